This design comes from an exercise in tuning for small area, a short achievable clock period and few clock cycles per item on the open sky130 flow, not from production work.
At most, simulation tests tie the RTL to the original design; equivalence was not proved.
Order is by start time. A run may have started before the one above it ended, and the first run may already hold edits.
The series may have gaps, and a smaller design here may also do less where the tests do not look.
No functional check of the RTL was part of run 1.

**flow/run.sh**
```bash
#!/bin/bash
# synth_recipe.tcl (not shown) runs the flow's synth.tcl, then flattens the netlist and writes it again
# the make line also repeats each setting of config.mk as NAME=value (left out here)
make -C /OpenROAD-flow-scripts/flow DESIGN_CONFIG=/design/flow/config.mk WORK_HOME=/design/flow/orfs CLKGATE_MAP_FILE= SYNTH_SCRIPT=/design/flow/synth_recipe.tcl finish
```
**flow/config.mk**
```make
export PLATFORM = sky130hd
export DESIGN_NAME = husk_dec
export DESIGN_NICKNAME = husk_dec
export VERILOG_FILES = /design/flow/design.v
export SDC_FILE = /design/flow/constraint.sdc
export NUM_CORES = 4
export LEC_CHECK = 0
export CAP_MARGIN = 20
export CORE_MARGIN = 2
export CORE_UTILIZATION = 25
export SLEW_MARGIN = 20
```
**flow/constraint.sdc**
```tcl
create_clock -name core_clock -period 30.0 [get_ports {clk}]
set_input_delay 6.0000 -clock core_clock [delete_from_list [all_inputs] [get_ports {clk}]]
set_output_delay 6.0000 -clock core_clock [all_outputs]
set_load 0.01 [all_outputs]
```
**flow/design.v**
```verilog
module husk_dec (
    input  wire         clk,
    input  wire         rst,
    input  wire         in_valid,
    output wire         in_ready,
    input  wire         in_mode,
    input  wire [255:0] in_data,
    input  wire [31:0]  in_check,
    output reg          out_valid,
    output reg  [255:0] out_data,
    output reg  [31:0]  out_check,
    output reg  [1:0]   out_status
);
  function [7:0] gf_mul;
    input [7:0] a;
    input [7:0] b;
    integer k;
    reg [7:0] p;
    reg [7:0] s;
    begin
      p = 8'h00;
      s = a;
      for (k = 0; k < 8; k = k + 1) begin
        if (b[k]) p = p ^ s;
        s = {s[6:0], 1'b0} ^ (s[7] ? 8'h1D : 8'h00);
      end
      gf_mul = p;
    end
  endfunction
  function [7:0] gf_apow;
    input integer n;
    begin
      case (n % 255)
        0: gf_apow = 8'h01;
        1: gf_apow = 8'h02;
        2: gf_apow = 8'h04;
        3: gf_apow = 8'h08;
        4: gf_apow = 8'h10;
        5: gf_apow = 8'h20;
        6: gf_apow = 8'h40;
        7: gf_apow = 8'h80;
        8: gf_apow = 8'h1D;
        9: gf_apow = 8'h3A;
        10: gf_apow = 8'h74;
        11: gf_apow = 8'hE8;
        12: gf_apow = 8'hCD;
        13: gf_apow = 8'h87;
        14: gf_apow = 8'h13;
        15: gf_apow = 8'h26;
        16: gf_apow = 8'h4C;
        17: gf_apow = 8'h98;
        18: gf_apow = 8'h2D;
        19: gf_apow = 8'h5A;
        20: gf_apow = 8'hB4;
        21: gf_apow = 8'h75;
        22: gf_apow = 8'hEA;
        23: gf_apow = 8'hC9;
        24: gf_apow = 8'h8F;
        25: gf_apow = 8'h03;
        26: gf_apow = 8'h06;
        27: gf_apow = 8'h0C;
        28: gf_apow = 8'h18;
        29: gf_apow = 8'h30;
        30: gf_apow = 8'h60;
        31: gf_apow = 8'hC0;
        32: gf_apow = 8'h9D;
        33: gf_apow = 8'h27;
        34: gf_apow = 8'h4E;
        35: gf_apow = 8'h9C;
        36: gf_apow = 8'h25;
        37: gf_apow = 8'h4A;
        38: gf_apow = 8'h94;
        39: gf_apow = 8'h35;
        40: gf_apow = 8'h6A;
        41: gf_apow = 8'hD4;
        42: gf_apow = 8'hB5;
        43: gf_apow = 8'h77;
        44: gf_apow = 8'hEE;
        45: gf_apow = 8'hC1;
        46: gf_apow = 8'h9F;
        47: gf_apow = 8'h23;
        48: gf_apow = 8'h46;
        49: gf_apow = 8'h8C;
        50: gf_apow = 8'h05;
        51: gf_apow = 8'h0A;
        52: gf_apow = 8'h14;
        53: gf_apow = 8'h28;
        54: gf_apow = 8'h50;
        55: gf_apow = 8'hA0;
        56: gf_apow = 8'h5D;
        57: gf_apow = 8'hBA;
        58: gf_apow = 8'h69;
        59: gf_apow = 8'hD2;
        60: gf_apow = 8'hB9;
        61: gf_apow = 8'h6F;
        62: gf_apow = 8'hDE;
        63: gf_apow = 8'hA1;
        64: gf_apow = 8'h5F;
        65: gf_apow = 8'hBE;
        66: gf_apow = 8'h61;
        67: gf_apow = 8'hC2;
        68: gf_apow = 8'h99;
        69: gf_apow = 8'h2F;
        70: gf_apow = 8'h5E;
        71: gf_apow = 8'hBC;
        72: gf_apow = 8'h65;
        73: gf_apow = 8'hCA;
        74: gf_apow = 8'h89;
        75: gf_apow = 8'h0F;
        76: gf_apow = 8'h1E;
        77: gf_apow = 8'h3C;
        78: gf_apow = 8'h78;
        79: gf_apow = 8'hF0;
        80: gf_apow = 8'hFD;
        81: gf_apow = 8'hE7;
        82: gf_apow = 8'hD3;
        83: gf_apow = 8'hBB;
        84: gf_apow = 8'h6B;
        85: gf_apow = 8'hD6;
        86: gf_apow = 8'hB1;
        87: gf_apow = 8'h7F;
        88: gf_apow = 8'hFE;
        89: gf_apow = 8'hE1;
        90: gf_apow = 8'hDF;
        91: gf_apow = 8'hA3;
        92: gf_apow = 8'h5B;
        93: gf_apow = 8'hB6;
        94: gf_apow = 8'h71;
        95: gf_apow = 8'hE2;
        96: gf_apow = 8'hD9;
        97: gf_apow = 8'hAF;
        98: gf_apow = 8'h43;
        99: gf_apow = 8'h86;
        100: gf_apow = 8'h11;
        101: gf_apow = 8'h22;
        102: gf_apow = 8'h44;
        103: gf_apow = 8'h88;
        104: gf_apow = 8'h0D;
        105: gf_apow = 8'h1A;
        106: gf_apow = 8'h34;
        107: gf_apow = 8'h68;
        108: gf_apow = 8'hD0;
        109: gf_apow = 8'hBD;
        110: gf_apow = 8'h67;
        111: gf_apow = 8'hCE;
        112: gf_apow = 8'h81;
        113: gf_apow = 8'h1F;
        114: gf_apow = 8'h3E;
        115: gf_apow = 8'h7C;
        116: gf_apow = 8'hF8;
        117: gf_apow = 8'hED;
        118: gf_apow = 8'hC7;
        119: gf_apow = 8'h93;
        120: gf_apow = 8'h3B;
        121: gf_apow = 8'h76;
        122: gf_apow = 8'hEC;
        123: gf_apow = 8'hC5;
        124: gf_apow = 8'h97;
        125: gf_apow = 8'h33;
        126: gf_apow = 8'h66;
        127: gf_apow = 8'hCC;
        128: gf_apow = 8'h85;
        129: gf_apow = 8'h17;
        130: gf_apow = 8'h2E;
        131: gf_apow = 8'h5C;
        132: gf_apow = 8'hB8;
        133: gf_apow = 8'h6D;
        134: gf_apow = 8'hDA;
        135: gf_apow = 8'hA9;
        136: gf_apow = 8'h4F;
        137: gf_apow = 8'h9E;
        138: gf_apow = 8'h21;
        139: gf_apow = 8'h42;
        140: gf_apow = 8'h84;
        141: gf_apow = 8'h15;
        142: gf_apow = 8'h2A;
        143: gf_apow = 8'h54;
        144: gf_apow = 8'hA8;
        145: gf_apow = 8'h4D;
        146: gf_apow = 8'h9A;
        147: gf_apow = 8'h29;
        148: gf_apow = 8'h52;
        149: gf_apow = 8'hA4;
        150: gf_apow = 8'h55;
        151: gf_apow = 8'hAA;
        152: gf_apow = 8'h49;
        153: gf_apow = 8'h92;
        154: gf_apow = 8'h39;
        155: gf_apow = 8'h72;
        156: gf_apow = 8'hE4;
        157: gf_apow = 8'hD5;
        158: gf_apow = 8'hB7;
        159: gf_apow = 8'h73;
        160: gf_apow = 8'hE6;
        161: gf_apow = 8'hD1;
        162: gf_apow = 8'hBF;
        163: gf_apow = 8'h63;
        164: gf_apow = 8'hC6;
        165: gf_apow = 8'h91;
        166: gf_apow = 8'h3F;
        167: gf_apow = 8'h7E;
        168: gf_apow = 8'hFC;
        169: gf_apow = 8'hE5;
        170: gf_apow = 8'hD7;
        171: gf_apow = 8'hB3;
        172: gf_apow = 8'h7B;
        173: gf_apow = 8'hF6;
        174: gf_apow = 8'hF1;
        175: gf_apow = 8'hFF;
        176: gf_apow = 8'hE3;
        177: gf_apow = 8'hDB;
        178: gf_apow = 8'hAB;
        179: gf_apow = 8'h4B;
        180: gf_apow = 8'h96;
        181: gf_apow = 8'h31;
        182: gf_apow = 8'h62;
        183: gf_apow = 8'hC4;
        184: gf_apow = 8'h95;
        185: gf_apow = 8'h37;
        186: gf_apow = 8'h6E;
        187: gf_apow = 8'hDC;
        188: gf_apow = 8'hA5;
        189: gf_apow = 8'h57;
        190: gf_apow = 8'hAE;
        191: gf_apow = 8'h41;
        192: gf_apow = 8'h82;
        193: gf_apow = 8'h19;
        194: gf_apow = 8'h32;
        195: gf_apow = 8'h64;
        196: gf_apow = 8'hC8;
        197: gf_apow = 8'h8D;
        198: gf_apow = 8'h07;
        199: gf_apow = 8'h0E;
        200: gf_apow = 8'h1C;
        201: gf_apow = 8'h38;
        202: gf_apow = 8'h70;
        203: gf_apow = 8'hE0;
        204: gf_apow = 8'hDD;
        205: gf_apow = 8'hA7;
        206: gf_apow = 8'h53;
        207: gf_apow = 8'hA6;
        208: gf_apow = 8'h51;
        209: gf_apow = 8'hA2;
        210: gf_apow = 8'h59;
        211: gf_apow = 8'hB2;
        212: gf_apow = 8'h79;
        213: gf_apow = 8'hF2;
        214: gf_apow = 8'hF9;
        215: gf_apow = 8'hEF;
        216: gf_apow = 8'hC3;
        217: gf_apow = 8'h9B;
        218: gf_apow = 8'h2B;
        219: gf_apow = 8'h56;
        220: gf_apow = 8'hAC;
        221: gf_apow = 8'h45;
        222: gf_apow = 8'h8A;
        223: gf_apow = 8'h09;
        224: gf_apow = 8'h12;
        225: gf_apow = 8'h24;
        226: gf_apow = 8'h48;
        227: gf_apow = 8'h90;
        228: gf_apow = 8'h3D;
        229: gf_apow = 8'h7A;
        230: gf_apow = 8'hF4;
        231: gf_apow = 8'hF5;
        232: gf_apow = 8'hF7;
        233: gf_apow = 8'hF3;
        234: gf_apow = 8'hFB;
        235: gf_apow = 8'hEB;
        236: gf_apow = 8'hCB;
        237: gf_apow = 8'h8B;
        238: gf_apow = 8'h0B;
        239: gf_apow = 8'h16;
        240: gf_apow = 8'h2C;
        241: gf_apow = 8'h58;
        242: gf_apow = 8'hB0;
        243: gf_apow = 8'h7D;
        244: gf_apow = 8'hFA;
        245: gf_apow = 8'hE9;
        246: gf_apow = 8'hCF;
        247: gf_apow = 8'h83;
        248: gf_apow = 8'h1B;
        249: gf_apow = 8'h36;
        250: gf_apow = 8'h6C;
        251: gf_apow = 8'hD8;
        252: gf_apow = 8'hAD;
        253: gf_apow = 8'h47;
        254: gf_apow = 8'h8E;
        default: gf_apow = 8'h00;
      endcase
    end
  endfunction
  function [7:0] gf_inv;
    input [7:0] a;
    begin
      case (a)
        8'h01: gf_inv = 8'h01;
        8'h02: gf_inv = 8'h8E;
        8'h03: gf_inv = 8'hF4;
        8'h04: gf_inv = 8'h47;
        8'h05: gf_inv = 8'hA7;
        8'h06: gf_inv = 8'h7A;
        8'h07: gf_inv = 8'hBA;
        8'h08: gf_inv = 8'hAD;
        8'h09: gf_inv = 8'h9D;
        8'h0A: gf_inv = 8'hDD;
        8'h0B: gf_inv = 8'h98;
        8'h0C: gf_inv = 8'h3D;
        8'h0D: gf_inv = 8'hAA;
        8'h0E: gf_inv = 8'h5D;
        8'h0F: gf_inv = 8'h96;
        8'h10: gf_inv = 8'hD8;
        8'h11: gf_inv = 8'h72;
        8'h12: gf_inv = 8'hC0;
        8'h13: gf_inv = 8'h58;
        8'h14: gf_inv = 8'hE0;
        8'h15: gf_inv = 8'h3E;
        8'h16: gf_inv = 8'h4C;
        8'h17: gf_inv = 8'h66;
        8'h18: gf_inv = 8'h90;
        8'h19: gf_inv = 8'hDE;
        8'h1A: gf_inv = 8'h55;
        8'h1B: gf_inv = 8'h80;
        8'h1C: gf_inv = 8'hA0;
        8'h1D: gf_inv = 8'h83;
        8'h1E: gf_inv = 8'h4B;
        8'h1F: gf_inv = 8'h2A;
        8'h20: gf_inv = 8'h6C;
        8'h21: gf_inv = 8'hED;
        8'h22: gf_inv = 8'h39;
        8'h23: gf_inv = 8'h51;
        8'h24: gf_inv = 8'h60;
        8'h25: gf_inv = 8'h56;
        8'h26: gf_inv = 8'h2C;
        8'h27: gf_inv = 8'h8A;
        8'h28: gf_inv = 8'h70;
        8'h29: gf_inv = 8'hD0;
        8'h2A: gf_inv = 8'h1F;
        8'h2B: gf_inv = 8'h4A;
        8'h2C: gf_inv = 8'h26;
        8'h2D: gf_inv = 8'h8B;
        8'h2E: gf_inv = 8'h33;
        8'h2F: gf_inv = 8'h6E;
        8'h30: gf_inv = 8'h48;
        8'h31: gf_inv = 8'h89;
        8'h32: gf_inv = 8'h6F;
        8'h33: gf_inv = 8'h2E;
        8'h34: gf_inv = 8'hA4;
        8'h35: gf_inv = 8'hC3;
        8'h36: gf_inv = 8'h40;
        8'h37: gf_inv = 8'h5E;
        8'h38: gf_inv = 8'h50;
        8'h39: gf_inv = 8'h22;
        8'h3A: gf_inv = 8'hCF;
        8'h3B: gf_inv = 8'hA9;
        8'h3C: gf_inv = 8'hAB;
        8'h3D: gf_inv = 8'h0C;
        8'h3E: gf_inv = 8'h15;
        8'h3F: gf_inv = 8'hE1;
        8'h40: gf_inv = 8'h36;
        8'h41: gf_inv = 8'h5F;
        8'h42: gf_inv = 8'hF8;
        8'h43: gf_inv = 8'hD5;
        8'h44: gf_inv = 8'h92;
        8'h45: gf_inv = 8'h4E;
        8'h46: gf_inv = 8'hA6;
        8'h47: gf_inv = 8'h04;
        8'h48: gf_inv = 8'h30;
        8'h49: gf_inv = 8'h88;
        8'h4A: gf_inv = 8'h2B;
        8'h4B: gf_inv = 8'h1E;
        8'h4C: gf_inv = 8'h16;
        8'h4D: gf_inv = 8'h67;
        8'h4E: gf_inv = 8'h45;
        8'h4F: gf_inv = 8'h93;
        8'h50: gf_inv = 8'h38;
        8'h51: gf_inv = 8'h23;
        8'h52: gf_inv = 8'h68;
        8'h53: gf_inv = 8'h8C;
        8'h54: gf_inv = 8'h81;
        8'h55: gf_inv = 8'h1A;
        8'h56: gf_inv = 8'h25;
        8'h57: gf_inv = 8'h61;
        8'h58: gf_inv = 8'h13;
        8'h59: gf_inv = 8'hC1;
        8'h5A: gf_inv = 8'hCB;
        8'h5B: gf_inv = 8'h63;
        8'h5C: gf_inv = 8'h97;
        8'h5D: gf_inv = 8'h0E;
        8'h5E: gf_inv = 8'h37;
        8'h5F: gf_inv = 8'h41;
        8'h60: gf_inv = 8'h24;
        8'h61: gf_inv = 8'h57;
        8'h62: gf_inv = 8'hCA;
        8'h63: gf_inv = 8'h5B;
        8'h64: gf_inv = 8'hB9;
        8'h65: gf_inv = 8'hC4;
        8'h66: gf_inv = 8'h17;
        8'h67: gf_inv = 8'h4D;
        8'h68: gf_inv = 8'h52;
        8'h69: gf_inv = 8'h8D;
        8'h6A: gf_inv = 8'hEF;
        8'h6B: gf_inv = 8'hB3;
        8'h6C: gf_inv = 8'h20;
        8'h6D: gf_inv = 8'hEC;
        8'h6E: gf_inv = 8'h2F;
        8'h6F: gf_inv = 8'h32;
        8'h70: gf_inv = 8'h28;
        8'h71: gf_inv = 8'hD1;
        8'h72: gf_inv = 8'h11;
        8'h73: gf_inv = 8'hD9;
        8'h74: gf_inv = 8'hE9;
        8'h75: gf_inv = 8'hFB;
        8'h76: gf_inv = 8'hDA;
        8'h77: gf_inv = 8'h79;
        8'h78: gf_inv = 8'hDB;
        8'h79: gf_inv = 8'h77;
        8'h7A: gf_inv = 8'h06;
        8'h7B: gf_inv = 8'hBB;
        8'h7C: gf_inv = 8'h84;
        8'h7D: gf_inv = 8'hCD;
        8'h7E: gf_inv = 8'hFE;
        8'h7F: gf_inv = 8'hFC;
        8'h80: gf_inv = 8'h1B;
        8'h81: gf_inv = 8'h54;
        8'h82: gf_inv = 8'hA1;
        8'h83: gf_inv = 8'h1D;
        8'h84: gf_inv = 8'h7C;
        8'h85: gf_inv = 8'hCC;
        8'h86: gf_inv = 8'hE4;
        8'h87: gf_inv = 8'hB0;
        8'h88: gf_inv = 8'h49;
        8'h89: gf_inv = 8'h31;
        8'h8A: gf_inv = 8'h27;
        8'h8B: gf_inv = 8'h2D;
        8'h8C: gf_inv = 8'h53;
        8'h8D: gf_inv = 8'h69;
        8'h8E: gf_inv = 8'h02;
        8'h8F: gf_inv = 8'hF5;
        8'h90: gf_inv = 8'h18;
        8'h91: gf_inv = 8'hDF;
        8'h92: gf_inv = 8'h44;
        8'h93: gf_inv = 8'h4F;
        8'h94: gf_inv = 8'h9B;
        8'h95: gf_inv = 8'hBC;
        8'h96: gf_inv = 8'h0F;
        8'h97: gf_inv = 8'h5C;
        8'h98: gf_inv = 8'h0B;
        8'h99: gf_inv = 8'hDC;
        8'h9A: gf_inv = 8'hBD;
        8'h9B: gf_inv = 8'h94;
        8'h9C: gf_inv = 8'hAC;
        8'h9D: gf_inv = 8'h09;
        8'h9E: gf_inv = 8'hC7;
        8'h9F: gf_inv = 8'hA2;
        8'hA0: gf_inv = 8'h1C;
        8'hA1: gf_inv = 8'h82;
        8'hA2: gf_inv = 8'h9F;
        8'hA3: gf_inv = 8'hC6;
        8'hA4: gf_inv = 8'h34;
        8'hA5: gf_inv = 8'hC2;
        8'hA6: gf_inv = 8'h46;
        8'hA7: gf_inv = 8'h05;
        8'hA8: gf_inv = 8'hCE;
        8'hA9: gf_inv = 8'h3B;
        8'hAA: gf_inv = 8'h0D;
        8'hAB: gf_inv = 8'h3C;
        8'hAC: gf_inv = 8'h9C;
        8'hAD: gf_inv = 8'h08;
        8'hAE: gf_inv = 8'hBE;
        8'hAF: gf_inv = 8'hB7;
        8'hB0: gf_inv = 8'h87;
        8'hB1: gf_inv = 8'hE5;
        8'hB2: gf_inv = 8'hEE;
        8'hB3: gf_inv = 8'h6B;
        8'hB4: gf_inv = 8'hEB;
        8'hB5: gf_inv = 8'hF2;
        8'hB6: gf_inv = 8'hBF;
        8'hB7: gf_inv = 8'hAF;
        8'hB8: gf_inv = 8'hC5;
        8'hB9: gf_inv = 8'h64;
        8'hBA: gf_inv = 8'h07;
        8'hBB: gf_inv = 8'h7B;
        8'hBC: gf_inv = 8'h95;
        8'hBD: gf_inv = 8'h9A;
        8'hBE: gf_inv = 8'hAE;
        8'hBF: gf_inv = 8'hB6;
        8'hC0: gf_inv = 8'h12;
        8'hC1: gf_inv = 8'h59;
        8'hC2: gf_inv = 8'hA5;
        8'hC3: gf_inv = 8'h35;
        8'hC4: gf_inv = 8'h65;
        8'hC5: gf_inv = 8'hB8;
        8'hC6: gf_inv = 8'hA3;
        8'hC7: gf_inv = 8'h9E;
        8'hC8: gf_inv = 8'hD2;
        8'hC9: gf_inv = 8'hF7;
        8'hCA: gf_inv = 8'h62;
        8'hCB: gf_inv = 8'h5A;
        8'hCC: gf_inv = 8'h85;
        8'hCD: gf_inv = 8'h7D;
        8'hCE: gf_inv = 8'hA8;
        8'hCF: gf_inv = 8'h3A;
        8'hD0: gf_inv = 8'h29;
        8'hD1: gf_inv = 8'h71;
        8'hD2: gf_inv = 8'hC8;
        8'hD3: gf_inv = 8'hF6;
        8'hD4: gf_inv = 8'hF9;
        8'hD5: gf_inv = 8'h43;
        8'hD6: gf_inv = 8'hD7;
        8'hD7: gf_inv = 8'hD6;
        8'hD8: gf_inv = 8'h10;
        8'hD9: gf_inv = 8'h73;
        8'hDA: gf_inv = 8'h76;
        8'hDB: gf_inv = 8'h78;
        8'hDC: gf_inv = 8'h99;
        8'hDD: gf_inv = 8'h0A;
        8'hDE: gf_inv = 8'h19;
        8'hDF: gf_inv = 8'h91;
        8'hE0: gf_inv = 8'h14;
        8'hE1: gf_inv = 8'h3F;
        8'hE2: gf_inv = 8'hE6;
        8'hE3: gf_inv = 8'hF0;
        8'hE4: gf_inv = 8'h86;
        8'hE5: gf_inv = 8'hB1;
        8'hE6: gf_inv = 8'hE2;
        8'hE7: gf_inv = 8'hF1;
        8'hE8: gf_inv = 8'hFA;
        8'hE9: gf_inv = 8'h74;
        8'hEA: gf_inv = 8'hF3;
        8'hEB: gf_inv = 8'hB4;
        8'hEC: gf_inv = 8'h6D;
        8'hED: gf_inv = 8'h21;
        8'hEE: gf_inv = 8'hB2;
        8'hEF: gf_inv = 8'h6A;
        8'hF0: gf_inv = 8'hE3;
        8'hF1: gf_inv = 8'hE7;
        8'hF2: gf_inv = 8'hB5;
        8'hF3: gf_inv = 8'hEA;
        8'hF4: gf_inv = 8'h03;
        8'hF5: gf_inv = 8'h8F;
        8'hF6: gf_inv = 8'hD3;
        8'hF7: gf_inv = 8'hC9;
        8'hF8: gf_inv = 8'h42;
        8'hF9: gf_inv = 8'hD4;
        8'hFA: gf_inv = 8'hE8;
        8'hFB: gf_inv = 8'h75;
        8'hFC: gf_inv = 8'h7F;
        8'hFD: gf_inv = 8'hFF;
        8'hFE: gf_inv = 8'h7E;
        8'hFF: gf_inv = 8'hFD;
        default: gf_inv = 8'h00;
      endcase
    end
  endfunction
  function [7:0] pos_x;
    input [5:0] p;
    begin
      case (p)
        6'd0: pos_x = 8'h9C;
        6'd1: pos_x = 8'h4E;
        6'd2: pos_x = 8'h27;
        6'd3: pos_x = 8'h9D;
        6'd4: pos_x = 8'hC0;
        6'd5: pos_x = 8'h60;
        6'd6: pos_x = 8'h30;
        6'd7: pos_x = 8'h18;
        6'd8: pos_x = 8'h0C;
        6'd9: pos_x = 8'h06;
        6'd10: pos_x = 8'h03;
        6'd11: pos_x = 8'h8F;
        6'd12: pos_x = 8'hC9;
        6'd13: pos_x = 8'hEA;
        6'd14: pos_x = 8'h75;
        6'd15: pos_x = 8'hB4;
        6'd16: pos_x = 8'h5A;
        6'd17: pos_x = 8'h2D;
        6'd18: pos_x = 8'h98;
        6'd19: pos_x = 8'h4C;
        6'd20: pos_x = 8'h26;
        6'd21: pos_x = 8'h13;
        6'd22: pos_x = 8'h87;
        6'd23: pos_x = 8'hCD;
        6'd24: pos_x = 8'hE8;
        6'd25: pos_x = 8'h74;
        6'd26: pos_x = 8'h3A;
        6'd27: pos_x = 8'h1D;
        6'd28: pos_x = 8'h80;
        6'd29: pos_x = 8'h40;
        6'd30: pos_x = 8'h20;
        6'd31: pos_x = 8'h10;
        6'd32: pos_x = 8'h08;
        6'd33: pos_x = 8'h04;
        6'd34: pos_x = 8'h02;
        6'd35: pos_x = 8'h01;
        default: pos_x = 8'h00;
      endcase
    end
  endfunction
  reg         r_valid;
  reg         r_mode;
  reg [255:0] r_data;
  reg [31:0]  r_check;
  assign in_ready = 1'b1;
  always @(posedge clk) begin
    if (rst) begin
      r_valid <= 1'b0;
    end else begin
      r_valid <= in_valid;
    end
    if (in_valid) begin
      r_mode  <= in_mode;
      r_data  <= in_data;
      r_check <= in_check;
    end
  end
  wire [7:0] c [0:35];
  genvar gj;
  generate
    for (gj = 0; gj < 32; gj = gj + 1) begin : g_cdata
      assign c[gj] = r_data[8*gj +: 8];
    end
    for (gj = 0; gj < 4; gj = gj + 1) begin : g_ccheck
      assign c[32+gj] = r_check[8*gj +: 8] ^ 8'hFF;
    end
  endgenerate
  reg [7:0] s0, s1, s2, s3;
  integer j;
  always @(*) begin
    s0 = 8'h00;
    s1 = 8'h00;
    s2 = 8'h00;
    s3 = 8'h00;
    for (j = 0; j < 36; j = j + 1) begin
      s0 = s0 ^ c[j];
      s1 = s1 ^ gf_mul(c[j], gf_apow(35 - j));
      s2 = s2 ^ gf_mul(c[j], gf_apow(2 * (35 - j)));
      s3 = s3 ^ gf_mul(c[j], gf_apow(3 * (35 - j)));
    end
  end
  wire intact = (s0 == 8'h00) && (s1 == 8'h00) && (s2 == 8'h00) && (s3 == 8'h00);
  wire [7:0] x_one = gf_mul(s1, gf_inv(s0));
  wire       one_consistent = (s0 != 8'h00) &&
                              (s2 == gf_mul(s1, x_one)) &&
                              (s3 == gf_mul(s2, x_one));
  wire [35:0] hit_one;
  generate
    for (gj = 0; gj < 36; gj = gj + 1) begin : g_hit_one
      assign hit_one[gj] = (x_one == gf_apow(35 - gj));
    end
  endgenerate
  wire one_ok = one_consistent && (hit_one != 36'd0);
  wire [7:0] det     = gf_mul(s1, s1) ^ gf_mul(s0, s2);
  wire [7:0] inv_det = gf_inv(det);
  wire [7:0] sig1    = gf_mul(gf_mul(s1, s2) ^ gf_mul(s0, s3), inv_det);
  wire [7:0] sig2    = gf_mul(gf_mul(s1, s3) ^ gf_mul(s2, s2), inv_det);
  wire [35:0] root;
  generate
    for (gj = 0; gj < 36; gj = gj + 1) begin : g_root
      assign root[gj] = ((gf_apow(2 * (35 - gj)) ^ gf_mul(sig1, gf_apow(35 - gj)) ^ sig2) == 8'h00);
    end
  endgenerate
  reg [5:0] p1, p2;
  reg [1:0] nroots;
  integer k;
  always @(*) begin
    p1 = 6'd0;
    p2 = 6'd0;
    nroots = 2'd0;
    for (k = 0; k < 36; k = k + 1) begin
      if (root[k]) begin
        if (nroots == 2'd0) p1 = k[5:0];
        else if (nroots == 2'd1) p2 = k[5:0];
        if (nroots != 2'd3) nroots = nroots + 2'd1;
      end
    end
  end
  wire [7:0] x1 = pos_x(p1);
  wire [7:0] x2 = pos_x(p2);
  wire [7:0] y1 = gf_mul(s1 ^ gf_mul(s0, x2), gf_inv(x1 ^ x2));
  wire [7:0] y2 = s0 ^ y1;
  wire two_ok = (det != 8'h00) && (nroots == 2'd2);
  reg [1:0]   status;
  reg [287:0] err;
  integer m;
  always @(*) begin
    err = 288'd0;
    if (intact) begin
      status = 2'd0;
    end else if (one_ok) begin
      status = 2'd1;
      for (m = 0; m < 36; m = m + 1)
        if (hit_one[m]) err[8*m +: 8] = s0;
    end else if (r_mode && two_ok) begin
      status = 2'd2;
      for (m = 0; m < 36; m = m + 1) begin
        if (m[5:0] == p1) err[8*m +: 8] = y1;
        if (m[5:0] == p2) err[8*m +: 8] = y2;
      end
    end else begin
      status = 2'd3;
    end
  end
  always @(posedge clk) begin
    if (rst) begin
      out_valid <= 1'b0;
    end else begin
      out_valid <= r_valid;
    end
    if (r_valid) begin
      out_data   <= r_data ^ err[255:0];
      out_check  <= r_check ^ err[287:256];
      out_status <= status;
    end
  end
endmodule
```
==> results of run 1 <==
## cells by family after synthesis
group | synth area share (%)
AO/OA/AOI/OAI | 16.5
XOR/XNOR | 40.4
multiplexers | 2.37
buffers and inverters | 5.63
other | 0.00435
adder cells (fa/ha/maj) | 0.991
flip-flops | 20.2
AND/OR/NAND/NOR | 13.9
## final cells by class
type | instances | area [µm²]
timing repair buffer | 2011 | 17300
clock buffer | 89 | 1970
inverter | 165 | 621
antenna | 36 | 90.1
tap | 4557 | 5700
multi-input combinational | 8192 | 64600
fill | 35945 | 235000
clock inverter | 44 | 544
sequential | 581 | 17400
## worst min path at each step
stage | slack [ps] | end | depth (start not counted) | from
floorplan | 590 | out_check[19] | 1 | r_check[19]
global placement | 730 | out_check[30] | 1 | r_check[30]
detailed placement | 730 | out_check[30] | 1 | r_check[30]
CTS | 750 | out_check[30] | 1 | r_check[30]
global route | 770 | out_check[30] | 1 | r_check[30]
finish | 800 | out_check[30] | 1 | r_check[30]
## routing by layer
layer / vias up / GRT usage [%]
met5: - / 0
met4: 50 / 22.6
met3: 1603 / 13.0
met2: 7626 / 51.1
met1: 45628 / 47.5
li1: 36864 / -
## critical path, delay by kind of cell, from the launching register on
family / cells / cell delay, ps
AND/OR/NAND/NOR: 11 / 2700
buffers and inverters: 18 / 3840
multiplexers: 7 / 1590
adder cells (fa/ha/maj): 2 / 860
AO/OA/AOI/OAI: 31 / 9860
flip-flops: 1 / 1110
XOR/XNOR: 20 / 8720
## sequential cells by signal (all words and copies together) (netlist names)
register / flops
out_valid: 1
out_data: 256
r_mode: 1
out_check: 32
r_valid: 1
r_data: 256
r_check: 32
out_status: 2
## layout by cell type, fill, tap and decap left out, types with 67 or more instances in the layout
master	netlist	routed
o22ai_1	67	67
inv_1	137	136
nor2_1	964	962
a21oi_1	594	594
o21ai_0	552	550
clkbuf_16	0	77
xnor3_1	441	430
nand2_1	804	804
clkdlybuf4s50_1	0	581
mux2i_1	98	98
buf_4	64	1368
or3_1	68	67
nand3_1	216	216
a31oi_1	89	88
xor2_1	651	639
xnor2_2	24	71
nor3_1	219	209
edfxtp_1	579	579
xnor2_1	1900	1849
## stage by stage
stage	util [%]	setup WS, ps	hold slack, ps	cells	instance area [µm²]
global route	31.5	480	765	15642	108000
finish	31.6	839	797	15675	108000
global placement	30.8	1810	729	15502	105000
detailed placement	30.8	2040	725	15506	106000
floorplan	-	5730	592	9815	86100
CTS	31.5	1870	748	15639	108000
==> metrics.md, run 1 <==
| Metric | Value |
|---|---|
| Chip Height | 591 µm |
| Iteration-0 DRC Markers | 16,318 |
| Longest Clk Path Bufs | 3 |
| IO Port Bufs | roughly 580 |
| Die span in x | a little under 600 µm |
| Uppermost layer routed | met5 |
| Via count | slightly above 90,000 |
| WL met1 | approximately 270,000 µm |
| First-pass GRT wire length | between 800,000 and 900,000 µm |
| Die area | ~350,000 µm² |
| WL/cell | ~43 µm |
| Vias in the first global route | a little over 80,000 |
| Routability cong. | about 1.1 |
| Post-Syn Nets | about 10,000 |
| Top-count cell post-synth | xnor2_1 |
| TritonRoute pass-1 iters | 9 |
| Metal2 WL | about 260,000 µm |
| Worst-Skew Late Latency | ~760 ps |
| Max Slew Vio Count | 0 |
| CP Max Fanout | 36 |
| EDFF count, synth | approximately 580 |
| Yosys warnings | 1 |
| WL final | 666,000 µm |
| Post-Syn Instances | about 10,000 |
| Post-CTS Hold Buffers | 0 |
| Setup TNS | 0 ps |
| Synthesized cell area | around 86,000 µm² |
| Flop-to-flop setup slack | 840 ps |
| Status | finished clean |
| Fmax | about 34 MHz |
| Asr flop ratio synth | 0% |
| DP Wirelength | between 500,000 and 600,000 µm |
| Worst Path Arrival | slightly below 30,000 ps |
| Final setup viols | 0 |
| Worst setup path startpoint | r_data[101] |
| CORE AREA | ~340,000 µm² |
| Worst setup EP type | flip-flop |
| Max Cap Viol | 0 |
| Remaining global-route overflow | 0 |
| Slew HR | around 6.5% |
| Antenna-violating nets left | 0 |
| Post-synth top cells | xnor2_1, nor2_1, nand2_1, xor2_1, a21oi_1 |
| Setup Crit Path Kind | flip-flop to flip-flop |
| Seq cells post-synth | slightly below 600 |
| Distinct cell type count after synthesis | around 140 |
| Synth area leader | edfxtp_1 |
| Yosys top cell area share | around a fifth |
| FP Rows | about 220 |
| I/O pins | 584 |
| Post-CTS Resized | 0 |
| TritonCTS clock tree | built |
| Worst-Margin Slew | roughly 1400 ps |
| Critical Path Sink | out_data[16] |
| Crit start category | flip-flop |
| Syn_area_per_cell | about 8.8 µm² |
| Largest net degree at the start of global routing | about 120 |
| CP max stage delay | ~1100 ps |
| Worst Skew | between 60 and 70 ps |
| Initial antenna violation count | between 50 and 60 |
| Reg-to-reg endpoint | out_data[16] |
| Clk sinks | about 580 |
| Starting Density | roughly a quarter |
| CTS Root Cell | clkbuf_16 |
| Synth area leaders | edfxtp_1, xnor2_1, xnor3_1 |
| RSZ-0062 raised after global routing | false |
| Area growth, synth to finish | 25.7% |
| DRC | 0 |
| Total track usage | a little over a third |
| Most used cell, CP | buf_4 |
| FF-to-FF Start | r_data[101] |
| Worst-case reg-to-reg path depth | 89 |
| CTS clk-pin slew, worst paths | 70 ps |
| DR WL met3 | 85,800 µm |
| Share of cells above drive strength 1 | 16.9% |
| Part of the cycle the worst path needs | between 90% and 100% |
| Worst hold path class | flip-flop to flip-flop |
| Critical Path RT | between 30,000 and 40,000 ps |
| Final count of hold timing violations | 0 |
| Max stage delay cell, worst path | a221oi_1 |
| Share of the yosys chip area belonging to registers | 20.2% |
| Final min period | 29,160 ps |
| Layout Nets | 11,383 |
| DR vias/cell | 5.85 |
| CTS buffer count | 75 |
| Post-synth top flop | edfxtp_1 |
| CTS H-tree depth | 3 |
| Post-CTS setup buffer count | 0 |
Power of run 1 is left out: the tool's default activity adds up to more than one toggle a clock period on the data nets, which glitch-free logic cannot reach.
==> run 2: changes to the inputs <==
==> flow/design.v (replaced) <==
module husk_dec (
    input  wire         clk,
    input  wire         rst,
    input  wire         in_valid,
    output wire         in_ready,
    input  wire         in_mode,
    input  wire [255:0] in_data,
    input  wire [31:0]  in_check,
    output wire         out_valid,
    output wire [255:0] out_data,
    output wire [31:0]  out_check,
    output wire [1:0]   out_status
);
  function [3:0] m16;
    input [3:0] a;
    input [3:0] b;
    reg [6:0] p;
    begin
      p = ({7{b[0]}} & {3'b0, a}) ^ ({7{b[1]}} & {2'b0, a, 1'b0}) ^
          ({7{b[2]}} & {1'b0, a, 2'b0}) ^ ({7{b[3]}} & {a, 3'b0});
      m16 = p[3:0] ^ {p[6:4], 1'b0} ^ {1'b0, p[6:4]};
    end
  endfunction
  function [3:0] inv16;
    input [3:0] a;
    begin
      case (a)
        4'h0: inv16 = 4'h0;
        4'h1: inv16 = 4'h1;
        4'h2: inv16 = 4'h9;
        4'h3: inv16 = 4'hE;
        4'h4: inv16 = 4'hD;
        4'h5: inv16 = 4'hB;
        4'h6: inv16 = 4'h7;
        4'h7: inv16 = 4'h6;
        4'h8: inv16 = 4'hF;
        4'h9: inv16 = 4'h2;
        4'hA: inv16 = 4'hC;
        4'hB: inv16 = 4'h5;
        4'hC: inv16 = 4'hA;
        4'hD: inv16 = 4'h4;
        4'hE: inv16 = 4'h3;
        4'hF: inv16 = 4'h8;
        default: inv16 = 4'h0;
      endcase
    end
  endfunction
  function [3:0] mlam;
    input [3:0] a;
    begin
      mlam[0] = a[0] ^ a[1];
      mlam[1] = a[2];
      mlam[2] = a[3];
      mlam[3] = a[0];
    end
  endfunction
  function [3:0] sq16;
    input [3:0] a;
    begin
      sq16[0] = a[0] ^ a[2];
      sq16[1] = a[2];
      sq16[2] = a[1] ^ a[3];
      sq16[3] = a[3];
    end
  endfunction
  function [7:0] cmul;
    input [7:0] u;
    input [7:0] v;
    reg [3:0] hh, ll, mm;
    begin
      hh = m16(u[7:4], v[7:4]);
      ll = m16(u[3:0], v[3:0]);
      mm = m16(u[7:4] ^ u[3:0], v[7:4] ^ v[3:0]);
      cmul = {mm ^ ll, ll ^ mlam(hh)};
    end
  endfunction
  function [7:0] cinv;
    input [7:0] u;
    reg [3:0] a1, a0, d, di;
    begin
      a1 = u[7:4];
      a0 = u[3:0];
      d = mlam(sq16(a1)) ^ m16(a1, a0) ^ sq16(a0);
      di = inv16(d);
      cinv = {m16(a1, di), m16(a1 ^ a0, di)};
    end
  endfunction
  function [7:0] csq;
    input [7:0] a;
    begin
      csq[0] = a[0] ^ a[2] ^ a[4];
      csq[1] = a[2] ^ a[5] ^ a[7];
      csq[2] = a[1] ^ a[3] ^ a[7];
      csq[3] = a[3] ^ a[4] ^ a[6];
      csq[4] = a[4] ^ a[6];
      csq[5] = a[6];
      csq[6] = a[5] ^ a[7];
      csq[7] = a[7];
    end
  endfunction
  function [7:0] clsol;
    input [7:0] a;
    begin
      clsol[0] = a[0];
      clsol[1] = a[0] ^ a[1] ^ a[3] ^ a[6] ^ a[7];
      clsol[2] = a[0] ^ a[3] ^ a[4] ^ a[7];
      clsol[3] = a[1] ^ a[2] ^ a[4] ^ a[5] ^ a[7];
      clsol[4] = a[3] ^ a[4] ^ a[7];
      clsol[5] = a[4] ^ a[5];
      clsol[6] = a[4];
      clsol[7] = a[5] ^ a[6] ^ a[7];
    end
  endfunction
  function [7:0] tocomp;
    input [7:0] a;
    begin
      tocomp[0] = a[0] ^ a[1] ^ a[3];
      tocomp[1] = a[1] ^ a[5];
      tocomp[2] = a[1] ^ a[3] ^ a[4] ^ a[7];
      tocomp[3] = a[1] ^ a[2] ^ a[5];
      tocomp[4] = a[4] ^ a[7];
      tocomp[5] = a[1] ^ a[3] ^ a[4];
      tocomp[6] = a[2] ^ a[5] ^ a[6];
      tocomp[7] = a[5];
    end
  endfunction
  function [7:0] frcomp;
    input [7:0] a;
    begin
      frcomp[0] = a[0] ^ a[2] ^ a[4];
      frcomp[1] = a[1] ^ a[7];
      frcomp[2] = a[1] ^ a[3];
      frcomp[3] = a[1] ^ a[2] ^ a[4] ^ a[7];
      frcomp[4] = a[2] ^ a[4] ^ a[5];
      frcomp[5] = a[7];
      frcomp[6] = a[1] ^ a[3] ^ a[6] ^ a[7];
      frcomp[7] = a[2] ^ a[5];
    end
  endfunction
  wire [287:0] cw;
  wire [0:0] mode;
  wire [7:0] S0;
  reg [287:0] cw_r1;
  wire [7:0] S1;
  wire [7:0] S2;
  wire [7:0] S3;
  wire [7:0] C0;
  wire [7:0] C1;
  wire [7:0] C2;
  wire [7:0] C3;
  wire [7:0] P12;
  wire [7:0] P03;
  wire [7:0] P13;
  wire [7:0] P02;
  wire [7:0] D;
  wire [7:0] A;
  wire [7:0] B;
  wire [0:0] dz;
  wire [0:0] az;
  wire [7:0] N;
  wire [7:0] M;
  wire [7:0] invM;
  reg [7:0] M_r2;
  wire [7:0] Q;
  reg [7:0] N_r2;
  wire [7:0] sig2;
  reg [7:0] B_r2;
  wire [7:0] invA;
  reg [7:0] A_r2;
  wire [7:0] t;
  reg [7:0] D_r2;
  wire [7:0] c;
  wire [0:0] trc;
  wire [7:0] z0;
  wire [7:0] z0p;
  reg [0:0] dz_r2;
  wire [7:0] x1;
  reg [7:0] Q_r3;
  reg [7:0] z0p_r3;
  wire [7:0] x2;
  wire [7:0] y1d;
  reg [7:0] C1_r2;
  reg [7:0] C1_r3;
  reg [7:0] t_r3;
  reg [7:0] C0_r2;
  reg [7:0] C0_r3;
  reg [7:0] z0_r3;
  wire [0:0] m1;
  wire [0:0] m2;
  wire [35:0] h1;
  wire [35:0] h2;
  wire [0:0] intact;
  wire [0:0] single;
  reg [0:0] dz_r3;
  reg [0:0] az_r2;
  reg [0:0] az_r3;
  wire [0:0] double;
  reg [0:0] mode_r1;
  reg [0:0] mode_r2;
  reg [0:0] mode_r3;
  reg [0:0] trc_r3;
  wire [1:0] status;
  reg [0:0] intact_r2;
  reg [0:0] intact_r3;
  wire [7:0] y1n;
  wire [7:0] Y1;
  reg [7:0] S0_r2;
  reg [7:0] S0_r3;
  wire [7:0] Y2;
  wire [287:0] err;
  wire [287:0] res;
  reg [287:0] cw_r2;
  reg [287:0] cw_r3;
  reg [287:0] res_r4;
  reg [1:0] status_r4;
  reg [4:1] vld;
  assign cw = {in_check, in_data};
  assign mode = in_mode;
  wire [1335:0] sx;
  assign sx[0] = cw_r1[51] ^ cw_r1[133];
  assign sx[1] = cw_r1[62] ^ cw_r1[124];
  assign sx[2] = cw_r1[113] ^ cw_r1[149];
  assign sx[3] = cw_r1[24] ^ cw_r1[42];
  assign sx[4] = cw_r1[114] ^ cw_r1[202];
  assign sx[5] = cw_r1[60] ^ cw_r1[87];
  assign sx[6] = cw_r1[106] ^ cw_r1[194];
  assign sx[7] = cw_r1[25] ^ cw_r1[52];
  assign sx[8] = cw_r1[96] ^ cw_r1[132];
  assign sx[9] = cw_r1[71] ^ sx[0];
  assign sx[10] = cw_r1[122] ^ sx[2];
  assign sx[11] = cw_r1[104] ^ cw_r1[192];
  assign sx[12] = cw_r1[15] ^ cw_r1[183];
  assign sx[13] = cw_r1[70] ^ cw_r1[142];
  assign sx[14] = cw_r1[4] ^ cw_r1[172];
  assign sx[15] = cw_r1[34] ^ cw_r1[61];
  assign sx[16] = cw_r1[0] ^ cw_r1[54];
  assign sx[17] = cw_r1[35] ^ cw_r1[131];
  assign sx[18] = cw_r1[112] ^ cw_r1[139];
  assign sx[19] = cw_r1[40] ^ cw_r1[48];
  assign sx[20] = cw_r1[36] ^ cw_r1[78];
  assign sx[21] = cw_r1[123] ^ cw_r1[211];
  assign sx[22] = cw_r1[31] ^ cw_r1[175];
  assign sx[23] = cw_r1[49] ^ cw_r1[59];
  assign sx[24] = cw_r1[45] ^ sx[5];
  assign sx[25] = cw_r1[150] ^ sx[4];
  assign sx[26] = cw_r1[19] ^ cw_r1[163];
  assign sx[27] = cw_r1[20] ^ cw_r1[164];
  assign sx[28] = cw_r1[1] ^ cw_r1[55];
  assign sx[29] = cw_r1[5] ^ cw_r1[29];
  assign sx[30] = cw_r1[30] ^ cw_r1[174];
  assign sx[31] = cw_r1[193] ^ cw_r1[238];
  assign sx[32] = cw_r1[44] ^ cw_r1[76];
  assign sx[33] = cw_r1[32] ^ cw_r1[77];
  assign sx[34] = cw_r1[41] ^ cw_r1[86];
  assign sx[35] = cw_r1[116] ^ cw_r1[204];
  assign sx[36] = cw_r1[121] ^ cw_r1[143];
  assign sx[37] = cw_r1[21] ^ cw_r1[165];
  assign sx[38] = cw_r1[126] ^ cw_r1[214];
  assign sx[39] = cw_r1[22] ^ cw_r1[166];
  assign sx[40] = cw_r1[18] ^ cw_r1[162];
  assign sx[41] = cw_r1[47] ^ cw_r1[191];
  assign sx[42] = cw_r1[115] ^ cw_r1[203];
  assign sx[43] = cw_r1[13] ^ cw_r1[157];
  assign sx[44] = cw_r1[8] ^ cw_r1[152];
  assign sx[45] = cw_r1[88] ^ cw_r1[151];
  assign sx[46] = cw_r1[125] ^ cw_r1[213];
  assign sx[47] = cw_r1[11] ^ cw_r1[155];
  assign sx[48] = cw_r1[10] ^ cw_r1[154];
  assign sx[49] = cw_r1[56] ^ cw_r1[66];
  assign sx[50] = cw_r1[9] ^ cw_r1[153];
  assign sx[51] = cw_r1[184] ^ cw_r1[243];
  assign sx[52] = cw_r1[97] ^ cw_r1[185];
  assign sx[53] = cw_r1[23] ^ cw_r1[167];
  assign sx[54] = cw_r1[216] ^ cw_r1[270];
  assign sx[55] = cw_r1[69] ^ sx[3];
  assign sx[56] = cw_r1[135] ^ sx[1];
  assign sx[57] = cw_r1[140] ^ sx[11];
  assign sx[58] = cw_r1[79] ^ cw_r1[130];
  assign sx[59] = cw_r1[67] ^ cw_r1[259];
  assign sx[60] = cw_r1[234] ^ cw_r1[279];
  assign sx[61] = cw_r1[33] ^ cw_r1[129];
  assign sx[62] = cw_r1[12] ^ cw_r1[156];
  assign sx[63] = cw_r1[181] ^ cw_r1[247];
  assign sx[64] = cw_r1[38] ^ cw_r1[182];
  assign sx[65] = cw_r1[6] ^ cw_r1[227];
  assign sx[66] = cw_r1[2] ^ cw_r1[146];
  assign sx[67] = cw_r1[57] ^ cw_r1[249];
  assign sx[68] = cw_r1[3] ^ cw_r1[147];
  assign sx[69] = cw_r1[262] ^ cw_r1[271];
  assign sx[70] = cw_r1[46] ^ cw_r1[190];
  assign sx[71] = cw_r1[134] ^ cw_r1[222];
  assign sx[72] = cw_r1[16] ^ cw_r1[43];
  assign sx[73] = cw_r1[105] ^ cw_r1[141];
  assign sx[74] = cw_r1[26] ^ cw_r1[53];
  assign sx[75] = cw_r1[159] ^ sx[21];
  assign sx[76] = cw_r1[7] ^ sx[22];
  assign sx[77] = sx[7] ^ sx[15];
  assign sx[78] = cw_r1[28] ^ sx[14];
  assign sx[79] = cw_r1[242] ^ sx[6];
  assign sx[80] = cw_r1[63] ^ sx[20];
  assign sx[81] = cw_r1[128] ^ sx[17];
  assign sx[82] = cw_r1[39] ^ sx[12];
  assign sx[83] = cw_r1[148] ^ sx[18];
  assign sx[84] = cw_r1[173] ^ sx[29];
  assign sx[85] = cw_r1[170] ^ sx[9];
  assign sx[86] = cw_r1[255] ^ sx[10];
  assign sx[87] = cw_r1[119] ^ cw_r1[207];
  assign sx[88] = cw_r1[188] ^ cw_r1[236];
  assign sx[89] = cw_r1[99] ^ cw_r1[187];
  assign sx[90] = cw_r1[180] ^ cw_r1[246];
  assign sx[91] = cw_r1[74] ^ cw_r1[138];
  assign sx[92] = cw_r1[210] ^ cw_r1[220];
  assign sx[93] = cw_r1[244] ^ cw_r1[253];
  assign sx[94] = cw_r1[89] ^ cw_r1[177];
  assign sx[95] = cw_r1[17] ^ cw_r1[161];
  assign sx[96] = cw_r1[118] ^ cw_r1[206];
  assign sx[97] = cw_r1[50] ^ cw_r1[237];
  assign sx[98] = cw_r1[107] ^ cw_r1[195];
  assign sx[99] = cw_r1[120] ^ cw_r1[245];
  assign sx[100] = cw_r1[199] ^ cw_r1[225];
  assign sx[101] = cw_r1[219] ^ cw_r1[229];
  assign sx[102] = cw_r1[109] ^ cw_r1[197];
  assign sx[103] = cw_r1[75] ^ cw_r1[235];
  assign sx[104] = cw_r1[221] ^ cw_r1[231];
  assign sx[105] = cw_r1[108] ^ cw_r1[196];
  assign sx[106] = cw_r1[254] ^ cw_r1[263];
  assign sx[107] = cw_r1[117] ^ cw_r1[205];
  assign sx[108] = cw_r1[14] ^ cw_r1[158];
  assign sx[109] = cw_r1[98] ^ cw_r1[186];
  assign sx[110] = cw_r1[268] ^ sx[32];
  assign sx[111] = cw_r1[252] ^ sx[54];
  assign sx[112] = cw_r1[145] ^ sx[28];
  assign sx[113] = cw_r1[144] ^ sx[16];
  assign sx[114] = cw_r1[232] ^ sx[8];
  assign sx[115] = cw_r1[230] ^ sx[13];
  assign sx[116] = cw_r1[226] ^ cw_r1[248];
  assign sx[117] = cw_r1[64] ^ cw_r1[179];
  assign sx[118] = cw_r1[37] ^ cw_r1[261];
  assign sx[119] = cw_r1[58] ^ cw_r1[85];
  assign sx[120] = cw_r1[176] ^ cw_r1[224];
  assign sx[121] = cw_r1[201] ^ cw_r1[228];
  assign sx[122] = cw_r1[208] ^ cw_r1[218];
  assign sx[123] = cw_r1[27] ^ cw_r1[171];
  assign sx[124] = cw_r1[68] ^ cw_r1[260];
  assign sx[125] = cw_r1[212] ^ cw_r1[239];
  assign sx[126] = cw_r1[168] ^ cw_r1[198];
  assign sx[127] = cw_r1[169] ^ cw_r1[178];
  assign sx[128] = cw_r1[127] ^ cw_r1[215];
  assign sx[129] = sx[38] ^ sx[51];
  assign sx[130] = cw_r1[136] ^ sx[26];
  assign sx[131] = cw_r1[94] ^ sx[23];
  assign sx[132] = sx[63] ^ sx[100];
  assign sx[133] = cw_r1[103] ^ sx[19];
  assign sx[134] = sx[36] ^ sx[49];
  assign sx[135] = cw_r1[217] ^ sx[69];
  assign sx[136] = cw_r1[209] ^ sx[43];
  assign sx[137] = cw_r1[233] ^ sx[52];
  assign sx[138] = sx[42] ^ sx[45];
  assign sx[139] = cw_r1[137] ^ sx[27];
  assign sx[140] = sx[30] ^ sx[68];
  assign sx[141] = cw_r1[189] ^ sx[24];
  assign sx[142] = sx[25] ^ sx[57];
  assign sx[143] = sx[61] ^ sx[80];
  assign sx[144] = sx[55] ^ sx[60];
  assign sx[145] = cw_r1[200] ^ sx[83];
  assign sx[146] = sx[47] ^ sx[81];
  assign sx[147] = cw_r1[92] ^ cw_r1[102];
  assign sx[148] = cw_r1[83] ^ cw_r1[93];
  assign sx[149] = cw_r1[72] ^ cw_r1[82];
  assign sx[150] = cw_r1[258] ^ cw_r1[269];
  assign sx[151] = cw_r1[160] ^ cw_r1[223];
  assign sx[152] = cw_r1[65] ^ cw_r1[73];
  assign sx[153] = cw_r1[81] ^ cw_r1[91];
  assign sx[154] = sx[39] ^ sx[72];
  assign sx[155] = sx[33] ^ sx[34];
  assign sx[156] = sx[35] ^ sx[94];
  assign sx[157] = cw_r1[278] ^ sx[40];
  assign sx[158] = sx[31] ^ sx[44];
  assign sx[159] = sx[58] ^ sx[70];
  assign sx[160] = cw_r1[266] ^ sx[91];
  assign sx[161] = cw_r1[110] ^ sx[96];
  assign sx[162] = cw_r1[100] ^ sx[105];
  assign sx[163] = sx[53] ^ sx[101];
  assign sx[164] = cw_r1[111] ^ sx[87];
  assign sx[165] = sx[46] ^ sx[107];
  assign sx[166] = sx[75] ^ sx[92];
  assign sx[167] = sx[48] ^ sx[77];
  assign sx[168] = sx[41] ^ sx[56];
  assign sx[169] = sx[78] ^ sx[112];
  assign sx[170] = sx[66] ^ sx[84];
  assign sx[171] = sx[62] ^ sx[82];
  assign sx[172] = sx[86] ^ sx[121];
  assign sx[173] = cw_r1[240] ^ cw_r1[251];
  assign sx[174] = cw_r1[80] ^ cw_r1[90];
  assign sx[175] = sx[73] ^ sx[97];
  assign sx[176] = sx[37] ^ sx[102];
  assign sx[177] = sx[65] ^ sx[106];
  assign sx[178] = sx[64] ^ sx[108];
  assign sx[179] = sx[90] ^ sx[120];
  assign sx[180] = sx[89] ^ sx[98];
  assign sx[181] = cw_r1[225] ^ sx[50];
  assign sx[182] = sx[99] ^ sx[119];
  assign sx[183] = cw_r1[250] ^ sx[104];
  assign sx[184] = sx[71] ^ sx[125];
  assign sx[185] = cw_r1[241] ^ sx[59];
  assign sx[186] = cw_r1[101] ^ sx[116];
  assign sx[187] = sx[74] ^ sx[128];
  assign sx[188] = sx[113] ^ sx[140];
  assign sx[189] = sx[130] ^ sx[154];
  assign sx[190] = sx[67] ^ sx[133];
  assign sx[191] = sx[88] ^ sx[162];
  assign sx[192] = sx[139] ^ sx[163];
  assign sx[193] = cw_r1[95] ^ sx[175];
  assign sx[194] = sx[114] ^ sx[129];
  assign sx[195] = cw_r1[84] ^ sx[131];
  assign sx[196] = cw_r1[68] ^ sx[110];
  assign sx[197] = sx[85] ^ sx[111];
  assign sx[198] = sx[76] ^ sx[167];
  assign sx[199] = sx[142] ^ sx[192];
  assign sx[200] = sx[166] ^ sx[172];
  assign sx[201] = cw_r1[57] ^ cw_r1[257];
  assign sx[202] = cw_r1[53] ^ cw_r1[277];
  assign sx[203] = cw_r1[256] ^ cw_r1[267];
  assign sx[204] = sx[103] ^ sx[126];
  assign sx[205] = cw_r1[261] ^ sx[148];
  assign sx[206] = sx[127] ^ sx[151];
  assign sx[207] = cw_r1[229] ^ sx[118];
  assign sx[208] = cw_r1[265] ^ sx[152];
  assign sx[209] = cw_r1[121] ^ sx[95];
  assign sx[210] = cw_r1[235] ^ sx[93];
  assign sx[211] = sx[124] ^ sx[173];
  assign sx[212] = cw_r1[27] ^ sx[153];
  assign sx[213] = sx[117] ^ sx[161];
  assign sx[214] = sx[155] ^ sx[157];
  assign sx[215] = sx[79] ^ sx[109];
  assign sx[216] = sx[134] ^ sx[149];
  assign sx[217] = sx[132] ^ sx[187];
  assign sx[218] = sx[122] ^ sx[190];
  assign sx[219] = sx[146] ^ sx[178];
  assign sx[220] = sx[138] ^ sx[143];
  assign sx[221] = sx[159] ^ sx[169];
  assign sx[222] = sx[136] ^ sx[188];
  assign sx[223] = sx[123] ^ sx[141];
  assign sx[224] = cw_r1[70] ^ cw_r1[203];
  assign sx[225] = cw_r1[69] ^ cw_r1[253];
  assign sx[226] = cw_r1[212] ^ cw_r1[252];
  assign sx[227] = cw_r1[120] ^ cw_r1[232];
  assign sx[228] = cw_r1[184] ^ cw_r1[247];
  assign sx[229] = cw_r1[54] ^ cw_r1[60];
  assign sx[230] = cw_r1[63] ^ cw_r1[287];
  assign sx[231] = cw_r1[236] ^ cw_r1[276];
  assign sx[232] = cw_r1[55] ^ cw_r1[87];
  assign sx[233] = cw_r1[35] ^ cw_r1[279];
  assign sx[234] = cw_r1[218] ^ cw_r1[250];
  assign sx[235] = cw_r1[86] ^ cw_r1[270];
  assign sx[236] = cw_r1[75] ^ cw_r1[122];
  assign sx[237] = cw_r1[15] ^ cw_r1[71];
  assign sx[238] = cw_r1[61] ^ cw_r1[77];
  assign sx[239] = cw_r1[51] ^ cw_r1[213];
  assign sx[240] = cw_r1[134] ^ cw_r1[238];
  assign sx[241] = cw_r1[93] ^ cw_r1[181];
  assign sx[242] = cw_r1[227] ^ cw_r1[267];
  assign sx[243] = cw_r1[79] ^ cw_r1[151];
  assign sx[244] = cw_r1[193] ^ cw_r1[241];
  assign sx[245] = cw_r1[40] ^ cw_r1[62];
  assign sx[246] = cw_r1[129] ^ cw_r1[240];
  assign sx[247] = cw_r1[208] ^ cw_r1[272];
  assign sx[248] = cw_r1[113] ^ cw_r1[281];
  assign sx[249] = sx[6] ^ sx[52];
  assign sx[250] = sx[7] ^ sx[37];
  assign sx[251] = sx[8] ^ sx[73];
  assign sx[252] = cw_r1[139] ^ sx[203];
  assign sx[253] = sx[39] ^ sx[147];
  assign sx[254] = cw_r1[201] ^ sx[67];
  assign sx[255] = cw_r1[275] ^ sx[103];
  assign sx[256] = sx[64] ^ sx[65];
  assign sx[257] = cw_r1[264] ^ sx[44];
  assign sx[258] = cw_r1[85] ^ sx[202];
  assign sx[259] = sx[12] ^ sx[14];
  assign sx[260] = sx[34] ^ sx[174];
  assign sx[261] = sx[3] ^ sx[150];
  assign sx[262] = cw_r1[280] ^ sx[19];
  assign sx[263] = cw_r1[191] ^ sx[201];
  assign sx[264] = sx[88] ^ sx[237];
  assign sx[265] = cw_r1[66] ^ sx[182];
  assign sx[266] = sx[79] ^ sx[137];
  assign sx[267] = cw_r1[130] ^ sx[205];
  assign sx[268] = cw_r1[245] ^ sx[176];
  assign sx[269] = sx[138] ^ sx[184];
  assign sx[270] = sx[137] ^ sx[248];
  assign sx[271] = sx[24] ^ sx[135];
  assign sx[272] = sx[185] ^ sx[233];
  assign sx[273] = sx[23] ^ sx[212];
  assign sx[274] = sx[114] ^ sx[177];
  assign sx[275] = sx[179] ^ sx[180];
  assign sx[276] = cw_r1[161] ^ sx[259];
  assign sx[277] = sx[25] ^ sx[165];
  assign sx[278] = sx[48] ^ sx[160];
  assign sx[279] = sx[186] ^ sx[239];
  assign sx[280] = cw_r1[248] ^ sx[10];
  assign sx[281] = sx[156] ^ sx[164];
  assign sx[282] = cw_r1[172] ^ sx[113];
  assign sx[283] = cw_r1[176] ^ sx[115];
  assign sx[284] = sx[71] ^ sx[115];
  assign sx[285] = cw_r1[231] ^ sx[164];
  assign sx[286] = sx[82] ^ sx[232];
  assign sx[287] = cw_r1[44] ^ sx[210];
  assign sx[288] = cw_r1[141] ^ sx[183];
  assign sx[289] = cw_r1[226] ^ sx[135];
  assign sx[290] = sx[99] ^ sx[144];
  assign sx[291] = cw_r1[33] ^ sx[144];
  assign sx[292] = sx[145] ^ sx[246];
  assign sx[293] = cw_r1[190] ^ sx[213];
  assign sx[294] = sx[41] ^ sx[170];
  assign sx[295] = sx[168] ^ sx[211];
  assign sx[296] = sx[249] ^ sx[283];
  assign sx[297] = cw_r1[244] ^ sx[191];
  assign sx[298] = sx[50] ^ sx[266];
  assign sx[299] = sx[204] ^ sx[275];
  assign sx[300] = sx[194] ^ sx[260];
  assign sx[301] = sx[56] ^ sx[86];
  assign sx[302] = sx[122] ^ sx[171];
  assign sx[303] = sx[146] ^ sx[216];
  assign sx[304] = cw_r1[215] ^ sx[274];
  assign sx[305] = sx[158] ^ sx[196];
  assign sx[306] = sx[1] ^ sx[199];
  assign sx[307] = sx[189] ^ sx[221];
  assign sx[308] = sx[158] ^ sx[197];
  assign sx[309] = cw_r1[246] ^ sx[198];
  assign sx[310] = cw_r1[221] ^ sx[220];
  assign sx[311] = cw_r1[142] ^ sx[223];
  assign sx[312] = cw_r1[127] ^ cw_r1[212];
  assign sx[313] = cw_r1[126] ^ cw_r1[224];
  assign sx[314] = cw_r1[50] ^ cw_r1[58];
  assign sx[315] = cw_r1[219] ^ cw_r1[237];
  assign sx[316] = cw_r1[64] ^ cw_r1[286];
  assign sx[317] = cw_r1[114] ^ cw_r1[128];
  assign sx[318] = cw_r1[56] ^ cw_r1[115];
  assign sx[319] = cw_r1[99] ^ cw_r1[200];
  assign sx[320] = cw_r1[5] ^ cw_r1[70];
  assign sx[321] = cw_r1[81] ^ cw_r1[273];
  assign sx[322] = cw_r1[80] ^ cw_r1[88];
  assign sx[323] = cw_r1[150] ^ cw_r1[262];
  assign sx[324] = cw_r1[76] ^ cw_r1[111];
  assign sx[325] = cw_r1[34] ^ cw_r1[274];
  assign sx[326] = cw_r1[169] ^ cw_r1[254];
  assign sx[327] = cw_r1[6] ^ cw_r1[78];
  assign sx[328] = cw_r1[32] ^ cw_r1[282];
  assign sx[329] = cw_r1[180] ^ cw_r1[183];
  assign sx[330] = cw_r1[38] ^ cw_r1[192];
  assign sx[331] = cw_r1[45] ^ cw_r1[101];
  assign sx[332] = cw_r1[6] ^ cw_r1[138];
  assign sx[333] = cw_r1[182] ^ cw_r1[236];
  assign sx[334] = cw_r1[16] ^ cw_r1[32];
  assign sx[335] = cw_r1[239] ^ cw_r1[260];
  assign sx[336] = cw_r1[73] ^ cw_r1[273];
  assign sx[337] = cw_r1[1] ^ cw_r1[257];
  assign sx[338] = cw_r1[97] ^ cw_r1[136];
  assign sx[339] = cw_r1[124] ^ cw_r1[220];
  assign sx[340] = cw_r1[143] ^ cw_r1[255];
  assign sx[341] = cw_r1[59] ^ cw_r1[251];
  assign sx[342] = cw_r1[48] ^ cw_r1[177];
  assign sx[343] = cw_r1[132] ^ cw_r1[140];
  assign sx[344] = cw_r1[7] ^ cw_r1[173];
  assign sx[345] = cw_r1[72] ^ cw_r1[104];
  assign sx[346] = cw_r1[216] ^ cw_r1[228];
  assign sx[347] = cw_r1[84] ^ cw_r1[121];
  assign sx[348] = cw_r1[43] ^ cw_r1[67];
  assign sx[349] = cw_r1[175] ^ cw_r1[277];
  assign sx[350] = cw_r1[46] ^ cw_r1[110];
  assign sx[351] = cw_r1[50] ^ cw_r1[95];
  assign sx[352] = cw_r1[108] ^ cw_r1[189];
  assign sx[353] = cw_r1[171] ^ cw_r1[182];
  assign sx[354] = cw_r1[107] ^ cw_r1[169];
  assign sx[355] = cw_r1[159] ^ cw_r1[271];
  assign sx[356] = cw_r1[223] ^ cw_r1[263];
  assign sx[357] = cw_r1[210] ^ cw_r1[285];
  assign sx[358] = cw_r1[23] ^ cw_r1[109];
  assign sx[359] = cw_r1[3] ^ cw_r1[89];
  assign sx[360] = cw_r1[24] ^ cw_r1[234];
  assign sx[361] = cw_r1[92] ^ cw_r1[284];
  assign sx[362] = cw_r1[91] ^ cw_r1[106];
  assign sx[363] = cw_r1[90] ^ cw_r1[282];
  assign sx[364] = cw_r1[164] ^ cw_r1[204];
  assign sx[365] = cw_r1[47] ^ cw_r1[123];
  assign sx[366] = cw_r1[130] ^ cw_r1[170];
  assign sx[367] = cw_r1[41] ^ cw_r1[269];
  assign sx[368] = cw_r1[243] ^ cw_r1[283];
  assign sx[369] = cw_r1[117] ^ cw_r1[271];
  assign sx[370] = cw_r1[2] ^ cw_r1[201];
  assign sx[371] = cw_r1[98] ^ cw_r1[131];
  assign sx[372] = cw_r1[82] ^ cw_r1[145];
  assign sx[373] = cw_r1[119] ^ cw_r1[233];
  assign sx[374] = cw_r1[21] ^ cw_r1[25];
  assign sx[375] = cw_r1[4] ^ cw_r1[137];
  assign sx[376] = cw_r1[0] ^ cw_r1[144];
  assign sx[377] = cw_r1[36] ^ cw_r1[259];
  assign sx[378] = cw_r1[158] ^ cw_r1[230];
  assign sx[379] = cw_r1[74] ^ cw_r1[274];
  assign sx[380] = cw_r1[258] ^ cw_r1[262];
  assign sx[381] = cw_r1[14] ^ cw_r1[223];
  assign sx[382] = cw_r1[67] ^ cw_r1[214];
  assign sx[383] = cw_r1[11] ^ cw_r1[179];
  assign sx[384] = cw_r1[199] ^ cw_r1[247];
  assign sx[385] = cw_r1[209] ^ cw_r1[217];
  assign sx[386] = cw_r1[112] ^ cw_r1[160];
  assign sx[387] = cw_r1[246] ^ cw_r1[286];
  assign sx[388] = cw_r1[42] ^ cw_r1[65];
  assign sx[389] = cw_r1[94] ^ cw_r1[102];
  assign sx[390] = cw_r1[26] ^ cw_r1[226];
  assign sx[391] = sx[104] ^ sx[109];
  assign sx[392] = sx[225] ^ sx[359];
  assign sx[393] = cw_r1[168] ^ sx[72];
  assign sx[394] = sx[15] ^ sx[90];
  assign sx[395] = sx[63] ^ sx[230];
  assign sx[396] = cw_r1[49] ^ sx[324];
  assign sx[397] = sx[21] ^ sx[123];
  assign sx[398] = cw_r1[9] ^ sx[89];
  assign sx[399] = sx[59] ^ sx[335];
  assign sx[400] = sx[227] ^ sx[334];
  assign sx[401] = sx[30] ^ sx[328];
  assign sx[402] = sx[95] ^ sx[362];
  assign sx[403] = sx[35] ^ sx[106];
  assign sx[404] = cw_r1[143] ^ sx[18];
  assign sx[405] = cw_r1[205] ^ sx[241];
  assign sx[406] = sx[224] ^ sx[330];
  assign sx[407] = sx[243] ^ sx[356];
  assign sx[408] = sx[49] ^ sx[381];
  assign sx[409] = cw_r1[174] ^ sx[382];
  assign sx[410] = sx[127] ^ sx[352];
  assign sx[411] = sx[46] ^ sx[69];
  assign sx[412] = sx[45] ^ sx[116];
  assign sx[413] = sx[238] ^ sx[369];
  assign sx[414] = cw_r1[35] ^ sx[96];
  assign sx[415] = cw_r1[37] ^ sx[320];
  assign sx[416] = sx[332] ^ sx[378];
  assign sx[417] = cw_r1[140] ^ sx[247];
  assign sx[418] = cw_r1[254] ^ sx[235];
  assign sx[419] = cw_r1[74] ^ sx[231];
  assign sx[420] = cw_r1[71] ^ sx[53];
  assign sx[421] = cw_r1[17] ^ sx[105];
  assign sx[422] = sx[26] ^ sx[109];
  assign sx[423] = sx[66] ^ sx[374];
  assign sx[424] = cw_r1[83] ^ sx[318];
  assign sx[425] = sx[54] ^ sx[240];
  assign sx[426] = sx[117] ^ sx[150];
  assign sx[427] = cw_r1[60] ^ sx[27];
  assign sx[428] = cw_r1[118] ^ sx[31];
  assign sx[429] = sx[118] ^ sx[244];
  assign sx[430] = cw_r1[85] ^ sx[36];
  assign sx[431] = cw_r1[148] ^ sx[35];
  assign sx[432] = sx[74] ^ sx[344];
  assign sx[433] = sx[102] ^ sx[338];
  assign sx[434] = cw_r1[96] ^ sx[120];
  assign sx[435] = sx[316] ^ sx[370];
  assign sx[436] = cw_r1[100] ^ sx[360];
  assign sx[437] = sx[8] ^ sx[101];
  assign sx[438] = sx[348] ^ sx[358];
  assign sx[439] = sx[47] ^ sx[346];
  assign sx[440] = cw_r1[125] ^ sx[317];
  assign sx[441] = cw_r1[187] ^ sx[108];
  assign sx[442] = cw_r1[268] ^ sx[60];
  assign sx[443] = sx[93] ^ sx[315];
  assign sx[444] = cw_r1[238] ^ sx[70];
  assign sx[445] = cw_r1[25] ^ sx[337];
  assign sx[446] = sx[16] ^ sx[33];
  assign sx[447] = cw_r1[13] ^ sx[226];
  assign sx[448] = sx[128] ^ sx[340];
  assign sx[449] = cw_r1[84] ^ sx[124];
  assign sx[450] = sx[51] ^ sx[372];
  assign sx[451] = cw_r1[43] ^ sx[68];
  assign sx[452] = sx[13] ^ sx[326];
  assign sx[453] = cw_r1[22] ^ sx[95];
  assign sx[454] = sx[92] ^ sx[373];
  assign sx[455] = sx[97] ^ sx[126];
  assign sx[456] = cw_r1[97] ^ sx[62];
  assign sx[457] = sx[342] ^ sx[375];
  assign sx[458] = sx[42] ^ sx[242];
  assign sx[459] = sx[0] ^ sx[31];
  assign sx[460] = cw_r1[12] ^ sx[371];
  assign sx[461] = sx[91] ^ sx[313];
  assign sx[462] = cw_r1[116] ^ sx[245];
  assign sx[463] = sx[234] ^ sx[366];
  assign sx[464] = sx[329] ^ sx[354];
  assign sx[465] = sx[28] ^ sx[351];
  assign sx[466] = sx[236] ^ sx[388];
  assign sx[467] = sx[4] ^ sx[40];
  assign sx[468] = sx[319] ^ sx[447];
  assign sx[469] = cw_r1[138] ^ sx[209];
  assign sx[470] = cw_r1[263] ^ sx[412];
  assign sx[471] = sx[181] ^ sx[333];
  assign sx[472] = sx[57] ^ sx[452];
  assign sx[473] = cw_r1[278] ^ sx[161];
  assign sx[474] = sx[160] ^ sx[253];
  assign sx[475] = sx[228] ^ sx[264];
  assign sx[476] = sx[254] ^ sx[462];
  assign sx[477] = sx[156] ^ sx[391];
  assign sx[478] = sx[76] ^ sx[355];
  assign sx[479] = sx[250] ^ sx[399];
  assign sx[480] = sx[229] ^ sx[442];
  assign sx[481] = sx[43] ^ sx[207];
  assign sx[482] = sx[78] ^ sx[262];
  assign sx[483] = cw_r1[211] ^ sx[206];
  assign sx[484] = sx[110] ^ sx[112];
  assign sx[485] = sx[9] ^ sx[13];
  assign sx[486] = sx[32] ^ sx[55];
  assign sx[487] = sx[413] ^ sx[432];
  assign sx[488] = sx[256] ^ sx[455];
  assign sx[489] = sx[75] ^ sx[132];
  assign sx[490] = sx[153] ^ sx[261];
  assign sx[491] = cw_r1[252] ^ sx[408];
  assign sx[492] = sx[58] ^ sx[84];
  assign sx[493] = sx[133] ^ sx[252];
  assign sx[494] = sx[176] ^ sx[336];
  assign sx[495] = sx[151] ^ sx[159];
  assign sx[496] = sx[50] ^ sx[208];
  assign sx[497] = cw_r1[163] ^ sx[251];
  assign sx[498] = sx[181] ^ sx[365];
  assign sx[499] = cw_r1[10] ^ sx[115];
  assign sx[500] = sx[182] ^ sx[465];
  assign sx[501] = sx[98] ^ sx[403];
  assign sx[502] = cw_r1[222] ^ sx[263];
  assign sx[503] = sx[392] ^ sx[395];
  assign sx[504] = cw_r1[220] ^ sx[136];
  assign sx[505] = cw_r1[256] ^ sx[400];
  assign sx[506] = sx[22] ^ sx[258];
  assign sx[507] = sx[129] ^ sx[414];
  assign sx[508] = sx[174] ^ sx[417];
  assign sx[509] = sx[139] ^ sx[393];
  assign sx[510] = sx[53] ^ sx[441];
  assign sx[511] = sx[131] ^ sx[185];
  assign sx[512] = sx[147] ^ sx[406];
  assign sx[513] = sx[257] ^ sx[461];
  assign sx[514] = cw_r1[284] ^ sx[76];
  assign sx[515] = cw_r1[133] ^ sx[165];
  assign sx[516] = cw_r1[251] ^ sx[79];
  assign sx[517] = sx[394] ^ sx[435];
  assign sx[518] = cw_r1[152] ^ sx[282];
  assign sx[519] = sx[85] ^ sx[272];
  assign sx[520] = sx[207] ^ sx[217];
  assign sx[521] = sx[419] ^ sx[495];
  assign sx[522] = sx[149] ^ sx[171];
  assign sx[523] = sx[107] ^ sx[507];
  assign sx[524] = sx[81] ^ sx[215];
  assign sx[525] = sx[273] ^ sx[492];
  assign sx[526] = sx[169] ^ sx[516];
  assign sx[527] = sx[143] ^ sx[189];
  assign sx[528] = sx[271] ^ sx[281];
  assign sx[529] = sx[170] ^ sx[380];
  assign sx[530] = sx[288] ^ sx[446];
  assign sx[531] = sx[141] ^ sx[513];
  assign sx[532] = sx[157] ^ sx[280];
  assign sx[533] = sx[193] ^ sx[468];
  assign sx[534] = sx[284] ^ sx[444];
  assign sx[535] = sx[195] ^ sx[196];
  assign sx[536] = sx[217] ^ sx[424];
  assign sx[537] = sx[265] ^ sx[277];
  assign sx[538] = sx[111] ^ sx[471];
  assign sx[539] = sx[269] ^ sx[477];
  assign sx[540] = sx[287] ^ sx[289];
  assign sx[541] = sx[145] ^ sx[177];
  assign sx[542] = sx[285] ^ sx[474];
  assign sx[543] = sx[140] ^ sx[483];
  assign sx[544] = sx[398] ^ sx[494];
  assign sx[545] = sx[195] ^ sx[460];
  assign sx[546] = sx[191] ^ sx[504];
  assign sx[547] = sx[276] ^ sx[377];
  assign sx[548] = cw_r1[39] ^ sx[267];
  assign sx[549] = sx[194] ^ sx[438];
  assign sx[550] = sx[214] ^ sx[439];
  assign sx[551] = cw_r1[278] ^ sx[493];
  assign sx[552] = cw_r1[124] ^ sx[142];
  assign sx[553] = sx[155] ^ sx[193];
  assign sx[554] = cw_r1[65] ^ sx[279];
  assign sx[555] = sx[77] ^ sx[509];
  assign sx[556] = cw_r1[5] ^ sx[278];
  assign sx[557] = sx[80] ^ sx[497];
  assign sx[558] = sx[134] ^ sx[486];
  assign sx[559] = sx[268] ^ sx[401];
  assign sx[560] = sx[130] ^ sx[470];
  assign sx[561] = sx[286] ^ sx[448];
  assign sx[562] = sx[426] ^ sx[476];
  assign sx[563] = sx[293] ^ sx[480];
  assign sx[564] = sx[304] ^ sx[349];
  assign sx[565] = sx[290] ^ sx[541];
  assign sx[566] = cw_r1[58] ^ sx[222];
  assign sx[567] = sx[299] ^ sx[556];
  assign sx[568] = sx[301] ^ sx[551];
  assign sx[569] = sx[292] ^ sx[484];
  assign sx[570] = sx[302] ^ sx[538];
  assign sx[571] = sx[218] ^ sx[456];
  assign sx[572] = sx[294] ^ sx[379];
  assign sx[573] = sx[296] ^ sx[539];
  assign sx[574] = sx[20] ^ sx[197];
  assign sx[575] = sx[219] ^ sx[540];
  assign sx[576] = sx[255] ^ sx[519];
  assign sx[577] = sx[291] ^ sx[433];
  assign sx[578] = cw_r1[162] ^ sx[300];
  assign sx[579] = sx[297] ^ sx[343];
  assign sx[580] = sx[305] ^ sx[475];
  assign sx[581] = sx[524] ^ sx[537];
  assign sx[582] = sx[270] ^ sx[525];
  assign sx[583] = sx[303] ^ sx[499];
  assign sx[584] = sx[295] ^ sx[411];
  assign sx[585] = cw_r1[120] ^ sx[298];
  assign sx[586] = sx[404] ^ sx[527];
  assign sx[587] = sx[152] ^ sx[535];
  assign sx[588] = sx[528] ^ sx[550];
  assign sx[589] = sx[200] ^ sx[496];
  assign sx[590] = sx[125] ^ sx[310];
  assign sx[591] = cw_r1[198] ^ sx[311];
  assign sx[592] = sx[200] ^ sx[416];
  assign sx[593] = cw_r1[283] ^ sx[306];
  assign sx[594] = sx[218] ^ sx[309];
  assign sx[595] = sx[308] ^ sx[450];
  assign sx[596] = sx[198] ^ sx[307];
  assign sx[597] = cw_r1[24] ^ cw_r1[56];
  assign sx[598] = cw_r1[64] ^ cw_r1[72];
  assign sx[599] = cw_r1[128] ^ cw_r1[136];
  assign sx[600] = cw_r1[168] ^ cw_r1[184];
  assign sx[601] = cw_r1[200] ^ cw_r1[216];
  assign sx[602] = cw_r1[240] ^ cw_r1[248];
  assign sx[603] = sx[11] ^ sx[247];
  assign sx[604] = sx[322] ^ sx[376];
  assign sx[605] = sx[386] ^ sx[597];
  assign sx[606] = sx[598] ^ sx[599];
  assign sx[607] = sx[600] ^ sx[601];
  assign sx[608] = sx[602] ^ sx[257];
  assign sx[609] = sx[262] ^ sx[434];
  assign sx[610] = sx[603] ^ sx[604];
  assign sx[611] = sx[605] ^ sx[606];
  assign sx[612] = sx[607] ^ sx[505];
  assign sx[613] = sx[608] ^ sx[609];
  assign sx[614] = sx[610] ^ sx[611];
  assign sx[615] = sx[612] ^ sx[613];
  assign sx[616] = sx[614] ^ sx[615];
  assign sx[617] = cw_r1[41] ^ cw_r1[49];
  assign sx[618] = cw_r1[105] ^ cw_r1[137];
  assign sx[619] = cw_r1[145] ^ cw_r1[169];
  assign sx[620] = sx[61] ^ sx[94];
  assign sx[621] = sx[244] ^ sx[321];
  assign sx[622] = sx[385] ^ sx[617];
  assign sx[623] = sx[618] ^ sx[619];
  assign sx[624] = sx[181] ^ sx[208];
  assign sx[625] = sx[209] ^ sx[254];
  assign sx[626] = sx[445] ^ sx[620];
  assign sx[627] = sx[621] ^ sx[622];
  assign sx[628] = sx[623] ^ sx[270];
  assign sx[629] = sx[624] ^ sx[625];
  assign sx[630] = sx[626] ^ sx[627];
  assign sx[631] = sx[628] ^ sx[629];
  assign sx[632] = sx[630] ^ sx[631];
  assign sx[633] = cw_r1[42] ^ cw_r1[66];
  assign sx[634] = cw_r1[82] ^ cw_r1[122];
  assign sx[635] = cw_r1[178] ^ cw_r1[210];
  assign sx[636] = cw_r1[234] ^ cw_r1[258];
  assign sx[637] = sx[66] ^ sx[314];
  assign sx[638] = sx[325] ^ sx[363];
  assign sx[639] = sx[390] ^ sx[633];
  assign sx[640] = sx[634] ^ sx[635];
  assign sx[641] = sx[636] ^ sx[463];
  assign sx[642] = sx[467] ^ sx[637];
  assign sx[643] = sx[638] ^ sx[639];
  assign sx[644] = sx[640] ^ sx[215];
  assign sx[645] = sx[278] ^ sx[641];
  assign sx[646] = sx[642] ^ sx[643];
  assign sx[647] = sx[644] ^ sx[645];
  assign sx[648] = sx[646] ^ sx[647];
  assign sx[649] = cw_r1[51] ^ cw_r1[83];
  assign sx[650] = cw_r1[91] ^ cw_r1[139];
  assign sx[651] = cw_r1[179] ^ cw_r1[219];
  assign sx[652] = sx[17] ^ sx[26];
  assign sx[653] = sx[47] ^ sx[59];
  assign sx[654] = sx[341] ^ sx[368];
  assign sx[655] = sx[649] ^ sx[650];
  assign sx[656] = sx[651] ^ sx[180];
  assign sx[657] = sx[255] ^ sx[397];
  assign sx[658] = sx[451] ^ sx[458];
  assign sx[659] = sx[652] ^ sx[653];
  assign sx[660] = sx[654] ^ sx[655];
  assign sx[661] = sx[656] ^ sx[657];
  assign sx[662] = sx[658] ^ sx[659];
  assign sx[663] = sx[660] ^ sx[661];
  assign sx[664] = sx[662] ^ sx[663];
  assign sx[665] = cw_r1[36] ^ cw_r1[52];
  assign sx[666] = cw_r1[180] ^ cw_r1[228];
  assign sx[667] = cw_r1[276] ^ sx[62];
  assign sx[668] = sx[226] ^ sx[339];
  assign sx[669] = sx[361] ^ sx[665];
  assign sx[670] = sx[666] ^ sx[78];
  assign sx[671] = sx[110] ^ sx[427];
  assign sx[672] = sx[431] ^ sx[449];
  assign sx[673] = sx[667] ^ sx[668];
  assign sx[674] = sx[669] ^ sx[670];
  assign sx[675] = sx[671] ^ sx[672];
  assign sx[676] = sx[673] ^ sx[674];
  assign sx[677] = sx[675] ^ sx[579];
  assign sx[678] = sx[676] ^ sx[677];
  assign sx[679] = cw_r1[141] ^ cw_r1[149];
  assign sx[680] = cw_r1[189] ^ cw_r1[221];
  assign sx[681] = cw_r1[237] ^ cw_r1[269];
  assign sx[682] = cw_r1[285] ^ sx[225];
  assign sx[683] = sx[238] ^ sx[241];
  assign sx[684] = sx[331] ^ sx[679];
  assign sx[685] = sx[680] ^ sx[681];
  assign sx[686] = sx[84] ^ sx[258];
  assign sx[687] = sx[682] ^ sx[683];
  assign sx[688] = sx[684] ^ sx[685];
  assign sx[689] = sx[268] ^ sx[481];
  assign sx[690] = sx[515] ^ sx[686];
  assign sx[691] = sx[687] ^ sx[688];
  assign sx[692] = sx[689] ^ sx[690];
  assign sx[693] = sx[691] ^ sx[692];
  assign sx[694] = cw_r1[54] ^ cw_r1[62];
  assign sx[695] = cw_r1[198] ^ sx[30];
  assign sx[696] = sx[38] ^ sx[39];
  assign sx[697] = sx[323] ^ sx[327];
  assign sx[698] = sx[387] ^ sx[389];
  assign sx[699] = sx[694] ^ sx[178];
  assign sx[700] = sx[418] ^ sx[695];
  assign sx[701] = sx[696] ^ sx[697];
  assign sx[702] = sx[698] ^ sx[473];
  assign sx[703] = sx[699] ^ sx[700];
  assign sx[704] = sx[701] ^ sx[534];
  assign sx[705] = sx[702] ^ sx[703];
  assign sx[706] = sx[704] ^ sx[705];
  assign sx[707] = cw_r1[95] ^ cw_r1[103];
  assign sx[708] = cw_r1[135] ^ cw_r1[239];
  assign sx[709] = cw_r1[279] ^ sx[41];
  assign sx[710] = sx[230] ^ sx[384];
  assign sx[711] = sx[707] ^ sx[708];
  assign sx[712] = sx[407] ^ sx[420];
  assign sx[713] = sx[709] ^ sx[710];
  assign sx[714] = sx[711] ^ sx[285];
  assign sx[715] = sx[478] ^ sx[712];
  assign sx[716] = sx[713] ^ sx[561];
  assign sx[717] = sx[714] ^ sx[715];
  assign sx[718] = sx[716] ^ sx[717];
  assign sx[719] = cw_r1[78] ^ cw_r1[80];
  assign sx[720] = cw_r1[168] ^ cw_r1[280];
  assign sx[721] = sx[5] ^ sx[36];
  assign sx[722] = sx[46] ^ sx[51];
  assign sx[723] = sx[98] ^ sx[339];
  assign sx[724] = sx[719] ^ sx[720];
  assign sx[725] = sx[25] ^ sx[83];
  assign sx[726] = sx[111] ^ sx[251];
  assign sx[727] = sx[459] ^ sx[721];
  assign sx[728] = sx[722] ^ sx[723];
  assign sx[729] = sx[724] ^ sx[481];
  assign sx[730] = sx[489] ^ sx[725];
  assign sx[731] = sx[726] ^ sx[727];
  assign sx[732] = sx[728] ^ sx[291];
  assign sx[733] = sx[729] ^ sx[730];
  assign sx[734] = sx[731] ^ sx[573];
  assign sx[735] = sx[732] ^ sx[733];
  assign sx[736] = sx[596] ^ sx[734];
  assign sx[737] = sx[735] ^ sx[736];
  assign sx[738] = cw_r1[8] ^ cw_r1[79];
  assign sx[739] = cw_r1[81] ^ cw_r1[143];
  assign sx[740] = cw_r1[281] ^ sx[38];
  assign sx[741] = sx[74] ^ sx[345];
  assign sx[742] = sx[738] ^ sx[739];
  assign sx[743] = sx[10] ^ sx[180];
  assign sx[744] = sx[206] ^ sx[420];
  assign sx[745] = sx[421] ^ sx[740];
  assign sx[746] = sx[741] ^ sx[742];
  assign sx[747] = sx[168] ^ sx[170];
  assign sx[748] = sx[508] ^ sx[515];
  assign sx[749] = sx[743] ^ sx[744];
  assign sx[750] = sx[745] ^ sx[746];
  assign sx[751] = sx[555] ^ sx[747];
  assign sx[752] = sx[748] ^ sx[749];
  assign sx[753] = sx[750] ^ sx[573];
  assign sx[754] = sx[575] ^ sx[751];
  assign sx[755] = sx[752] ^ sx[753];
  assign sx[756] = sx[754] ^ sx[755];
  assign sx[757] = cw_r1[18] ^ cw_r1[44];
  assign sx[758] = cw_r1[202] ^ cw_r1[218];
  assign sx[759] = cw_r1[264] ^ sx[16];
  assign sx[760] = sx[117] ^ sx[363];
  assign sx[761] = sx[757] ^ sx[758];
  assign sx[762] = sx[24] ^ sx[56];
  assign sx[763] = sx[212] ^ sx[759];
  assign sx[764] = sx[760] ^ sx[761];
  assign sx[765] = sx[469] ^ sx[762];
  assign sx[766] = sx[763] ^ sx[764];
  assign sx[767] = sx[296] ^ sx[520];
  assign sx[768] = sx[522] ^ sx[523];
  assign sx[769] = sx[543] ^ sx[544];
  assign sx[770] = sx[546] ^ sx[765];
  assign sx[771] = sx[766] ^ sx[308];
  assign sx[772] = sx[565] ^ sx[767];
  assign sx[773] = sx[768] ^ sx[769];
  assign sx[774] = sx[770] ^ sx[590];
  assign sx[775] = sx[596] ^ sx[771];
  assign sx[776] = sx[772] ^ sx[773];
  assign sx[777] = sx[774] ^ sx[775];
  assign sx[778] = sx[776] ^ sx[777];
  assign sx[779] = cw_r1[92] ^ cw_r1[100];
  assign sx[780] = cw_r1[101] ^ cw_r1[154];
  assign sx[781] = cw_r1[188] ^ cw_r1[208];
  assign sx[782] = cw_r1[237] ^ cw_r1[256];
  assign sx[783] = cw_r1[261] ^ sx[40];
  assign sx[784] = sx[45] ^ sx[87];
  assign sx[785] = sx[90] ^ sx[779];
  assign sx[786] = sx[780] ^ sx[781];
  assign sx[787] = sx[782] ^ sx[402];
  assign sx[788] = sx[783] ^ sx[784];
  assign sx[789] = sx[785] ^ sx[786];
  assign sx[790] = sx[282] ^ sx[787];
  assign sx[791] = sx[788] ^ sx[789];
  assign sx[792] = sx[293] ^ sx[536];
  assign sx[793] = sx[557] ^ sx[790];
  assign sx[794] = sx[791] ^ sx[572];
  assign sx[795] = sx[575] ^ sx[577];
  assign sx[796] = sx[792] ^ sx[793];
  assign sx[797] = sx[589] ^ sx[591];
  assign sx[798] = sx[593] ^ sx[595];
  assign sx[799] = sx[794] ^ sx[795];
  assign sx[800] = sx[796] ^ sx[797];
  assign sx[801] = sx[798] ^ sx[799];
  assign sx[802] = sx[800] ^ sx[801];
  assign sx[803] = cw_r1[110] ^ cw_r1[128];
  assign sx[804] = cw_r1[146] ^ cw_r1[155];
  assign sx[805] = cw_r1[173] ^ cw_r1[180];
  assign sx[806] = cw_r1[186] ^ cw_r1[195];
  assign sx[807] = cw_r1[243] ^ cw_r1[275];
  assign sx[808] = sx[37] ^ sx[40];
  assign sx[809] = sx[49] ^ sx[93];
  assign sx[810] = sx[347] ^ sx[364];
  assign sx[811] = sx[803] ^ sx[804];
  assign sx[812] = sx[805] ^ sx[806];
  assign sx[813] = sx[807] ^ sx[135];
  assign sx[814] = sx[204] ^ sx[457];
  assign sx[815] = sx[808] ^ sx[809];
  assign sx[816] = sx[810] ^ sx[811];
  assign sx[817] = sx[812] ^ sx[143];
  assign sx[818] = sx[267] ^ sx[502];
  assign sx[819] = sx[514] ^ sx[813];
  assign sx[820] = sx[814] ^ sx[815];
  assign sx[821] = sx[816] ^ sx[222];
  assign sx[822] = sx[223] ^ sx[542];
  assign sx[823] = sx[554] ^ sx[817];
  assign sx[824] = sx[818] ^ sx[819];
  assign sx[825] = sx[820] ^ sx[565];
  assign sx[826] = sx[570] ^ sx[821];
  assign sx[827] = sx[822] ^ sx[823];
  assign sx[828] = sx[824] ^ sx[825];
  assign sx[829] = sx[826] ^ sx[827];
  assign sx[830] = sx[828] ^ sx[829];
  assign sx[831] = cw_r1[131] ^ cw_r1[138];
  assign sx[832] = cw_r1[147] ^ cw_r1[156];
  assign sx[833] = cw_r1[165] ^ cw_r1[183];
  assign sx[834] = cw_r1[196] ^ cw_r1[199];
  assign sx[835] = cw_r1[258] ^ sx[103];
  assign sx[836] = sx[106] ^ sx[231];
  assign sx[837] = sx[242] ^ sx[347];
  assign sx[838] = sx[357] ^ sx[389];
  assign sx[839] = sx[831] ^ sx[832];
  assign sx[840] = sx[833] ^ sx[834];
  assign sx[841] = sx[57] ^ sx[136];
  assign sx[842] = sx[206] ^ sx[396];
  assign sx[843] = sx[405] ^ sx[409];
  assign sx[844] = sx[415] ^ sx[443];
  assign sx[845] = sx[835] ^ sx[836];
  assign sx[846] = sx[837] ^ sx[838];
  assign sx[847] = sx[839] ^ sx[840];
  assign sx[848] = sx[265] ^ sx[289];
  assign sx[849] = sx[510] ^ sx[841];
  assign sx[850] = sx[842] ^ sx[843];
  assign sx[851] = sx[844] ^ sx[845];
  assign sx[852] = sx[846] ^ sx[847];
  assign sx[853] = sx[172] ^ sx[292];
  assign sx[854] = sx[848] ^ sx[849];
  assign sx[855] = sx[850] ^ sx[851];
  assign sx[856] = sx[852] ^ sx[307];
  assign sx[857] = sx[853] ^ sx[854];
  assign sx[858] = sx[855] ^ sx[594];
  assign sx[859] = sx[856] ^ sx[857];
  assign sx[860] = sx[858] ^ sx[859];
  assign sx[861] = cw_r1[103] ^ cw_r1[157];
  assign sx[862] = cw_r1[166] ^ cw_r1[179];
  assign sx[863] = cw_r1[197] ^ cw_r1[206];
  assign sx[864] = cw_r1[209] ^ cw_r1[245];
  assign sx[865] = sx[74] ^ sx[119];
  assign sx[866] = sx[245] ^ sx[387];
  assign sx[867] = sx[861] ^ sx[862];
  assign sx[868] = sx[863] ^ sx[864];
  assign sx[869] = sx[209] ^ sx[463];
  assign sx[870] = sx[865] ^ sx[866];
  assign sx[871] = sx[867] ^ sx[868];
  assign sx[872] = sx[145] ^ sx[511];
  assign sx[873] = sx[869] ^ sx[870];
  assign sx[874] = sx[871] ^ sx[199];
  assign sx[875] = sx[219] ^ sx[294];
  assign sx[876] = sx[553] ^ sx[872];
  assign sx[877] = sx[873] ^ sx[200];
  assign sx[878] = sx[564] ^ sx[580];
  assign sx[879] = sx[874] ^ sx[875];
  assign sx[880] = sx[876] ^ sx[877];
  assign sx[881] = sx[878] ^ sx[879];
  assign sx[882] = sx[880] ^ sx[881];
  assign sx[883] = cw_r1[7] ^ cw_r1[131];
  assign sx[884] = cw_r1[167] ^ cw_r1[207];
  assign sx[885] = cw_r1[269] ^ cw_r1[287];
  assign sx[886] = sx[37] ^ sx[124];
  assign sx[887] = sx[228] ^ sx[341];
  assign sx[888] = sx[883] ^ sx[884];
  assign sx[889] = sx[885] ^ sx[55];
  assign sx[890] = sx[179] ^ sx[437];
  assign sx[891] = sx[459] ^ sx[886];
  assign sx[892] = sx[887] ^ sx[888];
  assign sx[893] = sx[171] ^ sx[188];
  assign sx[894] = sx[193] ^ sx[214];
  assign sx[895] = sx[889] ^ sx[890];
  assign sx[896] = sx[891] ^ sx[892];
  assign sx[897] = sx[552] ^ sx[893];
  assign sx[898] = sx[894] ^ sx[895];
  assign sx[899] = sx[896] ^ sx[585];
  assign sx[900] = sx[897] ^ sx[898];
  assign sx[901] = sx[590] ^ sx[591];
  assign sx[902] = sx[592] ^ sx[899];
  assign sx[903] = sx[900] ^ sx[901];
  assign sx[904] = sx[902] ^ sx[903];
  assign sx[905] = cw_r1[105] ^ cw_r1[135];
  assign sx[906] = cw_r1[224] ^ sx[15];
  assign sx[907] = sx[42] ^ sx[64];
  assign sx[908] = sx[93] ^ sx[104];
  assign sx[909] = sx[121] ^ sx[229];
  assign sx[910] = sx[314] ^ sx[350];
  assign sx[911] = sx[905] ^ sx[75];
  assign sx[912] = sx[165] ^ sx[187];
  assign sx[913] = sx[436] ^ sx[906];
  assign sx[914] = sx[907] ^ sx[908];
  assign sx[915] = sx[909] ^ sx[910];
  assign sx[916] = sx[482] ^ sx[485];
  assign sx[917] = sx[491] ^ sx[501];
  assign sx[918] = sx[911] ^ sx[912];
  assign sx[919] = sx[913] ^ sx[914];
  assign sx[920] = sx[915] ^ sx[298];
  assign sx[921] = sx[300] ^ sx[302];
  assign sx[922] = sx[305] ^ sx[529];
  assign sx[923] = sx[532] ^ sx[916];
  assign sx[924] = sx[917] ^ sx[918];
  assign sx[925] = sx[919] ^ sx[586];
  assign sx[926] = sx[920] ^ sx[921];
  assign sx[927] = sx[922] ^ sx[923];
  assign sx[928] = sx[924] ^ sx[925];
  assign sx[929] = sx[926] ^ sx[927];
  assign sx[930] = sx[928] ^ sx[929];
  assign sx[931] = cw_r1[6] ^ cw_r1[37];
  assign sx[932] = cw_r1[88] ^ cw_r1[111];
  assign sx[933] = sx[6] ^ sx[33];
  assign sx[934] = sx[59] ^ sx[67];
  assign sx[935] = sx[331] ^ sx[367];
  assign sx[936] = sx[931] ^ sx[932];
  assign sx[937] = sx[9] ^ sx[184];
  assign sx[938] = sx[421] ^ sx[422];
  assign sx[939] = sx[434] ^ sx[933];
  assign sx[940] = sx[934] ^ sx[935];
  assign sx[941] = sx[936] ^ sx[167];
  assign sx[942] = sx[287] ^ sx[498];
  assign sx[943] = sx[501] ^ sx[937];
  assign sx[944] = sx[938] ^ sx[939];
  assign sx[945] = sx[940] ^ sx[222];
  assign sx[946] = sx[290] ^ sx[523];
  assign sx[947] = sx[561] ^ sx[941];
  assign sx[948] = sx[942] ^ sx[943];
  assign sx[949] = sx[944] ^ sx[306];
  assign sx[950] = sx[582] ^ sx[945];
  assign sx[951] = sx[946] ^ sx[947];
  assign sx[952] = sx[948] ^ sx[949];
  assign sx[953] = sx[950] ^ sx[951];
  assign sx[954] = sx[952] ^ sx[953];
  assign sx[955] = cw_r1[45] ^ cw_r1[104];
  assign sx[956] = cw_r1[114] ^ cw_r1[142];
  assign sx[957] = cw_r1[176] ^ cw_r1[233];
  assign sx[958] = cw_r1[235] ^ cw_r1[253];
  assign sx[959] = cw_r1[260] ^ cw_r1[272];
  assign sx[960] = sx[1] ^ sx[3];
  assign sx[961] = sx[27] ^ sx[87];
  assign sx[962] = sx[89] ^ sx[240];
  assign sx[963] = sx[955] ^ sx[956];
  assign sx[964] = sx[957] ^ sx[958];
  assign sx[965] = sx[959] ^ sx[9];
  assign sx[966] = sx[156] ^ sx[162];
  assign sx[967] = sx[253] ^ sx[960];
  assign sx[968] = sx[961] ^ sx[962];
  assign sx[969] = sx[963] ^ sx[964];
  assign sx[970] = sx[215] ^ sx[288];
  assign sx[971] = sx[473] ^ sx[965];
  assign sx[972] = sx[966] ^ sx[967];
  assign sx[973] = sx[968] ^ sx[969];
  assign sx[974] = sx[303] ^ sx[518];
  assign sx[975] = sx[529] ^ sx[559];
  assign sx[976] = sx[560] ^ sx[970];
  assign sx[977] = sx[971] ^ sx[972];
  assign sx[978] = sx[973] ^ sx[309];
  assign sx[979] = sx[569] ^ sx[570];
  assign sx[980] = sx[578] ^ sx[974];
  assign sx[981] = sx[975] ^ sx[976];
  assign sx[982] = sx[977] ^ sx[592];
  assign sx[983] = sx[978] ^ sx[979];
  assign sx[984] = sx[980] ^ sx[981];
  assign sx[985] = sx[982] ^ sx[983];
  assign sx[986] = sx[984] ^ sx[985];
  assign sx[987] = cw_r1[19] ^ cw_r1[78];
  assign sx[988] = cw_r1[96] ^ cw_r1[178];
  assign sx[989] = sx[29] ^ sx[38];
  assign sx[990] = sx[224] ^ sx[227];
  assign sx[991] = sx[987] ^ sx[988];
  assign sx[992] = sx[184] ^ sx[989];
  assign sx[993] = sx[990] ^ sx[991];
  assign sx[994] = sx[272] ^ sx[279];
  assign sx[995] = sx[488] ^ sx[490];
  assign sx[996] = sx[491] ^ sx[992];
  assign sx[997] = sx[993] ^ sx[526];
  assign sx[998] = sx[544] ^ sx[548];
  assign sx[999] = sx[994] ^ sx[995];
  assign sx[1000] = sx[996] ^ sx[566];
  assign sx[1001] = sx[580] ^ sx[588];
  assign sx[1002] = sx[997] ^ sx[998];
  assign sx[1003] = sx[999] ^ sx[593];
  assign sx[1004] = sx[594] ^ sx[1000];
  assign sx[1005] = sx[1001] ^ sx[1002];
  assign sx[1006] = sx[1003] ^ sx[1004];
  assign sx[1007] = sx[1005] ^ sx[1006];
  assign sx[1008] = cw_r1[20] ^ cw_r1[28];
  assign sx[1009] = cw_r1[30] ^ cw_r1[106];
  assign sx[1010] = cw_r1[133] ^ cw_r1[158];
  assign sx[1011] = cw_r1[172] ^ cw_r1[188];
  assign sx[1012] = cw_r1[244] ^ sx[127];
  assign sx[1013] = sx[147] ^ sx[243];
  assign sx[1014] = sx[325] ^ sx[384];
  assign sx[1015] = sx[385] ^ sx[1008];
  assign sx[1016] = sx[1009] ^ sx[1010];
  assign sx[1017] = sx[1011] ^ sx[418];
  assign sx[1018] = sx[437] ^ sx[1012];
  assign sx[1019] = sx[1013] ^ sx[1014];
  assign sx[1020] = sx[1015] ^ sx[1016];
  assign sx[1021] = sx[144] ^ sx[166];
  assign sx[1022] = sx[195] ^ sx[479];
  assign sx[1023] = sx[488] ^ sx[514];
  assign sx[1024] = sx[1017] ^ sx[1018];
  assign sx[1025] = sx[1019] ^ sx[1020];
  assign sx[1026] = sx[530] ^ sx[531];
  assign sx[1027] = sx[532] ^ sx[562];
  assign sx[1028] = sx[1021] ^ sx[1022];
  assign sx[1029] = sx[1023] ^ sx[1024];
  assign sx[1030] = sx[1025] ^ sx[569];
  assign sx[1031] = sx[583] ^ sx[1026];
  assign sx[1032] = sx[1027] ^ sx[1028];
  assign sx[1033] = sx[1029] ^ sx[1030];
  assign sx[1034] = sx[1031] ^ sx[1032];
  assign sx[1035] = sx[1033] ^ sx[1034];
  assign sx[1036] = cw_r1[29] ^ cw_r1[31];
  assign sx[1037] = cw_r1[132] ^ cw_r1[160];
  assign sx[1038] = cw_r1[200] ^ cw_r1[270];
  assign sx[1039] = cw_r1[285] ^ sx[100];
  assign sx[1040] = sx[312] ^ sx[367];
  assign sx[1041] = sx[383] ^ sx[1036];
  assign sx[1042] = sx[1037] ^ sx[1038];
  assign sx[1043] = sx[183] ^ sx[211];
  assign sx[1044] = sx[423] ^ sx[464];
  assign sx[1045] = sx[1039] ^ sx[1040];
  assign sx[1046] = sx[1041] ^ sx[1042];
  assign sx[1047] = sx[141] ^ sx[487];
  assign sx[1048] = sx[500] ^ sx[1043];
  assign sx[1049] = sx[1044] ^ sx[1045];
  assign sx[1050] = sx[1046] ^ sx[534];
  assign sx[1051] = sx[548] ^ sx[552];
  assign sx[1052] = sx[1047] ^ sx[1048];
  assign sx[1053] = sx[1049] ^ sx[571];
  assign sx[1054] = sx[576] ^ sx[586];
  assign sx[1055] = sx[1050] ^ sx[1051];
  assign sx[1056] = sx[1052] ^ sx[589];
  assign sx[1057] = sx[1053] ^ sx[1054];
  assign sx[1058] = sx[1055] ^ sx[1056];
  assign sx[1059] = sx[1057] ^ sx[1058];
  assign sx[1060] = cw_r1[48] ^ cw_r1[52];
  assign sx[1061] = cw_r1[108] ^ cw_r1[113];
  assign sx[1062] = cw_r1[118] ^ cw_r1[181];
  assign sx[1063] = cw_r1[242] ^ cw_r1[266];
  assign sx[1064] = sx[34] ^ sx[48];
  assign sx[1065] = sx[73] ^ sx[390];
  assign sx[1066] = sx[1060] ^ sx[1061];
  assign sx[1067] = sx[1062] ^ sx[1063];
  assign sx[1068] = sx[183] ^ sx[397];
  assign sx[1069] = sx[429] ^ sx[453];
  assign sx[1070] = sx[1064] ^ sx[1065];
  assign sx[1071] = sx[1066] ^ sx[1067];
  assign sx[1072] = sx[269] ^ sx[505];
  assign sx[1073] = sx[517] ^ sx[1068];
  assign sx[1074] = sx[1069] ^ sx[1070];
  assign sx[1075] = sx[1071] ^ sx[199];
  assign sx[1076] = sx[521] ^ sx[545];
  assign sx[1077] = sx[558] ^ sx[1072];
  assign sx[1078] = sx[1073] ^ sx[1074];
  assign sx[1079] = sx[566] ^ sx[574];
  assign sx[1080] = sx[584] ^ sx[1075];
  assign sx[1081] = sx[1076] ^ sx[1077];
  assign sx[1082] = sx[1078] ^ sx[1079];
  assign sx[1083] = sx[1080] ^ sx[1081];
  assign sx[1084] = sx[1082] ^ sx[1083];
  assign sx[1085] = cw_r1[33] ^ cw_r1[40];
  assign sx[1086] = cw_r1[112] ^ sx[11];
  assign sx[1087] = sx[23] ^ sx[33];
  assign sx[1088] = sx[44] ^ sx[46];
  assign sx[1089] = sx[123] ^ sx[201];
  assign sx[1090] = sx[1085] ^ sx[250];
  assign sx[1091] = sx[407] ^ sx[429];
  assign sx[1092] = sx[431] ^ sx[454];
  assign sx[1093] = sx[458] ^ sx[466];
  assign sx[1094] = sx[467] ^ sx[1086];
  assign sx[1095] = sx[1087] ^ sx[1088];
  assign sx[1096] = sx[1089] ^ sx[168];
  assign sx[1097] = sx[271] ^ sx[284];
  assign sx[1098] = sx[469] ^ sx[503];
  assign sx[1099] = sx[506] ^ sx[1090];
  assign sx[1100] = sx[1091] ^ sx[1092];
  assign sx[1101] = sx[1093] ^ sx[1094];
  assign sx[1102] = sx[1095] ^ sx[219];
  assign sx[1103] = sx[526] ^ sx[533];
  assign sx[1104] = sx[549] ^ sx[1096];
  assign sx[1105] = sx[1097] ^ sx[1098];
  assign sx[1106] = sx[1099] ^ sx[1100];
  assign sx[1107] = sx[1101] ^ sx[1102];
  assign sx[1108] = sx[1103] ^ sx[1104];
  assign sx[1109] = sx[1105] ^ sx[1106];
  assign sx[1110] = sx[1107] ^ sx[1108];
  assign sx[1111] = sx[1109] ^ sx[1110];
  assign sx[1112] = cw_r1[59] ^ cw_r1[102];
  assign sx[1113] = cw_r1[120] ^ cw_r1[123];
  assign sx[1114] = cw_r1[202] ^ cw_r1[217];
  assign sx[1115] = cw_r1[227] ^ cw_r1[228];
  assign sx[1116] = cw_r1[249] ^ cw_r1[250];
  assign sx[1117] = cw_r1[277] ^ sx[2];
  assign sx[1118] = sx[17] ^ sx[70];
  assign sx[1119] = sx[97] ^ sx[118];
  assign sx[1120] = sx[119] ^ sx[353];
  assign sx[1121] = sx[386] ^ sx[1112];
  assign sx[1122] = sx[1113] ^ sx[1114];
  assign sx[1123] = sx[1115] ^ sx[1116];
  assign sx[1124] = sx[402] ^ sx[425];
  assign sx[1125] = sx[1117] ^ sx[1118];
  assign sx[1126] = sx[1119] ^ sx[1120];
  assign sx[1127] = sx[1121] ^ sx[1122];
  assign sx[1128] = sx[1123] ^ sx[168];
  assign sx[1129] = sx[213] ^ sx[286];
  assign sx[1130] = sx[472] ^ sx[479];
  assign sx[1131] = sx[482] ^ sx[487];
  assign sx[1132] = sx[1124] ^ sx[1125];
  assign sx[1133] = sx[1126] ^ sx[1127];
  assign sx[1134] = sx[220] ^ sx[554];
  assign sx[1135] = sx[558] ^ sx[1128];
  assign sx[1136] = sx[1129] ^ sx[1130];
  assign sx[1137] = sx[1131] ^ sx[1132];
  assign sx[1138] = sx[1133] ^ sx[567];
  assign sx[1139] = sx[578] ^ sx[1134];
  assign sx[1140] = sx[1135] ^ sx[1136];
  assign sx[1141] = sx[1137] ^ sx[1138];
  assign sx[1142] = sx[1139] ^ sx[1140];
  assign sx[1143] = sx[1141] ^ sx[1142];
  assign sx[1144] = cw_r1[34] ^ cw_r1[64];
  assign sx[1145] = cw_r1[76] ^ cw_r1[80];
  assign sx[1146] = cw_r1[150] ^ cw_r1[161];
  assign sx[1147] = cw_r1[239] ^ cw_r1[255];
  assign sx[1148] = sx[7] ^ sx[65];
  assign sx[1149] = sx[234] ^ sx[1144];
  assign sx[1150] = sx[1145] ^ sx[1146];
  assign sx[1151] = sx[1147] ^ sx[134];
  assign sx[1152] = sx[154] ^ sx[252];
  assign sx[1153] = sx[409] ^ sx[428];
  assign sx[1154] = sx[440] ^ sx[464];
  assign sx[1155] = sx[466] ^ sx[1148];
  assign sx[1156] = sx[1149] ^ sx[1150];
  assign sx[1157] = sx[85] ^ sx[190];
  assign sx[1158] = sx[512] ^ sx[1151];
  assign sx[1159] = sx[1152] ^ sx[1153];
  assign sx[1160] = sx[1154] ^ sx[1155];
  assign sx[1161] = sx[1156] ^ sx[295];
  assign sx[1162] = sx[297] ^ sx[518];
  assign sx[1163] = sx[520] ^ sx[557];
  assign sx[1164] = sx[1157] ^ sx[1158];
  assign sx[1165] = sx[1159] ^ sx[1160];
  assign sx[1166] = sx[582] ^ sx[588];
  assign sx[1167] = sx[1161] ^ sx[1162];
  assign sx[1168] = sx[1163] ^ sx[1164];
  assign sx[1169] = sx[1165] ^ sx[1166];
  assign sx[1170] = sx[1167] ^ sx[1168];
  assign sx[1171] = sx[1169] ^ sx[1170];
  assign sx[1172] = cw_r1[79] ^ cw_r1[86];
  assign sx[1173] = cw_r1[119] ^ cw_r1[153];
  assign sx[1174] = cw_r1[194] ^ cw_r1[214];
  assign sx[1175] = cw_r1[230] ^ cw_r1[241];
  assign sx[1176] = sx[4] ^ sx[72];
  assign sx[1177] = sx[322] ^ sx[364];
  assign sx[1178] = sx[1172] ^ sx[1173];
  assign sx[1179] = sx[1174] ^ sx[1175];
  assign sx[1180] = sx[163] ^ sx[405];
  assign sx[1181] = sx[410] ^ sx[422];
  assign sx[1182] = sx[430] ^ sx[445];
  assign sx[1183] = sx[1176] ^ sx[1177];
  assign sx[1184] = sx[1178] ^ sx[1179];
  assign sx[1185] = sx[273] ^ sx[280];
  assign sx[1186] = sx[512] ^ sx[1180];
  assign sx[1187] = sx[1181] ^ sx[1182];
  assign sx[1188] = sx[1183] ^ sx[1184];
  assign sx[1189] = sx[547] ^ sx[559];
  assign sx[1190] = sx[1185] ^ sx[1186];
  assign sx[1191] = sx[1187] ^ sx[1188];
  assign sx[1192] = sx[563] ^ sx[564];
  assign sx[1193] = sx[567] ^ sx[571];
  assign sx[1194] = sx[584] ^ sx[1189];
  assign sx[1195] = sx[1190] ^ sx[1191];
  assign sx[1196] = sx[595] ^ sx[1192];
  assign sx[1197] = sx[1193] ^ sx[1194];
  assign sx[1198] = sx[1195] ^ sx[1196];
  assign sx[1199] = sx[1197] ^ sx[1198];
  assign sx[1200] = cw_r1[46] ^ cw_r1[47];
  assign sx[1201] = cw_r1[77] ^ cw_r1[98];
  assign sx[1202] = cw_r1[107] ^ cw_r1[109];
  assign sx[1203] = cw_r1[129] ^ cw_r1[151];
  assign sx[1204] = cw_r1[204] ^ sx[94];
  assign sx[1205] = sx[148] ^ sx[368];
  assign sx[1206] = sx[376] ^ sx[1200];
  assign sx[1207] = sx[1201] ^ sx[1202];
  assign sx[1208] = sx[1203] ^ sx[132];
  assign sx[1209] = sx[186] ^ sx[423];
  assign sx[1210] = sx[427] ^ sx[428];
  assign sx[1211] = sx[443] ^ sx[1204];
  assign sx[1212] = sx[1205] ^ sx[1206];
  assign sx[1213] = sx[1207] ^ sx[276];
  assign sx[1214] = sx[277] ^ sx[490];
  assign sx[1215] = sx[506] ^ sx[508];
  assign sx[1216] = sx[511] ^ sx[1208];
  assign sx[1217] = sx[1209] ^ sx[1210];
  assign sx[1218] = sx[1211] ^ sx[1212];
  assign sx[1219] = sx[304] ^ sx[542];
  assign sx[1220] = sx[546] ^ sx[1213];
  assign sx[1221] = sx[1214] ^ sx[1215];
  assign sx[1222] = sx[1216] ^ sx[1217];
  assign sx[1223] = sx[1218] ^ sx[568];
  assign sx[1224] = sx[574] ^ sx[583];
  assign sx[1225] = sx[585] ^ sx[1219];
  assign sx[1226] = sx[1220] ^ sx[1221];
  assign sx[1227] = sx[1222] ^ sx[1223];
  assign sx[1228] = sx[1224] ^ sx[1225];
  assign sx[1229] = sx[1226] ^ sx[1227];
  assign sx[1230] = sx[1228] ^ sx[1229];
  assign sx[1231] = cw_r1[95] ^ cw_r1[209];
  assign sx[1232] = sx[5] ^ sx[126];
  assign sx[1233] = sx[202] ^ sx[321];
  assign sx[1234] = sx[361] ^ sx[383];
  assign sx[1235] = sx[1231] ^ sx[160];
  assign sx[1236] = sx[179] ^ sx[205];
  assign sx[1237] = sx[210] ^ sx[263];
  assign sx[1238] = sx[410] ^ sx[451];
  assign sx[1239] = sx[453] ^ sx[454];
  assign sx[1240] = sx[1232] ^ sx[1233];
  assign sx[1241] = sx[1234] ^ sx[485];
  assign sx[1242] = sx[510] ^ sx[1235];
  assign sx[1243] = sx[1236] ^ sx[1237];
  assign sx[1244] = sx[1238] ^ sx[1239];
  assign sx[1245] = sx[1240] ^ sx[221];
  assign sx[1246] = sx[522] ^ sx[530];
  assign sx[1247] = sx[1241] ^ sx[1242];
  assign sx[1248] = sx[1243] ^ sx[1244];
  assign sx[1249] = sx[568] ^ sx[577];
  assign sx[1250] = sx[581] ^ sx[587];
  assign sx[1251] = sx[1245] ^ sx[1246];
  assign sx[1252] = sx[1247] ^ sx[1248];
  assign sx[1253] = sx[1249] ^ sx[1250];
  assign sx[1254] = sx[1251] ^ sx[1252];
  assign sx[1255] = sx[1253] ^ sx[1254];
  assign sx[1256] = cw_r1[44] ^ cw_r1[45];
  assign sx[1257] = cw_r1[69] ^ cw_r1[73];
  assign sx[1258] = cw_r1[170] ^ cw_r1[257];
  assign sx[1259] = sx[43] ^ sx[71];
  assign sx[1260] = sx[148] ^ sx[150];
  assign sx[1261] = sx[173] ^ sx[203];
  assign sx[1262] = sx[323] ^ sx[357];
  assign sx[1263] = sx[1256] ^ sx[1257];
  assign sx[1264] = sx[1258] ^ sx[77];
  assign sx[1265] = sx[264] ^ sx[440];
  assign sx[1266] = sx[457] ^ sx[1259];
  assign sx[1267] = sx[1260] ^ sx[1261];
  assign sx[1268] = sx[1262] ^ sx[1263];
  assign sx[1269] = sx[145] ^ sx[214];
  assign sx[1270] = sx[216] ^ sx[472];
  assign sx[1271] = sx[489] ^ sx[500];
  assign sx[1272] = sx[1264] ^ sx[1265];
  assign sx[1273] = sx[1266] ^ sx[1267];
  assign sx[1274] = sx[1268] ^ sx[299];
  assign sx[1275] = sx[545] ^ sx[549];
  assign sx[1276] = sx[1269] ^ sx[1270];
  assign sx[1277] = sx[1271] ^ sx[1272];
  assign sx[1278] = sx[1273] ^ sx[310];
  assign sx[1279] = sx[563] ^ sx[572];
  assign sx[1280] = sx[1274] ^ sx[1275];
  assign sx[1281] = sx[1276] ^ sx[1277];
  assign sx[1282] = sx[1278] ^ sx[1279];
  assign sx[1283] = sx[1280] ^ sx[1281];
  assign sx[1284] = sx[1282] ^ sx[1283];
  assign sx[1285] = cw_r1[55] ^ cw_r1[193];
  assign sx[1286] = sx[19] ^ sx[58];
  assign sx[1287] = sx[61] ^ sx[108];
  assign sx[1288] = sx[235] ^ sx[327];
  assign sx[1289] = sx[345] ^ sx[350];
  assign sx[1290] = sx[353] ^ sx[1285];
  assign sx[1291] = sx[137] ^ sx[261];
  assign sx[1292] = sx[415] ^ sx[430];
  assign sx[1293] = sx[1286] ^ sx[1287];
  assign sx[1294] = sx[1288] ^ sx[1289];
  assign sx[1295] = sx[1290] ^ sx[281];
  assign sx[1296] = sx[502] ^ sx[517];
  assign sx[1297] = sx[1291] ^ sx[1292];
  assign sx[1298] = sx[1293] ^ sx[1294];
  assign sx[1299] = sx[301] ^ sx[531];
  assign sx[1300] = sx[533] ^ sx[536];
  assign sx[1301] = sx[543] ^ sx[560];
  assign sx[1302] = sx[1295] ^ sx[1296];
  assign sx[1303] = sx[1297] ^ sx[1298];
  assign sx[1304] = sx[576] ^ sx[579];
  assign sx[1305] = sx[587] ^ sx[1299];
  assign sx[1306] = sx[1300] ^ sx[1301];
  assign sx[1307] = sx[1302] ^ sx[1303];
  assign sx[1308] = sx[1304] ^ sx[1305];
  assign sx[1309] = sx[1306] ^ sx[1307];
  assign sx[1310] = sx[1308] ^ sx[1309];
  assign sx[1311] = cw_r1[14] ^ cw_r1[54];
  assign sx[1312] = cw_r1[90] ^ cw_r1[178];
  assign sx[1313] = sx[102] ^ sx[236];
  assign sx[1314] = sx[312] ^ sx[1311];
  assign sx[1315] = sx[1312] ^ sx[83];
  assign sx[1316] = sx[186] ^ sx[208];
  assign sx[1317] = sx[256] ^ sx[396];
  assign sx[1318] = sx[425] ^ sx[436];
  assign sx[1319] = sx[449] ^ sx[1313];
  assign sx[1320] = sx[1314] ^ sx[85];
  assign sx[1321] = sx[478] ^ sx[498];
  assign sx[1322] = sx[503] ^ sx[1315];
  assign sx[1323] = sx[1316] ^ sx[1317];
  assign sx[1324] = sx[1318] ^ sx[1319];
  assign sx[1325] = sx[521] ^ sx[547];
  assign sx[1326] = sx[553] ^ sx[555];
  assign sx[1327] = sx[562] ^ sx[1320];
  assign sx[1328] = sx[1321] ^ sx[1322];
  assign sx[1329] = sx[1323] ^ sx[1324];
  assign sx[1330] = sx[311] ^ sx[581];
  assign sx[1331] = sx[1325] ^ sx[1326];
  assign sx[1332] = sx[1327] ^ sx[1328];
  assign sx[1333] = sx[1329] ^ sx[1330];
  assign sx[1334] = sx[1331] ^ sx[1332];
  assign sx[1335] = sx[1333] ^ sx[1334];
  assign S0 = {sx[718], sx[706], sx[693], sx[678], sx[664], sx[648], sx[632], sx[616]};
  assign S1 = {sx[904], ~sx[882], ~sx[860], sx[830], ~sx[802], ~sx[778], sx[756], sx[737]};
  assign S2 = {sx[1111], ~sx[1084], sx[1059], ~sx[1035], ~sx[1007], ~sx[986], ~sx[954], sx[930]};
  assign S3 = {~sx[1335], ~sx[1310], ~sx[1284], ~sx[1255], sx[1230], sx[1199], sx[1171], sx[1143]};
  assign C0 = tocomp(S0);
  assign C1 = tocomp(S1);
  assign C2 = tocomp(S2);
  assign C3 = tocomp(S3);
  assign P12 = cmul(C1, C2);
  assign P03 = cmul(C0, C3);
  assign P13 = cmul(C1, C3);
  assign P02 = cmul(C0, C2);
  assign D = csq(C1) ^ P02;
  assign A = P12 ^ P03;
  assign B = P13 ^ csq(C2);
  assign dz = (D == 8'h00);
  assign az = (A == 8'h00);
  assign N = dz ? C1 : A;
  assign M = dz ? C0 : D;
  assign invM = cinv(M_r2);
  assign Q = cmul(N_r2, invM);
  assign sig2 = cmul(B_r2, invM);
  assign invA = cinv(A_r2);
  assign t = cmul(D_r2, invA);
  assign c = cmul(sig2, csq(t));
  assign trc = ^{c[7]};
  assign z0 = clsol(c);
  assign z0p = dz_r2 ? 8'h01 : z0;
  assign x1 = cmul(Q_r3, z0p_r3);
  assign x2 = x1 ^ Q_r3;
  assign y1d = cmul(C1_r3, t_r3) ^ cmul(C0_r3, z0_r3 ^ 8'h01);
  assign m1 = |{(x1 == 8'h01), (x1 == 8'h2F), (x1 == 8'h48), (x1 == 8'h25), (x1 == 8'h34), (x1 == 8'hCA), (x1 == 8'h40), (x1 == 8'h14), (x1 == 8'h58), (x1 == 8'hF4), (x1 == 8'hF6), (x1 == 8'hBB), (x1 == 8'h38), (x1 == 8'h72), (x1 == 8'h1A), (x1 == 8'hAD), (x1 == 8'h2D), (x1 == 8'h05), (x1 == 8'hA6), (x1 == 8'h7E), (x1 == 8'hA2), (x1 == 8'hF7), (x1 == 8'h94), (x1 == 8'h70), (x1 == 8'h57), (x1 == 8'h2E), (x1 == 8'h67), (x1 == 8'h6D), (x1 == 8'h11), (x1 == 8'hFE), (x1 == 8'h8A), (x1 == 8'h54), (x1 == 8'h4C), (x1 == 8'hAC), (x1 == 8'h02), (x1 == 8'h4D)};
  assign m2 = |{(x2 == 8'h01), (x2 == 8'h2F), (x2 == 8'h48), (x2 == 8'h25), (x2 == 8'h34), (x2 == 8'hCA), (x2 == 8'h40), (x2 == 8'h14), (x2 == 8'h58), (x2 == 8'hF4), (x2 == 8'hF6), (x2 == 8'hBB), (x2 == 8'h38), (x2 == 8'h72), (x2 == 8'h1A), (x2 == 8'hAD), (x2 == 8'h2D), (x2 == 8'h05), (x2 == 8'hA6), (x2 == 8'h7E), (x2 == 8'hA2), (x2 == 8'hF7), (x2 == 8'h94), (x2 == 8'h70), (x2 == 8'h57), (x2 == 8'h2E), (x2 == 8'h67), (x2 == 8'h6D), (x2 == 8'h11), (x2 == 8'hFE), (x2 == 8'h8A), (x2 == 8'h54), (x2 == 8'h4C), (x2 == 8'hAC), (x2 == 8'h02), (x2 == 8'h4D)};
  assign h1 = {(x1 == 8'h01), (x1 == 8'h2F), (x1 == 8'h48), (x1 == 8'h25), (x1 == 8'h34), (x1 == 8'hCA), (x1 == 8'h40), (x1 == 8'h14), (x1 == 8'h58), (x1 == 8'hF4), (x1 == 8'hF6), (x1 == 8'hBB), (x1 == 8'h38), (x1 == 8'h72), (x1 == 8'h1A), (x1 == 8'hAD), (x1 == 8'h2D), (x1 == 8'h05), (x1 == 8'hA6), (x1 == 8'h7E), (x1 == 8'hA2), (x1 == 8'hF7), (x1 == 8'h94), (x1 == 8'h70), (x1 == 8'h57), (x1 == 8'h2E), (x1 == 8'h67), (x1 == 8'h6D), (x1 == 8'h11), (x1 == 8'hFE), (x1 == 8'h8A), (x1 == 8'h54), (x1 == 8'h4C), (x1 == 8'hAC), (x1 == 8'h02), (x1 == 8'h4D)};
  assign h2 = {(x2 == 8'h01), (x2 == 8'h2F), (x2 == 8'h48), (x2 == 8'h25), (x2 == 8'h34), (x2 == 8'hCA), (x2 == 8'h40), (x2 == 8'h14), (x2 == 8'h58), (x2 == 8'hF4), (x2 == 8'hF6), (x2 == 8'hBB), (x2 == 8'h38), (x2 == 8'h72), (x2 == 8'h1A), (x2 == 8'hAD), (x2 == 8'h2D), (x2 == 8'h05), (x2 == 8'hA6), (x2 == 8'h7E), (x2 == 8'hA2), (x2 == 8'hF7), (x2 == 8'h94), (x2 == 8'h70), (x2 == 8'h57), (x2 == 8'h2E), (x2 == 8'h67), (x2 == 8'h6D), (x2 == 8'h11), (x2 == 8'hFE), (x2 == 8'h8A), (x2 == 8'h54), (x2 == 8'h4C), (x2 == 8'hAC), (x2 == 8'h02), (x2 == 8'h4D)};
  assign intact = (S0 == 8'h00) && (S1 == 8'h00) && (S2 == 8'h00) && (S3 == 8'h00);
  assign single = dz_r3 & az_r3 & m1;
  assign double = mode_r3 & ~dz_r3 & ~trc_r3 & m1 & m2;
  assign status = intact_r3 ? 2'd0 : single ? 2'd1 : double ? 2'd2 : 2'd3;
  assign y1n = frcomp(y1d);
  assign Y1 = single ? S0_r3 : (double ? y1n : 8'h00);
  assign Y2 = double ? (S0_r3 ^ y1n) : 8'h00;
  assign err[7:0] = ({8{h1[0]}} & Y1) | ({8{h2[0]}} & Y2);
  assign err[15:8] = ({8{h1[1]}} & Y1) | ({8{h2[1]}} & Y2);
  assign err[23:16] = ({8{h1[2]}} & Y1) | ({8{h2[2]}} & Y2);
  assign err[31:24] = ({8{h1[3]}} & Y1) | ({8{h2[3]}} & Y2);
  assign err[39:32] = ({8{h1[4]}} & Y1) | ({8{h2[4]}} & Y2);
  assign err[47:40] = ({8{h1[5]}} & Y1) | ({8{h2[5]}} & Y2);
  assign err[55:48] = ({8{h1[6]}} & Y1) | ({8{h2[6]}} & Y2);
  assign err[63:56] = ({8{h1[7]}} & Y1) | ({8{h2[7]}} & Y2);
  assign err[71:64] = ({8{h1[8]}} & Y1) | ({8{h2[8]}} & Y2);
  assign err[79:72] = ({8{h1[9]}} & Y1) | ({8{h2[9]}} & Y2);
  assign err[87:80] = ({8{h1[10]}} & Y1) | ({8{h2[10]}} & Y2);
  assign err[95:88] = ({8{h1[11]}} & Y1) | ({8{h2[11]}} & Y2);
  assign err[103:96] = ({8{h1[12]}} & Y1) | ({8{h2[12]}} & Y2);
  assign err[111:104] = ({8{h1[13]}} & Y1) | ({8{h2[13]}} & Y2);
  assign err[119:112] = ({8{h1[14]}} & Y1) | ({8{h2[14]}} & Y2);
  assign err[127:120] = ({8{h1[15]}} & Y1) | ({8{h2[15]}} & Y2);
  assign err[135:128] = ({8{h1[16]}} & Y1) | ({8{h2[16]}} & Y2);
  assign err[143:136] = ({8{h1[17]}} & Y1) | ({8{h2[17]}} & Y2);
  assign err[151:144] = ({8{h1[18]}} & Y1) | ({8{h2[18]}} & Y2);
  assign err[159:152] = ({8{h1[19]}} & Y1) | ({8{h2[19]}} & Y2);
  assign err[167:160] = ({8{h1[20]}} & Y1) | ({8{h2[20]}} & Y2);
  assign err[175:168] = ({8{h1[21]}} & Y1) | ({8{h2[21]}} & Y2);
  assign err[183:176] = ({8{h1[22]}} & Y1) | ({8{h2[22]}} & Y2);
  assign err[191:184] = ({8{h1[23]}} & Y1) | ({8{h2[23]}} & Y2);
  assign err[199:192] = ({8{h1[24]}} & Y1) | ({8{h2[24]}} & Y2);
  assign err[207:200] = ({8{h1[25]}} & Y1) | ({8{h2[25]}} & Y2);
  assign err[215:208] = ({8{h1[26]}} & Y1) | ({8{h2[26]}} & Y2);
  assign err[223:216] = ({8{h1[27]}} & Y1) | ({8{h2[27]}} & Y2);
  assign err[231:224] = ({8{h1[28]}} & Y1) | ({8{h2[28]}} & Y2);
  assign err[239:232] = ({8{h1[29]}} & Y1) | ({8{h2[29]}} & Y2);
  assign err[247:240] = ({8{h1[30]}} & Y1) | ({8{h2[30]}} & Y2);
  assign err[255:248] = ({8{h1[31]}} & Y1) | ({8{h2[31]}} & Y2);
  assign err[263:256] = ({8{h1[32]}} & Y1) | ({8{h2[32]}} & Y2);
  assign err[271:264] = ({8{h1[33]}} & Y1) | ({8{h2[33]}} & Y2);
  assign err[279:272] = ({8{h1[34]}} & Y1) | ({8{h2[34]}} & Y2);
  assign err[287:280] = ({8{h1[35]}} & Y1) | ({8{h2[35]}} & Y2);
  assign res = cw_r3 ^ err;
  assign in_ready = 1'b1;
  assign out_valid = vld[4];
  assign out_data = res_r4[255:0];
  assign out_check = res_r4[287:256];
  assign out_status = status_r4;
  always @(posedge clk) begin
    if (rst) vld <= 4'd0;
    else vld <= {vld[3:1], in_valid};
  end
  always @(posedge clk) begin
    cw_r1 <= cw;
    M_r2 <= M;
    N_r2 <= N;
    B_r2 <= B;
    A_r2 <= A;
    D_r2 <= D;
    dz_r2 <= dz;
    Q_r3 <= Q;
    z0p_r3 <= z0p;
    C1_r2 <= C1;
    C1_r3 <= C1_r2;
    t_r3 <= t;
    C0_r2 <= C0;
    C0_r3 <= C0_r2;
    z0_r3 <= z0;
    dz_r3 <= dz_r2;
    az_r2 <= az;
    az_r3 <= az_r2;
    mode_r1 <= mode;
    mode_r2 <= mode_r1;
    mode_r3 <= mode_r2;
    trc_r3 <= trc;
    intact_r2 <= intact;
    intact_r3 <= intact_r2;
    S0_r2 <= S0;
    S0_r3 <= S0_r2;
    cw_r2 <= cw_r1;
    cw_r3 <= cw_r2;
    res_r4 <= res;
    status_r4 <= status;
  end
endmodule
--- a/flow/config.mk
+++ b/flow/config.mk
@@ -7,5 +7,6 @@
 export LEC_CHECK = 0
 export CAP_MARGIN = 20
 export CORE_MARGIN = 2
-export CORE_UTILIZATION = 25
+export CORE_UTILIZATION = 50
+export PLACE_DENSITY = 0.65
 export SLEW_MARGIN = 20
==> metrics.md, run 2 <==
| Metric | Value |
|---|---|
| Final setup viols | 0 (unchanged) |
| Status | finished clean |
| Yosys top cell area share | 45.0% (+25 points) |
| Longest Clk Path Bufs | 3 (unchanged) |
| Synth area leaders | dfxtp_1, xnor2_1, xor2_1 |
| Die span in x | 342 µm (-42%) |
| Post-CTS setup buffer count | 0 (unchanged) |
| Asr flop ratio synth | 0% (unchanged) |
| Total track usage | 42.0% (+5.5 points) |
| FP Rows | 124 (-42%) |
| Remaining global-route overflow | 0 (unchanged) |
| Worst Path Arrival | 9350 ps (-20,250 ps) |
| Worst-Margin Slew | 1270 ps (-128 ps) |
| Min Hold Slack | 298 ps (-499 ps) |
| WL final | 253,000 µm (-62%) |
| IO Port Bufs | 582 (unchanged) |
| WL/cell | 32.8 µm (-23%) |
| Placed instance area | 65,400 µm² (-38%) |
| Antenna-violating nets left | 0 (unchanged) |
| Seq cells post-synth | 1,286 (+120%) |
| Routability cong. | 1.13 (-1.3%) |
| Max Slew Vio Count | 0 (unchanged) |
| Distinct cell type count after synthesis | 85 (-40%) |
| CTS clk-pin slew, worst paths | 60 ps (about the same) |
| Post-synth top flop | dfxtp_1 |
| Post-synth top cells | xnor2_1, dfxtp_1, xor2_1, nor2_1, nand2_1 |
| Top-count cell post-synth | xnor2_1 |
| Iteration-0 DRC Markers | 6,146 (-62%) |
| Area growth, synth to finish | 22.4% |
| Final count of hold timing violations | 0 (unchanged) |
| Layout Nets | 6,417 (-44%) |
| CTS Root Cell | clkbuf_16 |
| DP Wirelength | 200,000 µm (-62%) |
| Max Cap Viol | 0 (unchanged) |
| Share of cells above drive strength 1 | 7.38% (-9.5 points) |
| Final min period | 8730 ps (-20,430 ps) |
| Chip Height | 342 µm (-42%) |
| CTS buffer count | 130 (+73%) |
| Most used cell, CP | xnor3_1 |
| Vias in the first global route | 41,265 (-49%) |
| CP max stage delay | 800 ps (-340 ps) |
| Max stage delay cell, worst path | xor2_1 |
| Syn_area_per_cell | 10.5 µm² (+20%) |
| DR vias/cell | 5.69 (-2.8%) |
| Worst setup EP type | flip-flop |
| Clk sinks | 1,286 (+120%) |
| Via count | 43,972 (-52%) |
| Setup Crit Path Kind | flip-flop to flip-flop |
| Synthesized cell area | 57,200 µm² (-34%) |
| CP Max Fanout | 11 (-69%) |
| Post-CTS Resized | 0 (unchanged) |
| Starting Density | 50.2% (+25 points) |
| TritonRoute pass-1 iters | 6 (-3) |
| Yosys warnings | 1 (unchanged) |
| Setup TNS | 0 ps (unchanged) |
| RSZ-0062 raised after global routing | false |
| Slew HR | 14.4% (+7.9 points) |
| Share of the yosys chip area belonging to registers | 45.0% (+25 points) |
| CORE AREA | 114,000 µm² (-67%) |
| Post-Syn Nets | 5,735 (-44%) |
| I/O pins | 584 (unchanged) |
| Worst hold path class | flip-flop to flip-flop |
| Part of the cycle the worst path needs | 29.1% (-68 points) |
| Critical Path RT | 30,620 ps (+180 ps) |
| Worst Skew | 52.6 ps (-11.4 ps) |
| Post-Syn Instances | 5,418 (-45%) |
| Synth area leader | dfxtp_1 |
| DRC | 0 (unchanged) |
| Final core area utilization | 61.4% (+30 points) |
| TritonCTS clock tree | built |
| Cell Chain, Critical Path | ha_1, xnor3_1, xnor3_1, inv_1, ha_1, or2_2, mux2i_1, mux2i_1, nand2_1, xnor3_1, xor2_1, xor2_1, nand2_1, xnor3_1, xnor2_1, xnor2_1, a41oi_1, xnor3_1, xnor2_2, xnor3_1, xnor3_1, mux2_1 |
| Post-Layout Inst Area | 69,900 µm² (-35%) |
| Initial antenna violation count | 30 (-46%) |
| Commonest cells after routing, fill and taps aside | xnor2_1, dfxtp_1, clkdlybuf4s50_1, xor2_1, nor2_1 |
| EDFF count, synth | 0 (-100%) |
| Die area | 117,000 µm² (-66%) |
| Post-CTS Hold Buffers | 0 (unchanged) |
| Crit start category | flip-flop |
| Largest net degree at the start of global routing | 37 (-70%) |
| CTS H-tree depth | 4 (+1) |
| Worst-Skew Late Latency | 770 ps (about the same) |
| Fmax | 115 MHz (+230%) |
| Most common cell after layout, fill and taps aside | xnor2_1 |
| First-pass GRT wire length | 337,000 µm (-60%) |
[run 2: final timing paths]
| path | start | to | slack, ps | depth (start not counted) |
|---|---|---|---|---|
| max | M_r2[6] | z0p_r3[3] | 21270 | 22 |
| min | cw_r2[123] | cw_r3[123] | 300 | 0 |
| max reg2reg | M_r2[6] | z0p_r3[3] | 21270 | 22 |
| min reg2reg | cw_r2[123] | cw_r3[123] | 300 | 0 |
[run 2: metrics by stage]
| step | setup slack (ps) | std cells |
|---|---|---|
| after floorplan | 22810 | 5418 |
| after global placement | 21590 | 7479 |
| after detailed placement | 21400 | 7479 |
| after CTS | 21340 | 7706 |
| after global routing | 20640 | 7708 |
| final | 21270 | 7725 |
[run 2: area by class of cell]
class                      count  area (µm²)
clock inverter                51         727
inverter                      74         279
multi-input combinational   3893       30800
antenna                       18        45.0
clock buffer                 176        3680
sequential                  1286       25700
timing repair buffer         715        6820
tap                         1512        1890
fill                        9365       43900
[run 2: kinds of logic (layout without fill, tap and decap cells)]
group / count (synthesis) / count (layout) / synth area share [%]
DFF: 1286 / 1286 / 45.0
and+or+nand+nor: 901 / 901 / 6.98
buffers and inverters: 239 / 1016 / 1.59
adders and majority gates: 25 / 25 / 0.547
AOI/OAI and AO/OA: 551 / 551 / 6.81
muxes: 51 / 51 / 0.976
xor gates and xnor gates: 2364 / 2364 / 38.1
other: 1 / 19 / 0.00656
[run 2: worst max-delay path, delay by kind of cell (launching register included)]
| kind | cells | cell delay [ps] |
|---|---|---|
| mux | 3 | 830 |
| fa+ha+maj | 2 | 450 |
| xor+xnor | 12 | 5840 |
| compound gates | 1 | 240 |
| flops | 1 | 480 |
| simple gates | 3 | 610 |
| buf+inv | 1 | 130 |
[run 2: per-layer routing]
| metal | share of wire [%] | global-route usage, % |
|---|---|---|
| met5 | 0.014 | 0 |
| met4 | 5.7 | 21.1 |
| met3 | 13 | 11.9 |
| met2 | 41 | 60.1 |
| met1 | 40 | 57.7 |
Testbench counts for the RTL of run 2, summed over its fixed seeds: cycles 6,432, items 6,400.
Power of run 2 is left out for the same reason.
==> run 3: changes to the inputs <==
--- a/flow/design.v
+++ b/flow/design.v
@@ -156,33 +156,30 @@
   wire [7:0] A;
   wire [7:0] B;
   wire [0:0] dz;
+  reg [7:0] D_r2;
   wire [0:0] az;
+  reg [7:0] A_r2;
   wire [7:0] N;
+  reg [7:0] C1_r2;
   wire [7:0] M;
+  reg [7:0] C0_r2;
   wire [7:0] invM;
-  reg [7:0] M_r2;
-  wire [7:0] Q;
-  reg [7:0] N_r2;
-  wire [7:0] sig2;
-  reg [7:0] B_r2;
   wire [7:0] invA;
-  reg [7:0] A_r2;
+  wire [7:0] BD;
+  reg [7:0] B_r2;
+  wire [7:0] Q;
   wire [7:0] t;
-  reg [7:0] D_r2;
   wire [7:0] c;
   wire [0:0] trc;
   wire [7:0] z0;
   wire [7:0] z0p;
-  reg [0:0] dz_r2;
   wire [7:0] x1;
   reg [7:0] Q_r3;
   reg [7:0] z0p_r3;
   wire [7:0] x2;
   wire [7:0] y1d;
-  reg [7:0] C1_r2;
   reg [7:0] C1_r3;
   reg [7:0] t_r3;
-  reg [7:0] C0_r2;
   reg [7:0] C0_r3;
   reg [7:0] z0_r3;
   wire [0:0] m1;
@@ -192,7 +189,6 @@
   wire [0:0] intact;
   wire [0:0] single;
   reg [0:0] dz_r3;
-  reg [0:0] az_r2;
   reg [0:0] az_r3;
   wire [0:0] double;
   reg [0:0] mode_r1;
@@ -1568,19 +1564,19 @@
   assign D = csq(C1) ^ P02;
   assign A = P12 ^ P03;
   assign B = P13 ^ csq(C2);
-  assign dz = (D == 8'h00);
-  assign az = (A == 8'h00);
-  assign N = dz ? C1 : A;
-  assign M = dz ? C0 : D;
-  assign invM = cinv(M_r2);
-  assign Q = cmul(N_r2, invM);
-  assign sig2 = cmul(B_r2, invM);
+  assign dz = (D_r2 == 8'h00);
+  assign az = (A_r2 == 8'h00);
+  assign N = dz ? C1_r2 : A_r2;
+  assign M = dz ? C0_r2 : D_r2;
+  assign invM = cinv(M);
   assign invA = cinv(A_r2);
+  assign BD = cmul(B_r2, D_r2);
+  assign Q = cmul(N, invM);
   assign t = cmul(D_r2, invA);
-  assign c = cmul(sig2, csq(t));
+  assign c = cmul(BD, csq(invA));
   assign trc = ^{c[7]};
   assign z0 = clsol(c);
-  assign z0p = dz_r2 ? 8'h01 : z0;
+  assign z0p = dz ? 8'h01 : z0;
   assign x1 = cmul(Q_r3, z0p_r3);
   assign x2 = x1 ^ Q_r3;
   assign y1d = cmul(C1_r3, t_r3) ^ cmul(C0_r3, z0_r3 ^ 8'h01);
@@ -1643,23 +1639,19 @@
   end
   always @(posedge clk) begin
     cw_r1 <= cw;
-    M_r2 <= M;
-    N_r2 <= N;
-    B_r2 <= B;
-    A_r2 <= A;
     D_r2 <= D;
-    dz_r2 <= dz;
+    A_r2 <= A;
+    C1_r2 <= C1;
+    C0_r2 <= C0;
+    B_r2 <= B;
     Q_r3 <= Q;
     z0p_r3 <= z0p;
-    C1_r2 <= C1;
     C1_r3 <= C1_r2;
     t_r3 <= t;
-    C0_r2 <= C0;
     C0_r3 <= C0_r2;
     z0_r3 <= z0;
-    dz_r3 <= dz_r2;
-    az_r2 <= az;
-    az_r3 <= az_r2;
+    dz_r3 <= dz;
+    az_r3 <= az;
     mode_r1 <= mode;
     mode_r2 <= mode_r1;
     mode_r3 <= mode_r2;
==> flow/flow/run.sh (new file) <==
#!/bin/bash
# Standard layout, but the port buffers that global placement inserts are
# buf_2 cells instead of the default delay buffers.
set -euo pipefail
export BUFFER_PORTS_ARGS="-buffer_cell sky130_fd_sc_hd__buf_2"
bash standard.sh > standard_make.log 2>&1
==> flow/standard.sh (new file) <==
#!/bin/bash
# synth_recipe.tcl (not shown) runs the flow's synth.tcl, then flattens the netlist and writes it again
# the make line also repeats each setting of config.mk as NAME=value (left out here)
make -C /OpenROAD-flow-scripts/flow DESIGN_CONFIG=/design/flow/config.mk WORK_HOME=/design/flow/orfs CLKGATE_MAP_FILE= SYNTH_SCRIPT=/design/flow/synth_recipe.tcl "${@:-finish}"
--- a/flow/config.mk
+++ b/flow/config.mk
@@ -7,6 +7,6 @@
 export LEC_CHECK = 0
 export CAP_MARGIN = 20
 export CORE_MARGIN = 2
-export CORE_UTILIZATION = 50
-export PLACE_DENSITY = 0.65
+export CORE_UTILIZATION = 55
+export PLACE_DENSITY = 0.68
 export SLEW_MARGIN = 20
removed: flow/run.sh
==> metrics.md, run 3 <==
| Metric | Value |
|---|---|
| Reg-to-reg endpoint | res_r4[8] |
| FP Rows | 119 (-4.0%) |
| Total track usage | 46.7% (+4.7 points) |
| Critical Path RT | 30,550 ps (-70 ps) |
| Starting Density | 55.4% (+5.2 points) |
| Asr flop ratio synth | 0% (unchanged) |
| Post-Syn Instances | 5,347 (-1.3%) |
| Worst-Margin Slew | 1340 ps (+69.7 ps) |
| Share of the yosys chip area belonging to registers | 43.5% (-1.5 points) |
| Post-CTS Resized | 0 (unchanged) |
| CTS Root Cell | clkbuf_16 |
| Hold path depth | 0 (unchanged) |
| Worst-Skew Late Latency | 770 ps (about the same) |
| Antenna-violating nets left | 0 (unchanged) |
| Post-Syn Nets | 5,664 (-1.2%) |
| TritonCTS clock tree | built |
| IO Port Bufs | 582 (unchanged) |
| Via count | 45,008 (+2.4%) |
| DR vias/cell | 5.99 (+5.3%) |
| Hold_sp | cw_r2[31] |
| Seq cells post-synth | 1,268 (-1.4%) |
| Yosys top cell area share | 43.5% (-1.5 points) |
| Worst Path Arrival | 8190 ps (-1160 ps) |
| Most common cell after layout, fill and taps aside | xnor2_1 |
| Final count of hold timing violations | 0 (unchanged) |
| Status | finished clean |
| Fmax | 131 MHz (+14%) |
| Syn_area_per_cell | 10.9 µm² (+3.4%) |
| Max Slew Vio Count | 0 (unchanged) |
| Area growth, synth to finish | 16.3% |
| CP Max Fanout | 36 (+25) |
| FF-to-FF Start | z0p_r3[7] |
| Worst setup EP type | flip-flop |
| Post-synth top flop | dfxtp_1 |
| Synth area leader | dfxtp_1 |
| DP Wirelength | 207,000 µm (+3.8%) |
| Final min period | 7640 ps (-1090 ps) |
| Flop-to-flop setup slack | 22,360 ps (+1090 ps) |
| Placed instance area | 63,400 µm² (-3.2%) |
| TritonRoute pass-1 iters | 6 (unchanged) |
| Post-Layout Inst Area | 67,800 µm² (-3.1%) |
| CORE AREA | 105,000 µm² (-7.6%) |
| DRC | 0 (unchanged) |
| Slew HR | 9.74% (-4.7 points) |
| First-pass GRT wire length | 343,000 µm (+1.7%) |
| Synth area leaders | dfxtp_1, xnor2_1, xnor3_1 |
| Hold EP | cw_r3[31] |
| Longest Clk Path Bufs | 3 (unchanged) |
| Max Cap Viol | 0 (unchanged) |
| Layout Nets | 6,317 (-1.6%) |
| Synthesized cell area | 58,300 µm² (+2.0%) |
| Post-synth top cells | xnor2_1, dfxtp_1, nor2_1, xor2_1, a22oi_1 |
| Worst-case reg-to-reg path depth | 16 (-27%) |
| Top-count cell post-synth | xnor2_1 |
| Vias in the first global route | 41,631 (+0.89%) |
| Yosys warnings | 1 (unchanged) |
| Crit start category | flip-flop |
| Final setup viols | 0 (unchanged) |
| Worst Skew | 76.0 ps (+23.4 ps) |
| Initial antenna violation count | 47 (+57%) |
| Largest net degree at the start of global routing | 37 (unchanged) |
| Distinct cell type count after synthesis | 88 (+3.5%) |
| Share of cells above drive strength 1 | 17.6% (+10 points) |
| Clk sinks | 1,268 (-1.4%) |
| CTS buffer count | 118 (-9.2%) |
| Die area | 109,000 µm² (-7.2%) |
| Final core area utilization | 64.4% (+3.0 points) |
| Iteration-0 DRC Markers | 6,918 (+13%) |
| Post-CTS setup buffer count | 0 (unchanged) |
| Commonest cells after routing, fill and taps aside | xnor2_1, dfxtp_1, buf_2, nor2_1, xor2_1 |
| WL/cell | 34.7 µm (+6.0%) |
| Post-CTS Hold Buffers | 0 (unchanged) |
| I/O pins | 584 (unchanged) |
| WL final | 261,000 µm (+3.0%) |
| Routability cong. | 1.15 (+1.5%) |
| CTS H-tree depth | 3 (-1) |
| Setup Crit Path Kind | flip-flop to flip-flop |
| EDFF count, synth | 0 (unchanged) |
| CTS clk-pin slew, worst paths | 70 ps (about the same) |
| Worst hold path class | flip-flop to flip-flop |
| Chip Height | 330 µm (-3.7%) |
| Die span in x | 330 µm (-3.7%) |
| Setup TNS | 0 ps (unchanged) |
| Part of the cycle the worst path needs | 25.5% (-3.6 points) |
| RSZ-0062 raised after global routing | false |
| Remaining global-route overflow | 0 (unchanged) |
run 3: cell types whose count changed in the layout (fill, tap and decap cells not counted), moves of 12 or more:
cell and change:
and3_1 +13, clkdlybuf4s50_1 -582, xnor3_1 +116, xnor2_2 +22, xor2_1 -55, buf_2 +582
xnor2_1 -191, nand2_1 -37, dfxtp_1 -18, o22ai_1 +12, nor2_1 +33, clkbuf_16 -13
run 3: layout make-up:
cell class                      instances  area, µm²
Clock buffer                          154       3240
Inverter                               70        263
Tap cell                             1391       1740
Fill cell                            8289      37500
Antenna cell                           16       40.0
Multi-Input combinational cell       3826      32100
Clock inverter                         70       1040
Sequential cell                      1268      25400
Timing Repair Buffer                  716       3970
run 3: metal layers:
metal	track usage [%]	up-vias	wire, µm	part of all wire (%)
li1	-	18844	-	-
met1	59.9	21796	96900	37
met2	67.3	3524	108000	41
met3	16.9	820	36900	14
met4	28.0	24	19000	7.3
met5	0	-	156	0.060
run 3: worst max path at each step:
stage,end,from
finish,res_r4[8],z0p_r3[7]
global route,res_r4[8],Q_r3[2]
CTS,out_data[60],res_r4[60]
detailed placement,res_r4[8],z0p_r3[7]
global placement,res_r4[8],Q_r3[6]
floorplan,out_check[0],res_r4[256]
run 3: cells by family (layout without fill, tap and decap cells):
kind of cell               after synthesis  in the layout  share of synthesized area [%]
AOI/OAI and AO/OA                      572            572                           6.87
xor gates and xnor gates              2269           2269                           39.2
adders and majority gates               25             25                          0.536
buffers and inverters                  253           1010                           1.81
DFF                                   1268           1268                           43.5
muxes                                   66             66                           1.26
other                                    1             17                        0.00643
and+or+nand+nor                        893            893                           6.82
run 3: worst max-delay path: stages, from the launching register on:
cell and delay (ps):
dfxtp_1 640, xnor2_1 240, nor2_1 180, xor2_1 250, xnor3_1 510, xnor2_2 150
buf_4 330, xor2_1 430, nand2_1 360, nor4_4 1100, nor4_1 190, nand4_1 140
or4_1 260, and3_1 650, and2_2 1120, a22oi_1 600, xnor2_1 260
run 3: per-stage QoR:
step           setup slack, ps  cells  hold slack (ps)
3_3_place_gp             22940   7266              310
4_1_cts                  22590   7491              276
6_report                 22360   7511              272
2_1_floorplan            23670   5347              310
5_1_grt                  22430   7502              291
3_5_place_dp             22960   7267              312
Testbench counts for the RTL of run 3, summed over its fixed seeds: cycles 6,432, items 6,400.
Power of run 3 is left out for the same reason.
==> run 4: changes to the inputs <==
--- a/flow/design.v
+++ b/flow/design.v
@@ -137,6 +137,15 @@
       frcomp[7] = a[2] ^ a[5];
     end
   endfunction
+  function inpos;
+    input [7:0] x;
+    begin
+      case (x)
+        8'h4D, 8'h02, 8'hAC, 8'h4C, 8'h54, 8'h8A, 8'hFE, 8'h11, 8'h6D, 8'h67, 8'h2E, 8'h57, 8'h70, 8'h94, 8'hF7, 8'hA2, 8'h7E, 8'hA6, 8'h05, 8'h2D, 8'hAD, 8'h1A, 8'h72, 8'h38, 8'hBB, 8'hF6, 8'hF4, 8'h58, 8'h14, 8'h40, 8'hCA, 8'h34, 8'h25, 8'h48, 8'h2F, 8'h01: inpos = 1'b1;
+        default: inpos = 1'b0;
+      endcase
+    end
+  endfunction
   wire [287:0] cw;
   wire [0:0] mode;
   wire [7:0] S0;
@@ -199,9 +208,8 @@
   reg [0:0] intact_r2;
   reg [0:0] intact_r3;
   wire [7:0] y1n;
+  wire [7:0] s0c;
   wire [7:0] Y1;
-  reg [7:0] S0_r2;
-  reg [7:0] S0_r3;
   wire [7:0] Y2;
   wire [287:0] err;
   wire [287:0] res;
@@ -1580,8 +1588,8 @@
   assign x1 = cmul(Q_r3, z0p_r3);
   assign x2 = x1 ^ Q_r3;
   assign y1d = cmul(C1_r3, t_r3) ^ cmul(C0_r3, z0_r3 ^ 8'h01);
-  assign m1 = |{(x1 == 8'h01), (x1 == 8'h2F), (x1 == 8'h48), (x1 == 8'h25), (x1 == 8'h34), (x1 == 8'hCA), (x1 == 8'h40), (x1 == 8'h14), (x1 == 8'h58), (x1 == 8'hF4), (x1 == 8'hF6), (x1 == 8'hBB), (x1 == 8'h38), (x1 == 8'h72), (x1 == 8'h1A), (x1 == 8'hAD), (x1 == 8'h2D), (x1 == 8'h05), (x1 == 8'hA6), (x1 == 8'h7E), (x1 == 8'hA2), (x1 == 8'hF7), (x1 == 8'h94), (x1 == 8'h70), (x1 == 8'h57), (x1 == 8'h2E), (x1 == 8'h67), (x1 == 8'h6D), (x1 == 8'h11), (x1 == 8'hFE), (x1 == 8'h8A), (x1 == 8'h54), (x1 == 8'h4C), (x1 == 8'hAC), (x1 == 8'h02), (x1 == 8'h4D)};
-  assign m2 = |{(x2 == 8'h01), (x2 == 8'h2F), (x2 == 8'h48), (x2 == 8'h25), (x2 == 8'h34), (x2 == 8'hCA), (x2 == 8'h40), (x2 == 8'h14), (x2 == 8'h58), (x2 == 8'hF4), (x2 == 8'hF6), (x2 == 8'hBB), (x2 == 8'h38), (x2 == 8'h72), (x2 == 8'h1A), (x2 == 8'hAD), (x2 == 8'h2D), (x2 == 8'h05), (x2 == 8'hA6), (x2 == 8'h7E), (x2 == 8'hA2), (x2 == 8'hF7), (x2 == 8'h94), (x2 == 8'h70), (x2 == 8'h57), (x2 == 8'h2E), (x2 == 8'h67), (x2 == 8'h6D), (x2 == 8'h11), (x2 == 8'hFE), (x2 == 8'h8A), (x2 == 8'h54), (x2 == 8'h4C), (x2 == 8'hAC), (x2 == 8'h02), (x2 == 8'h4D)};
+  assign m1 = inpos(x1);
+  assign m2 = inpos(x2);
   assign h1 = {(x1 == 8'h01), (x1 == 8'h2F), (x1 == 8'h48), (x1 == 8'h25), (x1 == 8'h34), (x1 == 8'hCA), (x1 == 8'h40), (x1 == 8'h14), (x1 == 8'h58), (x1 == 8'hF4), (x1 == 8'hF6), (x1 == 8'hBB), (x1 == 8'h38), (x1 == 8'h72), (x1 == 8'h1A), (x1 == 8'hAD), (x1 == 8'h2D), (x1 == 8'h05), (x1 == 8'hA6), (x1 == 8'h7E), (x1 == 8'hA2), (x1 == 8'hF7), (x1 == 8'h94), (x1 == 8'h70), (x1 == 8'h57), (x1 == 8'h2E), (x1 == 8'h67), (x1 == 8'h6D), (x1 == 8'h11), (x1 == 8'hFE), (x1 == 8'h8A), (x1 == 8'h54), (x1 == 8'h4C), (x1 == 8'hAC), (x1 == 8'h02), (x1 == 8'h4D)};
   assign h2 = {(x2 == 8'h01), (x2 == 8'h2F), (x2 == 8'h48), (x2 == 8'h25), (x2 == 8'h34), (x2 == 8'hCA), (x2 == 8'h40), (x2 == 8'h14), (x2 == 8'h58), (x2 == 8'hF4), (x2 == 8'hF6), (x2 == 8'hBB), (x2 == 8'h38), (x2 == 8'h72), (x2 == 8'h1A), (x2 == 8'hAD), (x2 == 8'h2D), (x2 == 8'h05), (x2 == 8'hA6), (x2 == 8'h7E), (x2 == 8'hA2), (x2 == 8'hF7), (x2 == 8'h94), (x2 == 8'h70), (x2 == 8'h57), (x2 == 8'h2E), (x2 == 8'h67), (x2 == 8'h6D), (x2 == 8'h11), (x2 == 8'hFE), (x2 == 8'h8A), (x2 == 8'h54), (x2 == 8'h4C), (x2 == 8'hAC), (x2 == 8'h02), (x2 == 8'h4D)};
   assign intact = (S0 == 8'h00) && (S1 == 8'h00) && (S2 == 8'h00) && (S3 == 8'h00);
@@ -1589,8 +1597,9 @@
   assign double = mode_r3 & ~dz_r3 & ~trc_r3 & m1 & m2;
   assign status = intact_r3 ? 2'd0 : single ? 2'd1 : double ? 2'd2 : 2'd3;
   assign y1n = frcomp(y1d);
-  assign Y1 = single ? S0_r3 : (double ? y1n : 8'h00);
-  assign Y2 = double ? (S0_r3 ^ y1n) : 8'h00;
+  assign s0c = frcomp(C0_r3);
+  assign Y1 = single ? s0c : (double ? y1n : 8'h00);
+  assign Y2 = double ? (s0c ^ y1n) : 8'h00;
   assign err[7:0] = ({8{h1[0]}} & Y1) | ({8{h2[0]}} & Y2);
   assign err[15:8] = ({8{h1[1]}} & Y1) | ({8{h2[1]}} & Y2);
   assign err[23:16] = ({8{h1[2]}} & Y1) | ({8{h2[2]}} & Y2);
@@ -1658,8 +1667,6 @@
     trc_r3 <= trc;
     intact_r2 <= intact;
     intact_r3 <= intact_r2;
-    S0_r2 <= S0;
-    S0_r3 <= S0_r2;
     cw_r2 <= cw_r1;
     cw_r3 <= cw_r2;
     res_r4 <= res;
--- a/flow/config.mk
+++ b/flow/config.mk
@@ -9,4 +9,4 @@
 export CORE_MARGIN = 2
 export CORE_UTILIZATION = 55
 export PLACE_DENSITY = 0.68
-export SLEW_MARGIN = 20
+export SLEW_MARGIN = 50
==> metrics.md, run 4 <==
| Metric | Value |
|---|---|
| Starting Density | 55.6% (+0.25 points) |
| Status | finished clean |
| Critical Path RT | 24,000 ps (-6550 ps) |
| Share of the yosys chip area belonging to registers | 42.7% (-0.79 points) |
| Post-CTS setup buffer count | 0 (unchanged) |
| Post-synthesis compound-gate area fraction | 6.28% (-0.59 points) |
| Post-Layout Inst Area | 68,800 µm² (+1.4%) |
| WL final | 275,000 µm (+5.2%) |
| Yosys warnings | 1 (unchanged) |
| Max Slew Vio Count | 0 (unchanged) |
| Remaining global-route overflow | 0 (unchanged) |
| Largest net degree at the start of global routing | 37 (unchanged) |
| Synthesized cell area | 58,700 µm² (+0.73%) |
| I/O pins | 584 (unchanged) |
| Simple-gate share of the synthesized area | 6.93% (+0.11 points) |
| Worst-Margin Slew | 861 ps (-484 ps) |
| CP max stage delay | 540 ps (-580 ps) |
| TritonCTS clock tree | built |
| Asr flop ratio synth | 0% (unchanged) |
| EDFF count, synth | 0 (unchanged) |
| CTS Root Cell | clkbuf_16 |
| Placed instance area | 64,300 µm² (+1.5%) |
| Worst hold path class | flip-flop to flip-flop |
| CORE AREA | 106,000 µm² (+0.28%) |
| Synth area leaders | dfxtp_1, xnor2_1, xnor3_1 |
| Slew HR | 42.4% (+33 points) |
| WL/cell | 36.8 µm (+6.0%) |
| CTS clk-pin slew, worst paths | 70 ps (about the same) |
| Max stage delay cell, worst path | dfxtp_1 |
| Final setup viols | 0 (unchanged) |
| Iteration-0 DRC Markers | 7,236 (+4.6%) |
| CP Max Fanout | 2 (-94%) |
| Post-CTS Resized | 0 (unchanged) |
| Setup slack at placement | 22,820 ps (-145 ps) |
| Worst setup EP type | output port |
| Crit start category | flip-flop |
| Most common cell after layout, fill and taps aside | dfxtp_1 |
| Crit path max-delay family | flip-flops |
| Area growth, synth to finish | 17.1% |
| DP Wirelength | 213,000 µm (+3.0%) |
| Synth area leader | dfxtp_1 |
| Distinct cell type count after synthesis | 98 (+11%) |
| Part of the cycle the worst path needs | 25.1% (-0.40 points) |
| Share of cells above drive strength 1 | 19.0% (+1.4 points) |
| Via count | 46,437 (+3.2%) |
| Final min period | 7520 ps (-120 ps) |
| CTS H-tree depth | 3 (unchanged) |
| First-pass GRT wire length | 359,000 µm (+4.8%) |
| Seq cells post-synth | 1,254 (-1.1%) |
| Largest family of logic cells by synthesized area | XOR/XNOR gates |
| Die span in x | 331 µm (+0.36%) |
| Top-count cell post-synth | xnor2_1 |
| Yosys top cell area share | 42.7% (-0.79 points) |
| Multi-input gate area | 33,500 µm² (+4.2%) |
| Setup Crit Path Kind | flip-flop to output port |
| Post-synth top cells | xnor2_1, dfxtp_1, xor2_1, nand2_1, nor2_1 |
| Fmax | 133 MHz (+1.6%) |
| Worst Skew | 97.5 ps (+21.5 ps) |
| Setup TNS | 0 ps (unchanged) |
| CTS buffer count | 116 (-1.7%) |
| TritonRoute pass-1 iters | 8 (+2) |
| Syn_area_per_cell | 11.0 µm² (+1.3%) |
| IO Port Bufs | 582 (unchanged) |
| Post-Syn Nets | 5,633 (-0.55%) |
| Vias in the first global route | 43,417 (+4.3%) |
| Chip Height | 331 µm (+0.36%) |
| Antenna-violating nets left | 0 (unchanged) |
| Post-CTS Hold Buffers | 0 (unchanged) |
| Max Cap Viol | 0 (unchanged) |
| Commonest cells after routing, fill and taps aside | dfxtp_1, xnor2_1, xor2_1, buf_2, nand2_1 |
| FF/Latch Area | 25,100 µm² (-0.99%) |
| Worst Path Arrival | 1520 ps (-6670 ps) |
| DRC | 0 (unchanged) |
| CP Buf/Inv Count | 1 (unchanged) |
| Final count of hold timing violations | 0 (unchanged) |
| Filler cells | 7,822 (-5.6%) |
| Clk sinks | 1,254 (-1.1%) |
| Min Hold Slack | 297 ps (+24.8 ps) |
| XOR/XNOR share of the synthesized area | 40.7% (+1.5 points) |
| Post-synthesis mux area share | 0.993% (-0.26 points) |
| Worst-Skew Late Latency | 800 ps (+30 ps) |
| Layout Nets | 6,258 (-0.93%) |
| Setup WS post-layout | 22,480 ps (+120 ps) |
| Adder-cell share of the synthesized area | 0.533% (-0.0039 points) |
| Routability cong. | 1.08 (-6.0%) |
| Initial antenna violation count | 36 (-23%) |
| Longest Clk Path Bufs | 3 (unchanged) |
| Post-synth top flop | dfxtp_1 |
| DR vias/cell | 6.23 (+3.9%) |
| Total track usage | 48.7% (+1.9 points) |
| Cell Chain, Critical Path | buf_2 |
| RSZ-0062 raised after global routing | false |
| Die area | 109,000 µm² (+0.72%) |
| FP Rows | 119 (unchanged) |
| Post-Syn Instances | 5,316 (-0.58%) |
## run 4: worst paths after layout
| check | from | end | slack, ps | cells past startpoint |
|---|---|---|---|---|
| hold / removal | cw_r2[89] | cw_r3[89] | 300 | 0 |
| setup / recovery | res_r4[126] | out_data[126] | 22480 | 1 |
| setup reg to reg | A_r2[6] | z0p_r3[1] | 22790 | 19 |
| hold reg to reg | cw_r2[89] | cw_r3[89] | 300 | 0 |
## run 4: kinds of logic (layout without fill, tap and decap cells)
| logic type | after synthesis | after routing |
|---|---|---|
| buffers and inverters | 267 | 992 |
| and+or+nand+nor | 923 | 923 |
| xor gates and xnor gates | 2226 | 2226 |
| DFF | 1254 | 1254 |
| other | 1 | 25 |
| AOI/OAI and AO/OA | 565 | 565 |
| muxes | 55 | 55 |
| adders and majority gates | 25 | 25 |
## run 4: area by class of cell
class | count | share of cell area (%)
Tap cell | 1391 | 2.53
Sequential cell | 1254 | 36.6
Clock buffer | 167 | 4.95
Multi-Input combinational cell | 3795 | 48.6
Inverter | 65 | 0.355
Timing Repair Buffer | 709 | 5.66
Antenna cell | 24 | 0.0873
Clock inverter | 51 | 1.21
## run 4: metrics by stage
step	utilization, %	instances
floorplan	-	5316
detailed placement	60.9	7212
CTS	64.9	7430
global route	65.1	7441
finish	65.1	7456
global placement	60.2	7206
## run 4: metal layers
metal | up-vias | track usage [%] | part of all wire, %
met1 | 22387 | 61.3 | 36
li1 | 18752 | - | -
met2 | 4245 | 70.4 | 42
met5 | - | 0 | 0.041
met3 | 1039 | 19.0 | 15
met4 | 14 | 29.1 | 7.4
Testbench counts for the RTL of run 4, summed over its fixed seeds: cycles 6,432, items 6,400.
Power of run 4 is left out for the same reason.
==> run 5: changes to the inputs <==
--- a/flow/config.mk
+++ b/flow/config.mk
@@ -8,5 +8,7 @@
 export CAP_MARGIN = 20
 export CORE_MARGIN = 2
 export CORE_UTILIZATION = 55
+export CTS_BUF_LIST = sky130_fd_sc_hd__clkbuf_8
+export CTS_CLUSTER_SIZE = 20
 export PLACE_DENSITY = 0.68
 export SLEW_MARGIN = 50
==> metrics.md, run 5 <==
| Metric | Value |
|---|---|
| Status | finished clean |
| DRC | 0 (unchanged) |
| Commonest cells after routing, fill and taps aside | dfxtp_1, xnor2_1, xor2_1, buf_2, nand2_1 |
| Crit path max-delay family | flip-flops |
| Remaining global-route overflow | 0 (unchanged) |
| Syn_area_per_cell | 11.0 µm² (unchanged) |
| Synth area leaders | dfxtp_1, xnor2_1, xnor3_1 |
| Post-CTS Hold Buffers | 0 (unchanged) |
| I/O pins | 584 (unchanged) |
| Most common cell after layout, fill and taps aside | dfxtp_1 |
| Final core area utilization | 65.2% (+0.095 points) |
| Post-Syn Nets | 5,633 (unchanged) |
| Worst-case reg-to-reg path depth | 19 (unchanged) |
| Final setup viols | 0 (unchanged) |
| Vias in the first global route | 44,082 (+1.5%) |
| Via count | 47,103 (+1.4%) |
| Die area | 109,000 µm² (unchanged) |
| Distinct cell type count after synthesis | 98 (unchanged) |
| Cell Chain, Critical Path | buf_2 |
| Largest net degree at the start of global routing | 37 (unchanged) |
| Share of the yosys chip area belonging to registers | 42.7% (unchanged) |
| Routability cong. | 1.08 (unchanged) |
| Worst Skew | 86.4 ps (-11.1 ps) |
| Area growth, synth to finish | 17.2% |
| CP max stage delay | 500 ps (-40 ps) |
| Chip Height | 331 µm (unchanged) |
| Reg-to-reg endpoint | z0p_r3[1] |
| Share of cells above drive strength 1 | 20.1% (+1.1 points) |
| Longest Clk Path Bufs | 3 (unchanged) |
| Worst setup path startpoint | res_r4[126] |
| FP Rows | 119 (unchanged) |
| Seq cells post-synth | 1,254 (unchanged) |
| Part of the cycle the worst path needs | 25.4% (+0.34 points) |
| Flop-to-flop setup slack | 22,760 ps (-30 ps) |
| Post-CTS Resized | 0 (unchanged) |
| Max stage delay cell, worst path | dfxtp_1 |
| DR vias/cell | 6.21 (-0.21%) |
| CTS clk-pin slew, worst paths | 70 ps (about the same) |
| Post-Syn Instances | 5,316 (unchanged) |
| Slew HR | 41.6% (-0.87 points) |
| Hold_sp | cw_r2[274] |
| CTS H-tree depth | 4 (+1) |
| CORE AREA | 106,000 µm² (unchanged) |
| Hold path depth | 0 (unchanged) |
| TritonRoute pass-1 iters | 8 (unchanged) |
| Clk sinks | 1,254 (unchanged) |
| Fmax | 131 MHz (-1.3%) |
| Setup TNS | 0 ps (unchanged) |
| Worst hold path class | flip-flop to flip-flop |
| Hold EP | cw_r3[274] |
| Worst-Skew Late Latency | 960 ps (+160 ps) |
| Worst-Margin Slew | 875 ps (+14.8 ps) |
| WL/cell | 36.5 µm (-0.95%) |
| Final count of hold timing violations | 0 (unchanged) |
| Antenna-violating nets left | 0 (unchanged) |
| Iteration-0 DRC Markers | 7,302 (+0.91%) |
| Setup Crit Path Kind | flip-flop to output port |
| Critical Path RT | 24,000 ps (about the same) |
| CTS Root Cell | clkbuf_8 |
| Worst Path Arrival | 1630 ps (+110 ps) |
| WL final | 276,000 µm (+0.68%) |
| Post-CTS setup buffer count | 0 (unchanged) |
| Top-count cell post-synth | xnor2_1 |
| Die span in x | 331 µm (unchanged) |
| IO Port Bufs | 582 (unchanged) |
| First-pass GRT wire length | 362,000 µm (+0.85%) |
| Crit start category | flip-flop |
| EDFF count, synth | 0 (unchanged) |
| Post-synth top cells | xnor2_1, dfxtp_1, xor2_1, nand2_1, nor2_1 |
| Final min period | 7630 ps (+102 ps) |
| Setup slack at placement | 22,820 ps (unchanged) |
| Layout Nets | 6,328 (+1.1%) |
| Setup WS post-layout | 22,370 ps (-102 ps) |
| Synthesized cell area | 58,700 µm² (unchanged) |
| Asr flop ratio synth | 0% (unchanged) |
| Max Slew Vio Count | 0 (unchanged) |
| RSZ-0062 raised after global routing | false |
| CTS buffer count | 187 (+61%) |
| Yosys warnings | 1 (unchanged) |
| Initial antenna violation count | 39 (+8.3%) |
| FF-to-FF Start | A_r2[6] |
| Starting Density | 55.6% (unchanged) |
| Synth area leader | dfxtp_1 |
| CP Max Fanout | 2 (unchanged) |
| TritonCTS clock tree | built |
| Post-synth top flop | dfxtp_1 |
| Worst setup EP type | output port |
| DP Wirelength | 213,000 µm (unchanged) |
| Yosys top cell area share | 42.7% (unchanged) |
| Max Cap Viol | 0 (unchanged) |
| Total track usage | 49.1% (+0.41 points) |
| CP Buf/Inv Count | 1 (unchanged) |
## run 5: cell count changes in the layout (fill, tap and decap cells not counted), sizes merged
| cell | change |
|---|---|
| buf | -1 |
| clkbuf | +67 |
| inv | +43 |
| diode | +6 |
| clkinvlp | -2 |
| clkinv | +10 |
## run 5: area by class of cell
cell class,instances,area (µm²)
sequential,1254,25100
inverter,65,244
timing repair buffer,708,3870
fill,7839,36700
multi-input combinational,3795,33500
tap,1391,1740
clock buffer,234,3220
clock inverter,102,1090
antenna,30,75.1
## run 5: layer usage
layer	GRT usage, %	routed length [µm]	vias up
met1	61.1	100000	22776
met2	71.3	114000	4213
met5	0.130	454	-
met3	19.8	40600	1147
li1	-	-	18947
met4	29.4	21500	20
## run 5: stage by stage
step / instance area (µm²) / instances / hold WS (ps)
global placement: 63600 / 7206 / 310
detailed placement: 64300 / 7212 / 312
CTS: 68600 / 7548 / 264
floorplan: 58700 / 5316 / 310
finish: 68900 / 7579 / 266
global route: 68800 / 7558 / 272
## run 5: cells by family after synthesis
kind of cell,synth area share [%]
xor gates and xnor gates,40.7
DFF,42.7
and+or+nand+nor,6.93
AOI/OAI and AO/OA,6.28
buffers and inverters,1.81
muxes,0.993
adders and majority gates,0.533
other,0.00638
## run 5: worst max path at each step
stage               slack (ps)            end  cells after the start
global route             22390  out_data[126]                      1
CTS                      22400  out_data[126]                      1
finish                   22370  out_data[126]                      1
global placement         22800      z0p_r3[1]                     18
floorplan                23670   out_check[0]                      0
detailed placement       22820      z0p_r3[1]                     19
Power of run 5 is left out for the same reason.
==> run 6: changes to the inputs <==
--- a/flow/design.v
+++ b/flow/design.v
@@ -180,30 +180,28 @@
   wire [7:0] t;
   wire [7:0] c;
   wire [0:0] trc;
+  reg [7:0] c_r3;
   wire [7:0] z0;
   wire [7:0] z0p;
+  reg [0:0] dz_r3;
   wire [7:0] x1;
   reg [7:0] Q_r3;
-  reg [7:0] z0p_r3;
   wire [7:0] x2;
   wire [7:0] y1d;
   reg [7:0] C1_r3;
   reg [7:0] t_r3;
   reg [7:0] C0_r3;
-  reg [7:0] z0_r3;
   wire [0:0] m1;
   wire [0:0] m2;
   wire [35:0] h1;
   wire [35:0] h2;
   wire [0:0] intact;
   wire [0:0] single;
-  reg [0:0] dz_r3;
   reg [0:0] az_r3;
   wire [0:0] double;
   reg [0:0] mode_r1;
   reg [0:0] mode_r2;
   reg [0:0] mode_r3;
-  reg [0:0] trc_r3;
   wire [1:0] status;
   reg [0:0] intact_r2;
   reg [0:0] intact_r3;
@@ -1582,19 +1580,19 @@
   assign Q = cmul(N, invM);
   assign t = cmul(D_r2, invA);
   assign c = cmul(BD, csq(invA));
-  assign trc = ^{c[7]};
-  assign z0 = clsol(c);
-  assign z0p = dz ? 8'h01 : z0;
-  assign x1 = cmul(Q_r3, z0p_r3);
+  assign trc = ^{c_r3[7]};
+  assign z0 = clsol(c_r3);
+  assign z0p = dz_r3 ? 8'h01 : z0;
+  assign x1 = cmul(Q_r3, z0p);
   assign x2 = x1 ^ Q_r3;
-  assign y1d = cmul(C1_r3, t_r3) ^ cmul(C0_r3, z0_r3 ^ 8'h01);
+  assign y1d = cmul(C1_r3, t_r3) ^ cmul(C0_r3, z0p ^ 8'h01);
   assign m1 = inpos(x1);
   assign m2 = inpos(x2);
   assign h1 = {(x1 == 8'h01), (x1 == 8'h2F), (x1 == 8'h48), (x1 == 8'h25), (x1 == 8'h34), (x1 == 8'hCA), (x1 == 8'h40), (x1 == 8'h14), (x1 == 8'h58), (x1 == 8'hF4), (x1 == 8'hF6), (x1 == 8'hBB), (x1 == 8'h38), (x1 == 8'h72), (x1 == 8'h1A), (x1 == 8'hAD), (x1 == 8'h2D), (x1 == 8'h05), (x1 == 8'hA6), (x1 == 8'h7E), (x1 == 8'hA2), (x1 == 8'hF7), (x1 == 8'h94), (x1 == 8'h70), (x1 == 8'h57), (x1 == 8'h2E), (x1 == 8'h67), (x1 == 8'h6D), (x1 == 8'h11), (x1 == 8'hFE), (x1 == 8'h8A), (x1 == 8'h54), (x1 == 8'h4C), (x1 == 8'hAC), (x1 == 8'h02), (x1 == 8'h4D)};
   assign h2 = {(x2 == 8'h01), (x2 == 8'h2F), (x2 == 8'h48), (x2 == 8'h25), (x2 == 8'h34), (x2 == 8'hCA), (x2 == 8'h40), (x2 == 8'h14), (x2 == 8'h58), (x2 == 8'hF4), (x2 == 8'hF6), (x2 == 8'hBB), (x2 == 8'h38), (x2 == 8'h72), (x2 == 8'h1A), (x2 == 8'hAD), (x2 == 8'h2D), (x2 == 8'h05), (x2 == 8'hA6), (x2 == 8'h7E), (x2 == 8'hA2), (x2 == 8'hF7), (x2 == 8'h94), (x2 == 8'h70), (x2 == 8'h57), (x2 == 8'h2E), (x2 == 8'h67), (x2 == 8'h6D), (x2 == 8'h11), (x2 == 8'hFE), (x2 == 8'h8A), (x2 == 8'h54), (x2 == 8'h4C), (x2 == 8'hAC), (x2 == 8'h02), (x2 == 8'h4D)};
   assign intact = (S0 == 8'h00) && (S1 == 8'h00) && (S2 == 8'h00) && (S3 == 8'h00);
   assign single = dz_r3 & az_r3 & m1;
-  assign double = mode_r3 & ~dz_r3 & ~trc_r3 & m1 & m2;
+  assign double = mode_r3 & ~dz_r3 & ~trc & m1 & m2;
   assign status = intact_r3 ? 2'd0 : single ? 2'd1 : double ? 2'd2 : 2'd3;
   assign y1n = frcomp(y1d);
   assign s0c = frcomp(C0_r3);
@@ -1653,18 +1651,16 @@
     C1_r2 <= C1;
     C0_r2 <= C0;
     B_r2 <= B;
+    c_r3 <= c;
+    dz_r3 <= dz;
     Q_r3 <= Q;
-    z0p_r3 <= z0p;
     C1_r3 <= C1_r2;
     t_r3 <= t;
     C0_r3 <= C0_r2;
-    z0_r3 <= z0;
-    dz_r3 <= dz;
     az_r3 <= az;
     mode_r1 <= mode;
     mode_r2 <= mode_r1;
     mode_r3 <= mode_r2;
-    trc_r3 <= trc;
     intact_r2 <= intact;
     intact_r3 <= intact_r2;
     cw_r2 <= cw_r1;
==> flow/flow/run.sh (replaced) <==
#!/bin/bash
# Standard layout (standard.sh) with one change in global placement:
# every port still gets a buffer, but inputs get buf_1 and outputs buf_2
# (instead of the default delay buffer), and the flip-flops that drive
# output ports are sized up to dfxtp_2.  See pre_gpl.tcl.
set -euo pipefail
export DONT_BUFFER_PORTS=1
export PRE_GLOBAL_PLACE_TCL="$PWD/flow/pre_gpl.tcl"
bash standard.sh > standard_make.log 2>&1
==> flow/flow/pre_gpl.tcl (new file) <==
# Run by ORFS before global placement (PRE_GLOBAL_PLACE_TCL), in place of
# its own buffer_ports call (DONT_BUFFER_PORTS=1).
set db [ord::get_db]
set block [ord::get_db_block]
set ff2 [$db findMaster sky130_fd_sc_hd__dfxtp_2]
set nup 0
foreach bt [$block getBTerms] {
  if {[$bt getIoType] != "OUTPUT"} { continue }
  set net [$bt getNet]
  if {$net == "NULL"} { continue }
  foreach it [$net getITerms] {
    if {![$it isOutputSignal]} { continue }
    set inst [$it getInst]
    if {[[$inst getMaster] getName] == "sky130_fd_sc_hd__dfxtp_1"} {
      $inst swapMaster $ff2
      incr nup
    }
  }
}
puts "pre_gpl: $nup output flip-flops sized to dfxtp_2"
buffer_ports -inputs -buffer_cell sky130_fd_sc_hd__buf_1
buffer_ports -outputs -buffer_cell sky130_fd_sc_hd__buf_2
--- a/flow/config.mk
+++ b/flow/config.mk
@@ -7,8 +7,6 @@
 export LEC_CHECK = 0
 export CAP_MARGIN = 20
 export CORE_MARGIN = 2
-export CORE_UTILIZATION = 55
-export CTS_BUF_LIST = sky130_fd_sc_hd__clkbuf_8
-export CTS_CLUSTER_SIZE = 20
-export PLACE_DENSITY = 0.68
+export CORE_UTILIZATION = 60
+export PLACE_DENSITY = 0.7
 export SLEW_MARGIN = 50
==> metrics.md, run 6 <==
| Metric | Value |
|---|---|
| Remaining global-route overflow | 0 (unchanged) |
| IO Port Bufs | 582 (unchanged) |
| Non-Filler Instances | 6,773 (-11%) |
| Status | finished clean |
| Yosys warnings | 1 (unchanged) |
| Setup WS post-layout | 22,580 ps (+206 ps) |
| Longest Clk Path Bufs | 3 (unchanged) |
| Commonest cells after routing, fill and taps aside | xnor2_1, dfxtp_1, xor2_1, nor2_1, dfxtp_2 |
| Setup Crit Path Kind | flip-flop to flip-flop |
| CTS H-tree depth | 3 (-1) |
| Initial antenna violation count | 63 (+62%) |
| Reg-to-reg endpoint | res_r4[170] |
| Max Slew Vio Count | 0 (unchanged) |
| Max Cap Viol | 0 (unchanged) |
| Simple-gate share of the synthesized area | 7.27% (+0.34 points) |
| FF-to-FF Start | c_r3[4] |
| CTS buffer count | 114 (-39%) |
| Share of the yosys chip area belonging to registers | 42.6% (-0.15 points) |
| Most common cell after layout, fill and taps aside | xnor2_1 |
| Final core area utilization | 68.1% (+2.8 points) |
| Synth area leaders | dfxtp_1, xnor2_1, xor2_1 |
| Worst-Skew Late Latency | 810 ps (-150 ps) |
| Post-synth top cells | xnor2_1, dfxtp_1, xor2_1, nor2_1, o22ai_1 |
| Worst Path Arrival | 7960 ps (+6330 ps) |
| Post-synth top flop | dfxtp_1 |
| Via count | 45,954 (-2.4%) |
| Critical Path RT | 30,540 ps (+6540 ps) |
| Worst hold path class | flip-flop to flip-flop |
| CP Max Fanout | 36 (+34) |
| Flop-to-flop setup slack | 22,580 ps (-180 ps) |
| Syn_area_per_cell | 11.0 µm² (-0.34%) |
| Post-CTS setup buffer count | 0 (unchanged) |
| Post-synthesis mux area share | 0.934% (-0.058 points) |
| Final min period | 7420 ps (-206 ps) |
| RSZ-0062 raised after global routing | false |
| WL final | 278,000 µm (+0.66%) |
| Part of the cycle the worst path needs | 24.7% (-0.69 points) |
| DRC | 0 (unchanged) |
| EDFF count, synth | 0 (unchanged) |
| Chip Height | 316 µm (-4.4%) |
| Total track usage | 54.2% (+5.1 points) |
| Post-CTS Hold Buffers | 0 (unchanged) |
| Adder-cell share of the synthesized area | 0.492% (-0.041 points) |
| Die span in x | 316 µm (-4.4%) |
| Worst setup EP type | flip-flop |
| Hold path depth | 0 (unchanged) |
| Share of cells above drive strength 1 | 15.8% (-4.3 points) |
| Cells after DPL | 6,514 (-9.7%) |
| Layout Nets | 5,672 (-10%) |
| Largest family of logic cells by synthesized area | XOR/XNOR gates |
| CTS clk-pin slew, worst paths | 70 ps (about the same) |
| Post-synthesis compound-gate area fraction | 6.47% (+0.19 points) |
| Worst Skew | 115 ps (+28.1 ps) |
| Asr flop ratio synth | 0% (unchanged) |
| TritonCTS clock tree | built |
| First-pass GRT wire length | 363,000 µm (+0.19%) |
| Final count of hold timing violations | 0 (unchanged) |
| Top-count cell post-synth | xnor2_1 |
| DR vias/cell | 6.78 (+9.2%) |
| Setup TNS | 0 ps (unchanged) |
| Post-Syn Nets | 5,629 (-0.071%) |
| Clk sinks | 1,245 (-0.72%) |
| XOR/XNOR share of the synthesized area | 40.4% (-0.30 points) |
| Distinct cell type count after synthesis | 94 (-4.1%) |
| Die area | 100,000 µm² (-8.6%) |
| Yosys top cell area share | 42.6% (-0.15 points) |
| Largest net degree at the start of global routing | 43 (+16%) |
| Starting Density | 60.5% (+4.9 points) |
| Hold EP | cw_r3[171] |
| Post-CTS Resized | 0 (unchanged) |
| TritonRoute pass-1 iters | 7 (-1) |
| Worst-case reg-to-reg path depth | 15 (-4) |
| Iteration-0 DRC Markers | 8,684 (+19%) |
| Crit start category | flip-flop |
| Slew HR | 39.9% (-1.7 points) |
| Seq cells post-synth | 1,245 (-0.72%) |
| FP Rows | 114 (-4.2%) |
| I/O pins | 584 (unchanged) |
| Area growth, synth to finish | 12.5% |
| Antenna-violating nets left | 0 (unchanged) |
| WL/cell | 41.1 µm (+13%) |
| Routability cong. | 1.11 (+3.0%) |
| Setup slack at placement | 22,810 ps (-11.2 ps) |
| CORE AREA | 96,700 µm² (-8.4%) |
| Fmax | 135 MHz (+2.8%) |
| Worst-Margin Slew | 900 ps (+24.4 ps) |
| Final setup viols | 0 (unchanged) |
| Synthesized cell area | 58,500 µm² (-0.38%) |
| Hold_sp | cw_r2[171] |
| Synth area leader | dfxtp_1 |
| CTS Root Cell | clkbuf_16 |
| DP Wirelength | 210,000 µm (-1.6%) |
| Vias in the first global route | 42,036 (-4.6%) |
| Post-Syn Instances | 5,314 (-0.038%) |
## run 6: changes by cell type in the layout (fill, tap and decap cells not counted), sizes merged, moves of 10 or more
cell    change
buf       -602
clkbuf     -88
nand2      -81
nor2       +70
inv        -43
a21oi      +18
nand3      +18
o211ai     +13
nand2b     -12
nand4      +12
diode      +10
o21ai      +10
o22ai      +10
## run 6: layer usage
metal	share of wire, %	GRT usage (%)	vias up
met5	0.20	3.60	-
met4	9.5	37.6	20
met3	18	30.2	1466
met2	39	73.9	4876
met1	34	63.9	21905
li1	-	-	17687
## run 6: through the flow
stage / hold slack, ps / instance area (µm²)
after floorplan: 310 / 58500
after global placement: 310 / 60500
after detailed placement: 312 / 61200
after CTS: 291 / 65400
after global routing: 294 / 65800
final: 294 / 65800
## run 6: worst max path at each step
stage | end | cells past startpoint | startpoint
after floorplan | out_check[0] | 0 | res_r4[256]
after global placement | res_r4[132] | 14 | c_r3[4]
after detailed placement | res_r4[134] | 16 | c_r3[4]
after CTS | out_data[39] | 0 | res_r4[39]
after global routing | res_r4[170] | 15 | c_r3[4]
final | res_r4[170] | 15 | c_r3[4]
## run 6: kinds of logic after synthesis
| logic type | after synthesis |
|---|---|
| DFF | 1245 |
| buffers and inverters | 247 |
| AOI/OAI and AO/OA | 585 |
| xor gates and xnor gates | 2219 |
| and+or+nand+nor | 943 |
| muxes | 51 |
| adders and majority gates | 23 |
| other | 1 |
## run 6: final cells by class
class,instances,area [µm²]
inverters,67,251
repair buffers,107,817
multi-input cells,3822,33500
clock buffers,145,3170
clock inverters,71,1050
fillers,6766,30900
diodes,40,100
well taps,1276,1600
flip-flops and latches,1245,25300
## run 6: critical path, cell delays in order (launching register included)
cell      delay [ps]
dfxtp_1          680
xnor3_1          490
xor2_1           470
or2_1            400
o22ai_1          140
a211o_1          350
a221oi_4         580
xor2_2           570
nor2_2           290
nand3_1          510
nand4_1          140
or4_2           1050
nand3_2          150
buf_4            640
o22ai_1          420
xor2_1           230
Testbench counts for the RTL of run 6, summed over its fixed seeds: cycles 6,432, items 6,400.
Power of run 6 is left out for the same reason.
==> run 7: changes to the inputs <==
--- a/flow/design.v
+++ b/flow/design.v
@@ -1582,7 +1582,7 @@
   assign c = cmul(BD, csq(invA));
   assign trc = ^{c_r3[7]};
   assign z0 = clsol(c_r3);
-  assign z0p = dz_r3 ? 8'h01 : z0;
+  assign z0p = z0 ^ {7'b0, dz_r3};
   assign x1 = cmul(Q_r3, z0p);
   assign x2 = x1 ^ Q_r3;
   assign y1d = cmul(C1_r3, t_r3) ^ cmul(C0_r3, z0p ^ 8'h01);
--- a/flow/config.mk
+++ b/flow/config.mk
@@ -7,6 +7,8 @@
 export LEC_CHECK = 0
 export CAP_MARGIN = 20
 export CORE_MARGIN = 2
-export CORE_UTILIZATION = 60
+export CORE_UTILIZATION = 58
+export CTS_CLUSTER_DIAMETER = 80
+export CTS_CLUSTER_SIZE = 20
 export PLACE_DENSITY = 0.7
 export SLEW_MARGIN = 50
==> metrics.md, run 7 <==
| Metric | Value |
|---|---|
| Status | finished clean |
| Die span in x | 322 µm (+1.7%) |
| Setup TNS | 0 ps (unchanged) |
| Top-count cell post-synth | xnor2_1 |
| Distinct cell type count after synthesis | 93 (-1.1%) |
| CP Max Fanout | 36 (unchanged) |
| Total track usage | 49.8% (-4.3 points) |
| Synth area leaders | dfxtp_1, xnor2_1, xor2_1 |
| Longest Clk Path Bufs | 3 (unchanged) |
| TritonCTS clock tree | built |
| Die area | 103,000 µm² (+3.4%) |
| I/O pins | 584 (unchanged) |
| IO Port Bufs | 582 (unchanged) |
| Worst Path Arrival | 7920 ps (-40 ps) |
| DRC | 0 (unchanged) |
| Placed instance area | 61,000 µm² (-0.30%) |
| Reg-to-reg endpoint | res_r4[180] |
| Initial antenna violation count | 54 (-14%) |
| First-pass GRT wire length | 345,000 µm (-4.9%) |
| CP max stage delay | 660 ps (-390 ps) |
| Post-CTS setup buffer count | 0 (unchanged) |
| Worst-Skew Late Latency | 710 ps (-100 ps) |
| Fmax | 136 MHz (+1.2%) |
| Yosys warnings | 1 (unchanged) |
| Synth area leader | dfxtp_1 |
| Part of the cycle the worst path needs | 24.4% (-0.30 points) |
| Max Cap Viol | 0 (unchanged) |
| Chip Height | 322 µm (+1.7%) |
| Commonest cells after routing, fill and taps aside | xnor2_1, dfxtp_1, xor2_1, nand2_1, dfxtp_2 |
| Starting Density | 58.5% (-2.0 points) |
| Worst hold path class | flip-flop to flip-flop |
| Cell Chain, Critical Path | xor3_1, xnor2_1, nor2_1, xnor3_1, xnor2_1, xnor3_1, or4b_1, or3_1, nand4_1, or4b_1, or4_4, and2_4, nand3_4, o22ai_1, xor2_1 |
| WL/cell | 39.9 µm (-2.9%) |
| CTS clk-pin slew, worst paths | 90 ps (+20 ps) |
| CTS buffer count | 78 (-32%) |
| Antenna-violating nets left | 0 (unchanged) |
| Multi-input gate area | 33,000 µm² (-1.4%) |
| Synthesized cell area | 58,500 µm² (about the same) |
| Remaining global-route overflow | 0 (unchanged) |
| Hold_sp | cw_r2[190] |
| Via count | 43,048 (-6.3%) |
| Setup Crit Path Kind | flip-flop to flip-flop |
| Final min period | 7330 ps (-88.7 ps) |
| Syn_area_per_cell | 11.0 µm² (about the same) |
| Hold path depth | 0 (unchanged) |
| Vias in the first global route | 39,200 (-6.7%) |
| Largest net degree at the start of global routing | 37 (-14%) |
| Iteration-0 DRC Markers | 7,604 (-12%) |
| Layout Nets | 5,591 (-1.4%) |
| Final setup viols | 0 (unchanged) |
| EDFF count, synth | 0 (unchanged) |
| Yosys top cell area share | 42.6% (about the same) |
| Post-CTS Resized | 0 (unchanged) |
| CTS Root Cell | clkbuf_16 |
| Max stage delay cell, worst path | xnor3_1 |
| Post-Syn Nets | 5,623 (-0.11%) |
| Post-synth top flop | dfxtp_1 |
| Filler cells | 7,819 (+16%) |
| Share of cells above drive strength 1 | 13.6% (-2.2 points) |
| Slew HR | 40.3% (+0.44 points) |
| Seq cells post-synth | 1,245 (unchanged) |
| Flop-to-flop setup slack | 22,670 ps (+90 ps) |
| Most common cell after layout, fill and taps aside | xnor2_1 |
| FP Rows | 116 (+1.8%) |
| CTS H-tree depth | 3 (unchanged) |
| Post-Syn Instances | 5,307 (-0.13%) |
| Hold EP | cw_r3[190] |
| Routability cong. | 1.13 (+1.6%) |
| Post-synth top cells | xnor2_1, dfxtp_1, xor2_1, nand2_1, o22ai_1 |
| Final count of hold timing violations | 0 (unchanged) |
| Worst setup EP type | flip-flop |
| Worst-case reg-to-reg path depth | 15 (unchanged) |
| DR vias/cell | 6.50 (-4.1%) |
| TritonRoute pass-1 iters | 6 (-1) |
| Post-CTS Hold Buffers | 0 (unchanged) |
| FF/Latch Area | 25,300 µm² (about the same) |
| Asr flop ratio synth | 0% (unchanged) |
| Min Hold Slack | 303 ps (+8.83 ps) |
| WL final | 264,000 µm (-5.1%) |
| DP Wirelength | 209,000 µm (-0.48%) |
| Max Slew Vio Count | 0 (unchanged) |
| Clk sinks | 1,245 (unchanged) |
| Crit start category | flip-flop |
| CORE AREA | 100,000 µm² (+3.4%) |
| Area growth, synth to finish | 8.68% |
| Worst Skew | 51.9 ps (-62.6 ps) |
| Worst-Margin Slew | 889 ps (-10.5 ps) |
| Share of the yosys chip area belonging to registers | 42.6% (about the same) |
| Post-Layout Inst Area | 63,600 µm² (-3.4%) |
| Critical Path RT | 30,590 ps (+50 ps) |
| RSZ-0062 raised after global routing | false |
| FF-to-FF Start | c_r3[7] |
## run 7: changes by cell type in the layout (fill, tap and decap cells not counted), moves of 18 or more
cell       delta
xor2_1       +22
o211ai_1     -18
nor2_1      -103
xnor2_2      -18
nand2_1      +56
nor3_1       -33
clkbuf_8     -19
clkbuf_16    -36
clkinv_2     -22
## run 7: how the worst max path moves through the flow
stage / from / to / slack, ps / cells past startpoint
3_5_place_dp: D_r2[7] / Q_r3[5] / 22940 / 18
3_3_place_gp: c_r3[4] / res_r4[285] / 22130 / 15
2_1_floorplan: res_r4[256] / out_check[0] / 23670 / 0
4_1_cts: res_r4[161] / out_data[161] / 22790 / 0
5_1_grt: c_r3[4] / res_r4[272] / 22520 / 15
6_report: c_r3[7] / res_r4[180] / 22670 / 15
## run 7: kinds of logic (layout without fill, tap and decap cells)
logic type               count (synthesis)  in the layout  synth area share, %
multiplexers                            63             63                 1.11
AO/OA/AOI/OAI                          576            576                 6.54
XOR/XNOR                              2210           2210                 39.7
other                                    1             24              0.00641
flip-flops                            1245           1245                 42.6
adder cells (fa/ha/maj)                 24             24                0.513
buffers and inverters                  297            287                 2.37
AND/OR/NAND/NOR                        891            891                 7.12
## run 7: final cells by class
cell class                 instances  area share [%]
tap                             1298            2.56
timing repair buffer             113            1.43
sequential                      1245            39.9
inverter                          72           0.425
antenna                           23          0.0906
clock inverter                    19           0.549
clock buffer                      83            3.12
multi-input combinational       3765            52.0
## run 7: critical path, delay by kind of cell, from the launching register on
kind / cells / cell delay (ps)
AND/OR/NAND/NOR: 8 / 3030
XOR/XNOR: 6 / 2970
AO/OA/AOI/OAI: 1 / 570
flip-flops: 1 / 610
## run 7: through the flow
step	setup WS, ps	std cells	utilization (%)
after floorplan	23670	5307	-
after global placement	22130	6483	60.2
after detailed placement	22940	6492	61.0
after CTS	22790	6594	63.4
after global routing	22520	6602	63.5
final	22670	6618	63.6
## run 7: per-layer routing
layer | routed length (µm) | vias up | GRT usage [%]
met4 | 20100 | 8 | 30.0
met5 | 56 | - | 0
met1 | 96800 | 20847 | 63.7
met2 | 102000 | 3916 | 67.3
li1 | - | 17390 | -
met3 | 44700 | 887 | 24.0
Testbench counts for the RTL of run 7, summed over its fixed seeds: cycles 6,432, items 6,400.
Power of run 7 is left out for the same reason.
==> run 8: changes to the inputs <==
--- a/flow/design.v
+++ b/flow/design.v
@@ -180,12 +180,11 @@
   wire [7:0] t;
   wire [7:0] c;
   wire [0:0] trc;
-  reg [7:0] c_r3;
   wire [7:0] z0;
   wire [7:0] z0p;
-  reg [0:0] dz_r3;
   wire [7:0] x1;
   reg [7:0] Q_r3;
+  reg [7:0] z0p_r3;
   wire [7:0] x2;
   wire [7:0] y1d;
   reg [7:0] C1_r3;
@@ -197,11 +196,13 @@
   wire [35:0] h2;
   wire [0:0] intact;
   wire [0:0] single;
+  reg [0:0] dz_r3;
   reg [0:0] az_r3;
   wire [0:0] double;
   reg [0:0] mode_r1;
   reg [0:0] mode_r2;
   reg [0:0] mode_r3;
+  reg [0:0] trc_r3;
   wire [1:0] status;
   reg [0:0] intact_r2;
   reg [0:0] intact_r3;
@@ -1580,19 +1581,19 @@
   assign Q = cmul(N, invM);
   assign t = cmul(D_r2, invA);
   assign c = cmul(BD, csq(invA));
-  assign trc = ^{c_r3[7]};
-  assign z0 = clsol(c_r3);
-  assign z0p = z0 ^ {7'b0, dz_r3};
-  assign x1 = cmul(Q_r3, z0p);
+  assign trc = ^{c[7]};
+  assign z0 = clsol(c);
+  assign z0p = z0 ^ {7'b0, dz};
+  assign x1 = cmul(Q_r3, z0p_r3);
   assign x2 = x1 ^ Q_r3;
-  assign y1d = cmul(C1_r3, t_r3) ^ cmul(C0_r3, z0p ^ 8'h01);
+  assign y1d = cmul(C1_r3, t_r3) ^ cmul(C0_r3, z0p_r3 ^ 8'h01);
   assign m1 = inpos(x1);
   assign m2 = inpos(x2);
   assign h1 = {(x1 == 8'h01), (x1 == 8'h2F), (x1 == 8'h48), (x1 == 8'h25), (x1 == 8'h34), (x1 == 8'hCA), (x1 == 8'h40), (x1 == 8'h14), (x1 == 8'h58), (x1 == 8'hF4), (x1 == 8'hF6), (x1 == 8'hBB), (x1 == 8'h38), (x1 == 8'h72), (x1 == 8'h1A), (x1 == 8'hAD), (x1 == 8'h2D), (x1 == 8'h05), (x1 == 8'hA6), (x1 == 8'h7E), (x1 == 8'hA2), (x1 == 8'hF7), (x1 == 8'h94), (x1 == 8'h70), (x1 == 8'h57), (x1 == 8'h2E), (x1 == 8'h67), (x1 == 8'h6D), (x1 == 8'h11), (x1 == 8'hFE), (x1 == 8'h8A), (x1 == 8'h54), (x1 == 8'h4C), (x1 == 8'hAC), (x1 == 8'h02), (x1 == 8'h4D)};
   assign h2 = {(x2 == 8'h01), (x2 == 8'h2F), (x2 == 8'h48), (x2 == 8'h25), (x2 == 8'h34), (x2 == 8'hCA), (x2 == 8'h40), (x2 == 8'h14), (x2 == 8'h58), (x2 == 8'hF4), (x2 == 8'hF6), (x2 == 8'hBB), (x2 == 8'h38), (x2 == 8'h72), (x2 == 8'h1A), (x2 == 8'hAD), (x2 == 8'h2D), (x2 == 8'h05), (x2 == 8'hA6), (x2 == 8'h7E), (x2 == 8'hA2), (x2 == 8'hF7), (x2 == 8'h94), (x2 == 8'h70), (x2 == 8'h57), (x2 == 8'h2E), (x2 == 8'h67), (x2 == 8'h6D), (x2 == 8'h11), (x2 == 8'hFE), (x2 == 8'h8A), (x2 == 8'h54), (x2 == 8'h4C), (x2 == 8'hAC), (x2 == 8'h02), (x2 == 8'h4D)};
   assign intact = (S0 == 8'h00) && (S1 == 8'h00) && (S2 == 8'h00) && (S3 == 8'h00);
   assign single = dz_r3 & az_r3 & m1;
-  assign double = mode_r3 & ~dz_r3 & ~trc & m1 & m2;
+  assign double = mode_r3 & ~dz_r3 & ~trc_r3 & m1 & m2;
   assign status = intact_r3 ? 2'd0 : single ? 2'd1 : double ? 2'd2 : 2'd3;
   assign y1n = frcomp(y1d);
   assign s0c = frcomp(C0_r3);
@@ -1651,16 +1652,17 @@
     C1_r2 <= C1;
     C0_r2 <= C0;
     B_r2 <= B;
-    c_r3 <= c;
-    dz_r3 <= dz;
     Q_r3 <= Q;
+    z0p_r3 <= z0p;
     C1_r3 <= C1_r2;
     t_r3 <= t;
     C0_r3 <= C0_r2;
+    dz_r3 <= dz;
     az_r3 <= az;
     mode_r1 <= mode;
     mode_r2 <= mode_r1;
     mode_r3 <= mode_r2;
+    trc_r3 <= trc;
     intact_r2 <= intact;
     intact_r3 <= intact_r2;
     cw_r2 <= cw_r1;
==> metrics.md, run 8 <==
| Metric | Value |
|---|---|
| Post-synth top flop | dfxtp_1 |
| Post-Layout Inst Area | 63,700 µm² (+0.29%) |
| Routability cong. | 1.09 (-3.7%) |
| Worst Skew | 100 ps (+48.5 ps) |
| Worst hold path class | flip-flop to flip-flop |
| Share of the yosys chip area belonging to registers | 43.0% (+0.40 points) |
| Post-CTS Resized | 0 (unchanged) |
| RSZ-0062 raised after global routing | false |
| Worst setup EP type | flip-flop |
| Post-Syn Instances | 5,357 (+0.94%) |
| Asr flop ratio synth | 0% (unchanged) |
| DR vias/cell | 6.71 (+3.2%) |
| Area growth, synth to finish | 9.93% |
| Yosys top cell area share | 43.0% (+0.40 points) |
| Worst-Skew Late Latency | 760 ps (+50 ps) |
| Hold_sp | cw_r2[194] |
| CORE AREA | 98,700 µm² (-1.3%) |
| Placed instance area | 60,900 µm² (-0.19%) |
| Reg-to-reg endpoint | res_r4[125] |
| Fmax | 137 MHz (+0.38%) |
| Antenna-violating nets left | 0 (unchanged) |
| Setup TNS | 0 ps (unchanged) |
| EDFF count, synth | 0 (unchanged) |
| Hold EP | cw_r3[194] |
| Most common cell after layout, fill and taps aside | xnor2_1 |
| Post-synthesis mux area share | 1.05% (-0.060 points) |
| FF-to-FF Start | Q_r3[1] |
| DRC | 0 (unchanged) |
| TritonRoute pass-1 iters | 7 (+1) |
| Chip Height | 320 µm (-0.42%) |
| Largest net degree at the start of global routing | 37 (unchanged) |
| WL final | 281,000 µm (+6.3%) |
| Top-count cell post-synth | xnor2_1 |
| Die span in x | 320 µm (-0.42%) |
| CTS clk-pin slew, worst paths | 80 ps (about the same) |
| Final setup viols | 0 (unchanged) |
| Post-synthesis compound-gate area fraction | 6.34% (-0.20 points) |
| XOR/XNOR share of the synthesized area | 40.2% (+0.50 points) |
| Slew HR | 37.1% (-3.1 points) |
| CP Max Fanout | 36 (unchanged) |
| WL/cell | 41.7 µm (+4.5%) |
| Share of cells above drive strength 1 | 14.2% (+0.60 points) |
| Synthesized cell area | 58,000 µm² (-0.85%) |
| Max Cap Viol | 0 (unchanged) |
| CTS H-tree depth | 3 (unchanged) |
| Distinct cell type count after synthesis | 91 (-2.2%) |
| Critical Path RT | 30,640 ps (+50 ps) |
| Hold path depth | 0 (unchanged) |
| IO Port Bufs | 582 (unchanged) |
| Yosys warnings | 1 (unchanged) |
| Seq cells post-synth | 1,246 (+0.080%) |
| Status | finished clean |
| Vias in the first global route | 42,101 (+7.4%) |
| Via count | 45,203 (+5.0%) |
| Max stage delay cell, worst path | dfxtp_1 |
| Iteration-0 DRC Markers | 8,615 (+13%) |
| First-pass GRT wire length | 365,000 µm (+5.9%) |
| Final min period | 7300 ps (-27.9 ps) |
| Post-synth top cells | xnor2_1, dfxtp_1, xor2_1, nor2_1, nand2_1 |
| CP max stage delay | 770 ps (+110 ps) |
| Cell Chain, Critical Path | nand2_1, xor3_2, xnor3_1, xnor3_2, xnor3_2, nand2_2, nor2_1, nand2_1, nand4_1, or4_1, or4_4, o211ai_4, nor2b_2, nand2_4, o22ai_1, xor2_1 |
| Synth area leaders | dfxtp_1, xnor2_1, xor2_1 |
| Post-Syn Nets | 5,674 (+0.91%) |
| Worst-case reg-to-reg path depth | 16 (+1) |
| Clk sinks | 1,246 (+0.080%) |
| I/O pins | 584 (unchanged) |
| Commonest cells after routing, fill and taps aside | xnor2_1, dfxtp_1, xor2_1, nor2_1, dfxtp_2 |
| Max Slew Vio Count | 0 (unchanged) |
| Simple-gate share of the synthesized area | 6.67% (-0.45 points) |
| Die area | 103,000 µm² (-0.84%) |
| Final count of hold timing violations | 0 (unchanged) |
| Total track usage | 53.1% (+3.3 points) |
| Part of the cycle the worst path needs | 24.3% (-0.093 points) |
| Starting Density | 58.7% (+0.26 points) |
| Largest family of logic cells by synthesized area | XOR/XNOR gates |
| Post-CTS Hold Buffers | 0 (unchanged) |
| Initial antenna violation count | 66 (+22%) |
| CTS buffer count | 78 (unchanged) |
| CTS Root Cell | clkbuf_16 |
| Synth area leader | dfxtp_1 |
| DP Wirelength | 217,000 µm (+3.8%) |
| Longest Clk Path Bufs | 3 (unchanged) |
| Worst-Margin Slew | 941 ps (+52.2 ps) |
| Worst setup path startpoint | Q_r3[1] |
| FP Rows | 115 (-0.86%) |
| Worst Path Arrival | 7940 ps (+20 ps) |
| Setup Crit Path Kind | flip-flop to flip-flop |
| Layout Nets | 5,692 (+1.8%) |
| Flop-to-flop setup slack | 22,700 ps (+30 ps) |
| Adder-cell share of the synthesized area | 0.539% (+0.026 points) |
| Post-CTS setup buffer count | 0 (unchanged) |
| TritonCTS clock tree | built |
| Syn_area_per_cell | 10.8 µm² (-1.8%) |
| Remaining global-route overflow | 0 (unchanged) |
| Crit start category | flip-flop |
run 8: final cells by class:
cell class / instances / area, µm²
antenna: 51 / 128
clock buffer: 80 / 1970
clock inverter: 22 / 397
fill: 7311 / 35000
inverter: 112 / 420
multi-input combinational: 3808 / 32900
sequential: 1246 / 25300
tap: 1287 / 1610
timing repair buffer: 129 / 1010
run 8: worst max-delay path, delay by kind of cell (launching register included):
kind / cells / cell delay, ps
XOR/XNOR: 5 / 2170
AO/OA/AOI/OAI: 2 / 830
AND/OR/NAND/NOR: 9 / 3360
flip-flops: 1 / 770
run 8: metrics by stage:
| stage | setup slack [ps] | utilization [%] | hold slack (ps) | cells |
|---|---|---|---|---|
| 2_1_floorplan | 23670 | - | 310 | 5357 |
| 3_3_place_gp | 22670 | 60.9 | 310 | 6570 |
| 3_5_place_dp | 23180 | 61.7 | 312 | 6579 |
| 4_1_cts | 22800 | 64.1 | 267 | 6681 |
| 5_1_grt | 22770 | 64.5 | 282 | 6706 |
| 6_report | 22700 | 64.6 | 272 | 6735 |
run 8: cells by family after synthesis:
family | after synthesis
flops | 1246
simple gates | 883
other cells | 1
compound gates | 569
xor+xnor | 2272
mux | 58
fa+ha+maj | 25
buf+inv | 303
run 8: per-layer routing:
| layer | share of wire (%) | GRT usage [%] |
|---|---|---|
| met1 | 35 | 64.9 |
| met2 | 39 | 73.2 |
| met3 | 16 | 25.3 |
| met4 | 9.1 | 36.5 |
| met5 | 0.27 | 3.64 |
run 8: worst max-delay path by stage:
stage	end	slack, ps	cells past startpoint
after floorplan	out_check[0]	23670	0
after global placement	res_r4[268]	22670	15
after detailed placement	res_r4[147]	23180	17
after CTS	out_check[1]	22800	0
after global routing	out_check[1]	22770	0
final	res_r4[125]	22700	16
Testbench counts for the RTL of run 8, summed over its fixed seeds: cycles 6,432, items 6,400.
Power of run 8 is left out for the same reason.
==> run 9: changes to the inputs <==
==> flow/flow/run.sh (replaced) <==
#!/bin/bash
# Standard layout (standard.sh) with one change in global placement:
# every port still gets a buffer, but inputs and outputs get buf_1
# (instead of the default delay buffer), and the flip-flops that drive
# output ports are sized up to dfxtp_2.  See pre_gpl.tcl.
set -euo pipefail
export DONT_BUFFER_PORTS=1
export PRE_GLOBAL_PLACE_TCL="$PWD/flow/pre_gpl.tcl"
bash standard.sh > standard_make.log 2>&1
--- a/flow/flow/pre_gpl.tcl
+++ b/flow/flow/pre_gpl.tcl
@@ -19,4 +19,4 @@
 }
 puts "pre_gpl: $nup output flip-flops sized to dfxtp_2"
 buffer_ports -inputs -buffer_cell sky130_fd_sc_hd__buf_1
-buffer_ports -outputs -buffer_cell sky130_fd_sc_hd__buf_2
+buffer_ports -outputs -buffer_cell sky130_fd_sc_hd__buf_1
==> metrics.md, run 9 <==
| Metric | Value |
|---|---|
| Area growth, synth to finish | 9.93% (unchanged) |
| Largest net degree at the start of global routing | 37 (unchanged) |
| RSZ-0062 raised after global routing | false |
| Crit start category | flip-flop |
| Post-synth top flop | dfxtp_1 |
| Synthesized cell area | 58,000 µm² (unchanged) |
| Critical Path RT | 30,640 ps (about the same) |
| Worst setup EP type | flip-flop |
| Iteration-0 DRC Markers | 8,615 (unchanged) |
| Starting Density | 58.7% (unchanged) |
| I/O pins | 584 (unchanged) |
| IO Port Bufs | 582 (unchanged) |
| Slew HR | 37.1% (unchanged) |
| TritonCTS clock tree | built |
| Most common cell after layout, fill and taps aside | xnor2_1 |
| Post-CTS Resized | 0 (unchanged) |
| Die area | 103,000 µm² (unchanged) |
| Setup Crit Path Kind | flip-flop to flip-flop |
| Remaining global-route overflow | 0 (unchanged) |
| Yosys warnings | 1 (unchanged) |
| Status | finished clean |
| Total track usage | 53.1% (unchanged) |
| Post-Syn Nets | 5,674 (unchanged) |
| Part of the cycle the worst path needs | 24.3% (unchanged) |
| Antenna-violating nets left | 0 (unchanged) |
| Setup TNS | 0 ps (unchanged) |
| Clk sinks | 1,246 (unchanged) |
| Worst Skew | 100 ps (unchanged) |
| Final min period | 7300 ps (unchanged) |
| CTS buffer count | 78 (unchanged) |
| Synth area leader | dfxtp_1 |
| Share of the yosys chip area belonging to registers | 43.0% (unchanged) |
| Worst hold path class | flip-flop to flip-flop |
| Max Slew Vio Count | 0 (unchanged) |
| Fmax | 137 MHz (unchanged) |
| DR vias/cell | 6.71 (unchanged) |
| CTS clk-pin slew, worst paths | 80 ps (about the same) |
| EDFF count, synth | 0 (unchanged) |
| Layout Nets | 5,692 (unchanged) |
| WL/cell | 41.7 µm (unchanged) |
| Post-synth top cells | xnor2_1, dfxtp_1, xor2_1, nor2_1, nand2_1 |
| CORE AREA | 98,700 µm² (unchanged) |
| Final setup viols | 0 (unchanged) |
| Commonest cells after routing, fill and taps aside | xnor2_1, dfxtp_1, xor2_1, nor2_1, dfxtp_2 |
| WL final | 281,000 µm (unchanged) |
| Post-Syn Instances | 5,357 (unchanged) |
| FP Rows | 115 (unchanged) |
| Vias in the first global route | 42,101 (unchanged) |
| Synth area leaders | dfxtp_1, xnor2_1, xor2_1 |
| Chip Height | 320 µm (unchanged) |
| Seq cells post-synth | 1,246 (unchanged) |
| Worst-Skew Late Latency | 760 ps (about the same) |
| CTS Root Cell | clkbuf_16 |
| DRC | 0 (unchanged) |
| DP Wirelength | 217,000 µm (unchanged) |
| Post-CTS Hold Buffers | 0 (unchanged) |
| Post-CTS setup buffer count | 0 (unchanged) |
| Asr flop ratio synth | 0% (unchanged) |
| Share of cells above drive strength 1 | 14.2% (unchanged) |
| TritonRoute pass-1 iters | 7 (unchanged) |
| First-pass GRT wire length | 365,000 µm (unchanged) |
| Syn_area_per_cell | 10.8 µm² (unchanged) |
| Yosys top cell area share | 43.0% (unchanged) |
| Worst-Margin Slew | 941 ps (unchanged) |
| CP Max Fanout | 36 (unchanged) |
| Via count | 45,203 (unchanged) |
| Die span in x | 320 µm (unchanged) |
| Final count of hold timing violations | 0 (unchanged) |
| Worst Path Arrival | 7940 ps (about the same) |
| Max Cap Viol | 0 (unchanged) |
| Longest Clk Path Bufs | 3 (unchanged) |
| CTS H-tree depth | 3 (unchanged) |
| Distinct cell type count after synthesis | 91 (unchanged) |
| Top-count cell post-synth | xnor2_1 |
| Routability cong. | 1.09 (unchanged) |
| Initial antenna violation count | 66 (unchanged) |
run 9: cell counts in the layout (fill, tap and decap cells not counted):
Identical to the previous run, type by type.
run 9: cells by family (layout without fill, tap and decap cells):
family / Yosys count / count (layout) / synth area share, %
adders and majority gates: 25 / 25 / 0.539
and+or+nand+nor: 883 / 883 / 6.67
xor gates and xnor gates: 2272 / 2272 / 40.2
AOI/OAI and AO/OA: 569 / 569 / 6.34
buffers and inverters: 303 / 343 / 2.15
other: 1 / 52 / 0.00647
muxes: 58 / 58 / 1.05
DFF: 1246 / 1246 / 43.0
run 9: layout make-up:
cell class,count,area [µm²]
antenna,51,128
clock buffer,80,1970
clock inverter,22,397
fill,7311,35000
inverter,112,420
multi-input combinational,3808,32900
sequential,1246,25300
tap,1287,1610
timing repair buffer,129,1010
run 9: through the flow:
| stage | hold WS [ps] | instance area [µm²] | setup WS, ps | util (%) | cells |
|---|---|---|---|---|---|
| after floorplan | 310 | 58000 | 23670 | - | 5357 |
| after global placement | 310 | 60100 | 22670 | 60.9 | 6570 |
| after detailed placement | 312 | 60900 | 23180 | 61.7 | 6579 |
| after CTS | 267 | 63300 | 22800 | 64.1 | 6681 |
| after global routing | 282 | 63700 | 22770 | 64.5 | 6706 |
| final | 272 | 63700 | 22700 | 64.6 | 6735 |
run 9: per-layer routing:
layer	vias to the layer above	wire, µm	share of wire, %	GRT usage, %
li1	17532	-	-	-
met1	21743	98700	35	64.9
met2	4607	110000	39	73.2
met3	1301	45900	16	25.3
met4	20	25600	9.1	36.5
met5	-	752	0.27	3.64
run 9: path summary, 6_finish.rpt:
| path | start | end | slack (ps) | cells after the start |
|---|---|---|---|---|
| setup / recovery | Q_r3[1] | res_r4[125] | 22700 | 16 |
| setup reg to reg | Q_r3[1] | res_r4[125] | 22700 | 16 |
| hold / removal | cw_r2[194] | cw_r3[194] | 270 | 0 |
| hold reg to reg | cw_r2[194] | cw_r3[194] | 270 | 0 |
run 9: worst max-delay path: stages, from the launching register on:
cell      delay (ps)
dfxtp_1          770
nand2_1          160
xor3_2           480
xnor3_1          410
xnor3_2          510
xnor3_2          400
nand2_2          130
nor2_1           590
nand2_1          630
nand4_1          260
or4_1            160
or4_4            170
o211ai_4         140
nor2b_2          650
nand2_4          610
o22ai_1          690
xor2_1           370
Power of run 9 is left out for the same reason.
==> run 10: changes to the inputs <==
==> flow/flow/run.sh (replaced) <==
#!/bin/bash
# Standard layout (standard.sh) with one change in global placement:
# every port still gets a buffer, but inputs get buf_1 and outputs buf_2
# instead of the default delay buffer.  See pre_gpl.tcl.
set -euo pipefail
export DONT_BUFFER_PORTS=1
export PRE_GLOBAL_PLACE_TCL="$PWD/flow/pre_gpl.tcl"
bash standard.sh > standard_make.log 2>&1
==> flow/flow/pre_gpl.tcl (replaced) <==
# Run by ORFS before global placement (PRE_GLOBAL_PLACE_TCL), in place of
# its own buffer_ports call (DONT_BUFFER_PORTS=1): every input port gets a
# buf_1 and every output port a buf_2.
buffer_ports -inputs -buffer_cell sky130_fd_sc_hd__buf_1
buffer_ports -outputs -buffer_cell sky130_fd_sc_hd__buf_2
==> metrics.md, run 10 <==
| Metric | Value |
|---|---|
| Worst Path Arrival | 1380 ps (-6560 ps) |
| Share of cells above drive strength 1 | 8.85% (-5.4 points) |
| DP Wirelength | 214,000 µm (-1.3%) |
| Post-synth top cells | xnor2_1, dfxtp_1, xor2_1, nor2_1, nand2_1 |
| Post-Syn Instances | 5,357 (unchanged) |
| Final count of hold timing violations | 0 (unchanged) |
| Post-synth top flop | dfxtp_1 |
| Critical Path RT | 24,000 ps (-6640 ps) |
| Longest Clk Path Bufs | 3 (unchanged) |
| Synth area leaders | dfxtp_1, xnor2_1, xor2_1 |
| Via count | 44,684 (-1.1%) |
| Chip Height | 320 µm (unchanged) |
| Worst setup EP type | output port |
| Post-Syn Nets | 5,674 (unchanged) |
| Clk sinks | 1,246 (unchanged) |
| CP Max Fanout | 1 (-97%) |
| IO Port Bufs | 582 (unchanged) |
| Part of the cycle the worst path needs | 24.6% (+0.24 points) |
| Antenna-violating nets left | 0 (unchanged) |
| WL final | 274,000 µm (-2.2%) |
| Max Slew Vio Count | 0 (unchanged) |
| Synthesized cell area | 58,000 µm² (unchanged) |
| TritonCTS clock tree | built |
| CORE AREA | 98,700 µm² (unchanged) |
| Syn_area_per_cell | 10.8 µm² (unchanged) |
| Starting Density | 58.7% (unchanged) |
| RSZ-0062 raised after global routing | false |
| CTS buffer count | 78 (unchanged) |
| CTS H-tree depth | 3 (unchanged) |
| Worst-Skew Late Latency | 740 ps (-20 ps) |
| Top-count cell post-synth | xnor2_1 |
| Seq cells post-synth | 1,246 (unchanged) |
| Iteration-0 DRC Markers | 7,571 (-12%) |
| Worst Skew | 68.3 ps (-32.2 ps) |
| Final setup viols | 0 (unchanged) |
| Status | finished clean |
| Slew HR | 41.0% (+3.9 points) |
| CTS Root Cell | clkbuf_16 |
| Share of the yosys chip area belonging to registers | 43.0% (unchanged) |
| Synth area leader | dfxtp_1 |
| FP Rows | 115 (unchanged) |
| DRC | 0 (unchanged) |
| Area growth, synth to finish | 9.17% |
| Most common cell after layout, fill and taps aside | xnor2_1 |
| Post-CTS setup buffer count | 0 (unchanged) |
| Asr flop ratio synth | 0% (unchanged) |
| Total track usage | 51.7% (-1.5 points) |
| Layout Nets | 5,688 (-0.070%) |
| Max Cap Viol | 0 (unchanged) |
| First-pass GRT wire length | 356,000 µm (-2.6%) |
| Setup Crit Path Kind | flip-flop to output port |
| Worst hold path class | flip-flop to flip-flop |
| WL/cell | 40.8 µm (-2.1%) |
| Die area | 103,000 µm² (unchanged) |
| CTS clk-pin slew, worst paths | 90 ps (about the same) |
| Yosys top cell area share | 43.0% (unchanged) |
| Initial antenna violation count | 72 (+9.1%) |
| Post-CTS Hold Buffers | 0 (unchanged) |
| Remaining global-route overflow | 0 (unchanged) |
| Crit start category | flip-flop |
| Commonest cells after routing, fill and taps aside | xnor2_1, dfxtp_1, xor2_1, nor2_1, nand2_1 |
| Distinct cell type count after synthesis | 91 (unchanged) |
| Routability cong. | 1.10 (+1.3%) |
| Yosys warnings | 1 (unchanged) |
| DR vias/cell | 6.64 (-1.0%) |
| Largest net degree at the start of global routing | 37 (unchanged) |
| Worst-Margin Slew | 883 ps (-58.1 ps) |
| I/O pins | 584 (unchanged) |
| Setup TNS | 0 ps (unchanged) |
| Final min period | 7380 ps (+73.1 ps) |
| Fmax | 136 MHz (-0.99%) |
| Post-CTS Resized | 0 (unchanged) |
| TritonRoute pass-1 iters | 7 (unchanged) |
| Die span in x | 320 µm (unchanged) |
| Vias in the first global route | 41,184 (-2.2%) |
| EDFF count, synth | 0 (unchanged) |
-- run 10: cell counts after synthesis --
No cell type changed its count.
-- run 10: worst paths after layout --
path	end	slack, ps	cells after the start	from
worst min-delay path	cw_r3[194]	300	0	cw_r2[194]
worst max register to register	res_r4[128]	22960	17	z0p_r3[3]
worst min register to register	cw_r3[194]	300	0	cw_r2[194]
worst max-delay path	out_check[1]	22620	0	res_r4[257]
-- run 10: final cells by class --
type	count	area (µm²)
Clock buffer	81	1970
Antenna cell	49	123
Timing Repair Buffer	125	971
Tap cell	1287	1610
Clock inverter	20	355
Fill cell	7393	35400
Inverter	112	420
Sequential cell	1246	25000
Multi-Input combinational cell	3808	32900
-- run 10: cells by family (layout without fill, tap and decap cells) --
group	Yosys count	in the layout	synth area share, %
AO/OA/AOI/OAI	569	569	6.34
multiplexers	58	58	1.05
adder cells (fa/ha/maj)	25	25	0.539
XOR/XNOR	2272	2272	40.2
buffers and inverters	303	338	2.15
other	1	50	0.00647
flip-flops	1246	1246	43.0
AND/OR/NAND/NOR	883	883	6.67
-- run 10: stage by stage --
stage	worst slack [ps]	instance area, µm²	cells	hold WS (ps)	util (%)
CTS	22660	62900	6677	298	63.7
finish	22620	63300	6728	296	64.1
detailed placement	23100	60500	6576	312	61.3
global route	22650	63300	6706	296	64.1
global placement	22570	59600	6565	310	60.4
floorplan	23670	58000	5357	310	-
-- run 10: worst reg2reg max path: stages (launching register included) --
cell,delay [ps]
dfxtp_1,630
nand2_1,150
xor3_2,480
xnor3_1,450
xnor3_2,490
xnor3_2,390
nand2_2,200
nor2_1,190
nand2_1,590
nand4_1,160
or4_1,540
or4_4,600
o211ai_4,360
nor2b_4,190
nand2_2,100
buf_4,630
o22ai_1,370
xor2_1,430
-- run 10: routing by layer --
layer  global-route usage [%]  up-vias  share of wire [%]
met2                     73.1     4490                 40
met4                     33.2       24                8.7
li1                         -    17512                  -
met3                     23.1     1229                 16
met1                     63.5    21429                 36
met5                     2.03        -               0.19
Power of run 10 is left out for the same reason.

## what the ideal ports hide
How much do the figures lean on ideal ports? The routed layouts below were timed once more, with nothing changed but the port constraints.
Step 1 (the two cells are an assumption about what drives the block):
set clk [get_ports {clk}]
set_driving_cell -lib_cell sky130_fd_sc_hd__clkbuf_16 $clk
set_driving_cell -lib_cell sky130_fd_sc_hd__buf_2 [delete_from_list [all_inputs] $clk]
Step 2, shift: input delay + t, output delay - t, t = (earliest + latest rising clock arrival at the registers) / 2. This alone moves slack from input paths to output paths.
Slacks: ideal ports / drivers / drivers and shift; pairs: ideal ports / drivers.
run | shift t [ns] | setup WS [ns] | worst slew at a driven data input, ns
run 1 | 0.820 | 0.839 / 0.839 / 0.839 | 0.14
run 2 | 0.828 | 21.267 / 21.267 / 21.267 | 0.10
run 3 | 0.806 | 22.357 / 22.357 / 22.357 | 0.14
run 4 | 0.826 | 22.477 / 22.398 / 22.794 | 0.13
run 5 | 0.986 | 22.374 / 22.297 / 22.757 | 0.13
run 6 | 0.832 | 22.580 / 22.580 / 22.580 | 0.25
run 7 | 0.776 | 22.669 / 22.668 / 22.669 | 0.16
run 8 | 0.795 | 22.697 / 22.686 / 22.697 | 0.15
run 9 | 0.795 | 22.697 / 22.686 / 22.697 | 0.15
run 10 | 0.783 | 22.624 / 22.547 / 22.957 | 0.30
After both steps setup and hold are still met in every run listed.
